This design comes from an exercise in tuning for small area on the open sky130 flow, not from production work.
Function was checked by simulation only, so behaviour that the tests miss may differ from the original.
The runs stand in the order in which they began. Some may have run side by side, so a run need not build on the results above it, and the first need not be the original design.
Some runs may be left out. An edit can pass the tests and still lose a function that they never use.
Power figures rest on the tool's default switching activity, not on a simulated workload.

==> design.v <==
module ps_filter (
    input  wire       clk,
    input  wire       rst,
    input  wire [7:0] filt,
    input  wire       in_s,    
    output reg        lvl,     
    output wire       rise,
    output wire       fall
);
    reg [7:0] cnt;             
    wire accept = (in_s != lvl) && (cnt == filt);
    always @(posedge clk) begin
        if (rst) begin
            lvl <= 1'b0;
            cnt <= 8'd0;
        end else if (in_s == lvl) begin
            cnt <= 8'd0;
        end else if (accept) begin
            lvl <= in_s;
            cnt <= 8'd0;
        end else begin
            cnt <= cnt + 8'd1;
        end
    end
    assign rise = accept &&  in_s;
    assign fall = accept && !in_s;
endmodule
module ps_divider #(
    parameter NW = 36,         
    parameter DW = 32          
) (
    input  wire          clk,
    input  wire          rst,
    input  wire          start,
    input  wire [NW-1:0] dividend,
    input  wire [DW-1:0] divisor,
    output reg  [NW-1:0] quot,
    output reg           done
);
    reg [DW:0]   rem;
    reg [DW-1:0] dvs;
    reg [7:0]    count;
    reg          busy;
    wire [DW:0] shifted = {rem[DW-1:0], quot[NW-1]};
    wire        ge      = shifted >= {1'b0, dvs};
    always @(posedge clk) begin
        if (rst) begin
            rem   <= {(DW+1){1'b0}};
            dvs   <= {DW{1'b0}};
            quot  <= {NW{1'b0}};
            count <= 8'd0;
            busy  <= 1'b0;
            done  <= 1'b0;
        end else begin
            done <= 1'b0;
            if (start) begin
                rem   <= {(DW+1){1'b0}};
                dvs   <= divisor;
                quot  <= dividend;
                count <= NW[7:0];
                busy  <= 1'b1;
            end else if (busy) begin
                rem   <= ge ? shifted - {1'b0, dvs} : shifted;
                quot  <= {quot[NW-2:0], ge};
                count <= count - 8'd1;
                if (count == 8'd1) begin
                    busy <= 1'b0;
                    done <= 1'b1;
                end
            end
        end
    end
endmodule
module ps_channel (
    input  wire        clk,
    input  wire        rst,
    input  wire        a_in,
    input  wire        b_in,
    input  wire        z_in,
    input  wire [7:0]  cfg_filt,
    input  wire        cfg_mode,       
    input  wire        cfg_inv,
    input  wire [1:0]  cfg_z_mode,
    input  wire        cfg_z_inv,
    input  wire        cfg_home_req,
    input  wire [23:0] cfg_cpr_m1,
    input  wire [7:0]  cfg_still,      
    input  wire [23:0] cfg_z_tol,
    input  wire        cmd_set_pos,
    input  wire [23:0] preset_pos,
    input  wire [31:0] preset_rev,
    input  wire        cmd_arm_z,
    input  wire        cmp_wr,
    input  wire        cmp_wr_en,
    input  wire        cmp_wr_repeat,
    input  wire [1:0]  cmp_wr_cdir,
    input  wire [23:0] cmp_wr_value,
    input  wire        snap,
    output reg  [23:0] pos,
    output reg  [31:0] rev,
    output reg         dir,            
    output reg         homed,
    output wire        moving,
    output wire [4:0]  cond,           
    output reg  [23:0] zcap,
    output reg  [31:0] zerr,
    output reg         cmp_en,
    output reg         cmp_fire,
    output reg         cmp_fire_dir,
    output reg  [47:0] cmp_time,
    output reg         cmd_err,
    output reg         snap_valid,
    output reg  [23:0] snap_pos,
    output reg  [31:0] snap_rev,
    output reg         snap_dir,
    output reg         snap_homed,
    output reg         snap_moving,
    output reg  [31:0] snap_speed,     
    output reg  [31:0] snap_rpm,       
    output reg         snap_range
);
    localparam [35:0] SPEED_NUM   = 36'd50_000_000_000;  
    localparam [25:0] DS_CLEAR    = 26'd49_999_999;      
    localparam [31:0] SAT_MAX     = 32'h7FFF_FFFF;
    reg [47:0] now;
    always @(posedge clk) begin
        if (rst) now <= 48'd0;
        else     now <= now + 48'd1;
    end
    reg [1:0] a_sync, b_sync, z_sync;
    always @(posedge clk) begin
        if (rst) begin
            a_sync <= 2'b00;
            b_sync <= 2'b00;
            z_sync <= 2'b00;
        end else begin
            a_sync <= {a_sync[0], a_in};
            b_sync <= {b_sync[0], b_in};
            z_sync <= {z_sync[0], z_in};
        end
    end
    wire a_lvl, a_rise, a_fall;
    wire b_lvl, b_rise, b_fall;
    wire z_lvl, z_rise, z_fall;
    ps_filter u_fa (.clk(clk), .rst(rst), .filt(cfg_filt), .in_s(a_sync[1]),
                    .lvl(a_lvl), .rise(a_rise), .fall(a_fall));
    ps_filter u_fb (.clk(clk), .rst(rst), .filt(cfg_filt), .in_s(b_sync[1]),
                    .lvl(b_lvl), .rise(b_rise), .fall(b_fall));
    ps_filter u_fz (.clk(clk), .rst(rst), .filt(cfg_filt), .in_s(z_sync[1]),
                    .lvl(z_lvl), .rise(z_rise), .fall(z_fall));
    reg [9:0] b_hist;
    always @(posedge clk) begin
        if (rst) b_hist <= 10'd0;
        else     b_hist <= {b_hist[8:0], b_lvl};
    end
    wire        ev      = (cfg_mode == 1'b0) ? a_rise : (a_rise ^ b_rise);
    wire        raw_up  = (cfg_mode == 1'b0) ? ~b_hist[9] : a_rise;
    wire        up      = raw_up ^ cfg_inv;
    wire        setup_v = (cfg_mode == 1'b0) && a_rise && (b_hist != {10{b_lvl}});
    wire [47:0] ets     = now - {40'd0, cfg_filt};    
    wire [24:0] cpr     = {1'b0, cfg_cpr_m1} + 25'd1;
    wire        preset_bad = preset_pos > cfg_cpr_m1;
    wire        preset_ok  = cmd_set_pos && !preset_bad;
    wire [23:0] p0 = preset_ok ? preset_pos : pos;
    wire [31:0] r0 = preset_ok ? preset_rev : rev;
    reg  [23:0] p1;
    reg  [31:0] r1;
    reg         wrap1;
    always @(*) begin
        p1    = p0;
        r1    = r0;
        wrap1 = 1'b0;
        if (ev) begin
            if (up) begin
                if (p0 == cfg_cpr_m1) begin
                    p1    = 24'd0;
                    r1    = r0 + 32'd1;
                    wrap1 = (r0 == 32'h7FFF_FFFF);
                end else begin
                    p1 = p0 + 24'd1;
                end
            end else begin
                if (p0 == 24'd0) begin
                    p1    = cfg_cpr_m1;
                    r1    = r0 - 32'd1;
                    wrap1 = (r0 == 32'h8000_0000);
                end else begin
                    p1 = p0 - 24'd1;
                end
            end
        end
    end
    reg         cmp_repeat;
    reg  [1:0]  cmp_cdir;
    reg  [23:0] cmp_value;
    wire        dir_ok = (cmp_cdir == 2'd0) || (cmp_cdir == 2'd1 && up) || (cmp_cdir == 2'd2 && !up);
    wire        fire   = cmp_en && ev && (p1 == cmp_value) && dir_ok;
    wire        cmp_bad = (cmp_wr_value > cfg_cpr_m1) || (cmp_wr_cdir == 2'd3);
    reg         armed;
    wire        z_ev    = (cfg_z_mode != 2'd0) && (cfg_z_inv ? z_fall : z_rise);
    wire        do_home = z_ev && ((cfg_z_mode == 2'd2) || (cfg_z_mode == 2'd3 && armed));
    wire [24:0] p1x     = {1'b0, p1};
    wire        go_down = ({p1x[23:0], 1'b0} <= cpr);        
    wire [24:0] up_dist = cpr - p1x;
    wire [31:0] corr    = (p1 == 24'd0) ? 32'd0 :
                          go_down ? (32'd0 - {8'd0, p1}) : {7'd0, up_dist};
    wire [31:0] corr_abs = go_down ? {8'd0, p1} : {7'd0, up_dist};
    wire        home_up  = do_home && (p1 != 24'd0) && !go_down;
    wire [23:0] p2    = do_home ? 24'd0 : p1;
    wire [31:0] r2    = home_up ? r1 + 32'd1 : r1;
    wire        wrap2 = home_up && (r1 == 32'h7FFF_FFFF);
    reg  [25:0] travel;
    reg         z_missing;
    wire [25:0] travel_inc = (travel == 26'h3FF_FFFF) ? travel : travel + 26'd1;
    wire [26:0] three_cpr  = {cpr, 1'b0} + {2'b0, cpr};
    reg         z_mismatch;
    reg         rev_wrap;
    reg         dir_setup;
    reg  [25:0] ds_timer;
    always @(posedge clk) begin
        if (rst) begin
            pos        <= 24'd0;
            rev        <= 32'd0;
            homed      <= 1'b0;
            dir        <= 1'b0;
            zcap       <= 24'd0;
            zerr       <= 32'd0;
            armed      <= 1'b0;
            travel     <= 26'd0;
            z_missing  <= 1'b0;
            z_mismatch <= 1'b0;
            rev_wrap   <= 1'b0;
            dir_setup  <= 1'b0;
            ds_timer   <= 26'd0;
            cmp_en     <= 1'b0;
            cmp_repeat <= 1'b0;
            cmp_cdir   <= 2'd0;
            cmp_value  <= 24'd0;
            cmp_fire   <= 1'b0;
            cmp_fire_dir <= 1'b0;
            cmp_time   <= 48'd0;
            cmd_err    <= 1'b0;
        end else begin
            pos <= p2;
            rev <= r2;
            if (ev) dir <= !up;
            if (preset_ok || do_home) homed <= 1'b1;
            if (z_ev) zcap <= p1;
            if (do_home) begin
                zerr <= corr;
                z_mismatch <= (cfg_z_tol != 24'd0) && (corr_abs > {8'd0, cfg_z_tol});
            end
            if (cmd_arm_z)                            armed <= 1'b1;
            else if (z_ev && cfg_z_mode == 2'd3)      armed <= 1'b0;
            if (z_ev) begin
                travel    <= 26'd0;
                z_missing <= 1'b0;
            end else if (ev) begin
                travel <= travel_inc;
                if (cfg_z_mode != 2'd0 && {travel_inc, 1'b0} >= three_cpr)
                    z_missing <= 1'b1;
            end
            if (wrap1 || wrap2) rev_wrap <= 1'b1;
            else if (snap)      rev_wrap <= 1'b0;
            if (setup_v) begin
                dir_setup <= 1'b1;
                ds_timer  <= 26'd0;
            end else if (dir_setup) begin
                if (ds_timer == DS_CLEAR) dir_setup <= 1'b0;
                ds_timer <= ds_timer + 26'd1;
            end
            cmp_fire <= fire;
            if (fire) begin
                cmp_fire_dir <= !up;
                cmp_time     <= ets;
                if (!cmp_repeat) cmp_en <= 1'b0;
            end
            if (cmp_wr && !cmp_bad) begin
                cmp_en     <= cmp_wr_en;
                cmp_repeat <= cmp_wr_repeat;
                cmp_cdir   <= cmp_wr_cdir;
                cmp_value  <= cmp_wr_value;
            end
            cmd_err <= (cmd_set_pos && preset_bad) || (cmp_wr && cmp_bad);
        end
    end
    assign cond = {rev_wrap, cfg_home_req & ~homed, z_mismatch, z_missing, dir_setup};
    reg  [47:0] last_ts;
    reg  [31:0] per_n;
    reg  [1:0]  ecount;        
    reg         last_up;
    wire [47:0] since     = now - last_ts;
    wire [26:0] still_lim = cfg_still * 19'd500_000;
    wire        still_hit = (ecount != 2'd0) && (since >= {21'd0, still_lim});
    wire [47:0] period_n  = ets - last_ts;
    assign moving = (ecount != 2'd0);
    always @(posedge clk) begin
        if (rst) begin
            last_ts <= 48'd0;
            per_n   <= 32'd0;
            ecount  <= 2'd0;
            last_up <= 1'b0;
        end else if (ev) begin
            if (ecount != 2'd0 && up == last_up) begin
                per_n  <= period_n[31:0];
                ecount <= 2'd2;
            end else begin
                ecount <= 2'd1;
            end
            last_ts <= ets;
            last_up <= up;
        end else if (still_hit) begin
            ecount <= 2'd0;
        end
    end
    reg         sp_zero;       
    reg         sp_neg;
    reg  [31:0] sp_div;        
    reg  [24:0] sp_cpr;
    wire        div1_done, div2_done;
    wire [35:0] speed_q;
    wire [41:0] rpm_q;
    wire [41:0] speed_x60 = {speed_q, 6'd0} - {4'd0, speed_q, 2'd0};
    always @(posedge clk) begin
        if (rst) begin
            sp_zero     <= 1'b1;
            sp_neg      <= 1'b0;
            sp_div      <= 32'd1;
            sp_cpr      <= 25'd2;
            snap_pos    <= 24'd0;
            snap_rev    <= 32'd0;
            snap_dir    <= 1'b0;
            snap_homed  <= 1'b0;
            snap_moving <= 1'b0;
        end else if (snap) begin
            sp_zero     <= (ecount != 2'd2) || still_hit;
            sp_neg      <= !last_up;
            sp_div      <= (since[31:0] > per_n) ? since[31:0] : per_n;
            sp_cpr      <= cpr;
            snap_pos    <= pos;
            snap_rev    <= rev;
            snap_dir    <= dir;
            snap_homed  <= homed;
            snap_moving <= moving && !still_hit;
        end
    end
    reg snap_d;
    always @(posedge clk) begin
        if (rst) snap_d <= 1'b0;
        else     snap_d <= snap;
    end
    ps_divider #(.NW(36), .DW(32)) u_div_speed (
        .clk(clk), .rst(rst), .start(snap_d),
        .dividend(SPEED_NUM), .divisor(sp_div),
        .quot(speed_q), .done(div1_done));
    ps_divider #(.NW(42), .DW(25)) u_div_rpm (
        .clk(clk), .rst(rst), .start(div1_done),
        .dividend(speed_x60), .divisor(sp_cpr),
        .quot(rpm_q), .done(div2_done));
    wire        speed_sat = (speed_q > {4'd0, SAT_MAX});
    wire        rpm_sat   = (rpm_q   > {10'd0, SAT_MAX});
    wire [31:0] speed_mag = speed_sat ? SAT_MAX : speed_q[31:0];
    wire [31:0] rpm_mag   = rpm_sat   ? SAT_MAX : rpm_q[31:0];
    always @(posedge clk) begin
        if (rst) begin
            snap_valid <= 1'b0;
            snap_speed <= 32'd0;
            snap_rpm   <= 32'd0;
            snap_range <= 1'b0;
        end else begin
            snap_valid <= div2_done;
            if (div2_done) begin
                if (sp_zero) begin
                    snap_speed <= 32'd0;
                    snap_rpm   <= 32'd0;
                    snap_range <= 1'b0;
                end else begin
                    snap_speed <= sp_neg ? 32'd0 - speed_mag : speed_mag;
                    snap_rpm   <= sp_neg ? 32'd0 - rpm_mag   : rpm_mag;
                    snap_range <= speed_sat || rpm_sat;
                end
            end
        end
    end
endmodule
==> run.sh <==
#!/bin/bash
# synth_recipe.tcl (not shown) runs the flow's synth.tcl, then flattens the netlist and writes it again
# the make line also repeats each setting of config.mk as NAME=value (left out here)
make -C /OpenROAD-flow-scripts/flow DESIGN_CONFIG=/design/flow/config.mk WORK_HOME=/design/flow/orfs CLKGATE_MAP_FILE= SYNTH_SCRIPT=/design/flow/synth_recipe.tcl finish
==> config.mk <==
export PLATFORM = sky130hd
export DESIGN_NAME = ps_channel
export DESIGN_NICKNAME = ps_channel
export VERILOG_FILES = /design/flow/design.v
export SDC_FILE = /design/flow/constraint.sdc
export NUM_CORES = 4
export LEC_CHECK = 0
export CAP_MARGIN = 20
export CORE_MARGIN = 2
export CORE_UTILIZATION = 40
export SLEW_MARGIN = 20
==> constraint.sdc <==
create_clock -name core_clock -period 20.0 [get_ports {clk}]
set_input_delay 4.0000 -clock core_clock [delete_from_list [all_inputs] [get_ports {clk}]]
set_output_delay 4.0000 -clock core_clock [all_outputs]
set_load 0.01 [all_outputs]
==> summary.txt, run 1 <==
CTS
  – Max clock buf depth: 3
  – TritonCTS Buffers: 98
  – Clock latency (worst-skew pair): 0.73 ns
  – Post-CTS Resized: 0
  – Clock slew at reported path FFs: 0.07 ns
  – Root buffer cell: clkbuf_16
  – Post-CTS setup buffers: 0
  – Clk sinks: 815
  – Cts hold-fix bufs: 0
  – H-tree depth: 3
  – CTS tree: done

Floorplanning
  – DIE HEIGHT: 388 um
  – Die Wd: 388 um
  – Initial Utilization: 0.404
  – # rows: 140
  – I/O pin count: 460
  – Die Footprint: 150000 um^2
  – Core Area: 146000 um^2

STA
  – Slew HR: 0.228
  – Max Slew Vio Count: 0
  – Max Fclk: 0.0628 GHz
  – Fin. Hold Viols: 0
  – Fin crit period: 15.93 ns
  – Final setup fails: 0
  – Fin Setup TNS: 0 ns
  – Post-route setup slack: 4.07 ns
  – Tcrit/Tclk final: 0.796
  – Unrepaired setup endpoints after global routing: false
  – Final Skew: 0.0384 ns
  – Least-Margin Pin Slew: 1.15 ns
  – WHS: 0.447 ns

Global route
  – Grt ovf: 0
  – Initial antenna violation count: 14
  – First-pass GRT wire length: 344000 um
  – All-layer global routing usage: 0.295
  – Vias in the first global route: 53800
  – Largest net degree at the start of global routing: 101

Placed design
  – Dpl cells: 9576
  – Placed instance area: 65200 um^2
  – Gpl congestion: 1.01
  – HPWL Detailed: 176000 um
  – # port buffers: 459
  – DP Worst Slack: 3.56 ns

Critical path
  – Critical path data arrival time: 16.52 ns
  – CP endpoint kind: register
  – Slowest cell on the critical path: clkdlybuf4s50_1
  – Crit path required time: 20.60 ns
  – Worst-path fanout max: 39
  – Startpoint Class: input port
  – R2R setup slack: 9.83 ns
  – CP delay by family, top: simple AND/OR/NAND/NOR gates
  – Setup CP Type: in2reg
  – Crit path buffers/inverters: 5
  – Max incr delay on CP: 0.80 ns

Layout
  – Fillcell total: 14500
  – Area growth syn-to-layout: 16.2%
  – Post-Layout Cell Count: 9753
  – Core Util, Final: 0.469
  – Nets: 8420
  – Design Area, Final: 68500 um^2
  – Share of cells above drive strength 1: 0.0539

Detailed routing
  – Antenna Nets Post-Route: 0
  – Vias per inst: 5.81
  – Vias post-DR: 56700
  – Residual DRC count: 0
  – DR WL/cell: 23.7 um
  – Pre-antenna DRT Iters: 6
  – Initial drt markers: 4823
  – Post-Route WL: 231000 um

Yosys
  – Post-synth top cells: nor2_1, dfxtp_1, nand2_1, ha_1
  – Cell Area, Synth: 59000 um^2
  – Ranking of synthesized cells by area: dfxtp_1, ha_1, nor2_1
  – Post-synth EDFFs: 0
  – Yosys warns: 4
  – Share of the synthesized area in the top cell type: 0.277
  – Yosys reg bits: 815
  – Primary FF master, synth: dfxtp_1
  – Seq/Total Area, Yosys: 0.277
  – Avg Inst Size Synth: 7.85 um^2
  – Synth cell types: 114
  – Ys async rst share: 0
  – Synth area leader: dfxtp_1
  – Post-Synthesis Cells: 7507
  – Most common cell in the netlist: nor2_1

Job
  – Number of max-cap violations: 0

Run status
  – Status: complete, no violations

Power
  – LEAKAGE: 26.9 nW
  – VDD IR max: 67.1 uV
  – Power density over the cells: 74.6 nW/um^2
  – Total power: 5.11 mW

Min path
  – Worst min path class: reg2reg
cell families (layout without fill, tap and decap cells):
family / count (synthesis) / after routing / share of synthesized area
AO/OA/AOI/OAI: 1720 / 1720 / 0.192
AND/OR/NAND/NOR: 2695 / 2695 / 0.220
adder cells (fa/ha/maj): 499 / 499 / 0.109
multiplexers: 346 / 346 / 0.0594
other: 0 / 2 / 0
buffers and inverters: 867 / 1194 / 0.0587
XOR/XNOR: 565 / 565 / 0.0839
flip-flops: 815 / 815 / 0.277
power breakdown:
group          switching [mW]  internal, mW  total (mW)
Combinational           0.956         0.591        1.55
Clock                   0.759          1.09        1.85
Sequential             0.0468          1.67        1.71
placed cells by master (no fill, tap or decap), drive strengths merged, types with 328 or more instances in the layout:
cell type / Yosys / routed
o21ai: 361 / 361
dfxtp: 815 / 815
nor2: 974 / 974
a21oi: 448 / 448
xnor2: 341 / 341
nand2: 514 / 514
ha: 474 / 474
mux2i: 328 / 328
clkdlybuf4s50: 0 / 456
inv: 453 / 457
registers in the layout, indices dropped and copies added (netlist names), 26 cells and up:
signal,flops
travel,26
u_div_rpm.quot,42
last_ts,48
now,48
snap_rpm,32
zerr,26
u_div_speed.dvs,32
ds_timer,26
rev,32
per_n,32
sp_div,32
snap_rev,32
snap_speed,32
cmp_time,48
u_div_speed.rem,32
u_div_speed.quot,36
tightest hold or removal path: cells and delay by family, from the launching register on:
family          cells  cell delay [ns]
compound gates      1             0.05
simple gates        1             0.05
flops               1             0.31
metal layers:
layer  track usage  up-vias  routed length, um
met5             0        -                 89
met4         0.116       14               9890
met3        0.0625      473              17400
met2         0.460     1975             101000
met1         0.396    27000             103000
li1              -    27200                  -
area by class of cell:
cell class              count  area, um^2  area share
diodes                      2        5.00   0.0000731
well taps                1917        2400      0.0350
repair buffers            566        5410      0.0790
clock inverters            32         463     0.00676
multi-input cells        5825       39300       0.574
clock buffers             142        2850      0.0416
inverters                 454        1700      0.0249
flip-flops and latches    815       16300       0.238
worst paths after layout:
path                                    to  depth (start not counted)      startpoint
worst max-delay path            z_mismatch                         48  cfg_cpr_m1[19]
worst min-delay path              zerr[13]                          2        zerr[13]
worst max register to register  z_mismatch                         41          pos[0]
worst min register to register    zerr[13]                          2        zerr[13]
==> inputs of run 2 (changes only) <==
==> design.v (replaced) <==
module ps_filter (
    input  wire       clk,
    input  wire       rst,
    input  wire [7:0] filt,
    input  wire       in_s,    
    output reg        lvl,     
    output wire       rise,
    output wire       fall
);
    reg  [7:0] cnt;
    wire       same   = (in_s == lvl);
    wire       zero   = (cnt == 8'd0);
    wire       accept = !same && zero;
    wire [7:0] cnt_dec;
    ps_dec #(.W(8)) u_dec (.a(cnt), .y(cnt_dec));
    always @(posedge clk) begin
        if (rst || same || zero) cnt <= filt;
        else                     cnt <= cnt_dec;
        if (rst)         lvl <= 1'b0;
        else if (accept) lvl <= in_s;
    end
    assign rise = accept &&  in_s;
    assign fall = accept && !in_s;
endmodule
module ps_add #(parameter W = 8) (
    input  wire [W-1:0] a,
    input  wire [W-1:0] b,
    input  wire         ci,
    output wire [W-1:0] s,
    output wire         co
);
    wire [W:0] c;
    assign c[0] = ci;
    genvar i;
    generate
        for (i = 0; i < W; i = i + 1) begin : g
            wire p = a[i] ^ b[i];
            assign s[i]   = p ^ c[i];
            assign c[i+1] = (a[i] & b[i]) | (p & c[i]);
        end
    endgenerate
    assign co = c[W];
endmodule
module ps_inc #(parameter W = 8) (
    input  wire [W-1:0] a,
    input  wire         ci,
    output wire [W-1:0] y,
    output wire         co
);
    wire [W:0] c;
    assign c[0] = ci;
    genvar i;
    generate
        for (i = 0; i < W; i = i + 1) begin : g
            assign y[i]   = a[i] ^ c[i];
            assign c[i+1] = a[i] & c[i];
        end
    endgenerate
    assign co = c[W];
endmodule
module ps_dec #(parameter W = 8) (
    input  wire [W-1:0] a,
    output wire [W-1:0] y
);
    wire [W:0] b;
    assign b[0] = 1'b1;
    genvar i;
    generate
        for (i = 0; i < W; i = i + 1) begin : g
            assign y[i]   = a[i] ^ b[i];
            assign b[i+1] = ~a[i] & b[i];
        end
    endgenerate
endmodule
module ps_divider (
    input  wire        clk,
    input  wire        rst,
    input  wire        start,       
    input  wire        zero_in,     
    input  wire        neg_in,      
    input  wire [26:0] d_in,        
    input  wire [23:0] cpr_m1,
    output reg         valid,
    output wire [31:0] speed,
    output wire [31:0] rpm,
    output wire        range
);
    localparam [39:0] SPEED_NUM_REV = 40'h002EDC25D0;
    reg         busy;
    reg  [1:0]  ph;
    reg  [5:0]  cnt;
    reg  [39:0] q;
    reg  [26:0] rem;
    reg  [30:0] v;
    reg         brw, seen, sat_s, sat_r, zero, neg;
    wire        divm  = !ph[0];                        
    wire        last  = ph[1] && !ph[0] ? (cnt == 6'd41) : (cnt == 6'd39);
    wire        ge40  = cnt[5] && cnt[3];              
    wire        lo31  = !cnt[5] && (cnt[4:0] != 5'd31);  
    wire        b     = q[0];                           
    wire        din   = !ph[1] ? (ph[0] ? b : SPEED_NUM_REV[cnt])
                               : (!ge40 && q[39]);
    wire [27:0] shifted = {rem, din};
    wire [27:0] dvs     = ph[1] ? {4'd0, cpr_m1} : {1'b0, v[26:0]};
    wire [27:0] diff;
    wire        ge;
    ps_add #(.W(28)) u_sub (.a(shifted), .b(~dvs), .ci(!ph[1]), .s(diff), .co(ge));
    wire        qbit  = ge && !zero;
    wire        take  = ge && divm;
    wire        d4    = rem[3];
    wire        t15   = d4 ^ b ^ brw;
    wire        brw_n = (!d4 && (b || brw)) || (b && brw);
    wire        nbit  = b ^ (neg && seen);              
    wire        tbit  = ph[1] ? nbit : t15;
    wire [5:0]  cnt_inc;
    ps_inc #(.W(6)) u_cnt (.a(cnt), .ci(1'b1), .y(cnt_inc), .co());
    always @(posedge clk) begin
        if (rst) begin
            busy  <= 1'b0;
            ph    <= 2'd0;
            cnt   <= 6'd0;
            valid <= 1'b0;
        end else begin
            valid <= busy && ph == 2'd3 && last;
            if (start) begin
                busy <= 1'b1;
                ph   <= 2'd0;
                cnt  <= 6'd0;
            end else if (busy) begin
                if (last) begin
                    cnt <= 6'd0;
                    ph  <= {ph[1] ^ ph[0], !ph[0]};
                    if (ph == 2'd3) busy <= 1'b0;
                end else begin
                    cnt <= cnt_inc;
                end
            end
        end
    end
    always @(posedge clk) begin
        if (start || last) rem <= 27'd0;
        else if (take)     rem <= diff[26:0];
        else               rem <= shifted[26:0];
        if (divm) q <= {q[38:0], qbit};
        else      q <= {tbit, q[39:1]};
        brw  <= divm ? 1'b0 : brw_n;
        seen <= divm ? 1'b0 : (seen || b);
        if (start) begin
            v     <= {4'd0, d_in};
            zero  <= zero_in;
            neg   <= neg_in;
            sat_s <= 1'b0;
            sat_r <= 1'b0;
        end else if (busy) begin
            if (ph == 2'd1 && lo31) v <= {nbit, v[30:1]};
            if (ph == 2'd1 && !lo31) sat_s <= sat_s || b;
            if (ph == 2'd2 && ge40)  sat_r <= sat_r || q[39];
            if (ph == 2'd3 && !lo31) sat_r <= sat_r || b;
        end
    end
    assign speed = {neg && !zero, sat_s ? {{30{!neg}}, 1'b1} : v};
    assign rpm   = {neg && (sat_r || seen), sat_r ? {{30{!neg}}, 1'b1} : q[30:0]};
    assign range = sat_s || sat_r;
endmodule
module ps_channel (
    input  wire        clk,
    input  wire        rst,
    input  wire        a_in,
    input  wire        b_in,
    input  wire        z_in,
    input  wire [7:0]  cfg_filt,
    input  wire        cfg_mode,       
    input  wire        cfg_inv,
    input  wire [1:0]  cfg_z_mode,
    input  wire        cfg_z_inv,
    input  wire        cfg_home_req,
    input  wire [23:0] cfg_cpr_m1,
    input  wire [7:0]  cfg_still,      
    input  wire [23:0] cfg_z_tol,
    input  wire        cmd_set_pos,
    input  wire [23:0] preset_pos,
    input  wire [31:0] preset_rev,
    input  wire        cmd_arm_z,
    input  wire        cmp_wr,
    input  wire        cmp_wr_en,
    input  wire        cmp_wr_repeat,
    input  wire [1:0]  cmp_wr_cdir,
    input  wire [23:0] cmp_wr_value,
    input  wire        snap,
    output reg  [23:0] pos,
    output reg  [31:0] rev,
    output reg         dir,            
    output reg         homed,
    output wire        moving,
    output wire [4:0]  cond,           
    output reg  [23:0] zcap,
    output wire [31:0] zerr,
    output reg         cmp_en,
    output reg         cmp_fire,
    output reg         cmp_fire_dir,
    output reg  [47:0] cmp_time,
    output reg         cmd_err,
    output wire        snap_valid,
    output reg  [23:0] snap_pos,
    output reg  [31:0] snap_rev,
    output reg         snap_dir,
    output reg         snap_homed,
    output reg         snap_moving,
    output wire [31:0] snap_speed,     
    output wire [31:0] snap_rpm,       
    output wire        snap_range
);
    localparam [25:0] DS_SEED = 26'h0000001;
    localparam [25:0] DS_LAST = 26'h2B87031;
    wire [23:0] m = cfg_cpr_m1;
    wire [7:0]  f = cfg_filt;
    reg  [47:0] ts;
    wire [47:0] ts_inc;
    wire [7:0]  f_neg;
    ps_inc #(.W(48)) u_ts  (.a(ts), .ci(1'b1), .y(ts_inc), .co());
    ps_inc #(.W(8))  u_fng (.a(~f), .ci(1'b1), .y(f_neg), .co());
    always @(posedge clk) begin
        if (rst) ts <= {{40{|f}}, f_neg};
        else     ts <= ts_inc;
    end
    reg [1:0] a_sync, b_sync, z_sync;
    always @(posedge clk) begin
        if (rst) begin
            a_sync <= 2'b00;
            b_sync <= 2'b00;
            z_sync <= 2'b00;
        end else begin
            a_sync <= {a_sync[0], a_in};
            b_sync <= {b_sync[0], b_in};
            z_sync <= {z_sync[0], z_in};
        end
    end
    wire a_lvl, a_rise, a_fall;
    wire b_lvl, b_rise, b_fall;
    wire z_lvl, z_rise, z_fall;
    ps_filter u_fa (.clk(clk), .rst(rst), .filt(f), .in_s(a_sync[1]),
                    .lvl(a_lvl), .rise(a_rise), .fall(a_fall));
    ps_filter u_fb (.clk(clk), .rst(rst), .filt(f), .in_s(b_sync[1]),
                    .lvl(b_lvl), .rise(b_rise), .fall(b_fall));
    ps_filter u_fz (.clk(clk), .rst(rst), .filt(f), .in_s(z_sync[1]),
                    .lvl(z_lvl), .rise(z_rise), .fall(z_fall));
    reg [9:0] b_hist;
    always @(posedge clk) begin
        if (rst) b_hist <= 10'd0;
        else     b_hist <= {b_hist[8:0], b_lvl};
    end
    wire ev      = cfg_mode ? (a_rise ^ b_rise) : a_rise;
    wire raw_up  = cfg_mode ? a_rise : ~b_hist[9];
    wire up      = raw_up ^ cfg_inv;
    wire setup_v = !cfg_mode && a_rise && (b_hist != {10{b_lvl}});
    wire preset_bad, cmp_val_bad;
    ps_add #(.W(24)) u_pbad (.a(preset_pos),   .b(~m), .ci(1'b0), .s(), .co(preset_bad));
    ps_add #(.W(24)) u_cbad (.a(cmp_wr_value), .b(~m), .ci(1'b0), .s(), .co(cmp_val_bad));
    wire preset_ok = cmd_set_pos && !preset_bad;
    wire cmp_bad   = cmp_val_bad || (cmp_wr_cdir == 2'd3);
    wire [23:0] p0 = preset_ok ? preset_pos : pos;
    wire [31:0] r0 = preset_ok ? preset_rev : rev;
    wire        at_top  = (p0 == m);
    wire        at_zero = (p0 == 24'd0);
    wire [24:0] pc;
    wire [23:0] p_step;
    assign pc[0] = 1'b1;
    genvar gi;
    generate
        for (gi = 0; gi < 24; gi = gi + 1) begin : g_pstep
            assign p_step[gi] = p0[gi] ^ pc[gi];
            assign pc[gi+1]   = pc[gi] & (p0[gi] ^ !up);
        end
    endgenerate
    wire [23:0] p1 = !ev ? p0 :
                     up  ? (at_top  ? 24'd0 : p_step) :
                           (at_zero ? m     : p_step);
    reg         cmp_repeat;
    reg  [1:0]  cmp_cdir;
    reg  [23:0] cmp_value;
    wire        dir_ok = (cmp_cdir == 2'd0) || (cmp_cdir == 2'd1 && up) || (cmp_cdir == 2'd2 && !up);
    wire        fire   = cmp_en && ev && (p1 == cmp_value) && dir_ok;
    reg         armed;
    wire        z_ev    = (cfg_z_mode != 2'd0) && (cfg_z_inv ? z_fall : z_rise);
    wire        do_home = z_ev && ((cfg_z_mode == 2'd2) || (cfg_z_mode == 2'd3 && armed));
    wire [24:0] cpr;
    ps_inc #(.W(24)) u_cpr (.a(m), .ci(1'b1), .y(cpr[23:0]), .co(cpr[24]));
    wire        go_down;                                   
    ps_add #(.W(25)) u_gd (.a(cpr), .b(~{p1, 1'b0}), .ci(1'b1), .s(), .co(go_down));
    wire [24:0] corr;                                      
    ps_add #(.W(25)) u_corr (.a(go_down ? 25'd0 : cpr), .b(~{1'b0, p1}), .ci(1'b1),
                             .s(corr), .co());
    wire [23:0] corr_abs = go_down ? p1 : corr[23:0];
    wire        tol_over;
    ps_add #(.W(24)) u_tol (.a(corr_abs), .b(~cfg_z_tol), .ci(1'b0), .s(), .co(tol_over));
    wire        home_up = do_home && !go_down;
    wire        r_inc = (ev && up && at_top) || home_up;
    wire        r_dec = ev && !up && at_zero;
    wire        r_en  = r_inc ^ r_dec;
    wire [32:0] rc;
    wire [31:0] r2;
    assign rc[0] = r_en;
    generate
        for (gi = 0; gi < 32; gi = gi + 1) begin : g_rstep
            assign r2[gi]    = r0[gi] ^ rc[gi];
            assign rc[gi+1]  = rc[gi] & (r0[gi] ^ r_dec);
        end
    endgenerate
    wire        wrap = (rc[31] && (r0[31] == r_dec)) ||
                       (r_inc && r_dec && r0 == 32'h8000_0000);
    wire [23:0] p2 = do_home ? 24'd0 : p1;
    reg  [23:0] zm_cnt;
    reg         zm_ph;
    reg         z_missing;
    wire        zm_zero = (zm_cnt == 24'd0);
    wire [23:0] zm_dec;
    ps_dec #(.W(24)) u_zm (.a(zm_cnt), .y(zm_dec));
    reg         z_mismatch;
    reg         rev_wrap;
    reg         dir_setup;
    reg  [25:0] ds_lfsr;
    reg  [22:0] zerr_lo;
    reg         zerr_s;
    assign zerr = {{9{zerr_s}}, zerr_lo};
    always @(posedge clk) begin
        if (rst) begin
            pos        <= 24'd0;
            rev        <= 32'd0;
            homed      <= 1'b0;
            dir        <= 1'b0;
            zcap       <= 24'd0;
            zerr_lo    <= 23'd0;
            zerr_s     <= 1'b0;
            armed      <= 1'b0;
            z_missing  <= 1'b0;
            z_mismatch <= 1'b0;
            rev_wrap   <= 1'b0;
            dir_setup  <= 1'b0;
            cmp_en     <= 1'b0;
            cmp_repeat <= 1'b0;
            cmp_cdir   <= 2'd0;
            cmp_value  <= 24'd0;
            cmp_fire   <= 1'b0;
            cmp_fire_dir <= 1'b0;
            cmp_time   <= 48'd0;
            cmd_err    <= 1'b0;
        end else begin
            pos <= p2;
            rev <= r2;
            if (ev) dir <= !up;
            if (preset_ok || do_home) homed <= 1'b1;
            if (z_ev) zcap <= p1;
            if (do_home) begin
                zerr_lo    <= corr[22:0];
                zerr_s     <= corr[24];
                z_mismatch <= (cfg_z_tol != 24'd0) && tol_over;
            end
            if (cmd_arm_z)                            armed <= 1'b1;
            else if (z_ev && cfg_z_mode == 2'd3)      armed <= 1'b0;
            if (z_ev)
                z_missing <= 1'b0;
            else if (ev && zm_ph && zm_zero && cfg_z_mode != 2'd0)
                z_missing <= 1'b1;
            if (wrap)      rev_wrap <= 1'b1;
            else if (snap) rev_wrap <= 1'b0;
            if (setup_v)
                dir_setup <= 1'b1;
            else if (ds_lfsr == DS_LAST)
                dir_setup <= 1'b0;
            cmp_fire <= fire;
            if (fire) begin
                cmp_fire_dir <= !up;
                cmp_time     <= ts;
                if (!cmp_repeat) cmp_en <= 1'b0;
            end
            if (cmp_wr && !cmp_bad) begin
                cmp_en     <= cmp_wr_en;
                cmp_repeat <= cmp_wr_repeat;
                cmp_cdir   <= cmp_wr_cdir;
                cmp_value  <= cmp_wr_value;
            end
            cmd_err <= (cmd_set_pos && preset_bad) || (cmp_wr && cmp_bad);
        end
    end
    always @(posedge clk) begin
        if (rst || z_ev) begin
            zm_cnt <= m;
            zm_ph  <= 1'b0;
        end else if (ev) begin
            if (!zm_zero)
                zm_cnt <= zm_dec;
            else if (!zm_ph) begin
                zm_cnt <= {1'b0, m[23:1]};
                zm_ph  <= 1'b1;
            end
        end
    end
    always @(posedge clk) begin
        if (setup_v)
            ds_lfsr <= DS_SEED;
        else
            ds_lfsr <= {ds_lfsr[24:0], ds_lfsr[25] ^ ds_lfsr[5] ^ ds_lfsr[1] ^ ds_lfsr[0]};
    end
    assign cond = {rev_wrap, cfg_home_req & ~homed, z_mismatch, z_missing, dir_setup};
    reg  [26:0] since;
    reg  [26:0] per_n;
    reg         h_ne;          
    reg         h_full;        
    reg         last_up;
    wire [26:0] since_inc;
    ps_inc #(.W(27)) u_since (.a(ev ? {19'd0, f} : since), .ci(1'b1), .y(since_inc), .co());
    wire [26:0] period_n;                                    
    ps_add #(.W(27)) u_per (.a(since), .b(~{19'd0, f}), .ci(1'b1), .s(period_n), .co());
    wire [7:0]  s = cfg_still;
    wire [11:0] s15, s9;
    wire [16:0] s265;
    wire [21:0] s15625;
    ps_add #(.W(12)) u_s15  (.a({s, 4'd0}), .b(~{4'd0, s}), .ci(1'b1), .s(s15), .co());
    ps_add #(.W(12)) u_s9   (.a({1'b0, s, 3'd0}), .b({4'd0, s}), .ci(1'b0), .s(s9), .co());
    ps_add #(.W(17)) u_s265 (.a({1'b0, s, 8'd0}), .b({5'd0, s9}), .ci(1'b0), .s(s265), .co());
    ps_add #(.W(22)) u_s156 (.a({s15[11:0], 10'd0}), .b({5'd0, s265}), .ci(1'b0), .s(s15625), .co());
    wire        still_hit = h_ne && (since == {s15625, 5'd0});
    assign moving = h_ne;
    always @(posedge clk) begin
        since <= since_inc;
        if (rst) begin
            h_ne   <= 1'b0;
            h_full <= 1'b0;
        end else if (ev) begin
            if (h_ne && up == last_up) begin
                per_n  <= period_n;
                h_full <= 1'b1;
            end else begin
                h_full <= 1'b0;
            end
            h_ne    <= 1'b1;
            last_up <= up;
        end else if (still_hit) begin
            h_ne   <= 1'b0;
            h_full <= 1'b0;
        end
    end
    wire since_gt;                                           
    ps_add #(.W(27)) u_sgt (.a(since), .b(~per_n), .ci(1'b0), .s(), .co(since_gt));
    always @(posedge clk) begin
        if (snap) begin
            snap_pos    <= pos;
            snap_rev    <= rev;
            snap_dir    <= dir;
            snap_homed  <= homed;
            snap_moving <= h_ne && !still_hit;
        end
    end
    ps_divider u_div (
        .clk(clk), .rst(rst), .start(snap && !rst),
        .zero_in(!h_full || still_hit), .neg_in(!last_up),
        .d_in(since_gt ? since : per_n), .cpr_m1(m),
        .valid(snap_valid), .speed(snap_speed), .rpm(snap_rpm), .range(snap_range));
endmodule
--- a/config.mk
+++ b/config.mk
@@ -6,6 +6,7 @@
 export NUM_CORES = 4
 export LEC_CHECK = 0
+export ABC_AREA = 1
 export CAP_MARGIN = 20
 export CORE_MARGIN = 2
-export CORE_UTILIZATION = 40
+export CORE_UTILIZATION = 60
 export SLEW_MARGIN = 20
==> run 2 against run 1 <==
Net effect:
- largest power group is now sequential cells
- non-clock buffer count grew 112
- still clean
- design area is 41% lower
- critical endpoint unchanged
- worst setup slack got worse by 3.6 ns
- utilization rose by 30 points
- clock skew grew 0.030 ns
==> summary.txt, run 2 <==
Yosys
  – Ys async rst share: 0 (unchanged)
  – Largest family of logic cells by synthesized area: simple AND/OR/NAND/NOR gates
  – Yosys reg bits: 562 (-31%)
  – Xor/xnor share of the synthesized area: 0.0155 (-0.0684)
  – Primary FF master, synth: dfxtp_1
  – Avg Inst Size Synth: 7.97 um^2 (+1.4%)
  – Post-synth top cells: nand2_1, inv_1, o21ai_0, dfxtp_1, ha_1
  – Yosys warns: 3 (-1)
  – Post-Synthesis Cells: 3968 (-47%)
  – Ranking of synthesized cells by area: dfxtp_1, edfxtp_1, ha_1
  – Seq/Total Area, Yosys: 0.400 (+0.123)
  – Adder-cell share of the synthesized area: 0.170 (+0.0610)
  – Post-synth EDFFs: 140 (+140)
  – Compound-Gate Fraction of Synth Area: 0.134 (-0.0574)
  – Most common cell in the netlist: nand2_1
  – Synth area leader: dfxtp_1
  – Share of the synthesized area in the top cell type: 0.267 (-0.00952)
  – Simple-gate share of the synthesized area: 0.178 (-0.0426)
  – Synth cell types: 52 (-54%)
  – Post-synthesis mux area share: 0.00190 (-0.0575)
  – Cell Area, Synth: 31600 um^2 (-46%)

Layout
  – Top flop regs: cmp_time x48, ts x48, u_div.q x40
  – Nets: 5086 (-40%)
  – Area growth syn-to-layout: 28.2%
  – Commonest non-fill, non-tap cell in the layout: nand2_1
  – Design Area, Final: 40500 um^2 (-41%)
  – Share of cells above drive strength 1: 0.112 (+0.0586)
  – Fillcell total: 3947 (-73%)
  – Leading cell types in the layout, fill and taps excluded: nand2_1, inv_1, o21ai_0
  – Core Util, Final: 0.774 (+0.305)

CTS
  – Clock slew at reported path FFs: 0.06 ns (about the same)
  – Root buffer cell: clkbuf_16
  – CTS tree: done
  – Clk sinks: 562 (-31%)
  – H-tree depth: 2 (-1)
  – Max clock buf depth: 3 (unchanged)
  – Clock latency (worst-skew pair): 0.67 ns (-0.06 ns)
  – Cts hold-fix bufs: 0 (unchanged)
  – TritonCTS Buffers: 59 (-40%)

Global route
  – All-layer global routing usage: 0.349 (+0.0539)
  – Grt ovf: 0 (unchanged)
  – Vias in the first global route: 27000 (-50%)
  – Largest net degree at the start of global routing: 115 (+14%)
  – First-pass GRT wire length: 148000 um (-57%)
  – Initial antenna violation count: 12 (-2)

STA
  – Max Slew Vio Count: 0 (unchanged)
  – WHS: 0.406 ns (-0.0405 ns)
  – Final setup fails: 0 (unchanged)
  – Max Fclk: 0.0512 GHz (-18%)
  – Fin. Hold Viols: 0 (unchanged)
  – Least-Margin Pin Slew: 1.09 ns (-0.0690 ns)
  – Final Skew: 0.0687 ns (+0.0302 ns)
  – Slew HR: 0.277 (+0.0488)
  – Fin crit period: 19.54 ns (+3.61 ns)
  – Unrepaired setup endpoints after global routing: true
  – Tcrit/Tclk final: 0.977 (+0.181)

Floorplanning
  – DIE HEIGHT: 234 um (-40%)
  – I/O pin count: 460 (unchanged)
  – # rows: 84 (-40%)
  – Core Area: 52300 um^2 (-64%)
  – Die Footprint: 54500 um^2 (-64%)
  – Die Wd: 234 um (-40%)
  – Initial Utilization: 0.604 (+0.200)

Detailed routing
  – Vias per inst: 5.42 (-6.6%)
  – Post-Route WL: 97400 um (-58%)
  – Antenna Nets Post-Route: 0 (unchanged)
  – Residual DRC count: 0 (unchanged)
  – Vias post-DR: 28700 (-49%)
  – Initial drt markers: 2551 (-47%)
  – DR WL/cell: 18.4 um (-22%)
  – Pre-antenna DRT Iters: 6 (unchanged)

Placed design
  – HPWL Detailed: 71700 um (-59%)
  – Placed instance area: 37700 um^2 (-42%)
  – # port buffers: 459 (unchanged)
  – Gpl congestion: 1.00 (-0.96%)

Power
  – Sw power: 1.05 mW (-40%)
  – Reg power frac: 0.401 (+0.066)
  – Pint: 2.32 mW (-31%)
  – VDD IR max: 78.7 uV (+17%)
  – LEAKAGE: 18.9 nW (-30%)
  – Net Sw Frac: 0.312 (-0.0330)
  – Combinational Power Share: 0.266 (-0.037)
  – Power density over the cells: 83.1 nW/um^2 (+11%)
  – Clk pwr share: 0.334 (-0.028)

Critical path
  – Worst-path fanout max: 5 (-87%)
  – Crit path required time: 20.50 ns (-0.10 ns)
  – Setup CP Type: in2reg
  – Cell repeated most along the worst path: nand2_1
  – CP endpoint kind: register
  – Slowest cell on the critical path: fa_2
  – Startpoint Class: input port
  – Max incr delay on CP: 0.54 ns (-0.26 ns)
  – Critical path data arrival time: 20.04 ns (+3.52 ns)

Run status
  – Status: complete, no violations

Min path
  – Worst min path class: reg2reg

Job
  – Number of max-cap violations: 0 (unchanged)
-- run 2: worst paths after layout --
| path | from | endpoint | slack (ns) | cells past startpoint |
|---|---|---|---|---|
| hold reg to reg | a_sync[0] | a_sync[1] | 0.41 | 2 |
| setup / recovery | preset_pos[4] | z_mismatch | 0.46 | 113 |
| hold / removal | a_sync[0] | a_sync[1] | 0.41 | 2 |
| setup reg to reg | u_fa.cnt[5] | z_mismatch | 5.26 | 71 |
-- run 2: final cells by class --
class / count / area [um^2] / share of cell area
multi-input combinational: 2584 / 16100 / 0.399
sequential: 562 / 12700 / 0.312
timing repair buffer: 678 / 6370 / 0.157
inverter: 654 / 2460 / 0.0606
clock buffer: 83 / 1730 / 0.0426
tap: 688 / 861 / 0.0212
clock inverter: 29 / 278 / 0.00686
antenna: 10 / 25.0 / 0.000618
-- run 2: routing by layer --
layer | vias to the layer above | routed length [um] | GRT usage
met4 | 6 | 4890 | 0.158
met3 | 272 | 8260 | 0.0684
met5 | - | 41 | 0
met1 | 13300 | 39400 | 0.448
met2 | 1157 | 44900 | 0.570
li1 | 14000 | - | -
-- run 2: power by group through the flow --
stage	Combinational [mW]	Clock, mW	Sequential [mW]
2_1_floorplan	0.534	0	1.36
3_3_place_gp	0.807	0	1.37
3_5_place_dp	0.834	0	1.37
4_1_cts	0.863	1.13	1.35
5_1_grt	1.01	1.17	1.36
6_report	0.894	1.12	1.35
-- run 2: logic make-up (layout without fill, tap and decap cells) --
group | after synthesis | in the layout
AND/OR/NAND/NOR | 1347 | 1347
buffers and inverters | 822 | 1444
AO/OA/AOI/OAI | 791 | 791
flip-flops | 562 | 562
adder cells (fa/ha/maj) | 384 | 384
XOR/XNOR | 56 | 56
multiplexers | 6 | 6
other | 0 | 10
-- run 2: worst max-delay path: cells and delay by family --
kind | cells | cell delay [ns]
compound gates | 2 | 0.16
fa+ha+maj | 25 | 8.76
buf+inv | 33 | 3.74
simple gates | 53 | 3.37
-- run 2: per-stage QoR --
step | cells | TNS [ns] | power, mW | setup WS [ns]
2_1_floorplan | 3968 | 0 | 1.89 | 0.0165
3_5_place_dp | 5117 | -2.47 | 2.20 | -1.21
5_1_grt | 5284 | -0.962 | 3.54 | -0.709
6_report | 5288 | 0 | 3.37 | 0.461
3_3_place_gp | 5117 | -1.43 | 2.17 | -0.890
4_1_cts | 5260 | 0 | 3.34 | 0.0390
-- run 2: what timing repair did --
action,CTS,global route
pin swaps,3,43
setup buffers,30,13
cloned,1,4
setup endpoints to repair,2,5
gates resized for setup,18,89
==> inputs of run 3 (changes only) <==
--- a/config.mk
+++ b/config.mk
@@ -10,3 +10,5 @@
 export CORE_MARGIN = 2
 export CORE_UTILIZATION = 60
+export CTS_BUF_LIST = sky130_fd_sc_hd__clkbuf_4
+export GPL_TIMING_DRIVEN = 0
 export SLEW_MARGIN = 20
==> run 3 against run 2 <==
Net effect:
- combinational power shrank 5.8%
- largest cell class unchanged
- worst setup slack lost 0.11 ns
- register-to-register slack lost 0.55 ns
- final cell count grew 2.8%
- sequential share of layout area grew 0.57 points
- routed wire length grew 1.5%
- still clean
- highest routed layer unchanged
- largest power group unchanged
==> summary.txt, run 3 <==
CTS
  – Root buffer cell: clkbuf_4
  – Clk sinks: 562 (unchanged)
  – Max clock buf depth: 3 (unchanged)
  – CTS tree: done
  – H-tree depth: 4 (+2)
  – TritonCTS Buffers: 149 (+150%)
  – Clock latency (worst-skew pair): 1.06 ns (+0.39 ns)
  – Cts hold-fix bufs: 0 (unchanged)
  – Clock slew at reported path FFs: 0.06 ns (about the same)

Yosys
  – Synth cell types: 52 (unchanged)
  – Primary FF master, synth: dfxtp_1
  – Yosys warns: 3 (unchanged)
  – Cell Area, Synth: 31600 um^2 (unchanged)
  – Most common cell in the netlist: nand2_1
  – Post-Synthesis Cells: 3968 (unchanged)
  – Share of the synthesized area in the top cell type: 0.267 (unchanged)
  – Synth area leader: dfxtp_1
  – Simple-gate share of the synthesized area: 0.178 (unchanged)
  – Seq/Total Area, Yosys: 0.400 (unchanged)
  – Post-synth EDFFs: 140 (unchanged)
  – Avg Inst Size Synth: 7.97 um^2 (unchanged)
  – Largest family of logic cells by synthesized area: simple AND/OR/NAND/NOR gates
  – Yosys reg bits: 562 (unchanged)
  – Ranking of synthesized cells by area: dfxtp_1, edfxtp_1, ha_1
  – Post-synth top cells: nand2_1, inv_1, o21ai_0, dfxtp_1, ha_1
  – Ys async rst share: 0 (unchanged)
  – Adder-cell share of the synthesized area: 0.170 (unchanged)
  – Xor/xnor share of the synthesized area: 0.0155 (unchanged)
  – Compound-Gate Fraction of Synth Area: 0.134 (unchanged)
  – Post-synthesis mux area share: 0.00190 (unchanged)

Floorplanning
  – Core Area: 52300 um^2 (unchanged)
  – Die Footprint: 54500 um^2 (unchanged)
  – DIE HEIGHT: 234 um (unchanged)
  – Initial Utilization: 0.604 (unchanged)
  – Die Wd: 234 um (unchanged)
  – I/O pin count: 460 (unchanged)
  – # rows: 84 (unchanged)

Placed design
  – # port buffers: 458 (-0.22%)
  – Dpl cells: 5117 (unchanged)
  – HPWL Detailed: 76800 um (+7.1%)
  – Gpl congestion: 0.994 (-0.66%)

STA
  – Max Slew Vio Count: 0 (unchanged)
  – Fin. Hold Viols: 0 (unchanged)
  – Final setup fails: 0 (unchanged)
  – Unrepaired setup endpoints after global routing: true
  – Max Fclk: 0.0509 GHz (-0.54%)
  – Final Skew: 0.0882 ns (+0.0195 ns)
  – Least-Margin Pin Slew: 0.917 ns (-0.168 ns)
  – Slew HR: 0.388 (+0.112)
  – Fin crit period: 19.65 ns (+0.107 ns)
  – Tcrit/Tclk final: 0.982 (+0.00534)

Layout
  – Post-Layout Cell Count: 5434 (+2.8%)
  – Nets: 5162 (+1.5%)
  – Leading cell types in the layout, fill and taps excluded: nand2_1, inv_1, o21ai_0
  – Share of cells above drive strength 1: 0.101 (-0.0110)
  – Commonest non-fill, non-tap cell in the layout: nand2_1
  – Core Util, Final: 0.760 (-0.0141)
  – Top flop regs: cmp_time x48, ts x48, u_div.q x40
  – Area growth syn-to-layout: 25.8%

Detailed routing
  – Pre-antenna DRT Iters: 6 (unchanged)
  – Vias per inst: 5.40 (-0.54%)
  – Post-Route WL: 98900 um (+1.5%)
  – Residual DRC count: 0 (unchanged)
  – Vias post-DR: 29300 (+2.2%)
  – Initial drt markers: 2704 (+6.0%)
  – Antenna Nets Post-Route: 0 (unchanged)
  – DR WL/cell: 18.2 um (-1.2%)

Power
  – VDD IR max: 70.9 uV (-9.8%)
  – Power density over the cells: 81.6 nW/um^2 (-1.8%)
  – Total power: 3.25 mW (-3.5%)
  – LEAKAGE: 18.5 nW (-2.3%)

Global route
  – Grt ovf: 0 (unchanged)
  – Vias in the first global route: 27800 (+2.7%)
  – First-pass GRT wire length: 149000 um (+1.0%)
  – All-layer global routing usage: 0.356 (+0.00693)
  – Largest net degree at the start of global routing: 45 (-61%)
  – Initial antenna violation count: 13 (+1)

Critical path
  – Cell repeated most along the worst path: nand2_1
  – Reg2Reg Launch Point: u_fb.cnt[4]
  – Critical path data arrival time: 20.54 ns (+0.50 ns)
  – Slowest cell on the critical path: fa_2
  – CP endpoint kind: register
  – Setup CP Type: in2reg
  – R2r endpoint: z_mismatch
  – R2R setup slack: 4.71 ns (-0.55 ns)
  – Worst-path fanout max: 10 (+5)
  – Reg2reg path depth: 86 (+21%)
  – Max incr delay on CP: 0.56 ns (+0.02 ns)
  – Crit path required time: 20.89 ns (+0.39 ns)
  – Startpoint Class: input port

Min path
  – Worst min path class: reg2reg
  – Hold Path End: a_sync[1]
  – Cell depth of the worst hold path: 2 (unchanged)
  – Hold Startpoint: a_sync[0]

Job
  – Number of max-cap violations: 0 (unchanged)

Run status
  – Status: complete, no violations
==> run 3: kinds of logic after synthesis <==
kind of cell,after synthesis
flops,562
fa+ha+maj,384
mux,6
simple gates,1347
compound gates,791
buf+inv,822
xor+xnor,56
==> run 3: worst max-delay path, delay by kind of cell <==
| family | cells | cell delay (ns) |
|---|---|---|
| simple gates | 88 | 5.34 |
| fa+ha+maj | 27 | 9.30 |
| compound gates | 2 | 0.19 |
| buf+inv | 8 | 1.68 |
==> run 3: metal layers <==
layer | wire, um | GRT usage | vias up
li1 | - | - | 14300
met1 | 40900 | 0.467 | 13400
met2 | 44500 | 0.557 | 1321
met3 | 8910 | 0.0774 | 301
met4 | 4590 | 0.174 | 8
met5 | 63 | 0 | -
==> run 3: worst max path at each step <==
stage                             start         end  slack [ns]
after global placement    cfg_cpr_m1[1]  z_mismatch       -2.96
after floorplan           cfg_cpr_m1[1]  z_mismatch        0.02
after detailed placement  cfg_cpr_m1[1]  z_mismatch       -3.08
after global routing      cfg_cpr_m1[1]  z_mismatch       -0.57
final                     cfg_cpr_m1[6]  z_mismatch        0.35
after CTS                 preset_pos[1]  z_mismatch        0.03
==> run 3: stage by stage <==
step	setup WS (ns)	hold slack (ns)	cell area, um^2	TNS [ns]
after detailed placement	-3.08	0.394	37200	-12.77
after CTS	0.0254	0.368	39500	0
final	0.354	0.388	39800	0
after global placement	-2.96	0.389	37100	-11.75
after floorplan	0.0165	0.388	31700	0
after global routing	-0.570	0.413	39800	-0.709
==> run 3: what timing repair did <==
action | CTS | global route
pin swaps | 10 | 16
gates resized for setup | 81 | 64
cloned | 1 | 0
setup buffers | 19 | 16
endpoints found under the setup margin | 5 | 4
==> run 3: cell type report <==
cell class / instances / area [um^2]
Antenna cell: 14 / 35.0
Tap cell: 688 / 861
Sequential cell: 562 / 12700
Fill cell: 4115 / 12600
Inverter: 654 / 2480
Multi-Input combinational cell: 2584 / 16100
Clock buffer: 224 / 1680
Clock inverter: 44 / 264
Buffer: 167 / 772
Timing Repair Buffer: 497 / 4950
==> run 3: power breakdown <==
part | switching [mW] | total [mW] | internal (mW) | leakage (nW)
logic | 0.485 | 0.842 | 0.357 | 12.5
registers | 0.0662 | 1.35 | 1.28 | 4.84
clock network | 0.513 | 1.06 | 0.542 | 1.17
==> inputs of run 4 (changes only) <==
--- a/design.v
+++ b/design.v
@@ -98,4 +98,6 @@
     wire        ge40  = cnt[5] && cnt[3];              
     wire        lo31  = !cnt[5] && (cnt[4:0] != 5'd31);  
+    wire        lo9   = (cnt[5:3] == 3'd0) || (cnt == 6'd8);   
+    wire        lo11  = lo9 || (cnt == 6'd9) || (cnt == 6'd10);  
     wire        b     = q[0];                           
     wire        din   = !ph[1] ? (ph[0] ? b : SPEED_NUM_REV[cnt])
@@ -111,5 +113,6 @@
     wire        t15   = d4 ^ b ^ brw;
     wire        brw_n = (!d4 && (b || brw)) || (b && brw);
-    wire        nbit  = b ^ (neg && seen);              
+    wire        mbit  = b || (ph[1] ? sat_r : sat_s);
+    wire        nbit  = mbit ^ (neg && seen);
     wire        tbit  = ph[1] ? nbit : t15;
     wire [5:0]  cnt_inc;
@@ -145,5 +148,5 @@
         else      q <= {tbit, q[39:1]};
         brw  <= divm ? 1'b0 : brw_n;
-        seen <= divm ? 1'b0 : (seen || b);
+        seen <= divm ? 1'b0 : (seen || mbit);
         if (start) begin
             v     <= {4'd0, d_in};
@@ -154,11 +157,10 @@
         end else if (busy) begin
             if (ph == 2'd1 && lo31) v <= {nbit, v[30:1]};
-            if (ph == 2'd1 && !lo31) sat_s <= sat_s || b;
-            if (ph == 2'd2 && ge40)  sat_r <= sat_r || q[39];
-            if (ph == 2'd3 && !lo31) sat_r <= sat_r || b;
+            if (ph == 2'd0 && lo9)  sat_s <= sat_s || qbit;
+            if (ph == 2'd2 && lo11) sat_r <= sat_r || qbit;
         end
     end
-    assign speed = {neg && !zero, sat_s ? {{30{!neg}}, 1'b1} : v};
-    assign rpm   = {neg && (sat_r || seen), sat_r ? {{30{!neg}}, 1'b1} : q[30:0]};
+    assign speed = {neg && !zero, v};
+    assign rpm   = {neg && seen, q[30:0]};
     assign range = sat_s || sat_r;
 endmodule
@@ -291,7 +293,4 @@
     ps_add #(.W(25)) u_corr (.a(go_down ? 25'd0 : cpr), .b(~{1'b0, p1}), .ci(1'b1),
                              .s(corr), .co());
-    wire [23:0] corr_abs = go_down ? p1 : corr[23:0];
-    wire        tol_over;
-    ps_add #(.W(24)) u_tol (.a(corr_abs), .b(~cfg_z_tol), .ci(1'b0), .s(), .co(tol_over));
     wire        home_up = do_home && !go_down;
     wire        r_inc = (ev && up && at_top) || home_up;
@@ -313,8 +312,18 @@
     reg         zm_ph;
     reg         z_missing;
-    wire        zm_zero = (zm_cnt == 24'd0);
+    wire        zm_zero = (zm_cnt[23:1] == 23'd0) && (zm_ph || !zm_cnt[0]);
     wire [23:0] zm_dec;
-    ps_dec #(.W(24)) u_zm (.a(zm_cnt), .y(zm_dec));
-    reg         z_mismatch;
+    wire [23:0] zm_bc;                                     
+    assign zm_bc[0] = !zm_ph;
+    assign zm_bc[1] = zm_ph || !zm_cnt[0];
+    generate
+        for (gi = 0; gi < 24; gi = gi + 1) begin : g_zm
+            assign zm_dec[gi] = zm_cnt[gi] ^ zm_bc[gi];
+            if (gi >= 1 && gi < 23) begin : g_b
+                assign zm_bc[gi+1] = zm_bc[gi] && !zm_cnt[gi];
+            end
+        end
+    endgenerate
+    wire        z_mismatch;
     reg         rev_wrap;
     reg         dir_setup;
@@ -323,4 +332,8 @@
     reg         zerr_s;
     assign zerr = {{9{zerr_s}}, zerr_lo};
+    wire        tol_over;
+    ps_add #(.W(23)) u_tol (.a(zerr_lo ^ {23{zerr_s}}), .b(~cfg_z_tol[22:0]), .ci(zerr_s),
+                            .s(), .co(tol_over));
+    assign z_mismatch = (cfg_z_tol != 24'd0) && !cfg_z_tol[23] && tol_over;
     always @(posedge clk) begin
         if (rst) begin
@@ -334,11 +347,7 @@
             armed      <= 1'b0;
             z_missing  <= 1'b0;
-            z_mismatch <= 1'b0;
             rev_wrap   <= 1'b0;
             dir_setup  <= 1'b0;
             cmp_en     <= 1'b0;
-            cmp_repeat <= 1'b0;
-            cmp_cdir   <= 2'd0;
-            cmp_value  <= 24'd0;
             cmp_fire   <= 1'b0;
             cmp_fire_dir <= 1'b0;
@@ -354,5 +363,4 @@
                 zerr_lo    <= corr[22:0];
                 zerr_s     <= corr[24];
-                z_mismatch <= (cfg_z_tol != 24'd0) && tol_over;
             end
             if (cmd_arm_z)                            armed <= 1'b1;
@@ -374,22 +382,24 @@
                 if (!cmp_repeat) cmp_en <= 1'b0;
             end
-            if (cmp_wr && !cmp_bad) begin
-                cmp_en     <= cmp_wr_en;
-                cmp_repeat <= cmp_wr_repeat;
-                cmp_cdir   <= cmp_wr_cdir;
-                cmp_value  <= cmp_wr_value;
-            end
+            if (cmp_wr && !cmp_bad) cmp_en <= cmp_wr_en;
             cmd_err <= (cmd_set_pos && preset_bad) || (cmp_wr && cmp_bad);
         end
     end
     always @(posedge clk) begin
+        if (!rst && cmp_wr && !cmp_bad) begin
+            cmp_repeat <= cmp_wr_repeat;
+            cmp_cdir   <= cmp_wr_cdir;
+            cmp_value  <= cmp_wr_value;
+        end
+    end
+    always @(posedge clk) begin
         if (rst || z_ev) begin
             zm_cnt <= m;
             zm_ph  <= 1'b0;
         end else if (ev) begin
-            if (!zm_zero)
+            if (!zm_zero) begin
                 zm_cnt <= zm_dec;
-            else if (!zm_ph) begin
-                zm_cnt <= {1'b0, m[23:1]};
+            end else if (!zm_ph) begin
+                zm_cnt <= m;
                 zm_ph  <= 1'b1;
             end
--- a/config.mk
+++ b/config.mk
@@ -10,5 +10,7 @@
 export CORE_MARGIN = 2
 export CORE_UTILIZATION = 60
-export CTS_BUF_LIST = sky130_fd_sc_hd__clkbuf_4
+export CTS_BUF_LIST = sky130_fd_sc_hd__clkbuf_8
+export CTS_CLUSTER_DIAMETER = 50
+export CTS_CLUSTER_SIZE = 20
 export GPL_TIMING_DRIVEN = 0
 export SLEW_MARGIN = 20
==> run 4 against run 3 <==
Net effect:
- sequential power hardly changed
- critical path type unchanged
- utilization is 1.1 points lower
- clock-buffer cell count is 170 lower
==> summary.txt, run 4 <==
Run status
  – Status: complete, no violations

Yosys
  – Yosys reg bits: 561 (-0.18%)
  – Ranking of synthesized cells by area: dfxtp_1, edfxtp_1, ha_1
  – Post-Synthesis Cells: 3776 (-4.8%)
  – Ys async rst share: 0 (unchanged)
  – Share of the synthesized area in the top cell type: 0.251 (-0.0164)
  – Primary FF master, synth: dfxtp_1
  – Post-synth EDFFs: 167 (+19%)
  – Yosys warns: 3 (unchanged)
  – Most common cell in the netlist: nand2_1
  – Avg Inst Size Synth: 8.33 um^2 (+4.5%)
  – Post-synth top cells: nand2_1, inv_1, dfxtp_1, nor2_1, o21ai_0
  – Synth area leader: dfxtp_1
  – Seq/Total Area, Yosys: 0.410 (+0.0100)
  – Cell Area, Synth: 31400 um^2 (-0.52%)
  – Synth cell types: 60 (+15%)

Layout
  – Design Area, Final: 38700 um^2 (-2.8%)
  – Share of cells above drive strength 1: 0.0815 (-0.0200)
  – Post-Layout Cell Count: 5041 (-7.2%)
  – Commonest non-fill, non-tap cell in the layout: nand2_1
  – Area growth syn-to-layout: 22.9%
  – Leading cell types in the layout, fill and taps excluded: nand2_1, inv_1, clkdlybuf4s50_1
  – Core Util, Final: 0.749 (-0.0110)
  – Fillcell total: 3984 (-3.2%)
  – Nets: 4863 (-5.8%)
  – Top flop regs: cmp_time x48, ts x48, u_div.q x40

Global route
  – Largest net degree at the start of global routing: 37 (-18%)
  – Initial antenna violation count: 6 (-7)
  – Grt ovf: 0 (unchanged)
  – All-layer global routing usage: 0.338 (-0.0176)
  – Vias in the first global route: 25600 (-7.7%)
  – First-pass GRT wire length: 141000 um (-5.2%)

CTS
  – TritonCTS Buffers: 53 (-64%)
  – Clock latency (worst-skew pair): 0.70 ns (-0.36 ns)
  – Cts hold-fix bufs: 0 (unchanged)
  – Root buffer cell: clkbuf_8
  – Clock slew at reported path FFs: 0.10 ns (+0.04 ns)
  – Max clock buf depth: 3 (unchanged)
  – Clk sinks: 561 (-0.18%)
  – H-tree depth: 2 (-2)
  – CTS tree: done

Floorplanning
  – Core Area: 51600 um^2 (-1.4%)
  – Initial Utilization: 0.609 (+0.00533)
  – DIE HEIGHT: 233 um (-0.25%)
  – I/O pin count: 460 (unchanged)
  – # rows: 83 (-1.2%)
  – Die Wd: 233 um (-0.25%)
  – Die Footprint: 54300 um^2 (-0.51%)

Critical path
  – R2R setup slack: 5.51 ns (+0.80 ns)
  – Max incr delay on CP: 0.56 ns (about the same)
  – Reg2Reg Launch Point: u_div.cnt[1]
  – Critical path data arrival time: 19.69 ns (-0.85 ns)
  – CP endpoint: zerr_s
  – Worst-path fanout max: 10 (unchanged)
  – Slowest cell on the critical path: ha_1
  – Crit path required time: 20.59 ns (-0.30 ns)
  – Startpoint Class: input port
  – Setup CP Type: in2reg
  – Cell repeated most along the worst path: nand2_1
  – R2r endpoint: u_div.rem[23]
  – Crit path from: cfg_cpr_m1[5]
  – CP endpoint kind: register
  – Reg2reg path depth: 39 (-55%)

Detailed routing
  – Residual DRC count: 0 (unchanged)
  – WL met3: 7770 um (-13%)
  – Post-Route WL: 93500 um (-5.5%)
  – Antenna Nets Post-Route: 0 (unchanged)
  – Vias per inst: 5.43 (+0.62%)
  – Met1 WL: 38500 um (-5.7%)
  – Highest routed layer: met5
  – Pre-antenna DRT Iters: 6 (unchanged)
  – Vias post-DR: 27400 (-6.7%)
  – Initial drt markers: 2310 (-15%)
  – DR WL/cell: 18.5 um (+1.8%)
  – Met2 WL: 43800 um (-1.4%)

Placed design
  – Dpl cells: 4920 (-3.8%)
  – # port buffers: 459 (+0.22%)
  – Gpl congestion: 0.983 (-1.2%)
  – HPWL Detailed: 72700 um (-5.3%)
  – Placed instance area: 37000 um^2 (-0.49%)

STA
  – WHS: 0.407 ns (+0.0185 ns)
  – Final setup fails: 0 (unchanged)
  – Least-Margin Pin Slew: 1.11 ns (+0.189 ns)
  – Tcrit/Tclk final: 0.955 (-0.0271)
  – Max Slew Vio Count: 0 (unchanged)
  – Max Fclk: 0.0523 GHz (+2.8%)
  – Fin crit period: 19.10 ns (-0.543 ns)
  – Fin. Hold Viols: 0 (unchanged)
  – Final Skew: 0.0404 ns (-0.0478 ns)
  – Slew HR: 0.262 (-0.126)

Power
  – Combinational Power Share: 0.266 (+0.007)
  – Clk pwr share: 0.269 (-0.056)
  – Sw power: 0.960 mW (-9.8%)
  – Power density over the cells: 75.4 nW/um^2 (-7.7%)
  – Net Sw Frac: 0.330 (+0.00175)
  – LEAKAGE: 18.0 nW (-2.4%)
  – Total power: 2.91 mW (-10%)
  – Reg power frac: 0.465 (+0.050)
  – Pint: 1.95 mW (-10%)
  – VDD IR max: 87.0 uV (+23%)

Min path
  – Worst min path class: reg2reg

Job
  – Number of max-cap violations: 0 (unchanged)
-- run 4: cell types whose count changed after synthesis, sizes merged, moves of 28 or more --
cell	delta
o21ai	-147
nand2	-112
nor2	+58
inv	-48
buf	+35
dfxtp	-28
-- run 4: logic make-up after synthesis --
kind of cell | count (synthesis) | synth area share
AND/OR/NAND/NOR | 1327 | 0.182
flip-flops | 561 | 0.410
XOR/XNOR | 83 | 0.0231
multiplexers | 5 | 0.00159
adder cells (fa/ha/maj) | 387 | 0.172
AO/OA/AOI/OAI | 629 | 0.111
buffers and inverters | 784 | 0.100
-- run 4: cell type report --
class,count,area [um^2],share of cell area
Multi-Input combinational cell,2431,15700,0.405
Clock inverter,45,452,0.0117
Tap cell,680,851,0.0220
Antenna cell,4,10.0,0.000259
Clock buffer,54,743,0.0192
Timing Repair Buffer,483,4850,0.125
Inverter,608,2300,0.0594
Sequential cell,561,12900,0.334
Buffer,175,905,0.0234
-- run 4: critical path, delay by kind of cell --
family                   cells  cell delay (ns)
AO/OA/AOI/OAI                2             0.70
buffers and inverters       17             1.89
adder cells (fa/ha/maj)     25             8.48
AND/OR/NAND/NOR             70             4.60
-- run 4: power by group through the flow --
| stage | combinational (mW) | clock [mW] | sequential, mW |
|---|---|---|---|
| floorplan | 0.492 | 0 | 1.37 |
| global placement | 0.717 | 0 | 1.38 |
| detailed placement | 0.744 | 0 | 1.38 |
| CTS | 0.754 | 0.792 | 1.35 |
| global route | 0.879 | 0.838 | 1.37 |
| finish | 0.776 | 0.783 | 1.35 |
-- run 4: repair_timing --
item	CTS	global route
hold endpoints to repair	0	0
endpoints found under the setup margin	5	4
setup buffers	4	15
pin swaps	1	17
gates resized for setup	35	73
-- run 4: per-layer routing --
metal	vias up	track usage
met1	12800	0.450
met4	4	0.121
met2	1067	0.557
met5	-	0
li1	13300	-
met3	208	0.0560
-- run 4: stage by stage --
stage,setup TNS [ns],worst slack [ns]
2_1_floorplan,0,1.20
3_3_place_gp,-7.92,-2.20
3_5_place_dp,-9.24,-2.42
4_1_cts,0,0.0448
5_1_grt,-0.0281,-0.0281
6_report,0,0.897
-- run 4: worst min-delay path by stage --
| stage | cells after the start | slack [ns] | to | startpoint |
|---|---|---|---|---|
| 3_3_place_gp | 2 | 0.39 | z_sync[1] | z_sync[0] |
| 5_1_grt | 2 | 0.43 | z_sync[1] | z_sync[0] |
| 2_1_floorplan | 2 | 0.39 | a_sync[1] | a_sync[0] |
| 6_report | 2 | 0.41 | z_sync[1] | z_sync[0] |
| 4_1_cts | 2 | 0.41 | z_sync[1] | z_sync[0] |
| 3_5_place_dp | 2 | 0.39 | z_sync[1] | z_sync[0] |
==> inputs of run 5 (changes only) <==
==> flow/run.sh (new file) <==
#!/bin/bash
# The standard layout (standard.sh, standard synthesis unchanged) with
# three ORFS settings changed:
#  - every input and output port is still buffered, with the smallest buffer
#    cell (sky130_fd_sc_hd__buf_1) instead of the one buffer_ports picks;
#  - the buffers ABC inserted are removed at floorplan (REMOVE_ABC_BUFFERS),
#    and repair_design re-buffers only where slew or capacitance need it;
#  - global placement is not timing-driven (no extra placement buffers).
set -euo pipefail
bash standard.sh \
  "BUFFER_PORTS_ARGS=-buffer_cell sky130_fd_sc_hd__buf_1" \
  REMOVE_ABC_BUFFERS=1 \
  GPL_TIMING_DRIVEN=0 \
  finish > standard_flow.log 2>&1
==> standard.sh (new file) <==
#!/bin/bash
# synth_recipe.tcl (not shown) runs the flow's synth.tcl, then flattens the netlist and writes it again
# the make line also repeats each setting of config.mk as NAME=value (left out here)
make -C /OpenROAD-flow-scripts/flow DESIGN_CONFIG=/design/flow/config.mk WORK_HOME=/design/flow/orfs CLKGATE_MAP_FILE= SYNTH_SCRIPT=/design/flow/synth_recipe.tcl "${@:-finish}"
--- a/config.mk
+++ b/config.mk
@@ -14,3 +14,4 @@
 export CTS_CLUSTER_SIZE = 20
 export GPL_TIMING_DRIVEN = 0
+export SETUP_SLACK_MARGIN = 0.3
 export SLEW_MARGIN = 20
removed: run.sh
==> run 5 against run 4 <==
Net effect:
- critical path depth rose by 15
- routed wire length fell by 8.3%
- utilization fell by 5.4 points
- clock power rose by 12%
- flip-flop and latch count did not move
- non-clock buffer count fell by 144
- maximum frequency rose by 1.7%
- global-route usage fell by 2.8 points
- clock-buffer cell count rose by 7
- largest power group unchanged
- register-to-register slack got worse by 0.59 ns
==> summary.txt, run 5 <==
Run status
  – Status: complete, no violations

Detailed routing
  – Vias post-DR: 26200 (-4.3%)
  – DR WL/cell: 17.4 um (-6.1%)
  – Antenna Nets Post-Route: 0 (unchanged)
  – Residual DRC count: 0 (unchanged)
  – Vias per inst: 5.32 (-2.0%)
  – Post-Route WL: 85700 um (-8.3%)
  – Initial drt markers: 1979 (-14%)
  – Pre-antenna DRT Iters: 8 (+2)

STA
  – Max Slew Vio Count: 0 (unchanged)
  – Fin. Hold Viols: 0 (unchanged)
  – Unrepaired setup endpoints after global routing: true
  – Tcrit/Tclk final: 0.939 (-0.0163)
  – Least-Margin Pin Slew: 1.02 ns (-0.0882 ns)
  – Post-route setup slack: 1.22 ns (+0.327 ns)
  – Fin crit period: 18.78 ns (-0.327 ns)
  – Final Skew: 0.0472 ns (+0.00681 ns)
  – Slew HR: 0.320 (+0.0580)
  – Final setup fails: 0 (unchanged)
  – Max Fclk: 0.0533 GHz (+1.7%)

Layout
  – Area growth syn-to-layout: 14.0%
  – Design Area, Final: 35900 um^2 (-7.3%)
  – Commonest non-fill, non-tap cell in the layout: nand2_1
  – Core Util, Final: 0.695 (-0.0543)
  – Nets: 4729 (-2.8%)
  – Fillcell total: 4399 (+10%)
  – Top flop regs: cmp_time x48, ts x48, u_div.q x40
  – Leading cell types in the layout, fill and taps excluded: nand2_1, inv_1, buf_1
  – Share of cells above drive strength 1: 0.0910 (+0.00954)

Yosys
  – Yosys reg bits: 561 (unchanged)
  – Compound-Gate Fraction of Synth Area: 0.111 (unchanged)
  – Xor/xnor share of the synthesized area: 0.0231 (unchanged)
  – Post-synth top cells: nand2_1, inv_1, dfxtp_1, nor2_1, o21ai_0
  – Post-synth EDFFs: 167 (unchanged)
  – Post-Synthesis Cells: 3776 (unchanged)
  – Post-synthesis mux area share: 0.00159 (unchanged)
  – Cell Area, Synth: 31400 um^2 (unchanged)
  – Seq/Total Area, Yosys: 0.410 (unchanged)
  – Ranking of synthesized cells by area: dfxtp_1, edfxtp_1, ha_1
  – Most common cell in the netlist: nand2_1
  – Ys async rst share: 0 (unchanged)
  – Avg Inst Size Synth: 8.33 um^2 (unchanged)
  – Share of the synthesized area in the top cell type: 0.251 (unchanged)
  – Synth area leader: dfxtp_1
  – Largest family of logic cells by synthesized area: simple AND/OR/NAND/NOR gates
  – Synth cell types: 60 (unchanged)
  – Primary FF master, synth: dfxtp_1
  – Yosys warns: 3 (unchanged)
  – Adder-cell share of the synthesized area: 0.172 (unchanged)
  – Simple-gate share of the synthesized area: 0.182 (unchanged)

CTS
  – Clock latency (worst-skew pair): 0.72 ns (+0.02 ns)
  – Clock slew at reported path FFs: 0.11 ns (about the same)
  – TritonCTS Buffers: 59 (+11%)
  – Max clock buf depth: 3 (unchanged)
  – Root buffer cell: clkbuf_8
  – Clk sinks: 561 (unchanged)
  – CTS tree: done
  – H-tree depth: 2 (unchanged)

Floorplanning
  – Die Wd: 233 um (unchanged)
  – Initial Utilization: 0.609 (unchanged)
  – I/O pin count: 460 (unchanged)
  – # rows: 83 (unchanged)
  – Die Footprint: 54300 um^2 (unchanged)
  – Core Area: 51600 um^2 (unchanged)
  – DIE HEIGHT: 233 um (unchanged)

Critical path
  – Worst-path fanout max: 10 (unchanged)
  – Crit path required time: 20.60 ns (about the same)
  – Reg2Reg Launch Point: u_div.ph[0]
  – Crit path from: cfg_cpr_m1[4]
  – CP endpoint kind: register
  – Critical path data arrival time: 19.37 ns (-0.32 ns)
  – Startpoint Class: input port
  – Max incr delay on CP: 0.38 ns (-0.18 ns)
  – Setup CP Type: in2reg
  – Slowest cell on the critical path: fa_1
  – Reg2reg path depth: 34 (-13%)
  – Cell repeated most along the worst path: nand2_1
  – R2R setup slack: 4.92 ns (-0.59 ns)
  – R2r endpoint: u_div.rem[17]

Global route
  – Initial antenna violation count: 19 (+13)
  – First-pass GRT wire length: 131000 um (-7.3%)
  – Vias in the first global route: 23900 (-6.6%)
  – Grt ovf: 0 (unchanged)
  – Largest net degree at the start of global routing: 116 (+210%)
  – All-layer global routing usage: 0.310 (-0.0279)

Min path
  – Hold Path End: b_sync[1]
  – Cell depth of the worst hold path: 2 (unchanged)
  – Hold Startpoint: b_sync[0]
  – Worst min path class: reg2reg

Power
  – Power density over the cells: 82.0 nW/um^2 (+8.9%)
  – LEAKAGE: 16.8 nW (-7.0%)
  – VDD IR max: 65.4 uV (-25%)

Placed design
  – DP Worst Slack: -3.21 ns (-0.793 ns)
  – Placed instance area: 33700 um^2 (-9.0%)
  – Gpl congestion: 0.949 (-3.5%)
  – HPWL Detailed: 63400 um (-13%)
  – # port buffers: 459 (unchanged)

Job
  – Number of max-cap violations: 0 (unchanged)
==> run 5: metal layers <==
metal / GRT usage / share of wire / vias to the layer above
met2: 0.494 / 0.45 / 861
li1: - / - / 13000
met1: 0.427 / 0.44 / 12100
met5: 0 / 0.0016 / -
met3: 0.0673 / 0.083 / 167
met4: 0.0862 / 0.027 / 22
==> run 5: timing repair <==
action                     in CTS  in global routing
setup endpoints to repair       8                  5
setup buffers                  11                 19
gates cloned                    5                  0
hold endpoints to repair        0                  0
pin swaps                       5                 16
hold buffers                    0                  0
resized for setup              28                 59
==> run 5: how the worst max path moves through the flow <==
stage               slack [ns]      to  cells after the start
floorplan                -0.60  zerr_s                    135
global placement         -4.45  zerr_s                    129
detailed placement       -3.21  zerr_s                    133
CTS                       0.30  zerr_s                    140
global route              0.19  zerr_s                    140
finish                    1.22  zerr_s                    129
==> run 5: kinds of logic (layout without fill, tap and decap cells) <==
logic type      count (synthesis)  after routing
simple gates                 1327           1331
buf+inv                       784           1234
compound gates                629            629
flops                         561            561
fa+ha+maj                     387            387
xor+xnor                       83             83
mux                             5              5
other cells                     0             12
==> run 5: per-stage QoR <==
step / TNS, ns / hold slack [ns] / total power, mW / instances
after global placement: -29.36 / 0.391 / 2.03 / 4739
after global routing: 0 / 0.384 / 3.13 / 4914
after floorplan: -1.01 / 0.388 / 1.85 / 3600
after CTS: 0 / 0.401 / 2.94 / 4890
after detailed placement: -15.74 / 0.392 / 2.05 / 4762
final: 0 / 0.389 / 2.94 / 4922
==> run 5: cell type report <==
class | count | area [um^2] | area share
Timing Repair Buffer | 514 | 2460 | 0.0687
Multi-Input combinational cell | 2435 | 15900 | 0.442
Clock inverter | 51 | 591 | 0.0165
Inverter | 608 | 2310 | 0.0645
Antenna cell | 12 | 30.0 | 0.000837
Tap cell | 680 | 851 | 0.0237
Clock buffer | 61 | 840 | 0.0234
Sequential cell | 561 | 12900 | 0.360
==> run 5: critical path: cells and delay by family <==
family                   cells  cell delay, ns
buffers and inverters        9            1.46
adder cells (fa/ha/maj)     25            7.85
AND/OR/NAND/NOR             93            5.57
AO/OA/AOI/OAI                2            0.44
==> run 5: report_power, final <==
group | internal, mW | total (mW) | switching (mW) | leakage, nW
Clock | 0.377 | 0.877 | 0.500 | 0.728
Sequential | 1.29 | 1.35 | 0.0601 | 4.85
Combinational | 0.288 | 0.712 | 0.424 | 11.2
==> inputs of run 6 (changes only) <==
--- a/design.v
+++ b/design.v
@@ -78,5 +78,5 @@
     input  wire        start,       
     input  wire        zero_in,     
-    input  wire        neg_in,      
+    input  wire        neg,         
     input  wire [26:0] d_in,        
     input  wire [23:0] cpr_m1,
@@ -93,5 +93,5 @@
     reg  [26:0] rem;
     reg  [30:0] v;
-    reg         brw, seen, sat_s, sat_r, zero, neg;
+    reg         brw, seen, sat_s, sat_r, zero;
     wire        divm  = !ph[0];                        
     wire        last  = ph[1] && !ph[0] ? (cnt == 6'd41) : (cnt == 6'd39);
@@ -152,5 +152,4 @@
             v     <= {4'd0, d_in};
             zero  <= zero_in;
-            neg   <= neg_in;
             sat_s <= 1'b0;
             sat_r <= 1'b0;
@@ -417,5 +416,5 @@
     reg         h_ne;          
     reg         h_full;        
-    reg         last_up;
+    wire        last_up = !dir;    
     wire [26:0] since_inc;
     ps_inc #(.W(27)) u_since (.a(ev ? {19'd0, f} : since), .ci(1'b1), .y(since_inc), .co());
@@ -445,5 +444,4 @@
             end
             h_ne    <= 1'b1;
-            last_up <= up;
         end else if (still_hit) begin
             h_ne   <= 1'b0;
@@ -464,5 +462,5 @@
     ps_divider u_div (
         .clk(clk), .rst(rst), .start(snap && !rst),
-        .zero_in(!h_full || still_hit), .neg_in(!last_up),
+        .zero_in(!h_full || still_hit), .neg(snap_dir),
         .d_in(since_gt ? since : per_n), .cpr_m1(m),
         .valid(snap_valid), .speed(snap_speed), .rpm(snap_rpm), .range(snap_range));
--- a/config.mk
+++ b/config.mk
@@ -14,4 +14,3 @@
 export CTS_CLUSTER_SIZE = 20
 export GPL_TIMING_DRIVEN = 0
-export SETUP_SLACK_MARGIN = 0.3
 export SLEW_MARGIN = 20
==> run 6 against run 5 <==
Net effect:
- still clean
- maximum frequency shrank 1.6%
- routed wire length grew 0.48%
- synthesized cell count shrank 1.1%
- clock power shrank 3.4%
- total power shrank 1.5%
- via count shrank 0.50%
- worst setup slack lost 0.31 ns
- critical path type unchanged
- largest cell class unchanged
- largest power group unchanged
==> summary.txt, run 6 <==
Run status
  – Status: complete, no violations

Critical path
  – Crit path buffers/inverters: 10 (+1)
  – Max incr delay on CP: 0.39 ns (about the same)
  – CP endpoint kind: register
  – Setup CP Type: in2reg
  – Startpoint Class: input port
  – Slowest cell on the critical path: buf_1
  – Crit path required time: 20.58 ns (-0.02 ns)
  – Cell repeated most along the worst path: nand2_1
  – CP delay by family, top: adder cells
  – Worst-path fanout max: 7 (-3)
  – Critical path data arrival time: 19.67 ns (+0.30 ns)

Layout
  – Leading cell types in the layout, fill and taps excluded: nand2_1, inv_1, buf_1
  – Nets: 4688 (-0.87%)
  – Area growth syn-to-layout: 13.9%
  – Share of cells above drive strength 1: 0.0866 (-0.00446)
  – Commonest non-fill, non-tap cell in the layout: nand2_1
  – Fillcell total: 4416 (+0.39%)
  – Top flop regs: cmp_time x48, ts x48, u_div.q x40

Yosys
  – Ys async rst share: 0 (unchanged)
  – Primary FF master, synth: dfxtp_1
  – Share of the synthesized area in the top cell type: 0.253 (+0.00265)
  – Ranking of synthesized cells by area: dfxtp_1, edfxtp_1, ha_1
  – Most common cell in the netlist: nand2_1
  – Post-Synthesis Cells: 3733 (-1.1%)
  – Yosys reg bits: 559 (-0.36%)
  – Seq/Total Area, Yosys: 0.413 (+0.00241)
  – Synth cell types: 61 (+1.7%)
  – Cell Area, Synth: 31100 um^2 (-1.0%)
  – Synth area leader: dfxtp_1
  – Post-synth top cells: nand2_1, inv_1, dfxtp_1, nor2_1, o21ai_0
  – Avg Inst Size Synth: 8.34 um^2 (about the same)
  – Post-synth EDFFs: 165 (-1.2%)
  – Yosys warns: 3 (unchanged)

Placed design
  – Gpl congestion: 0.947 (-0.15%)
  – DP Worst Slack: -3.52 ns (-0.309 ns)
  – HPWL Detailed: 63000 um (-0.57%)
  – # port buffers: 459 (unchanged)

Global route
  – Vias in the first global route: 23900 (-0.063%)
  – Grt ovf: 0 (unchanged)
  – All-layer global routing usage: 0.313 (+0.00313)
  – Initial antenna violation count: 21 (+2)
  – First-pass GRT wire length: 131000 um (-0.12%)
  – Largest net degree at the start of global routing: 116 (unchanged)

CTS
  – Root buffer cell: clkbuf_8
  – TritonCTS Buffers: 56 (-5.1%)
  – Max clock buf depth: 3 (unchanged)
  – Cts hold-fix bufs: 0 (unchanged)
  – Clk sinks: 559 (-0.36%)
  – CTS tree: done
  – H-tree depth: 2 (unchanged)
  – Clock latency (worst-skew pair): 0.69 ns (-0.03 ns)
  – Clock slew at reported path FFs: 0.10 ns (about the same)

Detailed routing
  – Residual DRC count: 0 (unchanged)
  – Antenna Nets Post-Route: 0 (unchanged)
  – Vias per inst: 5.35 (+0.56%)
  – Pre-antenna DRT Iters: 5 (-3)
  – Initial drt markers: 1908 (-3.6%)
  – Post-Route WL: 86100 um (+0.48%)
  – DR WL/cell: 17.7 um (+1.6%)
  – Vias post-DR: 26100 (-0.50%)

Floorplanning
  – DIE HEIGHT: 232 um (-0.52%)
  – # rows: 83 (unchanged)
  – Die Wd: 232 um (-0.52%)
  – Initial Utilization: 0.607 (-0.00271)
  – I/O pin count: 460 (unchanged)
  – Die Footprint: 53700 um^2 (-1.0%)
  – Core Area: 51300 um^2 (-0.60%)

Power
  – LEAKAGE: 16.6 nW (-0.83%)
  – VDD IR max: 86.2 uV (+32%)
  – Power density over the cells: 81.7 nW/um^2 (-0.35%)

STA
  – Fin. Hold Viols: 0 (unchanged)
  – Least-Margin Pin Slew: 1.06 ns (+0.0409 ns)
  – Max Slew Vio Count: 0 (unchanged)
  – WHS: 0.418 ns (+0.0284 ns)
  – Tcrit/Tclk final: 0.954 (+0.0155)
  – Post-route setup slack: 0.915 ns (-0.309 ns)
  – Fin crit period: 19.09 ns (+0.309 ns)
  – Final setup fails: 0 (unchanged)
  – Slew HR: 0.275 (-0.0448)
  – Max Fclk: 0.0524 GHz (-1.6%)
  – Final Skew: 0.0279 ns (-0.0193 ns)

Min path
  – Worst min path class: reg2reg

Job
  – Number of max-cap violations: 0 (unchanged)
run 6: worst min-delay path: stages (launching register included):
cell     delay [ns]
dfxtp_1        0.31
inv_1          0.05
nor2_1         0.03
run 6: worst paths after layout:
check / from / end / slack, ns / cells past startpoint
setup / recovery: cfg_cpr_m1[4] / zerr_s / 0.91 / 110
hold / removal: a_sync[0] / a_sync[1] / 0.42 / 2
setup reg to reg: u_div.cnt[1] / u_div.rem[12] / 5.52 / 39
hold reg to reg: a_sync[0] / a_sync[1] / 0.42 / 2
run 6: layout make-up:
cell class,count,area [um^2],share of cell area
Multi-Input combinational cell,2412,15600,0.442
Clock buffer,59,812,0.0229
Timing Repair Buffer,518,2480,0.0701
Sequential cell,559,12800,0.363
Tap cell,680,851,0.0240
Antenna cell,8,20.0,0.000565
Clock inverter,43,541,0.0153
Inverter,591,2240,0.0631
run 6: through the flow:
step / instances / util / setup TNS, ns / instance area, um^2 / total power [mW]
global route: 4864 / 0.690 / -0.122 / 35400 / 3.07
global placement: 4696 / 0.640 / -131.59 / 32800 / 2.01
detailed placement: 4718 / 0.651 / -18.32 / 33400 / 2.04
floorplan: 3557 / - / -3.27 / 30300 / 1.83
CTS: 4845 / 0.685 / 0 / 35100 / 2.89
finish: 4870 / 0.691 / 0 / 35400 / 2.90
run 6: where the power goes:
| part | leakage (nW) | switching [mW] | total, mW | internal (mW) |
|---|---|---|---|---|
| logic | 11.1 | 0.423 | 0.706 | 0.283 |
| clock network | 0.706 | 0.473 | 0.847 | 0.373 |
| registers | 4.83 | 0.0583 | 1.34 | 1.29 |
run 6: cells by family (layout without fill, tap and decap cells):
group / Yosys count / after routing / share of synthesized area
buf+inv: 767 / 1211 / 0.0990
fa+ha+maj: 387 / 387 / 0.173
other cells: 0 / 8 / 0
simple gates: 1301 / 1306 / 0.177
flops: 559 / 559 / 0.413
xor+xnor: 82 / 82 / 0.0231
compound gates: 632 / 632 / 0.114
mux: 5 / 5 / 0.00161
run 6: repair_timing:
action                                  CTS  global route
cloned                                    4             1
setup buffers                            21            16
pin swaps                                 8            12
resized for setup                        40            57
endpoints found under the setup margin    8             4
run 6: routing by layer:
metal | up-vias | GRT usage | part of all wire
met3 | 198 | 0.0580 | 0.078
li1 | 12900 | - | -
met5 | - | 0 | 0.0022
met4 | 30 | 0.106 | 0.033
met2 | 861 | 0.500 | 0.45
met1 | 12100 | 0.430 | 0.43
==> inputs of run 7 (changes only) <==
--- a/design.v
+++ b/design.v
@@ -218,11 +218,6 @@
     reg  [47:0] ts;
     wire [47:0] ts_inc;
-    wire [7:0]  f_neg;
-    ps_inc #(.W(48)) u_ts  (.a(ts), .ci(1'b1), .y(ts_inc), .co());
-    ps_inc #(.W(8))  u_fng (.a(~f), .ci(1'b1), .y(f_neg), .co());
-    always @(posedge clk) begin
-        if (rst) ts <= {{40{|f}}, f_neg};
-        else     ts <= ts_inc;
-    end
+    ps_inc #(.W(48)) u_ts  (.a(rst ? {40'hFF_FFFF_FFFF, ~f} : ts), .ci(1'b1), .y(ts_inc), .co());
+    always @(posedge clk) ts <= ts_inc;
     reg [1:0] a_sync, b_sync, z_sync;
     always @(posedge clk) begin
==> run 7 against run 6 <==
Net effect:
- sequential share of layout area rose by 0.47 points
- register-to-register slack got worse by 0.28 ns
- still clean on timing, DRC and antenna
- clock skew rose by 0.012 ns
- highest routed layer unchanged
- largest power group unchanged
- largest cell class unchanged
==> summary.txt, run 7 <==
Yosys
  – Ys async rst share: 0 (unchanged)
  – Post-Synthesis Cells: 3674 (-1.6%)
  – Post-synth top cells: nand2_1, inv_1, dfxtp_1, o21ai_0, ha_1
  – Post-synth EDFFs: 165 (unchanged)
  – Yosys warns: 3 (unchanged)
  – Synth area leader: dfxtp_1
  – Primary FF master, synth: dfxtp_1
  – Avg Inst Size Synth: 8.40 um^2 (+0.76%)
  – Synth cell types: 60 (-1.6%)
  – Most common cell in the netlist: nand2_1
  – Cell Area, Synth: 30900 um^2 (-0.83%)
  – Yosys reg bits: 559 (unchanged)
  – Seq/Total Area, Yosys: 0.416 (+0.00345)
  – Share of the synthesized area in the top cell type: 0.256 (+0.00212)
  – Ranking of synthesized cells by area: dfxtp_1, edfxtp_1, ha_1

Critical path
  – Max incr delay on CP: 0.39 ns (about the same)
  – Slowest cell on the critical path: fa_2
  – R2R setup slack: 5.24 ns (-0.28 ns)
  – Worst-path fanout max: 7 (unchanged)
  – Crit path required time: 20.63 ns (+0.05 ns)
  – Critical path data arrival time: 19.66 ns (about the same)
  – Cell repeated most along the worst path: nand2_1
  – CP delay by family, top: adder cells
  – Setup CP Type: in2reg
  – Crit path buffers/inverters: 12 (+2)
  – Reg2Reg Launch Point: u_div.ph[0]
  – CP endpoint kind: register
  – Reg2reg path depth: 34 (-13%)
  – Startpoint Class: input port
  – R2r endpoint: u_div.rem[12]

Detailed routing
  – Antenna Nets Post-Route: 0 (unchanged)
  – Vias per inst: 5.40 (+1.0%)
  – DR WL/cell: 17.8 um (+0.64%)
  – Pre-antenna DRT Iters: 6 (+1)
  – Residual DRC count: 0 (unchanged)
  – Initial drt markers: 1725 (-9.6%)
  – Vias post-DR: 26000 (-0.30%)
  – Post-Route WL: 85500 um (-0.68%)

Min path
  – Hold Startpoint: b_sync[0]
  – Hold Path End: b_sync[1]
  – Cell depth of the worst hold path: 2 (unchanged)
  – Worst min path class: reg2reg

Floorplanning
  – DIE HEIGHT: 231 um (-0.41%)
  – Die Footprint: 53300 um^2 (-0.81%)
  – # rows: 83 (unchanged)
  – Core Area: 51100 um^2 (-0.40%)
  – Die Wd: 231 um (-0.41%)
  – I/O pin count: 460 (unchanged)
  – Initial Utilization: 0.604 (-0.00258)

Global route
  – Grt ovf: 0 (unchanged)
  – Largest net degree at the start of global routing: 131 (+13%)
  – Initial antenna violation count: 15 (-29%)
  – First-pass GRT wire length: 131000 um (about the same)
  – Met2 usage: 0.520 (+0.0201)
  – Busiest grt layer: met2
  – Vias in the first global route: 24700 (+3.2%)
  – GR Util met1: 0.406 (-0.0236)
  – Met3 Track Usage GR: 0.0572 (-0.000768)
  – All-layer global routing usage: 0.312 (-0.00128)

Layout
  – Fillcell total: 4335 (-1.8%)
  – Commonest non-fill, non-tap cell in the layout: inv_1
  – Core Util, Final: 0.685 (-0.00608)
  – Leading cell types in the layout, fill and taps excluded: inv_1, nand2_1, buf_1
  – Top flop regs: cmp_time x48, ts x48, u_div.q x40
  – Post-Layout Cell Count: 4806 (-1.3%)
  – Share of cells above drive strength 1: 0.0825 (-0.00404)
  – Nets: 4616 (-1.5%)
  – Area growth syn-to-layout: 13.4%

Placed design
  – Dpl cells: 4666 (-1.1%)
  – HPWL Detailed: 64400 um (+2.3%)
  – Gpl congestion: 0.909 (-4.0%)
  – # port buffers: 459 (unchanged)

CTS
  – Clk sinks: 559 (unchanged)
  – Clock latency (worst-skew pair): 0.72 ns (+0.03 ns)
  – TritonCTS Buffers: 56 (unchanged)
  – Clock slew at reported path FFs: 0.12 ns (+0.02 ns)
  – Root buffer cell: clkbuf_8
  – CTS tree: done
  – H-tree depth: 2 (unchanged)
  – Max clock buf depth: 3 (unchanged)

Power
  – Clk pwr share: 0.296 (+0.004)
  – Power density over the cells: 82.4 nW/um^2 (+0.78%)
  – Pint: 1.93 mW (-0.47%)
  – VDD IR max: 77.7 uV (-9.9%)
  – LEAKAGE: 16.5 nW (-0.97%)
  – Reg power frac: 0.465 (about the same)
  – Combinational Power Share: 0.239 (-0.005)
  – Net Sw Frac: 0.329 (about the same)
  – Sw power: 0.949 mW (-0.59%)

STA
  – Final Skew: 0.0400 ns (+0.0121 ns)
  – Slew HR: 0.284 (+0.00834)
  – Fin crit period: 19.03 ns (-0.0558 ns)
  – Max Fclk: 0.0525 GHz (+0.29%)
  – Fin. Hold Viols: 0 (unchanged)
  – Final setup fails: 0 (unchanged)
  – Max Slew Vio Count: 0 (unchanged)
  – Least-Margin Pin Slew: 1.07 ns (+0.0122 ns)
  – Tcrit/Tclk final: 0.951 (-0.00279)
  – Fin Setup TNS: 0 ns (unchanged)

Run status
  – Status: complete, no violations

Job
  – Number of max-cap violations: 0 (unchanged)
[run 7: cell types whose count changed in the layout (fill, tap and decap cells not counted), moves of 5 or more]
cell	previous run	this run
nor2_1	343	270
inv_1	570	616
nand2_1	653	609
a21oi_1	153	191
buf_4	35	18
o21ai_0	340	348
inv_2	21	14
nand4_1	55	48
ha_1	312	306
o2111ai_1	1	6
o21ai_1	12	7
[run 7: repair_timing]
action | 4_1_cts | 5_1_grt
gates resized for setup | 20 | 57
hold buffers | 0 | 0
setup buffers | 12 | 10
endpoints found under the setup margin | 8 | 4
hold endpoints to repair | 0 | 0
pin swaps | 7 | 14
cloned | 3 | 3
[run 7: final cells by class]
class                           count  area, um^2  share of cell area
Tap cell                          680         851              0.0243
Timing Repair inverter              1        5.00            0.000143
Clock buffer                       61         840              0.0240
Antenna cell                        6        15.0            0.000429
Sequential cell                   559       12800               0.367
Multi-Input combinational cell   2321       15200               0.434
Inverter                          630        2380              0.0679
Timing Repair Buffer              503        2340              0.0670
Clock inverter                     45         520              0.0149
[run 7: kinds of logic after synthesis]
family                     Yosys count  share of synthesized area
DFF                                559                      0.416
xor gates and xnor gates            80                     0.0227
and+or+nand+nor                   1186                      0.164
adders and majority gates          381                      0.172
muxes                                5                    0.00162
AOI/OAI and AO/OA                  665                      0.119
buffers and inverters              798                      0.104
[run 7: power groups by stage]
stage	combinational [mW]	sequential, mW	clock [mW]
2_1_floorplan	0.456	1.36	0
3_3_place_gp	0.621	1.36	0
3_5_place_dp	0.661	1.37	0
4_1_cts	0.673	1.34	0.867
5_1_grt	0.793	1.35	0.909
6_report	0.688	1.34	0.852
[run 7: worst max-delay path by stage]
stage,slack [ns],cells past startpoint,endpoint,from
after floorplan,-0.53,129,zerr_s,cfg_cpr_m1[1]
after global placement,-4.73,130,zerr_s,cfg_cpr_m1[1]
after global routing,-0.08,141,zerr_s,cfg_cpr_m1[1]
after detailed placement,-3.87,133,zerr_s,cfg_cpr_m1[1]
final,0.97,115,zerr_s,cfg_cpr_m1[1]
after CTS,0.01,141,zerr_s,cfg_cpr_m1[1]
[run 7: worst register-to-register path: cells and delay by family, from the launching register on]
family / cells / cell delay [ns]
adders and majority gates: 27 / 11.70
and+or+nand+nor: 4 / 1.29
DFF: 1 / 0.84
buffers and inverters: 1 / 0.53
AOI/OAI and AO/OA: 2 / 0.30
[run 7: layer usage]
metal  wire, um  share of wire
met5        124         0.0014
met4       2980          0.035
met3       5970          0.070
met2      40200           0.47
met1      36200           0.42
[run 7: through the flow]
stage | setup WS [ns] | hold slack (ns) | power, mW | cell area [um^2]
3_5_place_dp | -3.87 | 0.395 | 2.03 | 33100
3_3_place_gp | -4.73 | 0.392 | 1.98 | 32600
2_1_floorplan | -0.532 | 0.388 | 1.82 | 30000
5_1_grt | -0.0832 | 0.432 | 3.06 | 35000
6_report | 0.970 | 0.402 | 2.88 | 35000
4_1_cts | 0.0134 | 0.401 | 2.88 | 34600
==> inputs of run 8 (changes only) <==
--- a/config.mk
+++ b/config.mk
@@ -9,5 +9,5 @@
 export CAP_MARGIN = 20
 export CORE_MARGIN = 2
-export CORE_UTILIZATION = 60
+export CORE_UTILIZATION = 72
 export CTS_BUF_LIST = sky130_fd_sc_hd__clkbuf_8
 export CTS_CLUSTER_DIAMETER = 50
==> run 8 against run 7 <==
Net effect:
- largest cell class unchanged
- non-clock buffer count rose by 1
- critical path depth grew 25
- via count up 3.2%
- die area shrank 16%
- still clean on timing, DRC and antenna
- sequential power is essentially flat
- critical endpoint unchanged
- final cell count fell by 3.2%
- combinational power up 3.2%
- clock power decreased by 17%
- largest power group unchanged
- utilization grew 13 points
- clock-buffer cell count down 11
- synthesized area is the same
- flip-flop and latch count stayed put
- highest routed layer unchanged
==> summary.txt, run 8 <==
Min path
  – Worst min path class: reg2reg
  – Hold Startpoint: b_sync[0]

Detailed routing
  – DR WL/cell: 18.9 um (+5.9%)
  – Residual DRC count: 0 (unchanged)
  – Post-Route WL: 87700 um (+2.5%)
  – Vias post-DR: 26800 (+3.2%)
  – Antenna Nets Post-Route: 0 (unchanged)
  – Initial drt markers: 2432 (+41%)
  – Vias per inst: 5.76 (+6.6%)
  – Pre-antenna DRT Iters: 6 (unchanged)

Yosys
  – Post-synth EDFFs: 165 (unchanged)
  – Post-synth top cells: nand2_1, inv_1, dfxtp_1, o21ai_0, ha_1
  – Synth area leader: dfxtp_1
  – Avg Inst Size Synth: 8.40 um^2 (unchanged)
  – Share of the synthesized area in the top cell type: 0.256 (unchanged)
  – Ys async rst share: 0 (unchanged)
  – Primary FF master, synth: dfxtp_1
  – Most common cell in the netlist: nand2_1
  – Yosys reg bits: 559 (unchanged)
  – Seq/Total Area, Yosys: 0.416 (unchanged)
  – Post-Synthesis Cells: 3674 (unchanged)
  – Yosys warns: 3 (unchanged)
  – Synth cell types: 60 (unchanged)
  – Cell Area, Synth: 30900 um^2 (unchanged)
  – Ranking of synthesized cells by area: dfxtp_1, edfxtp_1, ha_1

Power
  – LEAKAGE: 16.3 nW (-1.1%)
  – Power density over the cells: 80.2 nW/um^2 (-2.6%)
  – Sw power: 0.928 mW (-2.2%)
  – Reg power frac: 0.487 (+0.022)
  – Total power: 2.77 mW (-4.0%)
  – Net Sw Frac: 0.336 (+0.00639)
  – Clk pwr share: 0.257 (-0.039)
  – VDD IR max: 88.9 uV (+14%)
  – Pint: 1.84 mW (-5.0%)
  – Combinational Power Share: 0.257 (+0.018)

Layout
  – Leading cell types in the layout, fill and taps excluded: inv_1, nand2_1, buf_1
  – Post-Layout Cell Count: 4651 (-3.2%)
  – Design Area, Final: 34500 um^2 (-1.4%)
  – Nets: 4607 (-0.19%)
  – Top flop regs: cmp_time x48, ts x48, u_div.q x40
  – Commonest non-fill, non-tap cell in the layout: inv_1
  – Area growth syn-to-layout: 11.7%
  – Share of cells above drive strength 1: 0.0796 (-0.00295)

STA
  – Final setup fails: 0 (unchanged)
  – Max Slew Vio Count: 0 (unchanged)
  – Tcrit/Tclk final: 0.953 (+0.00116)
  – Fin. Hold Viols: 0 (unchanged)
  – Slew HR: 0.245 (-0.0387)
  – Final Skew: 0.0311 ns (-0.00892 ns)
  – Max Fclk: 0.0525 GHz (-0.12%)
  – Post-route setup slack: 0.947 ns (-0.0231 ns)
  – Fin crit period: 19.05 ns (+0.0231 ns)
  – Least-Margin Pin Slew: 1.13 ns (+0.0579 ns)

CTS
  – Clock latency (worst-skew pair): 0.69 ns (-0.03 ns)
  – Root buffer cell: clkbuf_8
  – H-tree depth: 2 (unchanged)
  – CTS tree: done
  – Clock slew at reported path FFs: 0.12 ns (about the same)
  – Clk sinks: 559 (unchanged)
  – Max clock buf depth: 3 (unchanged)
  – TritonCTS Buffers: 46 (-18%)

Floorplanning
  – Core Area: 42100 um^2 (-18%)
  – I/O pin count: 460 (unchanged)
  – Initial Utilization: 0.732 (+0.128)
  – Die Footprint: 44500 um^2 (-16%)
  – # rows: 75 (-9.6%)
  – Die Wd: 211 um (-8.6%)
  – DIE HEIGHT: 211 um (-8.6%)

Placed design
  – HPWL Detailed: 65100 um (+0.98%)
  – Dpl cells: 4524 (-3.0%)
  – Placed instance area: 32800 um^2 (-0.63%)
  – # port buffers: 459 (unchanged)
  – Gpl congestion: 0.927 (+1.9%)
  – DP Worst Slack: -3.30 ns (+0.576 ns)

Global route
  – Grt ovf: 0 (unchanged)
  – First-pass GRT wire length: 134000 um (+2.6%)
  – Vias in the first global route: 26100 (+5.7%)
  – All-layer global routing usage: 0.384 (+0.0719)
  – Initial antenna violation count: 22 (+7)
  – Largest net degree at the start of global routing: 130 (-0.76%)

Critical path
  – Startpoint Class: input port
  – CP endpoint kind: register
  – Critical path data arrival time: 19.62 ns (-0.04 ns)
  – Crit path from: cfg_cpr_m1[1]
  – Reg2Reg Launch Point: u_div.ph[0]
  – Worst-path fanout max: 8 (+1)
  – Slowest cell on the critical path: fa_1
  – Max incr delay on CP: 0.39 ns (about the same)
  – Setup CP Type: in2reg
  – Crit path required time: 20.57 ns (-0.06 ns)
  – Cell repeated most along the worst path: nand2_1

Job
  – Number of max-cap violations: 0 (unchanged)

Run status
  – Status: complete, no violations
run 8: cell counts after synthesis:
No cell type changed its count.
run 8: metrics by stage:
stage	utilization	setup TNS, ns	hold WS (ns)
2_1_floorplan	-	-0.833	0.388
3_3_place_gp	0.769	-31.65	0.392
3_5_place_dp	0.779	-16.30	0.395
4_1_cts	0.810	0	0.412
5_1_grt	0.818	-0.0758	0.431
6_report	0.818	0	0.411
run 8: cells by family after synthesis:
family / Yosys count / synth area share
simple gates: 1186 / 0.164
mux: 5 / 0.00162
buf+inv: 798 / 0.104
flops: 559 / 0.416
fa+ha+maj: 381 / 0.172
xor+xnor: 80 / 0.0227
compound gates: 665 / 0.119
run 8: path summary, 6_finish.rpt:
check | slack [ns] | end | cells past startpoint
max | 0.95 | zerr_s | 140
min | 0.41 | b_sync[1] | 2
max reg2reg | 5.07 | u_div.rem[18] | 34
min reg2reg | 0.41 | b_sync[1] | 2
run 8: routing by layer:
metal,vias to the layer above,global-route usage,routed length [um]
met1,12600,0.472,33900
met5,-,0,87
li1,12600,-,-
met2,1210,0.631,40900
met3,304,0.0855,7980
met4,14,0.209,4800
run 8: area by class of cell:
| type | instances | area (um^2) |
|---|---|---|
| repair buffers | 504 | 2320 |
| fillers | 2765 | 7660 |
| clock inverters | 32 | 327 |
| flip-flops and latches | 559 | 12800 |
| inverters | 630 | 2380 |
| well taps | 539 | 674 |
| multi-input cells | 2321 | 15200 |
| repair inverters | 1 | 5.00 |
| diodes | 15 | 37.5 |
| clock buffers | 50 | 688 |
run 8: power groups by stage:
stage,Sequential (mW),Clock (mW),Combinational [mW]
floorplan,1.36,0,0.456
global placement,1.36,0,0.615
detailed placement,1.37,0,0.665
CTS,1.34,0.710,0.684
global route,1.35,0.749,0.800
finish,1.35,0.710,0.710
run 8: worst max-delay path: cells and delay by family:
kind                     cells  cell delay, ns
buffers and inverters        9            0.73
AND/OR/NAND/NOR            103            6.31
adder cells (fa/ha/maj)     25            7.95
AO/OA/AOI/OAI                3            0.58
run 8: what timing repair did:
| action | 4_1_cts | 5_1_grt |
|---|---|---|
| endpoints found under the setup margin | 7 | 4 |
| setup buffers | 14 | 10 |
| gates cloned | 4 | 2 |
| pin swaps | 8 | 11 |
| gates resized for setup | 29 | 57 |
| hold buffers | 0 | 0 |
==> inputs of run 9 (changes only) <==
--- a/config.mk
+++ b/config.mk
@@ -7,10 +7,10 @@
 export LEC_CHECK = 0
 export ABC_AREA = 1
-export CAP_MARGIN = 20
+export CAP_MARGIN = 5
 export CORE_MARGIN = 2
-export CORE_UTILIZATION = 72
+export CORE_UTILIZATION = 60
 export CTS_BUF_LIST = sky130_fd_sc_hd__clkbuf_8
 export CTS_CLUSTER_DIAMETER = 50
 export CTS_CLUSTER_SIZE = 20
 export GPL_TIMING_DRIVEN = 0
-export SLEW_MARGIN = 20
+export SLEW_MARGIN = 5
==> run 9 against run 8 <==
Net effect:
- global-route usage fell by 6.8 points
- clock power up 17%
- routed wire length shrank 1.8%
- critical path depth is 1 lower
- critical endpoint unchanged
- maximum frequency is 0.99% higher
- still clean on timing, DRC and antenna
==> summary.txt, run 9 <==
Yosys
  – Synth area leader: dfxtp_1
  – Ys async rst share: 0 (unchanged)
  – Post-synth EDFFs: 165 (unchanged)
  – Most common cell in the netlist: nand2_1
  – Cell Area, Synth: 30900 um^2 (unchanged)
  – Post-Synthesis Cells: 3674 (unchanged)
  – Yosys reg bits: 559 (unchanged)
  – Ranking of synthesized cells by area: dfxtp_1, edfxtp_1, ha_1
  – Seq/Total Area, Yosys: 0.416 (unchanged)
  – Yosys warns: 3 (unchanged)
  – Post-synth top cells: nand2_1, inv_1, dfxtp_1, o21ai_0, ha_1
  – Synth cell types: 60 (unchanged)
  – Share of the synthesized area in the top cell type: 0.256 (unchanged)
  – Primary FF master, synth: dfxtp_1
  – Avg Inst Size Synth: 8.40 um^2 (unchanged)

Critical path
  – Critical path data arrival time: 19.49 ns (-0.13 ns)
  – Crit path buffers/inverters: 10 (+1)
  – Startpoint Class: input port
  – CP delay by family, top: adder cells
  – Max incr delay on CP: 0.39 ns (about the same)
  – Reg2reg path depth: 34 (unchanged)
  – CP endpoint kind: register
  – Cell repeated most along the worst path: nand2_1
  – Worst-path fanout max: 8 (unchanged)
  – Crit path required time: 20.62 ns (+0.05 ns)
  – Slowest cell on the critical path: fa_2
  – WP depth: 139 (-0.71%)
  – Setup CP Type: in2reg

Layout
  – Area growth syn-to-layout: 13.1%
  – Flip-flop and latch area: 12800 um^2 (unchanged)
  – Post-Layout Cell Count: 4804 (+3.3%)
  – Leading cell types in the layout, fill and taps excluded: inv_1, nand2_1, buf_1
  – Top flop regs: cmp_time x48, ts x48, u_div.q x40
  – Core Util, Final: 0.683 (-0.135)
  – Share of cells above drive strength 1: 0.0831 (+0.00348)
  – Area occupied by multi-input gates: 15200 um^2 (-0.33%)
  – Fillcell total: 4348 (+57%)
  – Nets: 4617 (+0.22%)
  – Commonest non-fill, non-tap cell in the layout: inv_1

Global route
  – First-pass GRT wire length: 133000 um (-1.3%)
  – Largest net degree at the start of global routing: 146 (+12%)
  – All-layer global routing usage: 0.316 (-0.0680)
  – Initial antenna violation count: 13 (-41%)
  – Grt ovf: 0 (unchanged)
  – Vias in the first global route: 25000 (-4.2%)

Floorplanning
  – DIE HEIGHT: 231 um (+9.4%)
  – I/O pin count: 460 (unchanged)
  – # rows: 83 (+11%)
  – Initial Utilization: 0.604 (-0.128)
  – Die Footprint: 53300 um^2 (+20%)
  – Die Wd: 231 um (+9.4%)
  – Core Area: 51100 um^2 (+21%)

Run status
  – Status: complete, no violations

Detailed routing
  – Post-Route WL: 86100 um (-1.8%)
  – Initial drt markers: 1740 (-28%)
  – Highest routed layer: met5
  – Vias per inst: 5.41 (-6.2%)
  – Antenna Nets Post-Route: 0 (unchanged)
  – Pre-antenna DRT Iters: 6 (unchanged)
  – Met2 WL: 40400 um (-1.4%)
  – Met1 WL: 35900 um (+6.0%)
  – DR WL/cell: 17.9 um (-4.9%)
  – WL met3: 6290 um (-21%)
  – Vias post-DR: 26000 (-3.1%)
  – Residual DRC count: 0 (unchanged)

Placed design
  – Gpl congestion: 0.909 (-1.9%)
  – HPWL Detailed: 64600 um (-0.73%)
  – Dpl cells: 4664 (+3.1%)
  – # port buffers: 459 (unchanged)

CTS
  – TritonCTS Buffers: 53 (+15%)
  – Clock slew at reported path FFs: 0.11 ns (about the same)
  – Root buffer cell: clkbuf_8
  – Max clock buf depth: 3 (unchanged)
  – CTS tree: done
  – Clk sinks: 559 (unchanged)
  – H-tree depth: 2 (unchanged)
  – Clock latency (worst-skew pair): 0.71 ns (+0.02 ns)

STA
  – Max Slew Vio Count: 0 (unchanged)
  – Final Skew: 0.0467 ns (+0.0156 ns)
  – Fin. Hold Viols: 0 (unchanged)
  – Final setup fails: 0 (unchanged)
  – WHS: 0.413 ns (+0.00147 ns)
  – Fin crit period: 18.87 ns (-0.186 ns)
  – Max Fclk: 0.0530 GHz (+0.99%)
  – Least-Margin Pin Slew: 1.36 ns (+0.235 ns)
  – Slew HR: 0.0665 (-0.179)
  – Tcrit/Tclk final: 0.943 (-0.00930)

Power
  – Power density over the cells: 82.1 nW/um^2 (+2.4%)
  – Total power: 2.86 mW (+3.6%)
  – LEAKAGE: 16.4 nW (+0.86%)
  – VDD IR max: 73.5 uV (-17%)

Min path
  – Cell depth of the worst hold path: 2 (unchanged)
  – Worst min path class: reg2reg

Job
  – Number of max-cap violations: 0 (unchanged)
[run 9: cell counts after synthesis]
Identical to the previous run, type by type.
[run 9: path summary, 6_finish.rpt]
path / from / to / slack [ns]
worst min-delay path: a_sync[0] / a_sync[1] / 0.41
worst min register to register: a_sync[0] / a_sync[1] / 0.41
worst max-delay path: cfg_cpr_m1[2] / zerr_s / 1.13
worst max register to register: u_div.ph[0] / u_div.rem[12] / 4.38
[run 9: what timing repair did]
action | 4_1_cts | 5_1_grt
setup buffers | 18 | 11
gates resized for setup | 18 | 66
cloned | 5 | 0
endpoints found under the setup margin | 9 | 4
hold buffers | 0 | 0
pin swaps | 7 | 16
[run 9: worst min-delay path: cells and delay by family, from the launching register on]
family / cells / cell delay (ns)
flip-flops: 1 / 0.31
AND/OR/NAND/NOR: 1 / 0.03
buffers and inverters: 1 / 0.04
[run 9: cell type report]
class                   instances  area share
inverters                     630      0.0681
repair buffers                507      0.0668
clock inverters                42      0.0146
well taps                     680      0.0244
repair inverters                1    0.000143
clock buffers                  58      0.0229
diodes                          6    0.000430
flip-flops and latches        559       0.368
multi-input cells            2321       0.434
[run 9: per-stage QoR]
| step | area (um^2) | setup WS (ns) | TNS (ns) |
|---|---|---|---|
| 3_5_place_dp | 33000 | -3.93 | -23.14 |
| 3_3_place_gp | 32600 | -4.73 | -34.75 |
| 4_1_cts | 34600 | 0.00497 | 0 |
| 2_1_floorplan | 30000 | -0.532 | -0.833 |
| 6_report | 34900 | 1.13 | 0 |
| 5_1_grt | 34900 | -0.114 | -0.114 |
[run 9: cell families (layout without fill, tap and decap cells)]
group                    Yosys count  after routing  synth area share
flip-flops                       559            559             0.416
buffers and inverters            798           1238             0.104
AND/OR/NAND/NOR                 1186           1190             0.164
adder cells (fa/ha/maj)          381            381             0.172
AO/OA/AOI/OAI                    665            665             0.119
other                              0              6                 0
multiplexers                       5              5           0.00162
XOR/XNOR                          80             80            0.0227
[run 9: power breakdown]
group | internal [mW] | total (mW) | switching, mW
clock | 0.363 | 0.832 | 0.469
sequential | 1.28 | 1.34 | 0.0596
combinational | 0.274 | 0.692 | 0.418
[run 9: per-layer routing]
| metal | vias to the layer above | GRT usage |
|---|---|---|
| met5 | - | 0 |
| met4 | 12 | 0.129 |
| met3 | 212 | 0.0606 |
| met2 | 868 | 0.527 |
| met1 | 12200 | 0.404 |
| li1 | 12700 | - |
==> inputs of run 10 (changes only) <==
--- a/config.mk
+++ b/config.mk
@@ -9,5 +9,5 @@
 export CAP_MARGIN = 5
 export CORE_MARGIN = 2
-export CORE_UTILIZATION = 60
+export CORE_UTILIZATION = 72
 export CTS_BUF_LIST = sky130_fd_sc_hd__clkbuf_8
 export CTS_CLUSTER_DIAMETER = 50
==> run 10 against run 9 <==
Net effect:
- routed wire length grew 2.6%
- first-iteration DRC count grew 52%
- non-clock buffer count shrank 3
- synthesized cell count is the same
- clock-buffer cell count shrank 9
- die area shrank 16%
- critical path depth shrank 23
- design area shrank 1.3%
- utilization grew 13 points
- critical endpoint unchanged
- synthesized area is the same
- global-route usage grew 7.4 points
- register-to-register slack lost 0.05 ns
==> summary.txt, run 10 <==
Run status
  – Status: complete, no violations

Critical path
  – Slowest cell on the critical path: fa_2
  – Max incr delay on CP: 0.39 ns (about the same)
  – R2R setup slack: 4.33 ns (-0.05 ns)
  – CP endpoint kind: register
  – Worst-path fanout max: 6 (-2)
  – Reg2Reg Launch Point: u_div.ph[0]
  – Reg2reg path depth: 34 (unchanged)
  – Crit path from: cfg_cpr_m1[1]
  – Critical path data arrival time: 19.74 ns (+0.25 ns)
  – Crit path required time: 20.58 ns (-0.04 ns)
  – Cell repeated most along the worst path: nand2_1
  – R2r endpoint: u_div.rem[7]
  – Setup CP Type: in2reg
  – CP endpoint: zerr_s
  – Startpoint Class: input port

STA
  – Final Skew: 0.0256 ns (-0.0211 ns)
  – Slew HR: 0.0972 (+0.0307)
  – Tcrit/Tclk final: 0.958 (+0.0147)
  – Least-Margin Pin Slew: 1.35 ns (-0.0140 ns)
  – Max Fclk: 0.0522 GHz (-1.5%)
  – Fin. Hold Viols: 0 (unchanged)
  – Fin Setup TNS: 0 ns (unchanged)
  – Max Slew Vio Count: 0 (unchanged)
  – Final setup fails: 0 (unchanged)
  – Fin crit period: 19.16 ns (+0.295 ns)
  – Unrepaired setup endpoints after global routing: true

Detailed routing
  – Residual DRC count: 0 (unchanged)
  – Antenna Nets Post-Route: 0 (unchanged)
  – Vias post-DR: 26900 (+3.7%)
  – Initial drt markers: 2641 (+52%)
  – Pre-antenna DRT Iters: 8 (+2)
  – Post-Route WL: 88300 um (+2.6%)
  – DR WL/cell: 19.0 um (+5.9%)
  – Vias per inst: 5.79 (+7.0%)

Placed design
  – # port buffers: 459 (unchanged)
  – HPWL Detailed: 65000 um (+0.68%)
  – Gpl congestion: 0.927 (+1.9%)

Layout
  – Leading cell types in the layout, fill and taps excluded: inv_1, nand2_1, buf_1
  – Nets: 4607 (-0.22%)
  – Top flop regs: cmp_time x48, ts x48, u_div.q x40
  – Area growth syn-to-layout: 11.6%
  – Commonest non-fill, non-tap cell in the layout: inv_1
  – Share of cells above drive strength 1: 0.0815 (-0.00155)

Yosys
  – Synth cell types: 60 (unchanged)
  – Primary FF master, synth: dfxtp_1
  – Post-synth top cells: nand2_1, inv_1, dfxtp_1, o21ai_0, ha_1
  – Cell Area, Synth: 30900 um^2 (unchanged)
  – Post-Synthesis Cells: 3674 (unchanged)
  – Share of the synthesized area in the top cell type: 0.256 (unchanged)
  – Yosys reg bits: 559 (unchanged)
  – Post-synth EDFFs: 165 (unchanged)
  – Most common cell in the netlist: nand2_1
  – Avg Inst Size Synth: 8.40 um^2 (unchanged)
  – Seq/Total Area, Yosys: 0.416 (unchanged)
  – Ranking of synthesized cells by area: dfxtp_1, edfxtp_1, ha_1
  – Synth area leader: dfxtp_1
  – Yosys warns: 3 (unchanged)
  – Ys async rst share: 0 (unchanged)

Floorplanning
  – Core Area: 42100 um^2 (-18%)
  – Die Footprint: 44500 um^2 (-16%)
  – Initial Utilization: 0.732 (+0.128)
  – DIE HEIGHT: 211 um (-8.6%)
  – # rows: 75 (-9.6%)
  – Die Wd: 211 um (-8.6%)
  – I/O pin count: 460 (unchanged)

CTS
  – CTS tree: done
  – Clk sinks: 559 (unchanged)
  – Clock latency (worst-skew pair): 0.68 ns (-0.03 ns)
  – Max clock buf depth: 3 (unchanged)
  – H-tree depth: 2 (unchanged)
  – Root buffer cell: clkbuf_8
  – Clock slew at reported path FFs: 0.11 ns (about the same)
  – TritonCTS Buffers: 46 (-13%)
  – Cts hold-fix bufs: 0 (unchanged)

Global route
  – First-pass GRT wire length: 136000 um (+2.4%)
  – All-layer global routing usage: 0.390 (+0.0737)
  – Largest net degree at the start of global routing: 148 (+1.4%)
  – Vias in the first global route: 26300 (+5.1%)
  – Grt ovf: 0 (unchanged)
  – Initial antenna violation count: 25 (+12)

Job
  – Number of max-cap violations: 0 (unchanged)

Power
  – VDD IR max: 76.2 uV (+3.7%)
  – Total power: 2.78 mW (-3.1%)
  – Power density over the cells: 80.6 nW/um^2 (-1.9%)
  – LEAKAGE: 16.2 nW (-1.1%)

Min path
  – Worst min path class: reg2reg
run 10: cell counts after synthesis:
No cell type changed its count.
run 10: worst max-delay path, delay by kind of cell:
kind	cells	cell delay [ns]
adder cells (fa/ha/maj)	25	7.86
AND/OR/NAND/NOR	75	6.10
buffers and inverters	13	1.13
AO/OA/AOI/OAI	3	0.58
run 10: area by class of cell:
class	count	area, um^2
inverter	630	2380
multi-input combinational	2321	15200
clock inverter	34	352
sequential	559	12800
clock buffer	49	674
timing repair inverter	1	5.00
fill	2748	7690
antenna	17	42.5
tap	539	674
timing repair buffer	504	2270
run 10: worst min-delay path by stage:
stage / start / to / slack [ns] / cells after the start
global route: b_sync[0] / b_sync[1] / 0.42 / 2
finish: b_sync[0] / b_sync[1] / 0.40 / 2
CTS: b_sync[0] / b_sync[1] / 0.41 / 2
detailed placement: b_sync[0] / b_sync[1] / 0.40 / 2
floorplan: a_sync[0] / a_sync[1] / 0.39 / 2
global placement: a_sync[0] / a_sync[1] / 0.39 / 2
run 10: metal layers:
layer	routed length [um]	global-route usage
met2	40600	0.631
met3	8510	0.0897
met5	115	0
met4	5600	0.237
met1	33500	0.475
run 10: metrics by stage:
stage	area (um^2)	hold WS [ns]	worst slack, ns	cells	util
CTS	34100	0.411	0.0242	4625	0.809
global route	34400	0.423	-0.157	4647	0.817
global placement	32400	0.392	-4.60	4504	0.769
floorplan	30000	0.388	-0.532	3506	-
finish	34400	0.404	0.838	4654	0.818
detailed placement	32800	0.398	-3.88	4522	0.778
run 10: cells by family after synthesis:
family          Yosys count  share of synthesized area
mux                       5                    0.00162
simple gates           1186                      0.164
xor+xnor                 80                     0.0227
flops                   559                      0.416
compound gates          665                      0.119
fa+ha+maj               381                      0.172
buf+inv                 798                      0.104
run 10: power breakdown:
part	switching, mW	internal [mW]	total (mW)
clock network	0.435	0.278	0.713
registers	0.0643	1.28	1.35
logic	0.438	0.279	0.717
run 10: what timing repair did:
action / 4_1_cts / 5_1_grt
pin swaps: 8 / 20
setup endpoints to repair: 9 / 4
cloned: 5 / 1
setup buffers: 15 / 11
resized for setup: 30 / 65
==> inputs of run 11 (changes only) <==
==> run.sh (new file) <==
#!/bin/bash
# synth_recipe.tcl (not shown) runs the flow's synth.tcl, then flattens the netlist and writes it again
# the make line also repeats each setting of config.mk as NAME=value (left out here)
make -C /OpenROAD-flow-scripts/flow DESIGN_CONFIG=/design/flow/config.mk WORK_HOME=/design/flow/orfs CLKGATE_MAP_FILE= SYNTH_SCRIPT=/design/flow/synth_recipe.tcl finish
removed: flow/run.sh
removed: standard.sh
==> run 11 against run 10 <==
Net effect:
- hold slack improved by 0.0097 ns
- combinational power up 11%
- total power up 4.0%
- still clean
- first-iteration DRC count up 31%
- utilization rose by 8.1 points
- clock-buffer cell count rose by 2
- clock power increased by 3.8%
- flip-flop and latch count is the same
- clock skew rose by 0.026 ns
- sequential power barely moved
==> summary.txt, run 11 <==
Run status
  – Status: complete, no violations

CTS
  – CTS tree: done
  – Clock latency (worst-skew pair): 0.73 ns (+0.05 ns)
  – H-tree depth: 2 (unchanged)
  – Clk sinks: 559 (unchanged)
  – Root buffer cell: clkbuf_8
  – Clock slew at reported path FFs: 0.12 ns (about the same)
  – TritonCTS Buffers: 47 (+2.2%)
  – Max clock buf depth: 3 (unchanged)

Global route
  – Vias in the first global route: 28400 (+8.3%)
  – Initial antenna violation count: 18 (-28%)
  – Largest net degree at the start of global routing: 62 (-58%)
  – First-pass GRT wire length: 153000 um (+12%)
  – All-layer global routing usage: 0.445 (+0.0548)
  – Grt ovf: 0 (unchanged)

Min path
  – Worst min path class: reg2reg

Power
  – Power density over the cells: 76.3 nW/um^2 (-5.3%)
  – LEAKAGE: 17.7 nW (+9.3%)
  – VDD IR max: 73.2 uV (-4.0%)

Critical path
  – Startpoint Class: input port
  – Setup CP Type: in2reg
  – Max incr delay on CP: 0.56 ns (+0.17 ns)
  – Critical path data arrival time: 19.88 ns (+0.14 ns)
  – Crit path buffers/inverters: 9 (-4)
  – CP delay by family, top: adder cells
  – Worst-path fanout max: 10 (+4)
  – Cell repeated most along the worst path: nand2_1
  – Slowest cell on the critical path: clkdlybuf4s15_1
  – CP endpoint kind: register
  – Crit path required time: 20.60 ns (+0.02 ns)

Placed design
  – # port buffers: 458 (-0.22%)
  – Gpl congestion: 1.01 (+9.4%)
  – HPWL Detailed: 74600 um (+15%)

Floorplanning
  – Die Wd: 211 um (unchanged)
  – # rows: 75 (unchanged)
  – I/O pin count: 460 (unchanged)
  – Initial Utilization: 0.732 (unchanged)
  – Core Area: 42100 um^2 (unchanged)
  – Die Footprint: 44500 um^2 (unchanged)
  – DIE HEIGHT: 211 um (unchanged)

Yosys
  – Ranking of synthesized cells by area: dfxtp_1, edfxtp_1, ha_1
  – Post-synth EDFFs: 165 (unchanged)
  – Ys async rst share: 0 (unchanged)
  – Primary FF master, synth: dfxtp_1
  – Synth cell types: 60 (unchanged)
  – Synth area leader: dfxtp_1
  – Yosys reg bits: 559 (unchanged)
  – Post-synth top cells: nand2_1, inv_1, dfxtp_1, o21ai_0, ha_1
  – Most common cell in the netlist: nand2_1
  – Share of the synthesized area in the top cell type: 0.256 (unchanged)
  – Seq/Total Area, Yosys: 0.416 (unchanged)
  – Yosys warns: 3 (unchanged)
  – Cell Area, Synth: 30900 um^2 (unchanged)
  – Post-Synthesis Cells: 3674 (unchanged)
  – Avg Inst Size Synth: 8.40 um^2 (unchanged)

Detailed routing
  – Vias post-DR: 29100 (+7.9%)
  – Antenna Nets Post-Route: 0 (unchanged)
  – Initial drt markers: 3451 (+31%)
  – Vias per inst: 6.06 (+4.7%)
  – Post-Route WL: 103000 um (+16%)
  – DR WL/cell: 21.4 um (+13%)
  – Pre-antenna DRT Iters: 7 (-1)
  – Residual DRC count: 0 (unchanged)

Layout
  – Area growth syn-to-layout: 22.6%
  – Share of cells above drive strength 1: 0.0841 (+0.00260)
  – Commonest non-fill, non-tap cell in the layout: inv_1
  – Nets: 4754 (+3.2%)
  – Core Util, Final: 0.898 (+0.0808)
  – Leading cell types in the layout, fill and taps excluded: inv_1, nand2_1, clkdlybuf4s50_1
  – Top flop regs: cmp_time x48, ts x48, u_div.q x40

STA
  – Final Skew: 0.0513 ns (+0.0257 ns)
  – Final setup fails: 0 (unchanged)
  – Tcrit/Tclk final: 0.964 (+0.00587)
  – Least-Margin Pin Slew: 1.24 ns (-0.109 ns)
  – Max Fclk: 0.0519 GHz (-0.61%)
  – Fin crit period: 19.28 ns (+0.117 ns)
  – WHS: 0.414 ns (+0.00970 ns)
  – Fin. Hold Viols: 0 (unchanged)
  – Slew HR: 0.170 (+0.0728)
  – Max Slew Vio Count: 0 (unchanged)

Job
  – Number of max-cap violations: 0 (unchanged)
## run 11: cell count changes in the layout (fill, tap and decap cells not counted), sizes merged, moves of 5 or more
cell,previous run,this run
dlymetal6s2s,0,6
inv,641,646
clkbuf,53,157
buf,500,96
clkdlybuf4s50,0,446
## run 11: power by group
group / switching (mW) / leakage, nW / total (mW) / internal [mW]
Clock: 0.460 / 0.556 / 0.740 / 0.280
Sequential: 0.0684 / 4.83 / 1.35 / 1.28
Combinational: 0.469 / 12.4 / 0.797 / 0.328
Total: 0.997 / 17.7 / 2.89 / 1.89
## run 11: worst min-delay path: stages (launching register included)
cell     delay (ns)
dfxtp_1        0.32
inv_1          0.04
nor2_1         0.03
## run 11: cell type report
class	instances	area [um^2]
Multi-Input combinational cell	2317	15100
Sequential cell	559	12800
Timing Repair Buffer	487	4840
Fill cell	1991	4280
Inverter	630	2370
Buffer	168	878
Clock buffer	51	702
Tap cell	539	674
Clock inverter	33	365
Antenna cell	13	32.5
## run 11: final timing paths
kind,cells past startpoint,startpoint,slack [ns],to
setup reg to reg,73,u_fa.cnt[5],5.06,zerr_s
setup / recovery,131,cfg_cpr_m1[5],0.72,zerr_s
hold / removal,2,z_sync[0],0.41,z_sync[1]
hold reg to reg,2,z_sync[0],0.41,z_sync[1]
## run 11: repair_timing
item                                    CTS  global route
hold buffers                              0             0
setup buffers                             5            19
cloned                                    0             2
pin swaps                                 3            22
endpoints found under the setup margin    4             4
gates resized for setup                  38            90
## run 11: through the flow
step / power (mW) / setup slack [ns] / TNS [ns] / instance area, um^2 / std cells
floorplan: 1.83 / 1.22 / 0 / 30900 / 3674
global route: 3.01 / -0.164 / -0.164 / 37800 / 4795
global placement: 2.04 / -1.47 / -3.98 / 36100 / 4671
CTS: 2.83 / 0.0381 / 0 / 37400 / 4763
finish: 2.89 / 0.721 / 0 / 37900 / 4797
detailed placement: 2.10 / -1.94 / -6.19 / 36200 / 4674
## run 11: logic make-up (layout without fill, tap and decap cells)
kind of cell / count (synthesis) / in the layout / share of synthesized area
and+or+nand+nor: 1186 / 1186 / 0.164
buffers and inverters: 798 / 1369 / 0.104
AOI/OAI and AO/OA: 665 / 665 / 0.119
DFF: 559 / 559 / 0.416
adders and majority gates: 381 / 381 / 0.172
xor gates and xnor gates: 80 / 80 / 0.0227
muxes: 5 / 5 / 0.00162
other: 0 / 13 / 0
## run 11: routing by layer
layer	GRT usage	wire [um]	vias to the layer above
li1	-	-	12900
met1	0.534	36400	13500
met2	0.713	46500	2012
met3	0.118	12400	532
met4	0.280	7280	14
met5	0	93	-
==> inputs of run 12 (changes only) <==
==> flow/run.sh (new file) <==
#!/bin/bash
# The standard layout (standard.sh, standard synthesis unchanged) with
# three ORFS settings changed:
#  - every input and output port is still buffered, with the smallest buffer
#    cell (sky130_fd_sc_hd__buf_1) instead of the one buffer_ports picks;
#  - the buffers ABC inserted are removed at floorplan (REMOVE_ABC_BUFFERS),
#    and repair_design re-buffers only where slew or capacitance need it;
#  - global placement is not timing-driven (no extra placement buffers).
set -euo pipefail
bash standard.sh \
  "BUFFER_PORTS_ARGS=-buffer_cell sky130_fd_sc_hd__buf_1" \
  REMOVE_ABC_BUFFERS=1 \
  GPL_TIMING_DRIVEN=0 \
  finish > standard_flow.log 2>&1
==> standard.sh (new file) <==
#!/bin/bash
# synth_recipe.tcl (not shown) runs the flow's synth.tcl, then flattens the netlist and writes it again
# the make line also repeats each setting of config.mk as NAME=value (left out here)
make -C /OpenROAD-flow-scripts/flow DESIGN_CONFIG=/design/flow/config.mk WORK_HOME=/design/flow/orfs CLKGATE_MAP_FILE= SYNTH_SCRIPT=/design/flow/synth_recipe.tcl "${@:-finish}"
--- a/config.mk
+++ b/config.mk
@@ -11,6 +11,6 @@
 export CORE_UTILIZATION = 72
 export CTS_BUF_LIST = sky130_fd_sc_hd__clkbuf_8
-export CTS_CLUSTER_DIAMETER = 50
-export CTS_CLUSTER_SIZE = 20
+export CTS_CLUSTER_DIAMETER = 40
+export CTS_CLUSTER_SIZE = 16
 export GPL_TIMING_DRIVEN = 0
 export SLEW_MARGIN = 5
removed: run.sh
==> run 12 against run 11 <==
Net effect:
- via count decreased by 6.5%
- final cell count decreased by 1.9%
- synthesized cell count unchanged
- critical path depth increased by 1
- combinational power decreased by 9.3%
- flip-flop and latch count unchanged
- sequential share of layout area increased by 2.8 points
- utilization decreased by 6.8 points
- global-route usage decreased by 4.7 points
- hold slack got worse by 0.0017 ns
- routed wire length decreased by 12%
- largest cell class unchanged
- die area unchanged
==> summary.txt, run 12 <==
Placed design
  – Gpl congestion: 0.927 (-8.6%)
  – # port buffers: 459 (+0.22%)
  – Dpl cells: 4522 (-3.3%)
  – DP Worst Slack: -3.88 ns (-1.94 ns)
  – HPWL Detailed: 65000 um (-13%)
  – Placed instance area: 32800 um^2 (-9.4%)

Global route
  – Initial antenna violation count: 26 (+8)
  – Vias in the first global route: 26700 (-6.1%)
  – First-pass GRT wire length: 138000 um (-9.5%)
  – Grt ovf: 0 (unchanged)
  – All-layer global routing usage: 0.397 (-0.0473)
  – Largest net degree at the start of global routing: 148 (+140%)

STA
  – Post-route setup slack: 0.878 ns (+0.157 ns)
  – Fin Setup TNS: 0 ns (unchanged)
  – Fin. Hold Viols: 0 (unchanged)
  – Least-Margin Pin Slew: 1.36 ns (+0.120 ns)
  – Final Skew: 0.0354 ns (-0.0159 ns)
  – Max Fclk: 0.0523 GHz (+0.82%)
  – Max Slew Vio Count: 0 (unchanged)
  – Slew HR: 0.0896 (-0.0804)
  – Tcrit/Tclk final: 0.956 (-0.00783)
  – WHS: 0.412 ns (-0.00169 ns)
  – Fin crit period: 19.12 ns (-0.157 ns)
  – Final setup fails: 0 (unchanged)

Detailed routing
  – DR WL/cell: 19.2 um (-10%)
  – Initial drt markers: 2769 (-20%)
  – Residual DRC count: 0 (unchanged)
  – Antenna Nets Post-Route: 0 (unchanged)
  – Vias per inst: 5.77 (-4.7%)
  – Vias post-DR: 27200 (-6.5%)
  – Pre-antenna DRT Iters: 6 (-1)
  – Post-Route WL: 90100 um (-12%)

Yosys
  – Ys async rst share: 0 (unchanged)
  – Ranking of synthesized cells by area: dfxtp_1, edfxtp_1, ha_1
  – Post-synth top cells: nand2_1, inv_1, dfxtp_1, o21ai_0, ha_1
  – Synth area leader: dfxtp_1
  – Seq/Total Area, Yosys: 0.416 (unchanged)
  – Yosys warns: 3 (unchanged)
  – Post-Synthesis Cells: 3674 (unchanged)
  – Primary FF master, synth: dfxtp_1
  – Most common cell in the netlist: nand2_1
  – Synth cell types: 60 (unchanged)
  – Post-synth EDFFs: 165 (unchanged)
  – Share of the synthesized area in the top cell type: 0.256 (unchanged)
  – Cell Area, Synth: 30900 um^2 (unchanged)
  – Avg Inst Size Synth: 8.40 um^2 (unchanged)
  – Yosys reg bits: 559 (unchanged)

Critical path
  – R2R setup slack: 4.22 ns (-0.84 ns)
  – CP endpoint: zerr_s
  – Max incr delay on CP: 0.39 ns (-0.17 ns)
  – Setup CP Type: in2reg
  – Crit path required time: 20.55 ns (-0.05 ns)
  – Reg2reg path depth: 34 (-53%)
  – Crit path from: cfg_cpr_m1[1]
  – Slowest cell on the critical path: fa_2
  – Cell repeated most along the worst path: nand2_1
  – Critical path data arrival time: 19.67 ns (-0.21 ns)
  – CP endpoint kind: register
  – Startpoint Class: input port
  – R2r endpoint: u_div.rem[7]
  – Reg2Reg Launch Point: u_div.ph[0]
  – Worst-path fanout max: 28 (+18)

Power
  – Power density over the cells: 85.6 nW/um^2 (+12%)
  – LEAKAGE: 16.5 nW (-6.8%)
  – VDD IR max: 70.9 uV (-3.1%)

Layout
  – Share of cells above drive strength 1: 0.0902 (+0.00606)
  – Leading cell types in the layout, fill and taps excluded: inv_1, nand2_1, buf_1
  – Design Area, Final: 35000 um^2 (-7.6%)
  – Commonest non-fill, non-tap cell in the layout: inv_1
  – Post-Layout Cell Count: 4704 (-1.9%)
  – Area growth syn-to-layout: 13.4%
  – Fillcell total: 2646 (+33%)
  – Nets: 4634 (-2.5%)
  – Top flop regs: cmp_time x48, ts x48, u_div.q x40

CTS
  – Root buffer cell: clkbuf_8
  – TritonCTS Buffers: 73 (+55%)
  – CTS tree: done
  – H-tree depth: 3 (+1)
  – Clock latency (worst-skew pair): 0.68 ns (-0.05 ns)
  – Clock slew at reported path FFs: 0.09 ns (-0.03 ns)
  – Cts hold-fix bufs: 0 (unchanged)
  – Max clock buf depth: 3 (unchanged)
  – Clk sinks: 559 (unchanged)

Min path
  – Cell depth of the worst hold path: 2 (unchanged)
  – Worst min path class: reg2reg
  – Hold Startpoint: b_sync[0]

Run status
  – Status: complete, no violations

Floorplanning
  – Die Wd: 211 um (unchanged)
  – Core Area: 42100 um^2 (unchanged)
  – I/O pin count: 460 (unchanged)
  – # rows: 75 (unchanged)
  – DIE HEIGHT: 211 um (unchanged)
  – Initial Utilization: 0.732 (unchanged)
  – Die Footprint: 44500 um^2 (unchanged)

Job
  – Number of max-cap violations: 0 (unchanged)
-- run 12: layer usage --
layer,GRT usage,vias up,wire [um]
met2,0.635,1383,41600
li1,-,12700,-
met5,0,-,123
met4,0.253,18,5460
met1,0.479,12700,33700
met3,0.103,336,9210
-- run 12: how the worst min path moves through the flow --
stage / slack, ns / to
floorplan: 0.39 / a_sync[1]
global placement: 0.39 / a_sync[1]
detailed placement: 0.40 / b_sync[1]
CTS: 0.41 / b_sync[1]
global route: 0.42 / a_sync[1]
finish: 0.41 / b_sync[1]
-- run 12: stage by stage --
stage | utilization | power, mW
after floorplan | - | 1.82
after global placement | 0.769 | 1.98
after detailed placement | 0.778 | 2.04
after CTS | 0.822 | 2.97
after global routing | 0.830 | 3.15
final | 0.830 | 3.00
-- run 12: what timing repair did --
item	in CTS	in global routing
pin swaps	8	17
gates resized for setup	29	63
gates cloned	5	1
setup endpoints to repair	9	4
setup buffers	14	12
-- run 12: report_power, final --
group | total [mW] | switching (mW) | internal [mW]
Combinational | 0.723 | 0.443 | 0.280
Clock | 0.927 | 0.502 | 0.425
Sequential | 1.35 | 0.0653 | 1.28
-- run 12: logic make-up after synthesis --
family,Yosys count,share of synthesized area
buffers and inverters,798,0.104
xor gates and xnor gates,80,0.0227
muxes,5,0.00162
and+or+nand+nor,1186,0.164
DFF,559,0.416
AOI/OAI and AO/OA,665,0.119
adders and majority gates,381,0.172
-- run 12: critical path, delay by kind of cell --
kind	cells	cell delay [ns]
adder cells (fa/ha/maj)	25	7.88
AND/OR/NAND/NOR	95	6.20
buffers and inverters	10	1.05
AO/OA/AOI/OAI	2	0.49
-- run 12: final cells by class --
type	count	area, um^2	area share
Inverter	630	2380	0.0679
Sequential cell	559	12800	0.367
Timing Repair inverter	1	5.00	0.000143
Timing Repair Buffer	504	2270	0.0650
Clock buffer	75	1030	0.0295
Clock inverter	58	548	0.0157
Tap cell	539	674	0.0193
Multi-Input combinational cell	2321	15200	0.434
Antenna cell	17	42.5	0.00122
==> inputs of run 13 (changes only) <==
--- a/config.mk
+++ b/config.mk
@@ -11,6 +11,6 @@
 export CORE_UTILIZATION = 72
 export CTS_BUF_LIST = sky130_fd_sc_hd__clkbuf_8
-export CTS_CLUSTER_DIAMETER = 40
-export CTS_CLUSTER_SIZE = 16
+export CTS_CLUSTER_DIAMETER = 45
+export CTS_CLUSTER_SIZE = 20
 export GPL_TIMING_DRIVEN = 0
 export SLEW_MARGIN = 5
==> run 13 against run 12 <==
Net effect:
- critical path type unchanged
- routed wire length decreased by 1.7%
- utilization is 0.69 points lower
- sequential power barely moved
- combinational power is 1% lower
- critical path depth shrank 17
- synthesized area did not move
- maximum frequency hardly changed
- clock skew down 0.0064 ns
- still clean
- clock-buffer cell count down 14
- largest power group unchanged
- highest routed layer unchanged
- largest cell class unchanged
- synthesized cell count unchanged
- non-clock buffer count is 4 lower
- register-to-register slack improved by 0.02 ns
==> summary.txt, run 13 <==
STA
  – Fin Setup TNS: 0 ns (unchanged)
  – WHS: 0.398 ns (-0.0141 ns)
  – Fin. Hold Viols: 0 (unchanged)
  – Slew HR: 0.0894 (-0.000186)
  – Least-Margin Pin Slew: 1.36 ns (+0.000278 ns)
  – Max Slew Vio Count: 0 (unchanged)
  – Tcrit/Tclk final: 0.956 (about the same)
  – Max Fclk: 0.0523 GHz (about the same)
  – Final setup fails: 0 (unchanged)
  – Final Skew: 0.0290 ns (-0.00640 ns)
  – Fin crit period: 19.12 ns (+0.00129 ns)

Global route
  – Largest net degree at the start of global routing: 148 (unchanged)
  – All-layer global routing usage: 0.392 (-0.00492)
  – Grt ovf: 0 (unchanged)
  – First-pass GRT wire length: 137000 um (-0.94%)
  – Initial antenna violation count: 21 (-19%)
  – Vias in the first global route: 26400 (-1.0%)

Critical path
  – Max incr delay on CP: 0.39 ns (about the same)
  – Crit path buffers/inverters: 12 (+2)
  – Cell repeated most along the worst path: nand2_1
  – CP delay by family, top: adder cells
  – Critical path data arrival time: 19.71 ns (+0.04 ns)
  – CP endpoint kind: register
  – Startpoint Class: input port
  – Slowest cell on the critical path: fa_2
  – Crit path required time: 20.58 ns (+0.03 ns)
  – Setup CP Type: in2reg
  – Worst-path fanout max: 8 (-71%)

Floorplanning
  – # rows: 75 (unchanged)
  – Die Wd: 211 um (unchanged)
  – Core Area: 42100 um^2 (unchanged)
  – Die Footprint: 44500 um^2 (unchanged)
  – DIE HEIGHT: 211 um (unchanged)
  – Initial Utilization: 0.732 (unchanged)
  – I/O pin count: 460 (unchanged)

Power
  – Sw power: 0.959 mW (-5.1%)
  – Clk pwr share: 0.295 (-0.014)
  – Total power: 2.93 mW (-2.4%)
  – Net Sw Frac: 0.328 (-0.00932)
  – Combinational Power Share: 0.245 (+0.004)
  – Reg power frac: 0.460 (+0.011)
  – VDD IR max: 78.1 uV (+10%)
  – Power density over the cells: 84.3 nW/um^2 (-1.5%)
  – LEAKAGE: 16.4 nW (-0.97%)
  – Pint: 1.97 mW (-1.0%)

Placed design
  – Gpl congestion: 0.927 (unchanged)
  – HPWL Detailed: 65000 um (unchanged)
  – Dpl cells: 4522 (unchanged)
  – Placed instance area: 32800 um^2 (unchanged)
  – # port buffers: 459 (unchanged)

Yosys
  – Post-synth top cells: nand2_1, inv_1, dfxtp_1, o21ai_0, ha_1
  – Avg Inst Size Synth: 8.40 um^2 (unchanged)
  – Cell Area, Synth: 30900 um^2 (unchanged)
  – Post-synth EDFFs: 165 (unchanged)
  – Primary FF master, synth: dfxtp_1
  – Synth cell types: 60 (unchanged)
  – Share of the synthesized area in the top cell type: 0.256 (unchanged)
  – Ys async rst share: 0 (unchanged)
  – Seq/Total Area, Yosys: 0.416 (unchanged)
  – Ranking of synthesized cells by area: dfxtp_1, edfxtp_1, ha_1
  – Yosys warns: 3 (unchanged)
  – Yosys reg bits: 559 (unchanged)
  – Synth area leader: dfxtp_1
  – Post-Synthesis Cells: 3674 (unchanged)
  – Most common cell in the netlist: nand2_1

CTS
  – Clock slew at reported path FFs: 0.11 ns (+0.02 ns)
  – Max clock buf depth: 3 (unchanged)
  – Clk sinks: 559 (unchanged)
  – CTS tree: done
  – H-tree depth: 2 (-1)
  – Cts hold-fix bufs: 0 (unchanged)
  – Clock latency (worst-skew pair): 0.70 ns (+0.02 ns)
  – TritonCTS Buffers: 57 (-22%)
  – Root buffer cell: clkbuf_8

Layout
  – Design Area, Final: 34700 um^2 (-0.83%)
  – Leading cell types in the layout, fill and taps excluded: inv_1, nand2_1, buf_1
  – Top flop regs: cmp_time x48, ts x48, u_div.q x40
  – Share of cells above drive strength 1: 0.0841 (-0.00610)
  – Nets: 4614 (-0.43%)
  – Commonest non-fill, non-tap cell in the layout: inv_1
  – Area growth syn-to-layout: 12.4%
  – Post-Layout Cell Count: 4670 (-0.72%)

Detailed routing
  – Antenna Nets Post-Route: 0 (unchanged)
  – Pre-antenna DRT Iters: 6 (unchanged)
  – Residual DRC count: 0 (unchanged)
  – Vias post-DR: 26900 (-0.87%)
  – Post-Route WL: 88600 um (-1.7%)
  – DR WL/cell: 19.0 um (-0.98%)
  – Initial drt markers: 2837 (+2.5%)
  – Vias per inst: 5.76 (-0.15%)

Job
  – Number of max-cap violations: 0 (unchanged)

Min path
  – Worst min path class: reg2reg

Run status
  – Status: complete, no violations
run 13: cell counts after synthesis:
Identical to the previous run, type by type.
run 13: path summary, 6_finish.rpt:
kind            startpoint            to  slack, ns  depth (start not counted)
max          cfg_cpr_m1[1]        zerr_s       0.88                        115
min              b_sync[0]     b_sync[1]       0.40                          2
max reg2reg    u_div.ph[0]  u_div.rem[7]       4.24                         34
min reg2reg      b_sync[0]     b_sync[1]       0.40                          2
run 13: repair_timing:
item	in CTS	in global routing
resized for setup	31	56
endpoints found under the hold margin	0	0
pin swaps	8	13
cloned	5	0
setup buffers	13	10
setup endpoints to repair	9	4
run 13: layer usage:
metal  vias to the layer above  track usage  part of all wire
li1                      12700            -                 -
met1                     12500        0.478              0.38
met2                      1371        0.636              0.46
met3                       340       0.0946             0.099
met4                        16        0.231             0.063
met5                         -            0            0.0012
run 13: cells by family after synthesis:
| family | count (synthesis) | share of synthesized area |
|---|---|---|
| simple gates | 1186 | 0.164 |
| buf+inv | 798 | 0.104 |
| compound gates | 665 | 0.119 |
| flops | 559 | 0.416 |
| fa+ha+maj | 381 | 0.172 |
| xor+xnor | 80 | 0.0227 |
| mux | 5 | 0.00162 |
run 13: power by group through the flow:
stage | clock network [mW] | logic [mW] | registers [mW]
2_1_floorplan | 0 | 0.456 | 1.36
3_3_place_gp | 0 | 0.615 | 1.36
3_5_place_dp | 0 | 0.669 | 1.37
4_1_cts | 0.866 | 0.692 | 1.34
5_1_grt | 0.909 | 0.806 | 1.36
6_report | 0.864 | 0.716 | 1.35
run 13: worst register-to-register path, delay by kind of cell, from the launching register on:
family / cells / cell delay (ns)
AOI/OAI and AO/OA: 2 / 0.36
buffers and inverters: 1 / 1.14
adders and majority gates: 27 / 11.91
DFF: 1 / 0.84
and+or+nand+nor: 4 / 1.42
run 13: cell type report:
cell class	count	area, um^2
inverters	630	2380
flip-flops and latches	559	12800
clock inverters	44	532
repair buffers	500	2210
well taps	539	674
diodes	15	37.5
clock buffers	61	840
fillers	2742	7430
repair inverters	1	5.00
multi-input cells	2321	15200
run 13: metrics by stage:
step	setup WS [ns]	utilization
floorplan	-0.532	-
global placement	-4.60	0.769
detailed placement	-3.88	0.778
CTS	0.0404	0.817
global route	-0.240	0.823
finish	0.876	0.824
==> inputs of run 14 (changes only) <==
--- a/config.mk
+++ b/config.mk
@@ -9,7 +9,7 @@
 export CAP_MARGIN = 5
 export CORE_MARGIN = 2
-export CORE_UTILIZATION = 72
+export CORE_UTILIZATION = 67
 export CTS_BUF_LIST = sky130_fd_sc_hd__clkbuf_8
-export CTS_CLUSTER_DIAMETER = 45
+export CTS_CLUSTER_DIAMETER = 50
 export CTS_CLUSTER_SIZE = 20
 export GPL_TIMING_DRIVEN = 0
==> run 14 against run 13 <==
Net effect:
- routed wire length down 1.6%
- clock power down 11%
- maximum frequency up 0.33%
- register-to-register slack better by 0.09 ns
- clock-buffer cell count down 11
- utilization down 6.0 points
- global-route usage down 3.9 points
- largest power group unchanged
- highest routed layer unchanged
==> summary.txt, run 14 <==
Critical path
  – R2R setup slack: 4.33 ns (+0.09 ns)
  – Slowest cell on the critical path: fa_2
  – Worst-path fanout max: 8 (unchanged)
  – R2r endpoint: u_div.rem[10]
  – Setup CP Type: in2reg
  – CP endpoint kind: register
  – CP endpoint: zerr_s
  – Crit path required time: 20.57 ns (about the same)
  – Reg2reg path depth: 34 (unchanged)
  – Critical path data arrival time: 19.63 ns (-0.08 ns)
  – Startpoint Class: input port
  – Max incr delay on CP: 0.38 ns (about the same)
  – Cell repeated most along the worst path: nand2_1
  – Reg2Reg Launch Point: u_div.ph[0]
  – Crit path from: cfg_cpr_m1[2]

Global route
  – Vias in the first global route: 25100 (-4.9%)
  – First-pass GRT wire length: 132000 um (-3.7%)
  – All-layer global routing usage: 0.354 (-0.0386)
  – Grt ovf: 0 (unchanged)
  – Largest net degree at the start of global routing: 127 (-14%)
  – Initial antenna violation count: 24 (+14%)

Run status
  – Status: complete, no violations

Layout
  – Nets: 4610 (-0.087%)
  – Post-Layout Cell Count: 4715 (+0.96%)
  – Commonest non-fill, non-tap cell in the layout: inv_1
  – Flip-flop and latch area: 12800 um^2 (unchanged)
  – Fillcell total: 3434 (+25%)
  – Area occupied by multi-input gates: 15200 um^2 (+0.16%)
  – Top flop regs: cmp_time x48, ts x48, u_div.q x40
  – Share of cells above drive strength 1: 0.0807 (-0.00339)
  – Leading cell types in the layout, fill and taps excluded: inv_1, nand2_1, buf_1
  – Area growth syn-to-layout: 12.2%

Detailed routing
  – DR WL/cell: 18.5 um (-2.6%)
  – Post-Route WL: 87200 um (-1.6%)
  – Initial drt markers: 2398 (-15%)
  – Antenna Nets Post-Route: 0 (unchanged)
  – Vias post-DR: 26400 (-1.7%)
  – Pre-antenna DRT Iters: 5 (-1)
  – Residual DRC count: 0 (unchanged)
  – Vias per inst: 5.61 (-2.7%)

STA
  – Post-route setup slack: 0.938 ns (+0.0621 ns)
  – Final setup fails: 0 (unchanged)
  – Fin crit period: 19.06 ns (-0.0621 ns)
  – WHS: 0.429 ns (+0.0304 ns)
  – Slew HR: 0.194 (+0.105)
  – Fin. Hold Viols: 0 (unchanged)
  – Tcrit/Tclk final: 0.953 (-0.00311)
  – Max Slew Vio Count: 0 (unchanged)
  – Unrepaired setup endpoints after global routing: true
  – Final Skew: 0.0382 ns (+0.00921 ns)
  – Least-Margin Pin Slew: 1.20 ns (-0.165 ns)
  – Max Fclk: 0.0525 GHz (+0.33%)
  – Fin Setup TNS: 0 ns (unchanged)

CTS
  – Clock latency (worst-skew pair): 0.68 ns (-0.02 ns)
  – Max clock buf depth: 3 (unchanged)
  – CTS tree: done
  – Clock slew at reported path FFs: 0.12 ns (about the same)
  – Root buffer cell: clkbuf_8
  – H-tree depth: 2 (unchanged)
  – TritonCTS Buffers: 49 (-14%)
  – Cts hold-fix bufs: 0 (unchanged)
  – Clk sinks: 559 (unchanged)

Yosys
  – Synth cell types: 60 (unchanged)
  – Compound-Gate Fraction of Synth Area: 0.119 (unchanged)
  – Ys async rst share: 0 (unchanged)
  – Most common cell in the netlist: nand2_1
  – Share of the synthesized area in the top cell type: 0.256 (unchanged)
  – Adder-cell share of the synthesized area: 0.172 (unchanged)
  – Synth area leader: dfxtp_1
  – Avg Inst Size Synth: 8.40 um^2 (unchanged)
  – Post-synth top cells: nand2_1, inv_1, dfxtp_1, o21ai_0, ha_1
  – Xor/xnor share of the synthesized area: 0.0227 (unchanged)
  – Post-synth EDFFs: 165 (unchanged)
  – Cell Area, Synth: 30900 um^2 (unchanged)
  – Post-synthesis mux area share: 0.00162 (unchanged)
  – Primary FF master, synth: dfxtp_1
  – Largest family of logic cells by synthesized area: adder cells
  – Yosys reg bits: 559 (unchanged)
  – Simple-gate share of the synthesized area: 0.164 (unchanged)
  – Seq/Total Area, Yosys: 0.416 (unchanged)
  – Post-Synthesis Cells: 3674 (unchanged)
  – Yosys warns: 3 (unchanged)
  – Ranking of synthesized cells by area: dfxtp_1, edfxtp_1, ha_1

Placed design
  – HPWL Detailed: 64300 um (-1.1%)
  – Dpl cells: 4582 (+1.3%)
  – DP Worst Slack: -3.78 ns (+0.102 ns)
  – Gpl congestion: 0.930 (+0.40%)
  – # port buffers: 459 (unchanged)

Floorplanning
  – Die Wd: 219 um (+3.6%)
  – Initial Utilization: 0.680 (-0.0524)
  – Die Footprint: 47800 um^2 (+7.3%)
  – I/O pin count: 460 (unchanged)
  – DIE HEIGHT: 219 um (+3.6%)
  – # rows: 78 (+4.0%)
  – Core Area: 45400 um^2 (+7.7%)

Power
  – Power density over the cells: 81.3 nW/um^2 (-3.6%)
  – LEAKAGE: 16.3 nW (-0.44%)
  – VDD IR max: 101 uV (+29%)

Min path
  – Worst min path class: reg2reg
  – Cell depth of the worst hold path: 2 (unchanged)

Job
  – Number of max-cap violations: 0 (unchanged)
run 14: cells by family (layout without fill, tap and decap cells):
family / count (synthesis) / in the layout
buffers and inverters: 798 / 1223
flip-flops: 559 / 559
AO/OA/AOI/OAI: 665 / 665
multiplexers: 5 / 5
adder cells (fa/ha/maj): 381 / 381
other: 0 / 12
AND/OR/NAND/NOR: 1186 / 1190
XOR/XNOR: 80 / 80
run 14: routing by layer:
layer	part of all wire	global-route usage	up-vias
li1	-	-	12600
met3	0.087	0.0835	278
met4	0.047	0.167	22
met5	0.0018	0	-
met1	0.40	0.442	12400
met2	0.47	0.578	1098
run 14: critical path, delay by kind of cell:
family	cells	cell delay [ns]
AOI/OAI and AO/OA	3	0.57
adders and majority gates	25	7.84
and+or+nand+nor	73	5.93
buffers and inverters	13	1.25
run 14: timing repair:
action                     4_1_cts  5_1_grt
cloned                           4        2
setup endpoints to repair        8        5
pin swaps                        7       22
setup buffers                    9       16
gates resized for setup         29       61
run 14: where the power goes:
| group | switching (mW) | internal, mW |
|---|---|---|
| clock network | 0.447 | 0.327 |
| logic | 0.427 | 0.275 |
| registers | 0.0600 | 1.28 |
| total | 0.934 | 1.88 |
run 14: how the worst min path moves through the flow:
stage | start | end | slack (ns)
6_report | z_sync[0] | z_sync[1] | 0.43
2_1_floorplan | a_sync[0] | a_sync[1] | 0.39
4_1_cts | z_sync[0] | z_sync[1] | 0.43
3_3_place_gp | z_sync[0] | z_sync[1] | 0.40
3_5_place_dp | z_sync[0] | z_sync[1] | 0.40
5_1_grt | z_sync[0] | z_sync[1] | 0.44
run 14: cell type report:
type | count | share of cell area
antenna | 12 | 0.000867
sequential | 559 | 0.371
timing repair inverter | 1 | 0.000144
multi-input combinational | 2321 | 0.439
clock buffer | 50 | 0.0199
clock inverter | 38 | 0.0134
tap | 600 | 0.0217
timing repair buffer | 504 | 0.0657
inverter | 630 | 0.0687
run 14: per-stage QoR:
stage | area (um^2) | utilization | total power, mW
2_1_floorplan | 30000 | - | 1.82
3_3_place_gp | 32500 | 0.716 | 1.98
3_5_place_dp | 32800 | 0.723 | 2.03
4_1_cts | 34200 | 0.754 | 2.80
5_1_grt | 34600 | 0.763 | 2.97
6_report | 34600 | 0.763 | 2.82

==> port drivers added, routing unchanged <==
Ports are ideal in the flow. The routed layouts listed here were re-timed in OpenROAD.
Step 1: set_driving_cell puts a clkbuf_16 on clk and a buf_2 on each other input, an assumption about the parent block.
Step 2 adds t to the input delays and takes it off the output delays; t is the mean of the earliest and latest rising clock arrival at the registers after step 1. Input paths then give back, and output paths get back, about the clock's delay inside the block.
a / b / c = no drivers / after step 1 / after step 2; a / b = the first two.
run	t, ns	slack for setup (ns)	hold WS [ns]
run 1	0.797	4.073 / 4.131 / 3.334	0.447 / 0.447 / 0.447
run 2	0.695	0.461 / 0.486 / -0.209	0.406 / 0.406 / 0.406
run 3	1.075	0.354 / 0.373 / -0.701	0.388 / 0.388 / 0.388
run 4	0.736	0.897 / 0.921 / 0.185	0.407 / 0.407 / 0.407
run 5	0.766	1.224 / 1.274 / 0.508	0.389 / 0.389 / 0.389
run 6	0.738	0.915 / 0.949 / 0.212	0.418 / 0.418 / 0.418
run 7	0.756	0.970 / 0.964 / 0.208	0.402 / 0.402 / 0.402
run 8	0.728	0.947 / 0.926 / 0.198	0.411 / 0.411 / 0.411
run 9	0.755	1.133 / 1.140 / 0.385	0.413 / 0.413 / 0.413
run 10	0.729	0.838 / 0.819 / 0.090	0.404 / 0.404 / 0.404
run 11	0.759	0.721 / 0.747 / -0.012	0.414 / 0.414 / 0.414
run 12	0.720	0.878 / 0.868 / 0.148	0.412 / 0.412 / 0.412
run 13	0.738	0.876 / 0.856 / 0.118	0.398 / 0.398 / 0.398
run 14	0.726	0.938 / 0.930 / 0.204	0.429 / 0.429 / 0.429
Met with ideal ports but missed after step 2: setup timing in run 2, run 3 and run 11. For run 3, which loses most, drivers alone change the setup slack by +0.019 ns; drivers and shift together by -1.055 ns.
